This design comes from an exercise in tuning for small area, a short achievable clock period and few clock cycles per item on the open sky130 flow, not from production work.
Function was checked by simulation only, so behaviour that the tests miss may differ from the original.
The runs stand in the order in which they began. Some may have run side by side, so a run need not build on the results above it, and the first need not be the original design.
Not every run is shown, and edits may drop behaviour that the tests do not exercise.
Power figures rest on the tool's default switching activity, not on a simulated workload.

`config.mk`:
```
export PLATFORM = sky130hd
export DESIGN_NAME = kvx_bal
export DESIGN_NICKNAME = kvx_bal
export VERILOG_FILES = /design/flow/design.v
export SDC_FILE = /design/flow/constraint.sdc
export NUM_CORES = 4
export LEC_CHECK = 0
export CAP_MARGIN = 20
export CORE_MARGIN = 2
export CORE_UTILIZATION = 40
export SLEW_MARGIN = 20
```
`constraint.sdc`:
```
create_clock -name core_clock -period 14.0 [get_ports {clk}]
set_input_delay 2.8000 -clock core_clock [delete_from_list [all_inputs] [get_ports {clk}]]
set_output_delay 2.8000 -clock core_clock [all_outputs]
set_load 0.01 [all_outputs]
```
`design.v`:
```
module kvx_bal_div (
    input  wire               clk,
    input  wire               rst,
    input  wire               start,
    input  wire signed [35:0] a,       
    input  wire        [10:0] b,       
    output wire               busy,
    output reg  signed [35:0] q        
);
    reg        run, fin;
    reg        neg;
    reg [37:0] quo;                    
    reg [11:0] rem;
    reg [11:0] den;
    reg [5:0]  cnt;
    wire signed [37:0] num   = {a[35], a, 1'b0} + $signed({27'd0, b});
    wire        [37:0] num_m = num[37] ? -num : num;
    wire        [12:0] trial = {rem, quo[37]};
    wire        [13:0] diff  = {1'b0, trial} - {2'b00, den};
    wire               take  = !diff[13];
    assign busy = run || fin;
    always @(posedge clk) begin
        if (rst) begin
            run <= 1'b0;
            fin <= 1'b0;
            neg <= 1'b0;
            quo <= 38'd0;
            rem <= 12'd0;
            den <= 12'd0;
            cnt <= 6'd0;
            q   <= 36'sd0;
        end else if (start) begin
            run <= 1'b1;
            fin <= 1'b0;
            neg <= num[37];
            quo <= num_m;
            rem <= 12'd0;
            den <= {b, 1'b0};
            cnt <= 6'd37;
        end else if (run) begin
            rem <= take ? diff[11:0] : trial[11:0];
            quo <= {quo[36:0], take};
            cnt <= cnt - 6'd1;
            if (cnt == 6'd0) begin
                run <= 1'b0;
                fin <= 1'b1;
            end
        end else if (fin) begin
            fin <= 1'b0;
            if (neg)
                q <= -$signed(quo[35:0]) - ((rem != 12'd0) ? 36'sd1 : 36'sd0);
            else
                q <= $signed(quo[35:0]);
        end
    end
endmodule
module kvx_bal (
    input  wire         clk,
    input  wire         rst,
    input  wire         cfg_we,
    input  wire [1:0]   cfg_addr,
    input  wire [15:0]  cfg_data,
    input  wire         in_valid,
    output wire         in_ready,
    input  wire [31:0]  in_incl,       
    input  wire [511:0] in_cur,        
    output wire         out_valid,
    output reg          out_changed,
    output wire         out_bal_err,
    output wire [511:0] out_trims      
);
    localparam [3:0] S_IDLE    = 4'd0,
                     S_SUM     = 4'd1,
                     S_AVG_GO  = 4'd2,
                     S_AVG_W   = 4'd3,
                     S_TRIM    = 4'd4,
                     S_TRIM_W  = 4'd5,
                     S_M_GO    = 4'd6,
                     S_M_W     = 4'd7,
                     S_ADJ     = 4'd8,
                     S_DONE    = 4'd9;
    reg [3:0] state;
    reg [15:0] k_bal;
    reg [13:0] tmax;
    reg signed [15:0] trim [0:31];
    reg [4:0]  idx;
    reg [5:0]  n;
    reg signed [20:0] isum;
    reg signed [15:0] iavg;
    reg signed [21:0] tsum;
    reg signed [21:0] m;
    reg        err;
    reg               div_start;
    reg signed [35:0] div_a;
    reg        [10:0] div_b;
    wire              div_busy;
    wire signed [35:0] div_q;
    kvx_bal_div u_div (
        .clk(clk), .rst(rst), .start(div_start),
        .a(div_a), .b(div_b), .busy(div_busy), .q(div_q)
    );
    assign in_ready  = (state == S_IDLE);
    assign out_valid   = (state == S_DONE);
    assign out_bal_err = err;
    genvar g;
    generate
        for (g = 0; g < 32; g = g + 1) begin : g_out
            assign out_trims[16*g +: 16] = trim[g];
        end
    endgenerate
    wire signed [15:0] cur_i  = in_cur[16*idx +: 16];
    wire               incl_i = in_incl[idx];
    wire signed [15:0] trim_i = trim[idx];
    wire signed [36:0] t_raw  = trim_i + div_q;
    wire signed [36:0] tmax_p = $signed({23'd0, tmax});
    wire signed [36:0] tmax_n = -tmax_p;
    wire signed [15:0] t_clip = (t_raw > tmax_p) ? tmax_p[15:0] :
                                (t_raw < tmax_n) ? tmax_n[15:0] : t_raw[15:0];
    wire signed [21:0] t_adj  = incl_i ? (trim_i - m) : trim_i;
    wire signed [21:0] t_abs  = t_adj[21] ? -t_adj : t_adj;
    wire signed [15:0] t_adj16 = t_adj[15:0];
    wire signed [16:0] d_cur  = iavg - cur_i;
    wire signed [33:0] d_prod = $signed({1'b0, k_bal}) * d_cur;
    always @(*) begin
        div_start = 1'b0;
        div_a     = 36'sd0;
        div_b     = 11'd1;
        case (state)
            S_AVG_GO: begin
                div_start = (n >= 6'd2);
                div_a     = isum;
                div_b     = {5'd0, n};
            end
            S_TRIM: begin
                div_start = incl_i;
                div_a     = d_prod;
                div_b     = 11'd1000;
            end
            S_M_GO: begin
                div_start = 1'b1;
                div_a     = tsum;
                div_b     = {5'd0, n};
            end
            default: ;
        endcase
    end
    integer i;
    always @(posedge clk) begin
        if (rst) begin
            state       <= S_IDLE;
            k_bal       <= 16'd0;
            tmax        <= 14'd0;
            for (i = 0; i < 32; i = i + 1)
                trim[i] <= 16'sd0;
            idx         <= 5'd0;
            n           <= 6'd0;
            isum        <= 21'sd0;
            iavg        <= 16'sd0;
            tsum        <= 22'sd0;
            m           <= 22'sd0;
            err         <= 1'b0;
            out_changed <= 1'b0;
        end else begin
            if (cfg_we) begin
                case (cfg_addr)
                    2'd0: k_bal <= cfg_data;
                    2'd1: tmax  <= cfg_data[13:0];
                    2'd2: trim[cfg_data[4:0]] <= 16'sd0;
                    default:
                        for (i = 0; i < 32; i = i + 1)
                            trim[i] <= 16'sd0;
                endcase
            end
            case (state)
                S_IDLE: begin
                    if (in_valid) begin
                        idx   <= 5'd0;
                        n     <= 6'd0;
                        isum  <= 21'sd0;
                        state <= S_SUM;
                    end
                end
                S_SUM: begin
                    if (incl_i) begin
                        isum <= isum + cur_i;
                        n    <= n + 6'd1;
                    end
                    idx <= idx + 5'd1;
                    if (idx == 5'd31)
                        state <= S_AVG_GO;
                end
                S_AVG_GO: begin
                    idx <= 5'd0;
                    err <= 1'b0;
                    if (n < 6'd2) begin
                        m           <= 22'sd0;
                        out_changed <= 1'b0;
                        state       <= S_ADJ;
                    end else begin
                        out_changed <= 1'b1;
                        state       <= S_AVG_W;
                    end
                end
                S_AVG_W: begin
                    if (!div_busy) begin
                        iavg  <= div_q[15:0];
                        tsum  <= 22'sd0;
                        state <= S_TRIM;
                    end
                end
                S_TRIM: begin
                    if (incl_i) begin
                        state <= S_TRIM_W;
                    end else begin
                        idx <= idx + 5'd1;
                        if (idx == 5'd31)
                            state <= S_M_GO;
                    end
                end
                S_TRIM_W: begin
                    if (!div_busy) begin
                        trim[idx] <= t_clip;
                        tsum      <= tsum + t_clip;
                        idx       <= idx + 5'd1;
                        state     <= (idx == 5'd31) ? S_M_GO : S_TRIM;
                    end
                end
                S_M_GO: begin
                    state <= S_M_W;
                end
                S_M_W: begin
                    if (!div_busy) begin
                        m     <= div_q[21:0];
                        idx   <= 5'd0;
                        state <= S_ADJ;
                    end
                end
                S_ADJ: begin
                    trim[idx] <= t_adj16;
                    if (t_abs >= $signed({8'd0, tmax}))
                        err <= 1'b1;
                    idx <= idx + 5'd1;
                    if (idx == 5'd31)
                        state <= S_DONE;
                end
                S_DONE: begin
                    state <= S_IDLE;
                end
                default: state <= S_IDLE;
            endcase
        end
    end
endmodule
```
`run.sh`:
```
#!/bin/bash
# synth_recipe.tcl (not shown) runs the flow's synth.tcl, then flattens the netlist and writes it again
# the make line also repeats each setting of config.mk as NAME=value (left out here)
make -C /OpenROAD-flow-scripts/flow DESIGN_CONFIG=/design/flow/config.mk WORK_HOME=/design/flow/orfs CLKGATE_MAP_FILE= SYNTH_SCRIPT=/design/flow/synth_recipe.tcl finish
```
==> impl_metrics.json, run 1 <==
{
  "gp_congestion": 1.044,
  "cpMaxStageDelayCell": "mux4_2",
  "clockBufferDepth": 3,
  "rows": 141,
  "postCtsHoldBufs": 0,
  "fin_ws_ps": 511.1,
  "synth_edf_count": 512,
  "grt.total_usage": 0.4062,
  "cts_max_level": 3,
  "synth_warnings": 2,
  "final.setup.tns_ps": 0,
  "tightest_slew_ps": 1262,
  "ios": 1082,
  "nFillCells": 13450,
  "leakage_uw": 0.03026,
  "slew_viol_final": 0,
  "power.density_nw_per_um2": 154.6,
  "cp_common_cell": "fa_1",
  "crit_type": "input pin to register",
  "pre_cts_slack_ps": -1246,
  "regArea_um2": 20100,
  "total_power_uw": 12060,
  "grt_max_degree": 70,
  "antenna_found_initial": 73,
  "die_y_um": 390.4,
  "rsz0062_at_grt": "no",
  "cts.sinks": 747,
  "finalCritPeriodShare": 0.9635,
  "viasPerCell": 6.176,
  "routedWlPerCell_um": 33.82,
  "yosys.area.top_type_share": 0.2574,
  "clk_pin_slew_worst_paths_ps": 60,
  "period_needed_ps": 13490,
  "slew-limit-headroom": 0.1568,
  "start_util": 0.4035,
  "async_reset_ff_frac": 0,
  "cts_root_buf": "clkbuf_16",
  "cts_buffers": 85,
  "multi_input_area_um2": 36670,
  "drive_gt1_frac": 0.1286,
  "drc": 0,
  "synth.area.top_cells": "edfxtp_1 26%, mux4_2 9.2%, dfxtp_1 7.9%",
  "place_hpwl_um": 259700,
  "ir_drop_mv": 0.1019,
  "status": "complete, no violations",
  "synth.cell_area_um2": 59730,
  "grt.overflow.total": 0,
  "dieArea_um2": 152400,
  "grt_pass1_vias": 53950,
  "grt_pass1_wl_um": 432400,
  "crit_fanout": 6,
  "synth_nets": 7356,
  "fmax_ghz": 0.07414,
  "critPathMaxStageDelay_ps": 630,
  "drtPass1Iterations": 6,
  "synth_cells": 6198,
  "dieWidth_um": 390.4,
  "design_area_um2": 78010,
  "finalWirelength_um": 319300,
  "final_hold_viol_count": 0,
  "hold_class": "register to register",
  "whs_ps": 456.0,
  "synth_top_cell_by_area": "edfxtp_1",
  "postPlaceCellArea_um2": 74810,
  "vias": 58320,
  "critPathLaunchType": "input pin",
  "endpoint_kind": "register",
  "io_buffers": 1081,
  "cts_tree": "done",
  "seq_area_frac_synth": 0.3362,
  "area_delta_synth_final_pct": 30.61,
  "skew_ps": 66.06,
  "yosysUniqueCellTypes": 101,
  "critPathArrivalTime_ps": 14060,
  "clk_latency_ps": 750,
  "core_area_um2": 148000,
  "synth_seq_cells": 747,
  "final_antenna_net_count": 0,
  "maxCapViolCount": 0,
  "syn_avg_cell_area_um2": 9.637,
  "setup_viol": 0,
  "cp.required_ps": 14570,
  "synth_top_flop_cell": "edfxtp_1",
  "nets": 8544,
  "dr.first_iter.drc_count": 7950
}
## state kept, by name (all words and copies together), names as in the netlist, named ones only
signal       cells
err              1
iavg            16
idx              5
isum            21
k_bal           16
m               22
n                6
out_changed      1
state            4
tmax            14
trim           512
tsum            22
u_div.cnt        6
u_div.den        7
u_div.fin        1
u_div.neg        1
u_div.q         36
u_div.quo       38
u_div.rem       12
u_div.run        1
## what timing repair did
action	4_1_cts	5_1_grt
setup endpoints to repair	36	36
resized for setup	11	49
pin swaps	2	27
setup buffers	1	4
## metrics by stage
step,std cells,utilization
2_1_floorplan,6198,-
6_report,9443,0.5270
3_5_place_dp,9224,0.5054
4_1_cts,9378,0.5248
5_1_grt,9424,0.5267
3_3_place_gp,9224,0.5054
## power by group
part | switching [µW] | internal (µW)
sequential | 248 | 2490
combinational | 4100 | 2920
clock | 1030 | 1280
total | 5370 | 6690
## per-layer routing
layer / global-route usage / wire length (µm) / share of wire
met5: 0 / 268 / 0.00084
met4: 0.2345 / 22960 / 0.072
met3: 0.1790 / 46080 / 0.14
met2: 0.5892 / 133400 / 0.42
met1: 0.4994 / 116700 / 0.37
## cells in the mapped netlist (all sizes together) (15+ instances only)
master / instances
nor2b: 84
nor2: 895
or3: 42
a311oi: 23
nand2: 540
mux2i: 170
a22oi: 80
edfxtp: 512
clkbuf: 316
dfxtp: 235
a211oi: 86
inv: 462
o22ai: 15
o21a: 36
or2: 31
mux4: 244
a21oi: 282
xor2: 65
a21boi: 21
nor4: 51
a21o: 90
a22o: 60
a211o: 19
o21bai: 22
buf: 92
and2: 105
o211ai: 81
a31oi: 39
xnor2: 138
fa: 216
nor3b: 17
nand4: 44
nand2b: 38
ha: 376
o31ai: 18
nand3: 100
o21ai: 167
and3: 36
mux2: 17
nand3b: 17
nor3: 125
## layout make-up
type                            count  share of cell area
Antenna cell                       61            0.001957
Clock buffer                      113             0.02993
Clock inverter                     40            0.006223
Inverter                          463             0.02228
Multi-Input combinational cell   4580              0.4700
Sequential cell                   747              0.2577
Tap cell                         1930             0.03096
Timing Repair Buffer             1509              0.1810
## logic make-up (layout without fill, tap and decap cells)
kind of cell / count (synthesis) / count (layout) / share of synthesized area
XOR/XNOR: 203 / 203 / 0.02977
flip-flops: 747 / 747 / 0.3362
AO/OA/AOI/OAI: 1181 / 1181 / 0.1358
AND/OR/NAND/NOR: 2173 / 2173 / 0.1664
buffers and inverters: 871 / 2125 / 0.05704
other: 0 / 61 / 0
adder cells (fa/ha/maj): 592 / 592 / 0.1512
multiplexers: 431 / 431 / 0.1237
## critical path, delay by kind of cell
| kind | cells | cell delay [ps] |
|---|---|---|
| buffers and inverters | 9 | 1520 |
| and+or+nand+nor | 6 | 1590 |
| AOI/OAI and AO/OA | 23 | 3870 |
| adders and majority gates | 8 | 3640 |
| muxes | 1 | 630 |
## layout by cell type, fill, tap and decap left out, types with 65 or more instances in the layout
cell type	count
nand3_1	100
nor3_1	121
and2_1	104
a21o_1	90
o21ai_0	138
xnor2_1	138
mux4_2	244
clkbuf_16	87
nand2_1	537
mux2i_1	167
a22oi_1	80
buf_4	422
fa_1	215
nor2_1	891
a21oi_1	277
a211oi_1	84
edfxtp_1	512
inv_1	460
nor2b_1	84
o211ai_1	80
dfxtp_1	227
xor2_1	65
clkdlybuf4s50_1	1077
ha_1	374
## path summary, 6_finish.rpt
check	to	cells past startpoint	slack, ps	startpoint
worst max-delay path	u_div.quo[33]	47	510	in_cur[403]
worst min-delay path	k_bal[6]	2	460	k_bal[6]
worst max register to register	tsum[21]	41	1440	register
worst min register to register	k_bal[6]	2	460	k_bal[6]
Testbench counts, summed over its fixed seeds: cycles 902,830, items 1,280.
==> run 2, diff against run 1 <==
==> design.v (replaced) <==
module kvx_bal_fetch (
    input  wire [511:0] cur,
    input  wire [31:0]  incl,
    input  wire [2:0]   sel,
    output wire [63:0]  gcur,
    output wire [3:0]   ginc
);
    genvar g;
    generate
        for (g = 0; g < 4; g = g + 1) begin : g_grp
            wire [127:0] cg = cur[128*g +: 128];
            wire [7:0]   ig = incl[8*g +: 8];
            assign gcur[16*g +: 16] = cg[16*sel +: 16];
            assign ginc[g]          = ig[sel];
        end
    endgenerate
endmodule
module kvx_bal_p1 (
    input  wire [63:0] gcur,
    input  wire [3:0]  ginc,
    output wire [18:0] sum,
    output wire [2:0]  cnt
);
    function [16:0] cterm;
        input [15:0] v;
        input        on;
        cterm = on ? {~v[15], v[14:0], 1'b1} : 17'd0;
    endfunction
    assign sum = cterm(gcur[15:0], ginc[0]) + cterm(gcur[31:16], ginc[1])
               + cterm(gcur[47:32], ginc[2]) + cterm(gcur[63:48], ginc[3]);
    assign cnt = ginc[0] + ginc[1] + ginc[2] + ginc[3];
endmodule
module kvx_bal_div2 (
    input  wire [21:0] a,
    input  wire [5:0]  n,        
    input  wire [6:0]  n3,       
    output wire [21:0] y
);
    wire [7:0] e1 = {1'b0, n, 1'b0};
    wire [7:0] e2 = {n, 2'b00};
    wire [7:0] e3 = {n3, 1'b0};
    function [21:0] step;
        input [21:0] v;
        input [7:0]  d1, d2, d3;
        reg   [7:0]  t;
        reg   [8:0]  s1, s2, s3;
        reg   [5:0]  r;
        reg   [1:0]  q;
        begin
            t  = {v[21:16], v[15:14]};
            s1 = {1'b0, t} - {1'b0, d1};
            s2 = {1'b0, t} - {1'b0, d2};
            s3 = {1'b0, t} - {1'b0, d3};
            if (!s3[8])      begin r = s3[5:0]; q = 2'd3; end
            else if (!s2[8]) begin r = s2[5:0]; q = 2'd2; end
            else if (!s1[8]) begin r = s1[5:0]; q = 2'd1; end
            else             begin r = t[5:0];  q = 2'd0; end
            step = {r, v[13:0], q};
        end
    endfunction
    assign y = step(step(a, e1, e2, e3), e1, e2, e3);
endmodule
module kvx_bal_mul (
    input  wire [15:0]        k,
    input  wire signed [16:0] d,
    output wire [34:0]        s,
    output wire [34:0]        cy
);
    wire [18:0] kb = {2'b00, k, 1'b0};
    localparam [34:0] KC = 35'd67109500 - ((35'd1 << 17) * 35'd87381);
    reg [34:0] row [0:8];
    reg [34:0] nrow;
    integer i;
    reg one, two, neg;
    reg [17:0] pp;
    always @(*) begin
        nrow = 35'd0;
        for (i = 0; i < 9; i = i + 1) begin
            one = kb[2*i+1] ^ kb[2*i];
            two = (kb[2*i+2] & ~kb[2*i+1] & ~kb[2*i]) | (~kb[2*i+2] & kb[2*i+1] & kb[2*i]);
            neg = kb[2*i+2] & ~(kb[2*i+1] & kb[2*i]);
            pp  = ({d[16], d} & {18{one}}) | ({d, 1'b0} & {18{two}});
            pp  = pp ^ {18{neg}};
            row[i] = {17'd0, ~pp[17], pp[16:0]} << (2*i);
            nrow[2*i] = neg;
        end
    end
    function [69:0] csa;
        input [34:0] a, b, c;
        begin
            csa[34:0]  = a ^ b ^ c;
            csa[69:35] = {((a & b) | (a & c) | (b & c)), 1'b0};
        end
    endfunction
    wire [69:0] l1a = csa(row[0], row[1], row[2]);
    wire [69:0] l1b = csa(row[3], row[4], row[5]);
    wire [69:0] l1c = csa(row[6], row[7], row[8]);
    wire [69:0] l2a = csa(l1a[34:0], l1a[69:35], l1b[34:0]);
    wire [69:0] l2b = csa(l1b[69:35], l1c[34:0], l1c[69:35]);
    wire [69:0] l2c = csa(nrow, KC, l2a[34:0]);
    wire [69:0] l3a = csa(l2a[69:35], l2b[34:0], l2b[69:35]);
    wire [69:0] l3b = csa(l2c[34:0], l2c[69:35], l3a[34:0]);
    wire [69:0] l4a = csa(l3a[69:35], l3b[34:0], l3b[69:35]);
    assign s  = l4a[34:0];
    assign cy = l4a[69:35];
endmodule
module kvx_bal_q1 (
    input  wire [34:0] ms,
    input  wire [34:0] mc,
    output wire [18:0] w,
    output wire [16:0] h,
    output wire        sh,
    output wire        sl
);
    wire [34:0] u = ms + mc;
    assign sl = u[34];
    assign sh = ~u[34] & (|u[33:27]);
    assign h  = u[26:10];
    assign w  = {h, 1'b0} + h + u[9:3];
endmodule
module kvx_bal_q2 (
    input  wire [18:0] w,
    input  wire [16:0] h,
    output wire [8:0]  w3,
    output wire [17:0] pq
);
    wire [11:0] h1 = w[18:7];
    wire [13:0] w2 = {h1, 1'b0} + h1 + w[6:0];
    wire [6:0]  h2 = w2[13:7];
    assign w3 = {h2, 1'b0} + h2 + w2[6:0];
    assign pq = h + h1 + h2 - 18'd67109;
endmodule
module kvx_bal_pa (
    input  wire [15:0] v,        
    input  wire        add,
    input  wire [8:0]  w3,
    input  wire [17:0] pq,
    input  wire        sh,
    input  wire        sl,
    output wire [18:0] s
);
    wire [1:0]  h3  = w3[8:7];
    wire [7:0]  w4  = {h3, 1'b0} + h3 + w3[6:0];
    wire [1:0]  inc = h3 + (w4 >= 8'd125);
    wire [18:0] sum = {{3{v[15]}}, v} + {pq[17], pq} + inc;
    assign s = !add ? {{3{v[15]}}, v} :
               sh   ? 19'sd131072 :
               sl   ? -19'sd131072 : sum;
endmodule
module kvx_bal_pb (
    input  wire [18:0] s,
    input  wire        clamp,
    input  wire        sub,
    input  wire [15:0] m,
    input  wire [13:0] tmax,
    output wire [15:0] t,
    output wire        bad
);
    wire signed [18:0] ss = s;
    wire signed [14:0] tp = {1'b0, tmax};
    wire signed [15:0] cl = (ss > tp) ? tp : (ss < -tp) ? -tp : ss[15:0];
    wire signed [15:0] sm = s[15:0] - m;
    wire signed [15:0] bv = sub ? sm : s[15:0];
    assign t   = clamp ? cl : bv;
    assign bad = (bv >= tp) || (bv <= -tp);
endmodule
module kvx_bal_pm (
    input  wire [15:0] v,
    input  wire        sub,
    input  wire [15:0] m,
    input  wire [13:0] tmax,
    output wire [15:0] t,
    output wire        bad
);
    wire signed [14:0] tp = {1'b0, tmax};
    wire signed [15:0] sm = sub ? v - m : v;
    assign t   = sm;
    assign bad = (sm >= tp) || (sm <= -tp);
endmodule
module kvx_bal (
    input  wire         clk,
    input  wire         rst,
    input  wire         cfg_we,
    input  wire [1:0]   cfg_addr,
    input  wire [15:0]  cfg_data,
    input  wire         in_valid,
    output wire         in_ready,
    input  wire [31:0]  in_incl,
    input  wire [511:0] in_cur,
    output reg          out_valid,
    output reg          out_changed,
    output reg          out_bal_err,
    output wire [511:0] out_trims
);
    localparam integer LAT  = 6;              
    localparam integer F2S  = 11;             
    localparam integer P2S  = F2S + LAT;      
    localparam integer D2S  = P2S + 33;       
    localparam integer P3S  = D2S + 4;        
    localparam integer DONE = P3S + 8;        
    reg [15:0]  k_bal;
    reg [13:0]  tmax;
    reg [511:0] ring;
    reg [2:0]   ext;                          
    reg [4:0]   c;
    reg [31:0]  clr;
    reg         busy;
    reg [6:0]   e;
    assign out_trims = ring;
    assign in_ready  = ~busy;
    wire start = in_valid & ~busy;
    reg  [2:0]  sel;
    reg  [63:0] gr;
    reg  [3:0]  ginc;
    wire [63:0] gcur_w;
    wire [3:0]  ginc_w;
    kvx_bal_fetch u_fetch (.cur(in_cur), .incl(in_incl), .sel(sel),
                           .gcur(gcur_w), .ginc(ginc_w));
    wire [4:0]  c1   = c + 5'd1;
    wire [4:0]  cf   = c + LAT[4:0] + 5'd1;   
    wire [4:0]  c3   = c + 5'd3;
    wire [4:0]  ct   = c + LAT[4:0];   
    wire [6:0]  e1   = e + 7'd1;
    always @(posedge clk) begin
        if (!busy)
            sel <= start ? 3'd1 : 3'd0;
        else if (out_valid)
            sel <= 3'd0;
        else if (e1 <= 7'd6)
            sel <= e1[2:0] + 3'd1;
        else if (e1 >= F2S && e1 < F2S + 32)
            sel <= ~cf[2:0];
        else if (e1 >= P3S - 2 && e1 < P3S + 6)
            sel <= ~c3[2:0];
        else
            sel <= 3'd0;
        gr   <= gcur_w;
        ginc <= ginc_w;
    end
    reg  [21:0] acc;
    reg  [5:0]  n;
    reg  [6:0]  n3;
    reg         chg;
    reg  [15:0] iavg;
    wire [18:0] p1sum;
    wire [2:0]  p1cnt;
    kvx_bal_p1 u_p1 (.gcur(gr), .ginc(ginc), .sum(p1sum), .cnt(p1cnt));
    wire [21:0] acc_div;
    kvx_bal_div2 u_div (.a(acc), .n(n), .n3(n3), .y(acc_div));
    reg  [1:0]  tg;
    reg         fw;
    reg  signed [16:0] d1;
    reg         v1;
    reg  [34:0] ms, mc;
    reg         v2;
    reg  [18:0] w3r;
    reg  [16:0] h3r;
    reg         sh3, sl3, v3;
    reg  [8:0]  w4r;
    reg  [17:0] pq4;
    reg         sh4, sl4, v4;
    reg         v5;
    wire [34:0] mso, mco;
    kvx_bal_mul u_mul (.k(k_bal), .d(d1), .s(mso), .cy(mco));
    wire [18:0] q1w;
    wire [16:0] q1h;
    wire        q1sh, q1sl;
    kvx_bal_q1 u_q1 (.ms(ms), .mc(mc), .w(q1w), .h(q1h), .sh(q1sh), .sl(q1sl));
    wire [8:0]  q2w;
    wire [17:0] q2pq;
    kvx_bal_q2 u_q2 (.w(w3r), .h(h3r), .w3(q2w), .pq(q2pq));
    wire [15:0] gsel = gr[16*tg +: 16];
    always @(posedge clk) begin
        tg   <= ~ct[4:3];
        d1   <= $signed(iavg) - $signed(gsel);
        v1   <= fw & chg & ginc[tg];
        ms   <= mso;
        mc   <= mco;
        v2   <= v1;
        w3r  <= q1w;
        h3r  <= q1h;
        sh3  <= q1sh;
        sl3  <= q1sl;
        v3   <= v2;
        w4r  <= q2w;
        pq4  <= q2pq;
        sh4  <= sh3;
        sl4  <= sl3;
        v4   <= v3;
        v5   <= v4;
    end
    reg         cl;                         
    reg  [3:0]  do3;                        
    wire [15:0] mm = {~acc[15], acc[14:0]};
    wire [15:0] s30 = cl ? 16'd0 : ring[16*30 +: 16];
    wire [18:0] s31n;
    kvx_bal_pa u_pa (.v(s30), .add(v4), .w3(w4r), .pq(pq4), .sh(sh4), .sl(sl4), .s(s31n));
    wire [15:0] pt [0:3];
    wire [3:0]  bad;
    kvx_bal_pb u_pb (.s({ext, ring[16*31 +: 16]}), .clamp(v5), .sub(do3[3]), .m(mm),
                     .tmax(tmax), .t(pt[3]), .bad(bad[3]));
    genvar gj;
    generate
        for (gj = 0; gj < 3; gj = gj + 1) begin : g_pm
            kvx_bal_pm u_pm (.v(ring[16*(8*gj+7) +: 16]), .sub(do3[gj]), .m(mm),
                             .tmax(tmax), .t(pt[gj]), .bad(bad[gj]));
        end
    endgenerate
    reg vt;
    integer s;
    always @(posedge clk) begin
        for (s = 1; s < 31; s = s + 1)
            if (s % 8 != 0)
                ring[16*s +: 16] <= ring[16*(s-1) +: 16];
        {ext, ring[16*31 +: 16]} <= s31n;
        ring[16*8  +: 16] <= pt[0];
        ring[16*16 +: 16] <= pt[1];
        ring[16*24 +: 16] <= pt[2];
        ring[0     +: 16] <= pt[3];
        vt <= v5;
    end
    wire [4:0] pn  = ~c1;                       
    wire [4:0] pn0 = ~c1 - 5'd1;                
    wire       w3n = busy && chg && e1 >= P3S && e1 < P3S + 8;
    integer    j;
    always @(posedge clk) begin
        cl <= clr[pn0];
        for (j = 0; j < 4; j = j + 1)
            do3[j] <= w3n & ginc[pn[4:3] + j[1:0] + 2'd1];
        fw <= busy && e1 >= F2S + 1 && e1 < F2S + 33;
    end
    always @(posedge clk) begin
        if (rst) begin
            k_bal       <= 16'd0;
            tmax        <= 14'd0;
            c           <= 5'd0;
            clr         <= 32'hFFFF_FFFF;
            busy        <= 1'b0;
            e           <= 7'd0;
            out_valid   <= 1'b0;
            out_changed <= 1'b0;
            out_bal_err <= 1'b0;
            chg         <= 1'b0;
        end else begin
            c <= c1;
            if (cl)
                clr[~c - 5'd1] <= 1'b0;
            if (cfg_we) begin
                case (cfg_addr)
                    2'd0: k_bal <= cfg_data;
                    2'd1: tmax  <= cfg_data[13:0];
                    2'd2: clr[cfg_data[4:0]] <= 1'b1;
                    default: clr <= 32'hFFFF_FFFF;
                endcase
            end
            out_valid <= busy && !out_valid && e >= DONE - 1 && c == 5'd31;
            if (start) begin
                busy <= 1'b1;
                e    <= 7'd0;
            end else if (busy) begin
                if (out_valid)
                    busy <= 1'b0;
                if (e != 7'h7F)
                    e <= e1;
            end
            if (busy && e == 7'd8) begin
                chg         <= (n >= 6'd2);
                out_changed <= (n >= 6'd2);
            end
            if (busy && e == P3S - 1)
                out_bal_err <= 1'b0;
            else if (busy && e >= P3S && e < P3S + 8 && |bad)
                out_bal_err <= 1'b1;
        end
    end
    always @(posedge clk) begin
        if (!busy) begin
            acc <= 22'd0;
            n   <= 6'd0;
            n3  <= 7'd0;
        end else if (e < 7'd8) begin
            acc <= acc + p1sum;
            n   <= n + p1cnt;
            n3  <= n3 + p1cnt + {p1cnt, 1'b0};
        end else if (e < 7'd12) begin
            acc <= acc_div;
        end else if (e == P2S) begin
            acc <= 22'd0;
        end else if (e > P2S && e <= P2S + 32) begin
            if (vt)
                acc <= acc + {~ring[15], ring[14:0], 1'b1};
        end else if (e >= D2S && e < D2S + 4) begin
            acc <= acc_div;
        end
        if (busy && e == 7'd11)
            iavg <= {~acc_div[15], acc_div[14:0]};
    end
endmodule
==> run 2 against run 1 <==
Effect of this change: largest power group unchanged; clock-buffer cell count increased by 25; final cell count decreased by 14%; via count decreased by 25%.
==> impl_metrics.json, run 2 <==
{
  "status": "complete, no violations",
  "finalWirelength_um": 205700,
  "largest_register_ffs": 512,
  "crit_path_end": "acc[19]",
  "skew_ps": 55.91,
  "rows": 133,
  "timing.rr.end": "acc[19]",
  "cts_root_buf": "clkbuf_16",
  "seq_area_frac_synth": 0.3361,
  "top_regs": "ring: 512 flops, gr: 64 flops",
  "dieArea_um2": 134500,
  "design_area_um2": 68610,
  "critPathLaunchType": "register",
  "clk_latency_ps": 700,
  "syn_avg_cell_area_um2": 10.06,
  "postCtsHoldBufs": 0,
  "period_needed_ps": 7095,
  "internal_power_uw": 8722,
  "pwr-share-comb": 0.608,
  "cts_tree": "done",
  "synth_nets": 6585,
  "r2r_cells": 28,
  "leakage_uw": 0.02862,
  "tightest_slew_ps": 1147,
  "drtPass1Iterations": 6,
  "hold_class": "register to register",
  "endpoint_kind": "register",
  "pre_cts_slack_ps": 6944,
  "finalCritPeriodShare": 0.5068,
  "gp_congestion": 0.9622,
  "cp.required_ps": 14570,
  "routedWlPerCell_um": 25.42,
  "core_area_um2": 131100,
  "fmax_ghz": 0.1409,
  "worstSetupStartpoint": "ginc[0]",
  "critPathMaxStageDelay_ps": 550,
  "holdPathStages": 0,
  "power.density_nw_per_um2": 221.7,
  "synth_edf_count": 16,
  "start_util": 0.4015,
  "crit_fanout": 22,
  "cp_common_cell": "a21oi_1",
  "grt_pass1_vias": 42340,
  "yosysUniqueCellTypes": 81,
  "grt.total_usage": 0.2951,
  "final_cell_mix": "1080 x clkdlybuf4s50_1, 856 x dfxtp_1, 601 x ha_1, 450 x inv_1, 359 x nand2_1",
  "regMostFlops": "ring",
  "slew-limit-headroom": 0.2270,
  "synth_top_cell_by_area": "dfxtp_1",
  "yosysMostFrequentCell": "dfxtp_1",
  "critPathArrivalTime_ps": 7660,
  "nets": 7586,
  "place_hpwl_um": 171600,
  "p_seq_frac": 0.218,
  "grt_pass1_wl_um": 292500,
  "synth_warnings": 5,
  "clockBufferDepth": 3,
  "synth_cells": 5235,
  "drc": 0,
  "async_reset_ff_frac": 0,
  "synth_top_flop_cell": "dfxtp_1",
  "area_delta_synth_final_pct": 30.32,
  "dieWidth_um": 366.8,
  "ir_drop_mv": 0.4363,
  "antenna_found_initial": 47,
  "yosys.area.top_type_share": 0.3270,
  "maxCapViolCount": 0,
  "ios": 1082,
  "postPlaceCellArea_um2": 65210,
  "clkPwrFrac": 0.174,
  "r2r_slack_ps": 6910,
  "crit_type": "register to register",
  "cts.sinks": 876,
  "drive_gt1_frac": 0.08315,
  "postCtsSetupBuffers": 0,
  "cts_buffers": 95,
  "final_antenna_net_count": 0,
  "grt.overflow.total": 0,
  "slew_viol_final": 0,
  "fin_ws_ps": 6905,
  "netlist_top_cells_count": "860 x dfxtp_1, 601 x ha_1, 450 x inv_1, 359 x nand2_1, 277 x a21oi_1",
  "cts_max_level": 3,
  "vias": 43630,
  "synth.area.top_cells": "dfxtp_1 33%, ha_1 14%, mux4_2 7.0%",
  "dr.first_iter.drc_count": 3359,
  "viasPerCell": 5.391,
  "setup_viol": 0,
  "die_y_um": 366.8,
  "synth.cell_area_um2": 52650,
  "r2r-start": "ginc[0]",
  "io_buffers": 1081,
  "final.setup.tns_ps": 0,
  "layout_commonest_cell": "clkdlybuf4s50_1",
  "cpMaxStageDelayCell": "fa_1",
  "synth_seq_cells": 876,
  "postCtsResizedCells": 0,
  "rsz0062_at_grt": "no",
  "power_switching_uw": 6487,
  "swShare": 0.4265,
  "clk_pin_slew_worst_paths_ps": 60,
  "grt_max_degree": 73,
  "final_hold_viol_count": 0
}
[run 2: changes by cell type in the layout (fill, tap and decap cells not counted), moves of 178 or more]
cell      delta
ha_1       +227
nor2_1     -633
dfxtp_1    +629
buf_4      -380
edfxtp_1   -496
nand2_1    -178
[run 2: kinds of logic after synthesis]
kind of cell               after synthesis  share of synthesized area
AOI/OAI and AO/OA                     1111                     0.1392
and+or+nand+nor                       1094                    0.09917
DFF                                    876                     0.3361
adders and majority gates              784                     0.2124
buffers and inverters                  673                    0.04822
xor gates and xnor gates               393                    0.06537
muxes                                  304                    0.09950
[run 2: how the worst min path moves through the flow]
stage,from,endpoint
after global routing,v2,v3
after global placement,sl3,sl4
final,v2,v3
after detailed placement,v2,v3
after CTS,v2,v3
after floorplan,sh3,sh4
[run 2: cell type report]
class | instances | area (µm²)
fill | 11910 | 62520
multi-input combinational | 3686 | 32480
sequential | 876 | 17710
timing repair buffer | 1123 | 11130
clock buffer | 138 | 2779
tap | 1755 | 2196
inverter | 454 | 1704
clock inverter | 37 | 559.3
antenna | 24 | 60.06
[run 2: layer usage]
layer / vias to the layer above / track usage / share of wire
met5: - / 0 / 0.00028
met3: 277 / 0.06415 / 0.071
met4: 10 / 0.1286 / 0.049
met1: 21200 / 0.3767 / 0.42
li1: 20550 / - / -
met2: 1599 / 0.4798 / 0.46
[run 2: power by group through the flow]
stage               Sequential, µW  Clock [µW]  Combinational [µW]
detailed placement            3360           0                9210
global route                  3350        2790               10600
finish                        3310        2640                9250
global placement              3360           0                9120
floorplan                     3140           0                7210
CTS                           3310        2690                9320
[run 2: per-stage QoR]
step,utilization,power (µW),instances,hold slack [ps]
after floorplan,-,10350,5235,309.6
after global placement,0.4973,12480,7894,313.8
after detailed placement,0.4973,12570,7894,312.1
after CTS,0.5227,15330,8069,325.9
after global routing,0.5231,16700,8085,335.4
final,0.5233,15210,8093,325.9
[run 2: critical path, delay by kind of cell (launching register included)]
family	cells	cell delay (ps)
fa+ha+maj	5	2050
simple gates	1	190
compound gates	17	3450
buf+inv	2	250
flops	1	530
xor+xnor	2	260
mux	1	270
Testbench counts for the RTL of run 2, summed over its fixed seeds: cycles 82,944, items 1,280.
==> run 3, diff against run 2 <==
--- a/design.v
+++ b/design.v
@@ -17,16 +17,27 @@
 endmodule
 module kvx_bal_p1 (
+    input  wire [21:0] acc,
     input  wire [63:0] gcur,
     input  wire [3:0]  ginc,
-    output wire [18:0] sum,
+    output wire [21:0] sum,
     output wire [2:0]  cnt
 );
-    function [16:0] cterm;
+    function [21:0] cterm;
         input [15:0] v;
         input        on;
-        cterm = on ? {~v[15], v[14:0], 1'b1} : 17'd0;
+        cterm = on ? {5'd0, ~v[15], v[14:0], 1'b1} : 22'd0;
     endfunction
-    assign sum = cterm(gcur[15:0], ginc[0]) + cterm(gcur[31:16], ginc[1])
-               + cterm(gcur[47:32], ginc[2]) + cterm(gcur[63:48], ginc[3]);
+    function [43:0] csa;
+        input [21:0] a, b, c;
+        begin
+            csa[21:0]  = a ^ b ^ c;
+            csa[43:22] = {((a & b) | (a & c) | (b & c)), 1'b0};
+        end
+    endfunction
+    wire [43:0] l1 = csa(cterm(gcur[15:0], ginc[0]), cterm(gcur[31:16], ginc[1]),
+                         cterm(gcur[47:32], ginc[2]));
+    wire [43:0] l2 = csa(cterm(gcur[63:48], ginc[3]), acc, l1[21:0]);
+    wire [43:0] l3 = csa(l1[43:22], l2[21:0], l2[43:22]);
+    assign sum = l3[21:0] + l3[43:22];
     assign cnt = ginc[0] + ginc[1] + ginc[2] + ginc[3];
 endmodule
@@ -109,39 +120,46 @@
     input  wire [34:0] mc,
     output wire [18:0] w,
-    output wire [16:0] h,
+    output wire [17:0] hq,
     output wire        sh,
     output wire        sl
 );
     wire [34:0] u = ms + mc;
+    wire [16:0] h = u[26:10];
     assign sl = u[34];
     assign sh = ~u[34] & (|u[33:27]);
-    assign h  = u[26:10];
     assign w  = {h, 1'b0} + h + u[9:3];
+    assign hq = {1'b0, h} - 18'd67109;
 endmodule
 module kvx_bal_q2 (
     input  wire [18:0] w,
-    input  wire [16:0] h,
-    output wire [8:0]  w3,
-    output wire [17:0] pq
+    output wire [11:0] f
 );
-    wire [11:0] h1 = w[18:7];
-    wire [13:0] w2 = {h1, 1'b0} + h1 + w[6:0];
-    wire [6:0]  h2 = w2[13:7];
-    assign w3 = {h2, 1'b0} + h2 + w2[6:0];
-    assign pq = h + h1 + h2 - 18'd67109;
+    function [79:0] csa;
+        input [39:0] a, b, c;
+        begin
+            csa[39:0]  = a ^ b ^ c;
+            csa[79:40] = {((a & b) | (a & c) | (b & c)), 1'b0};
+        end
+    endfunction
+    wire [39:0] w0 = {21'd0, w};
+    wire [79:0] l1a = csa(w0 << 19, w0 << 14, ~(w0 << 12));
+    wire [79:0] l1b = csa(w0 << 8, w0 << 5, w0 << 3);
+    wire [79:0] l2a = csa(l1a[39:0], l1a[79:40], l1b[39:0]);
+    wire [79:0] l2b = csa(l1b[79:40], ~w0, 40'd2);
+    wire [79:0] l3a = csa(l2a[39:0], l2a[79:40], l2b[39:0]);
+    wire [79:0] l4a = csa(l3a[39:0], l3a[79:40], l2b[79:40]);
+    wire [39:0] pr  = l4a[39:0] + l4a[79:40];
+    assign f = pr[37:26];
 endmodule
 module kvx_bal_pa (
     input  wire [15:0] v,        
     input  wire        add,
-    input  wire [8:0]  w3,
-    input  wire [17:0] pq,
+    input  wire [17:0] hq,
+    input  wire [11:0] f,
     input  wire        sh,
     input  wire        sl,
     output wire [18:0] s
 );
-    wire [1:0]  h3  = w3[8:7];
-    wire [7:0]  w4  = {h3, 1'b0} + h3 + w3[6:0];
-    wire [1:0]  inc = h3 + (w4 >= 8'd125);
-    wire [18:0] sum = {{3{v[15]}}, v} + {pq[17], pq} + inc;
+    wire [18:0] sum = {{3{v[15]}}, v} + {hq[17], hq} + {7'd0, f};
     assign s = !add ? {{3{v[15]}}, v} :
                sh   ? 19'sd131072 :
@@ -154,4 +172,5 @@
     input  wire [15:0] m,
     input  wire [13:0] tmax,
+    input  wire [14:0] thr,
     output wire [15:0] t,
     output wire        bad
@@ -163,5 +182,5 @@
     wire signed [15:0] bv = sub ? sm : s[15:0];
     assign t   = clamp ? cl : bv;
-    assign bad = (bv >= tp) || (bv <= -tp);
+    assign bad = {bv[14:0] ^ {15{bv[15]}}, bv[15]} >= {1'b0, thr};
 endmodule
 module kvx_bal_pm (
@@ -169,12 +188,11 @@
     input  wire        sub,
     input  wire [15:0] m,
-    input  wire [13:0] tmax,
+    input  wire [14:0] thr,
     output wire [15:0] t,
     output wire        bad
 );
-    wire signed [14:0] tp = {1'b0, tmax};
-    wire signed [15:0] sm = sub ? v - m : v;
+    wire [15:0] sm = sub ? v - m : v;
     assign t   = sm;
-    assign bad = (sm >= tp) || (sm <= -tp);
+    assign bad = {sm[14:0] ^ {15{sm[15]}}, sm[15]} >= {1'b0, thr};
 endmodule
 module kvx_bal (
@@ -201,4 +219,5 @@
     reg [15:0]  k_bal;
     reg [13:0]  tmax;
+    reg [14:0]  thr;                          
     reg [511:0] ring;
     reg [2:0]   ext;                          
@@ -243,7 +262,7 @@
     reg         chg;
     reg  [15:0] iavg;
-    wire [18:0] p1sum;
+    wire [21:0] p1sum;
     wire [2:0]  p1cnt;
-    kvx_bal_p1 u_p1 (.gcur(gr), .ginc(ginc), .sum(p1sum), .cnt(p1cnt));
+    kvx_bal_p1 u_p1 (.acc(acc), .gcur(gr), .ginc(ginc), .sum(p1sum), .cnt(p1cnt));
     wire [21:0] acc_div;
     kvx_bal_div2 u_div (.a(acc), .n(n), .n3(n3), .y(acc_div));
@@ -255,8 +274,8 @@
     reg         v2;
     reg  [18:0] w3r;
-    reg  [16:0] h3r;
+    reg  [17:0] h3r;
     reg         sh3, sl3, v3;
-    reg  [8:0]  w4r;
-    reg  [17:0] pq4;
+    reg  [11:0] f4;
+    reg  [17:0] hq4;
     reg         sh4, sl4, v4;
     reg         v5;
@@ -264,10 +283,9 @@
     kvx_bal_mul u_mul (.k(k_bal), .d(d1), .s(mso), .cy(mco));
     wire [18:0] q1w;
-    wire [16:0] q1h;
+    wire [17:0] q1h;
     wire        q1sh, q1sl;
-    kvx_bal_q1 u_q1 (.ms(ms), .mc(mc), .w(q1w), .h(q1h), .sh(q1sh), .sl(q1sl));
-    wire [8:0]  q2w;
-    wire [17:0] q2pq;
-    kvx_bal_q2 u_q2 (.w(w3r), .h(h3r), .w3(q2w), .pq(q2pq));
+    kvx_bal_q1 u_q1 (.ms(ms), .mc(mc), .w(q1w), .hq(q1h), .sh(q1sh), .sl(q1sl));
+    wire [11:0] q2f;
+    kvx_bal_q2 u_q2 (.w(w3r), .f(q2f));
     wire [15:0] gsel = gr[16*tg +: 16];
     always @(posedge clk) begin
@@ -283,6 +301,6 @@
         sl3  <= q1sl;
         v3   <= v2;
-        w4r  <= q2w;
-        pq4  <= q2pq;
+        f4   <= q2f;
+        hq4  <= h3r;
         sh4  <= sh3;
         sl4  <= sl3;
@@ -295,14 +313,14 @@
     wire [15:0] s30 = cl ? 16'd0 : ring[16*30 +: 16];
     wire [18:0] s31n;
-    kvx_bal_pa u_pa (.v(s30), .add(v4), .w3(w4r), .pq(pq4), .sh(sh4), .sl(sl4), .s(s31n));
+    kvx_bal_pa u_pa (.v(s30), .add(v4), .hq(hq4), .f(f4), .sh(sh4), .sl(sl4), .s(s31n));
     wire [15:0] pt [0:3];
     wire [3:0]  bad;
     kvx_bal_pb u_pb (.s({ext, ring[16*31 +: 16]}), .clamp(v5), .sub(do3[3]), .m(mm),
-                     .tmax(tmax), .t(pt[3]), .bad(bad[3]));
+                     .tmax(tmax), .thr(thr), .t(pt[3]), .bad(bad[3]));
     genvar gj;
     generate
         for (gj = 0; gj < 3; gj = gj + 1) begin : g_pm
             kvx_bal_pm u_pm (.v(ring[16*(8*gj+7) +: 16]), .sub(do3[gj]), .m(mm),
-                             .tmax(tmax), .t(pt[gj]), .bad(bad[gj]));
+                             .thr(thr), .t(pt[gj]), .bad(bad[gj]));
         end
     endgenerate
@@ -334,4 +352,5 @@
             k_bal       <= 16'd0;
             tmax        <= 14'd0;
+            thr         <= 15'd0;
             c           <= 5'd0;
             clr         <= 32'hFFFF_FFFF;
@@ -349,5 +368,8 @@
                 case (cfg_addr)
                     2'd0: k_bal <= cfg_data;
-                    2'd1: tmax  <= cfg_data[13:0];
+                    2'd1: begin
+                        tmax <= cfg_data[13:0];
+                        thr  <= (cfg_data[13:0] == 14'd0) ? 15'd0 : {cfg_data[13:0], 1'b0} - 15'd1;
+                    end
                     2'd2: clr[cfg_data[4:0]] <= 1'b1;
                     default: clr <= 32'hFFFF_FFFF;
@@ -380,5 +402,5 @@
             n3  <= 7'd0;
         end else if (e < 7'd8) begin
-            acc <= acc + p1sum;
+            acc <= p1sum;
             n   <= n + p1cnt;
             n3  <= n3 + p1cnt + {p1cnt, 1'b0};
--- a/config.mk
+++ b/config.mk
@@ -6,6 +6,7 @@
 export NUM_CORES = 4
 export LEC_CHECK = 0
+export ABC_CLOCK_PERIOD_IN_PS = 4300
 export CAP_MARGIN = 20
 export CORE_MARGIN = 2
-export CORE_UTILIZATION = 40
+export CORE_UTILIZATION = 55
 export SLEW_MARGIN = 20
==> run 3 against run 2 <==
Effect of this change: non-clock buffer count rose by 16; core utilization is 19 points higher; worst setup slack gained 790 ps; first-iteration DRC count is 54% higher; die area shrank 25%; critical path depth fell by 8; final cell count down 4.8%; register-to-register slack improved by 790 ps; flip-flop and latch count rose by 19; still clean on timing, DRC and antenna; critical path type unchanged; largest cell class unchanged; via count increased by 6.9%.
==> impl_metrics.json, run 3 <==
{
  "status": "complete, no violations",
  "fmax_ghz": 0.1585,
  "async_reset_ff_frac": 0,
  "seq_area_frac_synth": 0.3337,
  "cts.sinks": 895,
  "total_power_uw": 18010,
  "slew-limit-headroom": 0.2199,
  "viasPerCell": 6.057,
  "rows": 115,
  "ios": 1082,
  "grt.overflow.total": 0,
  "crit_type": "register to register",
  "slew_viol_final": 0,
  "timing.rr.end": "out_bal_err",
  "final_antenna_net_count": 0,
  "routedWlPerCell_um": 29.92,
  "cts_tree": "done",
  "synth_seq_cells": 895,
  "grt_pass1_wl_um": 324800,
  "antenna_found_initial": 68,
  "synth_cells": 5286,
  "final_hold_viol_count": 0,
  "postPlaceCellArea_um2": 66150,
  "gp_congestion": 1.070,
  "place_inst": 7479,
  "cts_max_level": 3,
  "nFillCells": 7280,
  "clockBufferDepth": 3,
  "netlist_top_cells_count": "879 x dfxtp_1, 600 x inv_1, 541 x ha_1, 305 x nand2_1, 282 x fa_1",
  "synth_nets": 6675,
  "core_area_um2": 97990,
  "endpoint_kind": "register",
  "setup_viol": 0,
  "syn_avg_cell_area_um2": 10.25,
  "power.density_nw_per_um2": 258.6,
  "critPathLaunchType": "register",
  "holdPathStages": 0,
  "r2r_slack_ps": 7690,
  "r2r_cells": 20,
  "vias": 46640,
  "dr.first_iter.drc_count": 5167,
  "ir_drop_mv": 0.4765,
  "maxCapViolCount": 0,
  "drive_gt1_frac": 0.08498,
  "synth.cell_area_um2": 54170,
  "final.setup.tns_ps": 0,
  "postCtsHoldBufs": 0,
  "synth_warnings": 6,
  "hold_class": "register to register",
  "wl_met3_um": 26520,
  "multi_input_area_um2": 32930,
  "crit_fanout": 16,
  "cts_buffers": 93,
  "tightest_slew_ps": 1141,
  "fin_cells": 7701,
  "top_regs": "ring: 512 flops, gr: 64 flops",
  "synth.area.top_cells": "dfxtp_1 32%, ha_1 12%, fa_1 10%",
  "yosys.area.top_type_share": 0.3248,
  "design_area_um2": 69630,
  "cp.required_ps": 14550,
  "final_cell_mix": "1080 x clkdlybuf4s50_1, 876 x dfxtp_1, 600 x inv_1, 541 x ha_1, 305 x nand2_1",
  "drc": 0,
  "start_util": 0.5528,
  "regMostFlops": "ring",
  "r2r-start": "acc[1]",
  "skew_ps": 71.40,
  "io_buffers": 1081,
  "wl_met1_um": 87020,
  "drtPass1Iterations": 6,
  "highest_layer": "met5",
  "yosysUniqueCellTypes": 95,
  "postCtsResizedCells": 0,
  "largest_register_ffs": 512,
  "synth_edf_count": 16,
  "dieWidth_um": 317.8,
  "area_delta_synth_final_pct": 28.54,
  "synth_top_flop_cell": "dfxtp_1",
  "clk_latency_ps": 720,
  "postCtsSetupBuffers": 0,
  "period_needed_ps": 6308,
  "grt.total_usage": 0.4481,
  "nets": 7676,
  "place_hpwl_um": 189300,
  "leakage_uw": 0.02933,
  "dieArea_um2": 101000,
  "regArea_um2": 18090,
  "grt_max_degree": 72,
  "finalCritPeriodShare": 0.4506,
  "die_y_um": 317.8,
  "rsz0062_at_grt": "no",
  "wl_met2_um": 96420,
  "grt_pass1_vias": 45300,
  "synth_top_cell_by_area": "dfxtp_1",
  "hold_end": "sl4",
  "fin_util": 0.7106,
  "finalWirelength_um": 230400,
  "critPathArrivalTime_ps": 6860,
  "worstHoldStart": "sl3",
  "cts_root_buf": "clkbuf_16",
  "clk_pin_slew_worst_paths_ps": 60,
  "layout_commonest_cell": "clkdlybuf4s50_1",
  "yosysMostFrequentCell": "dfxtp_1"
}
## run 3: logic make-up after synthesis
group	Yosys count	synth area share
flip-flops	895	0.3337
AO/OA/AOI/OAI	1022	0.1258
adder cells (fa/ha/maj)	823	0.2292
multiplexers	297	0.09526
buffers and inverters	840	0.05904
XOR/XNOR	434	0.07045
AND/OR/NAND/NOR	975	0.08657
## run 3: worst max-delay path: stages, from the launching register on
cell	delay (ps)
dfxtp_1	360
inv_1	490
ha_1	340
nand2b_1	110
a21oi_2	80
nor4_2	270
o31ai_2	150
o31ai_1	380
nand4b_1	190
a21oi_1	80
nor3_2	220
xor2_2	820
xnor2_1	240
ha_1	290
nor4_1	320
nand2_1	140
a2111oi_0	730
o2111ai_1	290
a211o_2	350
a221oi_2	170
a41oi_1	130
## run 3: how the worst max path moves through the flow
stage                        from          end  slack (ps)  cells past startpoint
final                      acc[1]  out_bal_err        7690                     20
after global routing       acc[1]  out_bal_err        7360                     20
after CTS                 acc[15]      acc[21]        7970                     19
after detailed placement  acc[15]      acc[21]        8000                     19
after global placement    acc[15]      acc[21]        8150                     19
after floorplan            acc[1]  out_bal_err        8960                     24
## run 3: report_power, final
group / internal, µW / total (µW) / switching, µW
registers: 3000 / 3450 / 454
logic: 5190 / 11900 / 6670
clock network: 1560 / 2690 / 1130
## run 3: layout make-up
cell class | instances | area share
clock inverter | 45 | 0.009775
antenna | 48 | 0.001725
sequential | 895 | 0.2598
multi-input combinational | 3551 | 0.4729
timing repair buffer | 1139 | 0.1616
clock buffer | 129 | 0.03840
inverter | 607 | 0.03272
tap | 1287 | 0.02313
## run 3: layer usage
layer / global-route usage / vias to the layer above
li1: - / 20290
met1: 0.5570 / 22640
met2: 0.6498 / 3017
met3: 0.1386 / 664
met4: 0.3454 / 26
met5: 0 / -
## run 3: stage by stage
| stage | worst slack (ps) | hold slack (ps) |
|---|---|---|
| 2_1_floorplan | 8961 | 309.6 |
| 3_3_place_gp | 8148 | 311.8 |
| 3_5_place_dp | 8002 | 312.1 |
| 4_1_cts | 7970 | 295.6 |
| 5_1_grt | 7364 | 307.3 |
| 6_report | 7692 | 292.6 |
Testbench counts for the RTL of run 3, summed over its fixed seeds: cycles 82,944, items 1,280.
==> run 4, diff against run 3 <==
--- a/design.v
+++ b/design.v
@@ -3,5 +3,5 @@
     input  wire [31:0]  incl,
     input  wire [2:0]   sel,
-    output wire [63:0]  gcur,
+    output wire [67:0]  gct,
     output wire [3:0]   ginc
 );
@@ -11,6 +11,8 @@
             wire [127:0] cg = cur[128*g +: 128];
             wire [7:0]   ig = incl[8*g +: 8];
-            assign gcur[16*g +: 16] = cg[16*sel +: 16];
-            assign ginc[g]          = ig[sel];
+            wire [15:0]  v  = cg[16*sel +: 16];
+            wire         on = ig[sel];
+            assign gct[17*g +: 17] = on ? {~v[15], v[14:0], 1'b1} : 17'd0;
+            assign ginc[g]         = on;
         end
     endgenerate
@@ -18,14 +20,9 @@
 module kvx_bal_p1 (
     input  wire [21:0] acc,
-    input  wire [63:0] gcur,
+    input  wire [67:0] gct,
     input  wire [3:0]  ginc,
     output wire [21:0] sum,
     output wire [2:0]  cnt
 );
-    function [21:0] cterm;
-        input [15:0] v;
-        input        on;
-        cterm = on ? {5'd0, ~v[15], v[14:0], 1'b1} : 22'd0;
-    endfunction
     function [43:0] csa;
         input [21:0] a, b, c;
@@ -35,7 +32,6 @@
         end
     endfunction
-    wire [43:0] l1 = csa(cterm(gcur[15:0], ginc[0]), cterm(gcur[31:16], ginc[1]),
-                         cterm(gcur[47:32], ginc[2]));
-    wire [43:0] l2 = csa(cterm(gcur[63:48], ginc[3]), acc, l1[21:0]);
+    wire [43:0] l1 = csa({5'd0, gct[16:0]}, {5'd0, gct[33:17]}, {5'd0, gct[50:34]});
+    wire [43:0] l2 = csa({5'd0, gct[67:51]}, acc, l1[21:0]);
     wire [43:0] l3 = csa(l1[43:22], l2[21:0], l2[43:22]);
     assign sum = l3[21:0] + l3[43:22];
@@ -135,20 +131,22 @@
     output wire [11:0] f
 );
-    function [79:0] csa;
-        input [39:0] a, b, c;
+    function [47:0] csa;
+        input [23:0] a, b, c;
         begin
-            csa[39:0]  = a ^ b ^ c;
-            csa[79:40] = {((a & b) | (a & c) | (b & c)), 1'b0};
+            csa[23:0]  = a ^ b ^ c;
+            csa[47:24] = {((a & b) | (a & c) | (b & c)), 1'b0};
         end
     endfunction
     wire [39:0] w0 = {21'd0, w};
-    wire [79:0] l1a = csa(w0 << 19, w0 << 14, ~(w0 << 12));
-    wire [79:0] l1b = csa(w0 << 8, w0 << 5, w0 << 3);
-    wire [79:0] l2a = csa(l1a[39:0], l1a[79:40], l1b[39:0]);
-    wire [79:0] l2b = csa(l1b[79:40], ~w0, 40'd2);
-    wire [79:0] l3a = csa(l2a[39:0], l2a[79:40], l2b[39:0]);
-    wire [79:0] l4a = csa(l3a[39:0], l3a[79:40], l2b[79:40]);
-    wire [39:0] pr  = l4a[39:0] + l4a[79:40];
-    assign f = pr[37:26];
+    wire [39:0] r0 = w0 << 19, r1 = w0 << 14, r2 = ~(w0 << 12), r3 = w0 << 8,
+                r4 = w0 << 5,  r5 = w0 << 3,  r6 = ~w0;
+    wire [47:0] l1a = csa(r0[39:16], r1[39:16], r2[39:16]);
+    wire [47:0] l1b = csa(r3[39:16], r4[39:16], r5[39:16]);
+    wire [47:0] l2a = csa(l1a[23:0], l1a[47:24], l1b[23:0]);
+    wire [47:0] l2b = csa(l1b[47:24], r6[39:16], 24'd7);
+    wire [47:0] l3a = csa(l2a[23:0], l2a[47:24], l2b[23:0]);
+    wire [47:0] l4a = csa(l3a[23:0], l3a[47:24], l2b[47:24]);
+    wire [23:0] pr  = l4a[23:0] + l4a[47:24];
+    assign f = pr[21:10];
 endmodule
 module kvx_bal_pa (
@@ -227,13 +225,22 @@
     reg [6:0]   e;
     assign out_trims = ring;
-    assign in_ready  = ~busy;
+    reg         rdy;                          
+    assign in_ready  = rdy;
     wire start = in_valid & ~busy;
+    reg         cw_we;
+    reg  [1:0]  cw_addr;
+    reg  [15:0] cw_data;
+    always @(posedge clk) begin
+        cw_we   <= cfg_we & ~rst;
+        cw_addr <= cfg_addr;
+        cw_data <= cfg_data;
+    end
     reg  [2:0]  sel;
-    reg  [63:0] gr;
+    reg  [67:0] gr;
     reg  [3:0]  ginc;
-    wire [63:0] gcur_w;
+    wire [67:0] gct_w;
     wire [3:0]  ginc_w;
     kvx_bal_fetch u_fetch (.cur(in_cur), .incl(in_incl), .sel(sel),
-                           .gcur(gcur_w), .ginc(ginc_w));
+                           .gct(gct_w), .ginc(ginc_w));
     wire [4:0]  c1   = c + 5'd1;
     wire [4:0]  cf   = c + LAT[4:0] + 5'd1;   
@@ -254,5 +261,5 @@
         else
             sel <= 3'd0;
-        gr   <= gcur_w;
+        gr   <= gct_w;
         ginc <= ginc_w;
     end
@@ -264,5 +271,5 @@
     wire [21:0] p1sum;
     wire [2:0]  p1cnt;
-    kvx_bal_p1 u_p1 (.acc(acc), .gcur(gr), .ginc(ginc), .sum(p1sum), .cnt(p1cnt));
+    kvx_bal_p1 u_p1 (.acc(acc), .gct(gr), .ginc(ginc), .sum(p1sum), .cnt(p1cnt));
     wire [21:0] acc_div;
     kvx_bal_div2 u_div (.a(acc), .n(n), .n3(n3), .y(acc_div));
@@ -288,5 +295,6 @@
     wire [11:0] q2f;
     kvx_bal_q2 u_q2 (.w(w3r), .f(q2f));
-    wire [15:0] gsel = gr[16*tg +: 16];
+    wire [16:0] gtm  = gr[17*tg +: 17];
+    wire [15:0] gsel = {~gtm[16], gtm[15:1]};    
     always @(posedge clk) begin
         tg   <= ~ct[4:3];
@@ -356,4 +364,5 @@
             clr         <= 32'hFFFF_FFFF;
             busy        <= 1'b0;
+            rdy         <= 1'b1;
             e           <= 7'd0;
             out_valid   <= 1'b0;
@@ -365,12 +374,12 @@
             if (cl)
                 clr[~c - 5'd1] <= 1'b0;
-            if (cfg_we) begin
-                case (cfg_addr)
-                    2'd0: k_bal <= cfg_data;
+            if (cw_we) begin
+                case (cw_addr)
+                    2'd0: k_bal <= cw_data;
                     2'd1: begin
-                        tmax <= cfg_data[13:0];
-                        thr  <= (cfg_data[13:0] == 14'd0) ? 15'd0 : {cfg_data[13:0], 1'b0} - 15'd1;
+                        tmax <= cw_data[13:0];
+                        thr  <= (cw_data[13:0] == 14'd0) ? 15'd0 : {cw_data[13:0], 1'b0} - 15'd1;
                     end
-                    2'd2: clr[cfg_data[4:0]] <= 1'b1;
+                    2'd2: clr[cw_data[4:0]] <= 1'b1;
                     default: clr <= 32'hFFFF_FFFF;
                 endcase
@@ -379,8 +388,11 @@
             if (start) begin
                 busy <= 1'b1;
+                rdy  <= 1'b0;
                 e    <= 7'd0;
             end else if (busy) begin
-                if (out_valid)
+                if (out_valid) begin
                     busy <= 1'b0;
+                    rdy  <= 1'b1;
+                end
                 if (e != 7'h7F)
                     e <= e1;
==> flow/run.sh (new file) <==
#!/bin/bash
# Layout: the standard flow (standard.sh, all steps), except that every
# input and output port is buffered with sky130_fd_sc_hd__buf_1 instead of the
# cell buffer_ports picks by itself.  make's full output goes to standard.log;
# each ORFS step also keeps its own log under orfs/logs.
set -euo pipefail
export BUFFER_PORTS_ARGS="-buffer_cell sky130_fd_sc_hd__buf_1"
bash standard.sh > standard.log 2>&1
==> standard.sh (new file) <==
#!/bin/bash
# synth_recipe.tcl (not shown) runs the flow's synth.tcl, then flattens the netlist and writes it again
# the make line also repeats each setting of config.mk as NAME=value (left out here)
make -C /OpenROAD-flow-scripts/flow DESIGN_CONFIG=/design/flow/config.mk WORK_HOME=/design/flow/orfs CLKGATE_MAP_FILE= SYNTH_SCRIPT=/design/flow/synth_recipe.tcl "${@:-finish}"
removed: run.sh
==> run 4 against run 3 <==
Effect of this change: combinational power shrank 22%; sequential share of layout area increased by 3.9 points; highest routed layer unchanged; routed wire length down 12%.
==> impl_metrics.json, run 4 <==
{
  "status": "complete, no violations",
  "dieWidth_um": 315.3,
  "cpMaxStageDelayCell": "nand3_1",
  "synth_warnings": 6,
  "start_util": 0.5526,
  "period_needed_ps": 5847,
  "synth_seq_cells": 915,
  "clk_latency_ps": 720,
  "dr.first_iter.drc_count": 4074,
  "regMostFlops": "ring",
  "slew-limit-headroom": 0.2832,
  "maxCapViolCount": 0,
  "final_antenna_net_count": 0,
  "drc": 0,
  "largest_register_ffs": 512,
  "drtPass1Iterations": 6,
  "place_hpwl_um": 167100,
  "power.density_nw_per_um2": 249.1,
  "worstHoldStart": "v2",
  "critPathLaunchType": "register",
  "critPathMaxStageDelay_ps": 650,
  "yosys.area.top_type_share": 0.3377,
  "cts_buffers": 94,
  "clk_pin_slew_worst_paths_ps": 60,
  "syn_avg_cell_area_um2": 10.19,
  "dieArea_um2": 99390,
  "finalWirelength_um": 203800,
  "cp.required_ps": 14560,
  "tightest_slew_ps": 1053,
  "rsz0062_at_grt": "no",
  "wl_met1_um": 79980,
  "grt.overflow.total": 0,
  "final.setup.tns_ps": 0,
  "fin_util": 0.6411,
  "setup_viol": 0,
  "finalCritPeriodShare": 0.4177,
  "grt.total_usage": 0.4005,
  "synth_edf_count": 16,
  "wl_met3_um": 19150,
  "slew_viol_final": 0,
  "skew_ps": 73.79,
  "viasPerCell": 5.866,
  "wl_met2_um": 89610,
  "postCtsResizedCells": 0,
  "synth_top_cell_by_area": "dfxtp_1",
  "antenna_found_initial": 23,
  "synth.area.top_cells": "dfxtp_1 34%, ha_1 12%, fa_1 9.3%",
  "cts_root_buf": "clkbuf_16",
  "drive_gt1_frac": 0.07559,
  "clockBufferDepth": 3,
  "yosysUniqueCellTypes": 103,
  "cts_max_level": 3,
  "endpoint_kind": "register",
  "vias": 44600,
  "ios": 1082,
  "leakage_uw": 0.02583,
  "highest_layer": "met5",
  "gp_congestion": 0.9837,
  "postCtsSetupBuffers": 0,
  "synth_top_flop_cell": "dfxtp_1",
  "final_cell_mix": "1080 x buf_1, 896 x dfxtp_1, 574 x inv_1, 495 x ha_1, 299 x nand2_1",
  "seq_area_frac_synth": 0.3468,
  "die_y_um": 315.3,
  "grt_max_degree": 68,
  "postCtsHoldBufs": 0,
  "synth_nets": 6540,
  "final_hold_viol_count": 0,
  "area_delta_synth_final_pct": 16.01,
  "synth.cell_area_um2": 53290,
  "ir_drop_mv": 0.3676,
  "critPathArrivalTime_ps": 6410,
  "yosysMostFrequentCell": "dfxtp_1",
  "layout_commonest_cell": "buf_1",
  "io_buffers": 1081,
  "top_regs": "ring: 512 flops, gr: 65 flops",
  "worstSetupStartpoint": "acc[4]",
  "crit_chain": "inv_1 -> ha_1 -> or3_1 -> o21ai_0 -> a2111oi_0 -> o31a_1 -> o21ai_0 -> a21o_1 -> nand3_1 -> xor2_1 -> ha_1 -> a21o_1 -> a21oi_1 -> nor2_1 -> a2111oi_0 -> o22ai_1 -> nor3_1 -> nand3_1 -> a211oi_1 -> a31oi_1",
  "cts_tree": "done",
  "r2r-start": "acc[4]",
  "core_area_um2": 96420,
  "netlist_top_cells_count": "899 x dfxtp_1, 574 x inv_1, 495 x ha_1, 299 x nand2_1, 266 x nor2_1",
  "crit_type": "register to register",
  "grt_pass1_vias": 42710,
  "fmax_ghz": 0.1710,
  "routedWlPerCell_um": 26.81,
  "crit_fanout": 16,
  "rows": 114,
  "hold_class": "register to register",
  "nets": 7539,
  "async_reset_ff_frac": 0,
  "grt_pass1_wl_um": 289000,
  "synth_cells": 5231,
  "cts.sinks": 915
}
run 4: final cells by class:
cell class / instances / area (µm²)
Antenna cell: 17 / 42.54
Clock buffer: 135 / 2778
Clock inverter: 41 / 509.2
Fill cell: 8090 / 34610
Inverter: 585 / 2196
Multi-Input combinational cell: 3511 / 31830
Sequential cell: 915 / 18490
Tap cell: 1276 / 1597
Timing Repair Buffer: 1123 / 4377
run 4: worst max-delay path, delay by kind of cell (launching register included):
| family | cells | cell delay (ps) |
|---|---|---|
| compound gates | 11 | 2470 |
| xor+xnor | 1 | 390 |
| fa+ha+maj | 2 | 680 |
| buf+inv | 1 | 440 |
| flops | 1 | 360 |
| simple gates | 5 | 1340 |
run 4: where the power goes:
group | leakage, µW | switching, µW | internal [µW] | total [µW]
combinational | 0.0167 | 5250 | 4030 | 9290
clock | 0.00162 | 1130 | 1510 | 2640
sequential | 0.00748 | 451 | 3020 | 3470
total | 0.0258 | 6830 | 8560 | 15400
run 4: worst paths after layout:
path	end	slack, ps	cells after the start
max	out_bal_err	8150	20
min	v3	320	0
max reg2reg	out_bal_err	8150	20
min reg2reg	v3	320	0
run 4: cell families (layout without fill, tap and decap cells):
kind of cell / after synthesis / count (layout) / share of synthesized area
flip-flops: 915 / 915 / 0.3468
AO/OA/AOI/OAI: 1051 / 1051 / 0.1319
AND/OR/NAND/NOR: 1005 / 1005 / 0.09033
buffers and inverters: 805 / 1884 / 0.05750
other: 0 / 17 / 0
multiplexers: 296 / 296 / 0.09545
adder cells (fa/ha/maj): 743 / 743 / 0.2094
XOR/XNOR: 416 / 416 / 0.06866
run 4: layer usage:
metal | vias to the layer above | track usage
li1 | 20190 | -
met1 | 21910 | 0.5040
met2 | 2070 | 0.6087
met3 | 421 | 0.1047
met4 | 12 | 0.2602
met5 | - | 0.01064
run 4: per-stage QoR:
stage | setup WS (ps) | power [µW] | hold WS, ps | instance area, µm² | instances
2_1_floorplan | 9385 | 10330 | 309.6 | 53290 | 5231
6_report | 8153 | 15400 | 322.8 | 61820 | 7603
5_1_grt | 7688 | 16720 | 328.7 | 61790 | 7591
3_3_place_gp | 8360 | 12420 | 311.6 | 58470 | 7410
3_5_place_dp | 8255 | 12600 | 312.1 | 58480 | 7410
4_1_cts | 8219 | 15330 | 325.2 | 61770 | 7586
Testbench counts for the RTL of run 4, summed over its fixed seeds: cycles 82,944, items 1,280.
==> run 5, diff against run 4 <==
==> flow/run.sh (replaced) <==
#!/bin/bash
# Layout: the standard flow (standard.sh, all steps), except that
#  - every input and output port is buffered with sky130_fd_sc_hd__buf_1
#    instead of the cell buffer_ports picks by itself;
set -euo pipefail
export BUFFER_PORTS_ARGS="-buffer_cell sky130_fd_sc_hd__buf_1"
export SETUP_SLACK_MARGIN=9.3
bash standard.sh > standard.log 2>&1
==> run 5 against run 4 <==
Effect of this change: critical path depth decreased by 19; via count increased by 0.94%; fmax increased by 26%; global-route usage increased by 0.17 points; largest cell class unchanged; core utilization increased by 1.3 points; sequential power about the same; largest power group unchanged.
==> impl_metrics.json, run 5 <==
{
  "ios": 1082,
  "grt_max_degree": 68,
  "crit_chain": "buf_1",
  "final_cell_mix": "1080 x buf_1, 875 x dfxtp_1, 557 x inv_1, 478 x ha_1, 299 x nand2_1",
  "drive_gt1_frac": 0.1051,
  "nets": 7605,
  "swShare": 0.4439,
  "r2r_cells": 16,
  "clk_latency_ps": 710,
  "synth_nets": 6540,
  "grt_use_met3": 0.09867,
  "netlist_top_cells_count": "899 x dfxtp_1, 574 x inv_1, 495 x ha_1, 299 x nand2_1, 266 x nor2_1",
  "dieArea_um2": 99390,
  "grt_pass1_vias": 43050,
  "final.setup.tns_ps": 0,
  "finalWirelength_um": 205800,
  "cpMaxStageDelayCell": "dfxtp_1",
  "syn_avg_cell_area_um2": 10.19,
  "leakage_uw": 0.02629,
  "vias": 45020,
  "dr.first_iter.drc_count": 3994,
  "regMostFlops": "ring",
  "crit_type": "register to primary output",
  "cts.sinks": 915,
  "cts_buffers": 94,
  "r2r_slack_ps": 9440,
  "fin_cells": 7663,
  "viasPerCell": 5.875,
  "hold_end": "v3",
  "crit_buf_inv": 1,
  "cts_max_level": 3,
  "yosys.area.top_type_share": 0.3377,
  "ir_drop_mv": 0.4896,
  "top_regs": "ring: 512 flops, gr: 65 flops",
  "tightest_slew_ps": 1052,
  "seq_area_frac_synth": 0.3468,
  "start_util": 0.5526,
  "synth_top_flop_cell": "dfxtp_1",
  "critPathMaxStageDelay_ps": 780,
  "hold_class": "register to register",
  "slew-limit-headroom": 0.2837,
  "grt.total_usage": 0.4023,
  "gp_congestion": 0.9837,
  "yosysUniqueCellTypes": 103,
  "critPathArrivalTime_ps": 1840,
  "global_route.peak_usage_layer": "met2",
  "area_delta_synth_final_pct": 18.39,
  "maxCapViolCount": 0,
  "yosysMostFrequentCell": "dfxtp_1",
  "largest_register_ffs": 512,
  "skew_ps": 71.07,
  "core_area_um2": 96420,
  "routedWlPerCell_um": 26.86,
  "rsz0062_at_grt": "yes",
  "fin_util": 0.6542,
  "finalCritPeriodShare": 0.3316,
  "design_area_um2": 63080,
  "clockBufferDepth": 3,
  "synth_warnings": 6,
  "synth.cell_area_um2": 53290,
  "postPlaceCellArea_um2": 58480,
  "pwr-share-comb": 0.624,
  "async_reset_ff_frac": 0,
  "synth_cells": 5231,
  "final_antenna_net_count": 0,
  "synth_seq_cells": 915,
  "io_buffers": 1081,
  "r2r-start": "mc[5]",
  "period_needed_ps": 4642,
  "endpoint_kind": "primary output",
  "clkPwrFrac": 0.162,
  "cp.required_ps": 11200,
  "die_y_um": 315.3,
  "p_seq_frac": 0.214,
  "power_switching_uw": 7218,
  "grt_pass1_wl_um": 290500,
  "dieWidth_um": 315.3,
  "status": "complete, no violations",
  "drc": 0,
  "place_hpwl_um": 167100,
  "critPathLaunchType": "register",
  "synth_top_cell_by_area": "dfxtp_1",
  "worstHoldStart": "v2",
  "fmax_ghz": 0.2154,
  "setup_viol": 0,
  "crit_family": "flip-flops",
  "internal_power_uw": 9043,
  "timing.rr.end": "w3r[18]",
  "place_inst": 7410,
  "synth.area.top_cells": "dfxtp_1 34%, ha_1 12%, fa_1 9.3%",
  "grt.overflow.total": 0,
  "whs_ps": 322.9,
  "final_hold_viol_count": 0,
  "grtUsageMet1": 0.5094,
  "grt_util_met2": 0.6082,
  "power.density_nw_per_um2": 257.8,
  "holdPathStages": 0,
  "rows": 114,
  "antenna_found_initial": 22,
  "layout_commonest_cell": "buf_1",
  "synth_edf_count": 16,
  "drtPass1Iterations": 6,
  "slew_viol_final": 0,
  "cts_root_buf": "clkbuf_16",
  "cts_tree": "done",
  "crit_fanout": 3,
  "clk_pin_slew_worst_paths_ps": 70
}
[run 5: cell count changes in the layout (fill, tap and decap cells not counted), sizes merged]
cell and delta:
and2 +1, inv -6, clkinvlp +6, diode -6, buf +65
[run 5: area by class of cell]
type / count / area [µm²]
clock buffer: 135 / 2778
timing repair buffer: 1188 / 4926
multi-input combinational: 3512 / 32480
antenna: 11 / 27.53
sequential: 915 / 18540
tap: 1276 / 1597
clock inverter: 41 / 509.2
inverter: 585 / 2222
fill: 7944 / 33340
[run 5: metrics by stage]
step / worst slack [ps] / total power [µW]
floorplan: 9385 / 10330
global placement: 8360 / 12420
detailed placement: 8255 / 12600
CTS: 9237 / 15560
global route: 9262 / 17610
finish: 9358 / 16260
[run 5: timing repair]
item | 4_1_cts | 5_1_grt
setup buffers | 19 | 45
setup endpoints to repair | 27 | 39
hold buffers | 0 | 0
cloned | 0 | 2
resized for setup | 55 | 133
pin swaps | 9 | 37
[run 5: cells by family after synthesis]
group,after synthesis,synth area share
buffers and inverters,805,0.05750
multiplexers,296,0.09545
AND/OR/NAND/NOR,1005,0.09033
adder cells (fa/ha/maj),743,0.2094
XOR/XNOR,416,0.06866
AO/OA/AOI/OAI,1051,0.1319
flip-flops,915,0.3468
[run 5: metal layers]
metal / share of wire / up-vias
li1: - / 20310
met1: 0.39 / 22030
met2: 0.43 / 2199
met3: 0.097 / 466
met4: 0.080 / 16
met5: 0.0011 / -
[run 5: worst max-delay path by stage]
stage,start,end,cells past startpoint
after CTS,acc[4],out_bal_err,21
after global placement,acc[4],out_bal_err,20
after floorplan,w3r[15],f4[10],18
final,ring[9],out_trims[9],1
after detailed placement,acc[0],out_bal_err,19
after global routing,acc[1],out_bal_err,21
[run 5: power by group through the flow]
stage	Clock, µW	Sequential (µW)	Combinational (µW)
floorplan	0	3230	7090
global placement	0	3510	8910
detailed placement	0	3520	9090
CTS	2660	3470	9440
global route	2760	3510	11300
finish	2640	3480	10100
==> run 6, diff against run 5 <==
--- a/design.v
+++ b/design.v
@@ -170,7 +170,5 @@
     input  wire [15:0] m,
     input  wire [13:0] tmax,
-    input  wire [14:0] thr,
-    output wire [15:0] t,
-    output wire        bad
+    output wire [15:0] t
 );
     wire signed [18:0] ss = s;
@@ -180,5 +178,4 @@
     wire signed [15:0] bv = sub ? sm : s[15:0];
     assign t   = clamp ? cl : bv;
-    assign bad = {bv[14:0] ^ {15{bv[15]}}, bv[15]} >= {1'b0, thr};
 endmodule
 module kvx_bal_pm (
@@ -186,11 +183,14 @@
     input  wire        sub,
     input  wire [15:0] m,
+    output wire [15:0] t
+);
+    assign t = sub ? v - m : v;
+endmodule
+module kvx_bal_chk (
+    input  wire [15:0] v,
     input  wire [14:0] thr,
-    output wire [15:0] t,
     output wire        bad
 );
-    wire [15:0] sm = sub ? v - m : v;
-    assign t   = sm;
-    assign bad = {sm[14:0] ^ {15{sm[15]}}, sm[15]} >= {1'b0, thr};
+    assign bad = {v[14:0] ^ {15{v[15]}}, v[15]} >= {1'b0, thr};
 endmodule
 module kvx_bal (
@@ -212,7 +212,7 @@
     localparam integer F2S  = 11;             
     localparam integer P2S  = F2S + LAT;      
-    localparam integer D2S  = P2S + 33;       
+    localparam integer D2S  = P2S + 32;       
     localparam integer P3S  = D2S + 4;        
-    localparam integer DONE = P3S + 8;        
+    localparam integer DONE = P3S + 9;        
     reg [15:0]  k_bal;
     reg [13:0]  tmax;
@@ -325,13 +325,15 @@
     wire [3:0]  bad;
     kvx_bal_pb u_pb (.s({ext, ring[16*31 +: 16]}), .clamp(v5), .sub(do3[3]), .m(mm),
-                     .tmax(tmax), .thr(thr), .t(pt[3]), .bad(bad[3]));
+                     .tmax(tmax), .t(pt[3]));
     genvar gj;
     generate
         for (gj = 0; gj < 3; gj = gj + 1) begin : g_pm
             kvx_bal_pm u_pm (.v(ring[16*(8*gj+7) +: 16]), .sub(do3[gj]), .m(mm),
-                             .thr(thr), .t(pt[gj]), .bad(bad[gj]));
+                             .t(pt[gj]));
+        end
+        for (gj = 0; gj < 4; gj = gj + 1) begin : g_chk
+            kvx_bal_chk u_chk (.v(ring[16*8*gj +: 16]), .thr(thr), .bad(bad[gj]));
         end
     endgenerate
-    reg vt;
     integer s;
     always @(posedge clk) begin
@@ -344,5 +346,4 @@
         ring[16*24 +: 16] <= pt[2];
         ring[0     +: 16] <= pt[3];
-        vt <= v5;
     end
     wire [4:0] pn  = ~c1;                       
@@ -402,7 +403,7 @@
                 out_changed <= (n >= 6'd2);
             end
-            if (busy && e == P3S - 1)
+            if (busy && e == P3S)
                 out_bal_err <= 1'b0;
-            else if (busy && e >= P3S && e < P3S + 8 && |bad)
+            else if (busy && e > P3S && e <= P3S + 8 && |bad)
                 out_bal_err <= 1'b1;
         end
@@ -419,9 +420,9 @@
         end else if (e < 7'd12) begin
             acc <= acc_div;
-        end else if (e == P2S) begin
+        end else if (e == P2S - 1) begin
             acc <= 22'd0;
-        end else if (e > P2S && e <= P2S + 32) begin
-            if (vt)
-                acc <= acc + {~ring[15], ring[14:0], 1'b1};
+        end else if (e >= P2S && e < P2S + 32) begin
+            if (v5)
+                acc <= acc + {~pt[3][15], pt[3][14:0], 1'b1};
         end else if (e >= D2S && e < D2S + 4) begin
             acc <= acc_div;
==> run 6 against run 5 <==
Effect of this change: via count is 1.9% higher; worst setup slack worse by 2000 ps; hold slack worse by 22 ps; flip-flop and latch count is 1 lower; clock power hardly changed; clock-buffer cell count is 10 lower; sequential share of layout area is 0.075 points higher; sequential power is 2% lower.
==> impl_metrics.json, run 6 <==
{
  "clkPwrFrac": 0.162,
  "synth.area.top_cells": "dfxtp_1 34%, ha_1 12%, fa_1 9.4%",
  "holdPathStages": 0,
  "start_util": 0.5556,
  "critPathLaunchType": "register",
  "drc": 0,
  "hold_class": "register to register",
  "synth.cell_area_um2": 52790,
  "power_switching_uw": 7359,
  "syn_avg_cell_area_um2": 10.20,
  "finalWirelength_um": 218300,
  "final_cell_mix": "1080 x buf_1, 874 x dfxtp_1, 552 x inv_1, 494 x ha_1, 320 x nand2_1",
  "vias": 45900,
  "synth_seq_cells": 914,
  "synth_nets": 6493,
  "area_delta_synth_final_pct": 18.96,
  "synth_top_flop_cell": "dfxtp_1",
  "r2r_slack_ps": 7330,
  "layout_commonest_cell": "buf_1",
  "cts_buffers": 92,
  "slew_viol_final": 0,
  "clk_latency_ps": 700,
  "netlist_top_cells_count": "898 x dfxtp_1, 563 x inv_1, 504 x ha_1, 322 x nand2_1, 280 x nor2_1",
  "grt.total_usage": 0.4295,
  "tightest_slew_ps": 1123,
  "postCtsHoldBufs": 0,
  "whs_ps": 300.9,
  "place_hpwl_um": 178700,
  "nFillCells": 7586,
  "setup_viol": 0,
  "skew_ps": 65.97,
  "fmax_ghz": 0.1500,
  "top_regs": "ring: 512 flops, gr: 65 flops",
  "grt.overflow.total": 0,
  "crit_type": "register to register",
  "routedWlPerCell_um": 28.65,
  "worstHoldStart": "h3r[9]",
  "crit_fanout": 5,
  "cts.sinks": 914,
  "dr.first_iter.drc_count": 5059,
  "async_reset_ff_frac": 0,
  "power.density_nw_per_um2": 261.7,
  "endpoint_kind": "register",
  "cts_tree": "done",
  "ir_drop_mv": 0.6580,
  "cp_common_cell": "or3_4",
  "period_needed_ps": 6668,
  "p_seq_frac": 0.208,
  "yosys.area.top_type_share": 0.3405,
  "die_y_um": 313.8,
  "drtPass1Iterations": 7,
  "antenna_found_initial": 60,
  "slew-limit-headroom": 0.2435,
  "r2r_cells": 29,
  "regMostFlops": "ring",
  "pwr-share-comb": 0.631,
  "swShare": 0.4478,
  "viasPerCell": 6.025,
  "critPathArrivalTime_ps": 7210,
  "place_inst": 7351,
  "grt_max_degree": 105,
  "rsz0062_at_grt": "yes",
  "grt_pass1_wl_um": 303100,
  "nets": 7569,
  "fin_cells": 7617,
  "largest_register_ffs": 512,
  "seq_area_frac_synth": 0.3496,
  "internal_power_uw": 9075,
  "cp.required_ps": 14550,
  "core_area_um2": 95010,
  "final_hold_viol_count": 0,
  "final_antenna_net_count": 0,
  "critPathMaxStageDelay_ps": 450,
  "final.setup.tns_ps": 0,
  "synth_edf_count": 16,
  "rows": 113,
  "maxCapViolCount": 0,
  "timing.rr.end": "acc[13]",
  "ios": 1082,
  "leakage_uw": 0.02623,
  "cts_root_buf": "clkbuf_16",
  "cpMaxStageDelayCell": "or4_4",
  "status": "complete, no violations",
  "gp_congestion": 1.065,
  "io_buffers": 1081,
  "synth_warnings": 6,
  "r2r-start": "tmax[1]",
  "grt_pass1_vias": 42970,
  "dieWidth_um": 313.8,
  "drive_gt1_frac": 0.1037,
  "yosysUniqueCellTypes": 89,
  "synth_cells": 5175,
  "clk_pin_slew_worst_paths_ps": 60,
  "yosysMostFrequentCell": "dfxtp_1",
  "hold_end": "hq4[9]",
  "clockBufferDepth": 3,
  "synth_top_cell_by_area": "dfxtp_1",
  "cts_max_level": 3,
  "dieArea_um2": 98480,
  "worstSetupStartpoint": "tmax[1]",
  "finalCritPeriodShare": 0.4763
}
## run 6: changes by cell type after synthesis, moves of 10 or more
| cell | delta |
|---|---|
| nand2_1 | +23 |
| o211ai_1 | -14 |
| xnor2_1 | -37 |
| and4_1 | -10 |
| nor2_1 | +14 |
| buf_2 | -12 |
| a211oi_1 | +18 |
| inv_1 | -11 |
| a21oi_1 | -39 |
| xor2_1 | +41 |
| a221o_1 | +36 |
| clkbuf_1 | +13 |
## run 6: per-stage QoR
step	worst slack [ps]	total power [µW]	util	cell area, µm²
global route	7131	17640	0.6607	62780
global placement	6817	12210	0.6114	58090
CTS	7441	16000	0.6549	62220
floorplan	7504	10120	-	52850
detailed placement	6696	12460	0.6115	58100
finish	7332	16430	0.6610	62800
## run 6: layout make-up
class,instances,area [µm²],area share
clock inverter,44,661.9,0.01054
antenna,26,65.06,0.001036
tap,1265,1583,0.02520
inverter,569,2145,0.03415
timing repair buffer,1197,4969,0.07911
sequential,914,18510,0.2947
multi-input combinational,3477,32220,0.5131
clock buffer,125,2650,0.04220
## run 6: kinds of logic (layout without fill, tap and decap cells)
kind of cell,after synthesis,in the layout,share of synthesized area
xor+xnor,418,418,0.06935
simple gates,1031,1033,0.09220
mux,281,281,0.09279
other cells,0,26,0
flops,914,914,0.3496
buf+inv,786,1935,0.05600
compound gates,993,993,0.1265
fa+ha+maj,752,752,0.2135
## run 6: worst max path at each step
stage              end  slack, ps  cells after the start
6_report       acc[13]       7330                     29
2_1_floorplan  acc[20]       7500                     29
3_3_place_gp   acc[20]       6820                     28
3_5_place_dp   acc[20]       6700                     28
4_1_cts        acc[20]       7440                     28
5_1_grt        acc[13]       7130                     29
## run 6: what timing repair did
item,4_1_cts,5_1_grt
gates resized for setup,110,90
pin swaps,84,79
setup buffers,45,24
setup endpoints to repair,58,53
hold endpoints to repair,0,0
gates cloned,2,0
## run 6: metal layers
| layer | vias to the layer above | routed length, µm | GRT usage |
|---|---|---|---|
| li1 | 20150 | - | - |
| met4 | 16 | 15330 | 0.2592 |
| met1 | 22400 | 84920 | 0.5614 |
| met3 | 501 | 26700 | 0.1413 |
| met2 | 2823 | 91210 | 0.6174 |
| met5 | - | 112 | 0 |
## run 6: worst max-delay path: cells and delay by family, from the launching register on
family | cells | cell delay [ps]
AO/OA/AOI/OAI | 11 | 2140
XOR/XNOR | 1 | 140
adder cells (fa/ha/maj) | 2 | 520
buffers and inverters | 1 | 110
flip-flops | 1 | 320
multiplexers | 1 | 330
AND/OR/NAND/NOR | 13 | 3020
## run 6: power groups by stage
stage,Clock (µW),Combinational [µW],Sequential [µW]
global route,2770,11400,3440
finish,2650,10400,3420
floorplan,0,6910,3210
CTS,2660,9960,3390
global placement,0,8770,3440
detailed placement,0,9010,3440
Testbench counts for the RTL of run 6, summed over its fixed seeds: cycles 82,944, items 1,280.
==> run 7, diff against run 6 <==
--- a/design.v
+++ b/design.v
@@ -116,48 +116,50 @@
     input  wire [34:0] mc,
     output wire [18:0] w,
-    output wire [17:0] hq,
+    output wire [16:0] h,
     output wire        sh,
     output wire        sl
 );
     wire [34:0] u = ms + mc;
-    wire [16:0] h = u[26:10];
+    assign h  = u[26:10];
     assign sl = u[34];
     assign sh = ~u[34] & (|u[33:27]);
     assign w  = {h, 1'b0} + h + u[9:3];
-    assign hq = {1'b0, h} - 18'd67109;
 endmodule
 module kvx_bal_q2 (
     input  wire [18:0] w,
-    output wire [11:0] f
+    input  wire [16:0] h,
+    output wire [17:0] d
 );
-    function [47:0] csa;
-        input [23:0] a, b, c;
+    function [55:0] csa;
+        input [27:0] a, b, c;
         begin
-            csa[23:0]  = a ^ b ^ c;
-            csa[47:24] = {((a & b) | (a & c) | (b & c)), 1'b0};
+            csa[27:0]  = a ^ b ^ c;
+            csa[55:28] = {((a & b) | (a & c) | (b & c)), 1'b0};
         end
     endfunction
-    wire [39:0] w0 = {21'd0, w};
-    wire [39:0] r0 = w0 << 19, r1 = w0 << 14, r2 = ~(w0 << 12), r3 = w0 << 8,
+    localparam [27:0] KQ = 28'd7 - (28'd67109 << 10);
+    wire [43:0] w0 = {25'd0, w};
+    wire [43:0] r0 = w0 << 19, r1 = w0 << 14, r2 = ~(w0 << 12), r3 = w0 << 8,
                 r4 = w0 << 5,  r5 = w0 << 3,  r6 = ~w0;
-    wire [47:0] l1a = csa(r0[39:16], r1[39:16], r2[39:16]);
-    wire [47:0] l1b = csa(r3[39:16], r4[39:16], r5[39:16]);
-    wire [47:0] l2a = csa(l1a[23:0], l1a[47:24], l1b[23:0]);
-    wire [47:0] l2b = csa(l1b[47:24], r6[39:16], 24'd7);
-    wire [47:0] l3a = csa(l2a[23:0], l2a[47:24], l2b[23:0]);
-    wire [47:0] l4a = csa(l3a[23:0], l3a[47:24], l2b[47:24]);
-    wire [23:0] pr  = l4a[23:0] + l4a[47:24];
-    assign f = pr[21:10];
+    wire [27:0] rh = {11'd0, h} << 10;
+    wire [55:0] l1a = csa(r0[43:16], r1[43:16], r2[43:16]);
+    wire [55:0] l1b = csa(r3[43:16], r4[43:16], r5[43:16]);
+    wire [55:0] l1c = csa(r6[43:16], KQ, rh);
+    wire [55:0] l2a = csa(l1a[27:0], l1a[55:28], l1b[27:0]);
+    wire [55:0] l2b = csa(l1b[55:28], l1c[27:0], l1c[55:28]);
+    wire [55:0] l3a = csa(l2a[27:0], l2a[55:28], l2b[27:0]);
+    wire [55:0] l4a = csa(l3a[27:0], l3a[55:28], l2b[55:28]);
+    wire [27:0] pr  = l4a[27:0] + l4a[55:28];
+    assign d = pr[27:10];
 endmodule
 module kvx_bal_pa (
     input  wire [15:0] v,        
     input  wire        add,
-    input  wire [17:0] hq,
-    input  wire [11:0] f,
+    input  wire [17:0] d,
     input  wire        sh,
     input  wire        sl,
     output wire [18:0] s
 );
-    wire [18:0] sum = {{3{v[15]}}, v} + {hq[17], hq} + {7'd0, f};
+    wire [18:0] sum = {{3{v[15]}}, v} + {d[17], d};
     assign s = !add ? {{3{v[15]}}, v} :
                sh   ? 19'sd131072 :
@@ -170,5 +172,7 @@
     input  wire [15:0] m,
     input  wire [13:0] tmax,
-    output wire [15:0] t
+    input  wire [14:0] thr,
+    output wire [15:0] t,
+    output wire        bad
 );
     wire signed [18:0] ss = s;
@@ -178,4 +182,5 @@
     wire signed [15:0] bv = sub ? sm : s[15:0];
     assign t   = clamp ? cl : bv;
+    assign bad = {bv[14:0] ^ {15{bv[15]}}, bv[15]} >= {1'b0, thr};
 endmodule
 module kvx_bal_pm (
@@ -183,14 +188,11 @@
     input  wire        sub,
     input  wire [15:0] m,
-    output wire [15:0] t
-);
-    assign t = sub ? v - m : v;
-endmodule
-module kvx_bal_chk (
-    input  wire [15:0] v,
     input  wire [14:0] thr,
+    output wire [15:0] t,
     output wire        bad
 );
-    assign bad = {v[14:0] ^ {15{v[15]}}, v[15]} >= {1'b0, thr};
+    wire [15:0] sm = sub ? v - m : v;
+    assign t   = sm;
+    assign bad = {sm[14:0] ^ {15{sm[15]}}, sm[15]} >= {1'b0, thr};
 endmodule
 module kvx_bal (
@@ -212,7 +214,7 @@
     localparam integer F2S  = 11;             
     localparam integer P2S  = F2S + LAT;      
-    localparam integer D2S  = P2S + 32;       
+    localparam integer D2S  = P2S + 33;       
     localparam integer P3S  = D2S + 4;        
-    localparam integer DONE = P3S + 9;        
+    localparam integer DONE = P3S + 8;        
     reg [15:0]  k_bal;
     reg [13:0]  tmax;
@@ -281,8 +283,7 @@
     reg         v2;
     reg  [18:0] w3r;
-    reg  [17:0] h3r;
+    reg  [16:0] h3r;
     reg         sh3, sl3, v3;
-    reg  [11:0] f4;
-    reg  [17:0] hq4;
+    reg  [17:0] d4;
     reg         sh4, sl4, v4;
     reg         v5;
@@ -290,9 +291,9 @@
     kvx_bal_mul u_mul (.k(k_bal), .d(d1), .s(mso), .cy(mco));
     wire [18:0] q1w;
-    wire [17:0] q1h;
+    wire [16:0] q1h;
     wire        q1sh, q1sl;
-    kvx_bal_q1 u_q1 (.ms(ms), .mc(mc), .w(q1w), .hq(q1h), .sh(q1sh), .sl(q1sl));
-    wire [11:0] q2f;
-    kvx_bal_q2 u_q2 (.w(w3r), .f(q2f));
+    kvx_bal_q1 u_q1 (.ms(ms), .mc(mc), .w(q1w), .h(q1h), .sh(q1sh), .sl(q1sl));
+    wire [17:0] q2d;
+    kvx_bal_q2 u_q2 (.w(w3r), .h(h3r), .d(q2d));
     wire [16:0] gtm  = gr[17*tg +: 17];
     wire [15:0] gsel = {~gtm[16], gtm[15:1]};    
@@ -309,6 +310,5 @@
         sl3  <= q1sl;
         v3   <= v2;
-        f4   <= q2f;
-        hq4  <= h3r;
+        d4   <= q2d;
         sh4  <= sh3;
         sl4  <= sl3;
@@ -321,19 +321,17 @@
     wire [15:0] s30 = cl ? 16'd0 : ring[16*30 +: 16];
     wire [18:0] s31n;
-    kvx_bal_pa u_pa (.v(s30), .add(v4), .hq(hq4), .f(f4), .sh(sh4), .sl(sl4), .s(s31n));
+    kvx_bal_pa u_pa (.v(s30), .add(v4), .d(d4), .sh(sh4), .sl(sl4), .s(s31n));
     wire [15:0] pt [0:3];
     wire [3:0]  bad;
     kvx_bal_pb u_pb (.s({ext, ring[16*31 +: 16]}), .clamp(v5), .sub(do3[3]), .m(mm),
-                     .tmax(tmax), .t(pt[3]));
+                     .tmax(tmax), .thr(thr), .t(pt[3]), .bad(bad[3]));
     genvar gj;
     generate
         for (gj = 0; gj < 3; gj = gj + 1) begin : g_pm
             kvx_bal_pm u_pm (.v(ring[16*(8*gj+7) +: 16]), .sub(do3[gj]), .m(mm),
-                             .t(pt[gj]));
-        end
-        for (gj = 0; gj < 4; gj = gj + 1) begin : g_chk
-            kvx_bal_chk u_chk (.v(ring[16*8*gj +: 16]), .thr(thr), .bad(bad[gj]));
+                             .thr(thr), .t(pt[gj]), .bad(bad[gj]));
         end
     endgenerate
+    reg vt;
     integer s;
     always @(posedge clk) begin
@@ -346,4 +344,5 @@
         ring[16*24 +: 16] <= pt[2];
         ring[0     +: 16] <= pt[3];
+        vt <= v5;
     end
     wire [4:0] pn  = ~c1;                       
@@ -372,5 +371,8 @@
             chg         <= 1'b0;
         end else begin
-            c <= c1;
+            if (cw_we && cw_addr == 2'd3)
+                c <= 5'd2;
+            else
+                c <= c1;
             if (cl)
                 clr[~c - 5'd1] <= 1'b0;
@@ -403,7 +405,7 @@
                 out_changed <= (n >= 6'd2);
             end
-            if (busy && e == P3S)
+            if (busy && e == P3S - 1)
                 out_bal_err <= 1'b0;
-            else if (busy && e > P3S && e <= P3S + 8 && |bad)
+            else if (busy && e >= P3S && e < P3S + 8 && |bad)
                 out_bal_err <= 1'b1;
         end
@@ -420,9 +422,9 @@
         end else if (e < 7'd12) begin
             acc <= acc_div;
-        end else if (e == P2S - 1) begin
+        end else if (e == P2S) begin
             acc <= 22'd0;
-        end else if (e >= P2S && e < P2S + 32) begin
-            if (v5)
-                acc <= acc + {~pt[3][15], pt[3][14:0], 1'b1};
+        end else if (e > P2S && e <= P2S + 32) begin
+            if (vt)
+                acc <= acc + {~ring[15], ring[14:0], 1'b1};
         end else if (e >= D2S && e < D2S + 4) begin
             acc <= acc_div;
--- a/flow/run.sh
+++ b/flow/run.sh
@@ -5,4 +5,4 @@
 set -euo pipefail
 export BUFFER_PORTS_ARGS="-buffer_cell sky130_fd_sc_hd__buf_1"
-export SETUP_SLACK_MARGIN=9.3
+export SETUP_SLACK_MARGIN=9.8
 bash standard.sh > standard.log 2>&1
==> run 7 against run 6 <==
Effect of this change: still clean on timing, DRC and antenna; routed wire length is 3.3% lower; global-route usage is 1.5 points lower; critical path depth is 10 lower; final area is 1.2% higher; die area is 0.47% higher; clock power is 4% lower; synthesized cell count is 0.19% lower; clock skew is 29 ps lower; non-clock buffer count is 28 higher; critical endpoint is now d4[17]; largest power group unchanged.
==> impl_metrics.json, run 7 <==
{
  "synth_top_flop_cell": "dfxtp_1",
  "slew_viol_final": 0,
  "finalCritPeriodShare": 0.3369,
  "vias": 45470,
  "critPathLaunchType": "register",
  "skew_ps": 37.03,
  "rsz0062_at_grt": "yes",
  "synth.cell_area_um2": 53040,
  "fin_cells": 7639,
  "largest_register_ffs": 512,
  "crit_type": "register to register",
  "dr.first_iter.drc_count": 4771,
  "tightest_slew_ps": 1073,
  "cpMaxStageDelayCell": "fa_1",
  "hold_class": "register to register",
  "period_needed_ps": 4717,
  "critPathArrivalTime_ps": 5350,
  "cts_max_level": 3,
  "drtPass1Iterations": 6,
  "synth_edf_count": 16,
  "maxCapViolCount": 0,
  "synth_seq_cells": 902,
  "slew-limit-headroom": 0.2691,
  "cp_common_cell": "fa_1",
  "yosysMostFrequentCell": "dfxtp_1",
  "status": "complete, no violations",
  "cts_root_buf": "clkbuf_16",
  "cts_tree": "done",
  "critPathMaxStageDelay_ps": 540,
  "synth.area.top_cells": "dfxtp_1 33%, ha_1 11%, fa_1 9.9%",
  "cts.sinks": 902,
  "fmax_ghz": 0.2120,
  "finalWirelength_um": 211100,
  "synth_cells": 5165,
  "area_delta_synth_final_pct": 19.84,
  "top_regs": "ring: 512 flops, gr: 65 flops",
  "dieWidth_um": 314.6,
  "seq_area_frac_synth": 0.3435,
  "syn_avg_cell_area_um2": 10.27,
  "gp_congestion": 1.025,
  "start_util": 0.5566,
  "core_area_um2": 95290,
  "routedWlPerCell_um": 27.63,
  "grt_pass1_vias": 43450,
  "power.density_nw_per_um2": 283.6,
  "crit_chain": "fa_1 -> inv_2 -> fa_1 -> inv_1 -> fa_1 -> inv_1 -> fa_1 -> inv_2 -> ha_4 -> a2111oi_4 -> nand2_1 -> a31o_1 -> and3_4 -> a211oi_4 -> o21bai_4 -> a31oi_4 -> o21ai_2 -> a2111o_1 -> nand3_1",
  "crit_buf_inv": 4,
  "grt_pass1_wl_um": 297100,
  "clk_pin_slew_worst_paths_ps": 70,
  "dieArea_um2": 98940,
  "netlist_top_cells_count": "886 x dfxtp_1, 566 x inv_1, 480 x ha_1, 325 x nor2_1",
  "crit_family": "adder cells",
  "yosysUniqueCellTypes": 111,
  "die_y_um": 314.6,
  "clk_latency_ps": 690,
  "synth_nets": 6473,
  "async_reset_ff_frac": 0,
  "drive_gt1_frac": 0.1383,
  "synth_top_cell_by_area": "dfxtp_1",
  "crit_fanout": 3,
  "place_inst": 7341,
  "final_hold_viol_count": 0,
  "grt_max_degree": 101,
  "cts_buffers": 90,
  "ios": 1082,
  "io_buffers": 1081,
  "grt.overflow.total": 0,
  "final_antenna_net_count": 0,
  "viasPerCell": 5.952,
  "regMostFlops": "ring",
  "antenna_found_initial": 38,
  "final.setup.tns_ps": 0,
  "synth_warnings": 6,
  "setup_viol": 0,
  "total_power_uw": 18030,
  "ir_drop_mv": 0.6075,
  "pre_cts_slack_ps": 8741,
  "final_cell_mix": "1064 x buf_1, 760 x dfxtp_1, 541 x inv_1, 452 x ha_1, 316 x nor2_1",
  "yosys.area.top_type_share": 0.3344,
  "drc": 0,
  "postCtsHoldBufs": 0,
  "clockBufferDepth": 3,
  "endpoint_kind": "register",
  "layout_commonest_cell": "buf_1",
  "rows": 113,
  "leakage_uw": 0.02632,
  "grt.total_usage": 0.4150,
  "nets": 7581,
  "fin_ws_ps": 9283,
  "cp.required_ps": 14630,
  "place_hpwl_um": 170000
}
-- run 7: changes by cell type after synthesis, moves of 21 or more --
cell / delta
o21ai_0: -36
nor3_1: -21
nand2_1: -60
xor2_1: -26
nor2_1: +45
a21oi_1: +26
ha_1: -24
clkbuf_1: -26
xnor2_1: +23
-- run 7: cell type report --
| class | count | area, µm² |
|---|---|---|
| Fill cell | 7667 | 31730 |
| Timing Repair Buffer | 1225 | 5336 |
| Multi-Input combinational cell | 3481 | 32820 |
| Antenna cell | 26 | 65.06 |
| Clock inverter | 50 | 558.0 |
| Inverter | 573 | 2191 |
| Tap cell | 1265 | 1583 |
| Clock buffer | 117 | 2536 |
| Sequential cell | 902 | 18480 |
-- run 7: through the flow --
stage / hold slack (ps) / instance area (µm²) / utilization
detailed placement: 313.2 / 58390 / 0.6127
CTS: 331.1 / 62610 / 0.6571
finish: 332.3 / 63570 / 0.6671
floorplan: 309.6 / 53210 / -
global placement: 313.5 / 58390 / 0.6127
global route: 337.1 / 63530 / 0.6666
-- run 7: logic make-up after synthesis --
logic type / share of synthesized area
muxes: 0.09848
xor gates and xnor gates: 0.06935
buffers and inverters: 0.05680
AOI/OAI and AO/OA: 0.1285
adders and majority gates: 0.2121
and+or+nand+nor: 0.09131
DFF: 0.3435
-- run 7: per-layer routing --
layer | global-route usage | part of all wire | vias up | wire [µm]
li1 | - | - | 20230 | -
met1 | 0.5376 | 0.39 | 22150 | 81570
met2 | 0.6077 | 0.43 | 2535 | 90450
met3 | 0.1288 | 0.12 | 532 | 24390
met4 | 0.2500 | 0.069 | 20 | 14570
met5 | 0 | 0.00057 | - | 120
-- run 7: worst reg2reg max path, stage by stage, from the launching register on --
cell and delay [ps]:
dfxtp_2 340, fa_1 540, inv_2 40, fa_1 520, inv_1 50, fa_1 470
inv_1 50, fa_1 490, inv_2 40, ha_4 220, a2111oi_4 280, nand2_1 80
a31o_1 200, and3_4 170, a211oi_4 320, o21bai_4 120, a31oi_4 190, o21ai_2 80
a2111o_1 350, nand3_1 80
-- run 7: what timing repair did --
item / 4_1_cts / 5_1_grt
setup buffers: 66 / 38
gates cloned: 0 / 1
pin swaps: 71 / 72
gates resized for setup: 228 / 164
endpoints found under the setup margin: 149 / 97
-- run 7: path summary, 6_finish.rpt --
| check | depth (start not counted) | startpoint | to | slack (ps) |
|---|---|---|---|---|
| min reg2reg | 0 | v3 | v4 | 330 |
| max reg2reg | 19 | w3r[2] | d4[17] | 9280 |
| min | 0 | v3 | v4 | 330 |
| max | 19 | w3r[2] | d4[17] | 9280 |
-- run 7: power by group --
part	switching [µW]	internal [µW]	total, µW	leakage (µW)
clock	1110	1430	2540	0.00152
sequential	401	2980	3380	0.00743
combinational	6470	5630	12100	0.0174
Testbench counts for the RTL of run 7, summed over its fixed seeds: cycles 82,016, items 1,280.
==> run 8, diff against run 7 <==
--- a/config.mk
+++ b/config.mk
@@ -9,4 +9,4 @@
 export CAP_MARGIN = 20
 export CORE_MARGIN = 2
-export CORE_UTILIZATION = 55
+export CORE_UTILIZATION = 65
 export SLEW_MARGIN = 20
==> run 8 against run 7 <==
Effect of this change: the run now fails in I/O pin placement (3_2_place_iop); area after synthesis stayed put; synthesized cell count stayed put.
==> impl_metrics.json, run 8 <==
{
  "synth.area.top_cells": "dfxtp_1 33%, ha_1 11%, fa_1 9.9%",
  "yosys.area.top_type_share": 0.3344,
  "netlist_top_cells_count": "886 x dfxtp_1, 566 x inv_1, 480 x ha_1, 325 x nor2_1",
  "synth_warnings": 6,
  "firstError": "[ERROR PPL-0024] Number of IO pins (1082) exceeds maximum number of available positions (1044). Increase the die perimeter from 1158.64um to 1471.52um.",
  "yosysUniqueCellTypes": 111,
  "rows": 104,
  "synth_cells": 5165,
  "async_reset_ff_frac": 0,
  "die_y_um": 289.7,
  "synth_edf_count": 16,
  "start_util": 0.6575,
  "seq_area_frac_synth": 0.3435,
  "yosysMostFrequentCell": "dfxtp_1",
  "syn_avg_cell_area_um2": 10.27,
  "dieWidth_um": 289.7,
  "synth_top_flop_cell": "dfxtp_1",
  "status": "stopped before the end",
  "lastStage": "I/O pin placement (3_2_place_iop)",
  "synth_nets": 6473,
  "synth.cell_area_um2": 53040,
  "synth_seq_cells": 902,
  "synth_top_cell_by_area": "dfxtp_1"
}
[run 8: cell counts after synthesis]
Identical to the previous run, type by type.
[run 8: cell families after synthesis]
group / count (synthesis) / share of synthesized area
AOI/OAI and AO/OA: 996 / 0.1285
xor gates and xnor gates: 417 / 0.06935
adders and majority gates: 742 / 0.2121
buffers and inverters: 783 / 0.05680
DFF: 902 / 0.3435
muxes: 311 / 0.09848
and+or+nand+nor: 1014 / 0.09131
==> run 9, diff against run 8 <==
--- a/design.v
+++ b/design.v
@@ -6,12 +6,24 @@
     output wire [3:0]   ginc
 );
+    reg [7:0] oh;
+    integer j;
+    always @(*)
+        for (j = 0; j < 8; j = j + 1)
+            oh[j] = (sel == j);
     genvar g;
     generate
         for (g = 0; g < 4; g = g + 1) begin : g_grp
-            wire [127:0] cg = cur[128*g +: 128];
-            wire [7:0]   ig = incl[8*g +: 8];
-            wire [15:0]  v  = cg[16*sel +: 16];
-            wire         on = ig[sel];
-            assign gct[17*g +: 17] = on ? {~v[15], v[14:0], 1'b1} : 17'd0;
+            reg [15:0] v;
+            reg        on;
+            integer    i;
+            always @(*) begin
+                v  = 16'd0;
+                on = 1'b0;
+                for (i = 0; i < 8; i = i + 1) begin
+                    v  = v  | (cur[128*g + 16*i +: 16] & {16{oh[i] & incl[8*g+i]}});
+                    on = on | (incl[8*g+i] & oh[i]);
+                end
+            end
+            assign gct[17*g +: 17] = {on & ~v[15], v[14:0], on};
             assign ginc[g]         = on;
         end
@@ -230,12 +242,7 @@
     assign in_ready  = rdy;
     wire start = in_valid & ~busy;
-    reg         cw_we;
-    reg  [1:0]  cw_addr;
-    reg  [15:0] cw_data;
-    always @(posedge clk) begin
-        cw_we   <= cfg_we & ~rst;
-        cw_addr <= cfg_addr;
-        cw_data <= cfg_data;
-    end
+    wire        cw_we   = cfg_we;
+    wire [1:0]  cw_addr = cfg_addr;
+    wire [15:0] cw_data = cfg_data;
     reg  [2:0]  sel;
     reg  [67:0] gr;
@@ -372,5 +379,5 @@
         end else begin
             if (cw_we && cw_addr == 2'd3)
-                c <= 5'd2;
+                c <= 5'd1;
             else
                 c <= c1;
--- a/config.mk
+++ b/config.mk
@@ -9,4 +9,4 @@
 export CAP_MARGIN = 20
 export CORE_MARGIN = 2
-export CORE_UTILIZATION = 65
+export CORE_UTILIZATION = 55
 export SLEW_MARGIN = 20
==> run 9 against run 8 <==
Effect of this change: the run now finishes clean; area after synthesis down 4.7%; synthesized cell count is 0.43% lower.
==> impl_metrics.json, run 9 <==
{
  "status": "complete, no violations",
  "cts_max_level": 3,
  "dr.first_iter.drc_count": 6203,
  "cts.sinks": 883,
  "nets": 7599,
  "power.density_nw_per_um2": 301.9,
  "drc": 0,
  "grt.total_usage": 0.4858,
  "viasPerCell": 6.229,
  "maxCapViolCount": 0,
  "finalWirelength_um": 236200,
  "critPathMaxStageDelay_ps": 390,
  "grt_max_degree": 54,
  "dieArea_um2": 94320,
  "grt_pass1_vias": 43810,
  "clk_latency_ps": 710,
  "vias": 47330,
  "die_y_um": 307.1,
  "setup_viol": 0,
  "crit_type": "register to register",
  "synth_warnings": 7,
  "seq_area_frac_synth": 0.3530,
  "tightest_slew_ps": 1202,
  "synth_seq_cells": 883,
  "cp.required_ps": 14590,
  "ios": 1082,
  "start_util": 0.5530,
  "cpMaxStageDelayCell": "dfxtp_4",
  "routedWlPerCell_um": 31.08,
  "crit_buf_inv": 3,
  "place_inst": 7229,
  "crit_family": "compound AO/OA/AOI/OAI gates",
  "io_buffers": 1081,
  "clk_pin_slew_worst_paths_ps": 70,
  "synth_nets": 6453,
  "final_antenna_net_count": 0,
  "final.setup.tns_ps": 0,
  "endpoint_kind": "register",
  "nFillCells": 7062,
  "dieWidth_um": 307.1,
  "drive_gt1_frac": 0.1430,
  "synth_cells": 5143,
  "final_cell_mix": "1047 x buf_1, 716 x dfxtp_1, 508 x inv_1, 446 x ha_1, 357 x a22oi_1",
  "clockBufferDepth": 3,
  "synth_top_cell_by_area": "dfxtp_1",
  "synth.cell_area_um2": 50530,
  "hold_class": "register to register",
  "slew_viol_final": 0,
  "place_hpwl_um": 189700,
  "finalCritPeriodShare": 0.3502,
  "rows": 111,
  "synth.area.top_cells": "dfxtp_1 34%, ha_1 12%, fa_1 10%",
  "regMostFlops": "ring",
  "antenna_found_initial": 66,
  "area_delta_synth_final_pct": 23.23,
  "leakage_uw": 0.02614,
  "grt_pass1_wl_um": 323200,
  "synth_edf_count": 16,
  "critPathLaunchType": "register",
  "syn_avg_cell_area_um2": 9.826,
  "drtPass1Iterations": 7,
  "cts_root_buf": "clkbuf_16",
  "yosysUniqueCellTypes": 88,
  "gp_congestion": 1.083,
  "critPathArrivalTime_ps": 5490,
  "fmax_ghz": 0.2040,
  "top_regs": "ring: 512 flops, gr: 65 flops",
  "core_area_um2": 91390,
  "crit_fanout": 7,
  "yosys.area.top_type_share": 0.3435,
  "synth_top_flop_cell": "dfxtp_1",
  "cts_tree": "done",
  "skew_ps": 53.34,
  "layout_commonest_cell": "buf_1",
  "async_reset_ff_frac": 0,
  "grt.overflow.total": 0,
  "final_hold_viol_count": 0,
  "rsz0062_at_grt": "yes",
  "ir_drop_mv": 0.5848,
  "fin_util": 0.6815,
  "slew-limit-headroom": 0.1988,
  "largest_register_ffs": 512,
  "postCtsHoldBufs": 0,
  "yosysMostFrequentCell": "dfxtp_1",
  "period_needed_ps": 4903,
  "fin_cells": 7599,
  "cts_buffers": 90,
  "netlist_top_cells_count": "867 x dfxtp_1, 550 x inv_1, 482 x ha_1, 370 x a22oi_1, 284 x nand2_1"
}
## run 9: changes by cell type after synthesis, moves of 22 or more
cell and change:
mux4_2 -134, a22oi_1 +240, clkbuf_1 +54, nand2_1 +22
nand4_1 +56, nor2_1 -112, and2_1 +31, mux2i_1 -78
## run 9: per-layer routing
metal	GRT usage	vias to the layer above	part of all wire
met5	0	-	0.00057
met4	0.3662	22	0.088
met3	0.2245	884	0.14
met2	0.6702	3531	0.40
met1	0.5870	22630	0.37
li1	-	20260	-
## run 9: kinds of logic after synthesis
family | Yosys count | synth area share
simple gates | 984 | 0.09533
mux | 97 | 0.02771
fa+ha+maj | 744 | 0.2231
compound gates | 1216 | 0.1667
xor+xnor | 430 | 0.07534
flops | 883 | 0.3530
buf+inv | 789 | 0.05883
## run 9: cell type report
cell class	count	area [µm²]	share of cell area
repair buffers	1287	5923	0.09511
clock buffers	116	2511	0.04032
well taps	1186	1484	0.02383
flip-flops and latches	883	18180	0.2920
inverters	556	2157	0.03464
diodes	50	125.1	0.002009
clock inverters	50	644.4	0.01035
multi-input cells	3471	31250	0.5017
## run 9: report_power, final
part           switching, µW  internal (µW)  total [µW]
Combinational           6780           6130       12900
Clock                   1120           1430        2550
Sequential               401           2950        3350
## run 9: worst register-to-register path, stage by stage (launching register included)
cell and delay [ps]:
dfxtp_4 390, clkinvlp_4 130, buf_4 170, ha_1 290, nor2b_4 140, o31ai_4 280
a21oi_2 130, a211oi_2 260, nor3_2 80, a31oi_1 170, xnor2_1 140, nand2_1 140
xor2_4 210, buf_12 160, xnor2_1 200, ha_1 290, a21o_1 210, a21o_1 190
a21oi_2 150, nand2_1 80, nand4_1 130, a31oi_2 70, a211oi_2 230, o211ai_1 140
nor4_1 300, a31oi_1 120
## run 9: what timing repair did
| item | CTS | global route |
|---|---|---|
| gates resized for setup | 305 | 196 |
| gates cloned | 0 | 1 |
| pin swaps | 77 | 102 |
| endpoints found under the setup margin | 205 | 138 |
| setup buffers | 77 | 76 |
## run 9: path summary, 6_finish.rpt
kind                              from          end  slack [ps]  cells after the start
worst max-delay path            acc[1]  out_bal_err        9100                     25
worst min-delay path               sl3          sl4         330                      0
worst max register to register  acc[1]  out_bal_err        9100                     25
worst min register to register     sl3          sl4         330                      0
## run 9: per-stage QoR
stage	total power [µW]	area [µm²]	setup slack, ps	hold WS (ps)
after global placement	13260	56070	8838	312.7
after detailed placement	13540	56070	8652	314.3
after global routing	20260	62200	8886	335.4
final	18800	62270	9097	328.9
after CTS	17200	60690	9069	325.0
after floorplan	11250	51020	9437	309.6
Testbench counts for the RTL of run 9, summed over its fixed seeds: cycles 82,016, items 1,280.
==> run 10, diff against run 9 <==
--- a/design.v
+++ b/design.v
@@ -128,50 +128,47 @@
     input  wire [34:0] mc,
     output wire [18:0] w,
-    output wire [16:0] h,
+    output wire [17:0] hq,
     output wire        sh,
     output wire        sl
 );
     wire [34:0] u = ms + mc;
-    assign h  = u[26:10];
+    wire [16:0] h = u[26:10];
     assign sl = u[34];
     assign sh = ~u[34] & (|u[33:27]);
     assign w  = {h, 1'b0} + h + u[9:3];
+    assign hq = {1'b0, h} - 18'd67109;
 endmodule
 module kvx_bal_q2 (
     input  wire [18:0] w,
-    input  wire [16:0] h,
-    output wire [17:0] d
+    output wire [11:0] f
 );
-    function [55:0] csa;
-        input [27:0] a, b, c;
+    function [47:0] csa;
+        input [23:0] a, b, c;
         begin
-            csa[27:0]  = a ^ b ^ c;
-            csa[55:28] = {((a & b) | (a & c) | (b & c)), 1'b0};
+            csa[23:0]  = a ^ b ^ c;
+            csa[47:24] = {((a & b) | (a & c) | (b & c)), 1'b0};
         end
     endfunction
-    localparam [27:0] KQ = 28'd7 - (28'd67109 << 10);
-    wire [43:0] w0 = {25'd0, w};
-    wire [43:0] r0 = w0 << 19, r1 = w0 << 14, r2 = ~(w0 << 12), r3 = w0 << 8,
+    wire [39:0] w0 = {21'd0, w};
+    wire [39:0] r0 = w0 << 19, r1 = w0 << 14, r2 = ~(w0 << 12), r3 = w0 << 8,
                 r4 = w0 << 5,  r5 = w0 << 3,  r6 = ~w0;
-    wire [27:0] rh = {11'd0, h} << 10;
-    wire [55:0] l1a = csa(r0[43:16], r1[43:16], r2[43:16]);
-    wire [55:0] l1b = csa(r3[43:16], r4[43:16], r5[43:16]);
-    wire [55:0] l1c = csa(r6[43:16], KQ, rh);
-    wire [55:0] l2a = csa(l1a[27:0], l1a[55:28], l1b[27:0]);
-    wire [55:0] l2b = csa(l1b[55:28], l1c[27:0], l1c[55:28]);
-    wire [55:0] l3a = csa(l2a[27:0], l2a[55:28], l2b[27:0]);
-    wire [55:0] l4a = csa(l3a[27:0], l3a[55:28], l2b[55:28]);
-    wire [27:0] pr  = l4a[27:0] + l4a[55:28];
-    assign d = pr[27:10];
+    wire [47:0] l1a = csa(r0[39:16] | 24'd7, r1[39:16], r2[39:16]);
+    wire [47:0] l1b = csa(r3[39:16], r4[39:16], r5[39:16]);
+    wire [47:0] l2a = csa(l1a[23:0], l1a[47:24], l1b[23:0]);
+    wire [47:0] l2b = csa(l1b[47:24], r6[39:16], l2a[47:24]);
+    wire [47:0] l3a = csa(l2a[23:0], l2b[23:0], l2b[47:24]);
+    wire [23:0] pr  = l3a[23:0] + l3a[47:24];
+    assign f = pr[21:10];
 endmodule
 module kvx_bal_pa (
     input  wire [15:0] v,        
     input  wire        add,
-    input  wire [17:0] d,
+    input  wire [17:0] hq,
+    input  wire [11:0] f,
     input  wire        sh,
     input  wire        sl,
     output wire [18:0] s
 );
-    wire [18:0] sum = {{3{v[15]}}, v} + {d[17], d};
+    wire [18:0] sum = {{3{v[15]}}, v} + {hq[17], hq} + {7'd0, f};
     assign s = !add ? {{3{v[15]}}, v} :
                sh   ? 19'sd131072 :
@@ -290,7 +287,8 @@
     reg         v2;
     reg  [18:0] w3r;
-    reg  [16:0] h3r;
+    reg  [17:0] h3r;
     reg         sh3, sl3, v3;
-    reg  [17:0] d4;
+    reg  [11:0] f4;
+    reg  [17:0] hq4;
     reg         sh4, sl4, v4;
     reg         v5;
@@ -298,9 +296,9 @@
     kvx_bal_mul u_mul (.k(k_bal), .d(d1), .s(mso), .cy(mco));
     wire [18:0] q1w;
-    wire [16:0] q1h;
+    wire [17:0] q1h;
     wire        q1sh, q1sl;
-    kvx_bal_q1 u_q1 (.ms(ms), .mc(mc), .w(q1w), .h(q1h), .sh(q1sh), .sl(q1sl));
-    wire [17:0] q2d;
-    kvx_bal_q2 u_q2 (.w(w3r), .h(h3r), .d(q2d));
+    kvx_bal_q1 u_q1 (.ms(ms), .mc(mc), .w(q1w), .hq(q1h), .sh(q1sh), .sl(q1sl));
+    wire [11:0] q2f;
+    kvx_bal_q2 u_q2 (.w(w3r), .f(q2f));
     wire [16:0] gtm  = gr[17*tg +: 17];
     wire [15:0] gsel = {~gtm[16], gtm[15:1]};    
@@ -317,5 +315,6 @@
         sl3  <= q1sl;
         v3   <= v2;
-        d4   <= q2d;
+        f4   <= q2f;
+        hq4  <= h3r;
         sh4  <= sh3;
         sl4  <= sl3;
@@ -328,5 +327,5 @@
     wire [15:0] s30 = cl ? 16'd0 : ring[16*30 +: 16];
     wire [18:0] s31n;
-    kvx_bal_pa u_pa (.v(s30), .add(v4), .d(d4), .sh(sh4), .sl(sl4), .s(s31n));
+    kvx_bal_pa u_pa (.v(s30), .add(v4), .hq(hq4), .f(f4), .sh(sh4), .sl(sl4), .s(s31n));
     wire [15:0] pt [0:3];
     wire [3:0]  bad;
--- a/flow/run.sh
+++ b/flow/run.sh
@@ -5,4 +5,4 @@
 set -euo pipefail
 export BUFFER_PORTS_ARGS="-buffer_cell sky130_fd_sc_hd__buf_1"
-export SETUP_SLACK_MARGIN=9.8
+export SETUP_SLACK_MARGIN=9.4
 bash standard.sh > standard.log 2>&1
==> run 10 against run 9 <==
Effect of this change: hold slack worse by 32 ps; clock skew is 7.6 ps lower; sequential share of layout area is 0.19 points higher; final area is 0.79% lower; worst setup slack worse by 2.8 ps; core utilization is 0.74 points lower; register-to-register slack hardly changed; total power is 9.3% lower; sequential power hardly changed; die area is 0.79% higher; critical path type unchanged; synthesized cell count is 1.2% higher.
==> impl_metrics.json, run 10 <==
{
  "tightest_slew_ps": 1152,
  "highest_layer": "met5",
  "place_inst": 7295,
  "wl_met1_um": 79490,
  "antenna_found_initial": 25,
  "grt_pass1_wl_um": 300800,
  "pwr-share-comb": 0.648,
  "finalCritPeriodShare": 0.3504,
  "worstSetupStartpoint": "acc[4]",
  "final_cell_mix": "1080 x buf_1, 853 x dfxtp_1, 515 x inv_1, 460 x ha_1, 360 x a22oi_1",
  "internal_power_uw": 9484,
  "leakage_uw": 0.02584,
  "swShare": 0.4435,
  "hold_class": "register to register",
  "critPathArrivalTime_ps": 5510,
  "viasPerCell": 6.055,
  "top_regs": "ring: 512 flops, gr: 65 flops",
  "cts_buffers": 94,
  "async_reset_ff_frac": 0,
  "io_buffers": 1081,
  "cp.required_ps": 14610,
  "slew_viol_final": 0,
  "synth.area.top_cells": "dfxtp_1 35%, ha_1 12%, fa_1 9.9%",
  "grt.overflow.total": 0,
  "routedWlPerCell_um": 28.33,
  "nets": 7644,
  "gp_congestion": 1.022,
  "fmax_ghz": 0.2038,
  "core_area_um2": 91660,
  "power.density_nw_per_um2": 275.9,
  "status": "complete, no violations",
  "vias": 46170,
  "grt_max_degree": 51,
  "yosys.area.top_type_share": 0.3458,
  "place_hpwl_um": 170500,
  "syn_avg_cell_area_um2": 9.791,
  "power_switching_uw": 7560,
  "regMostFlops": "ring",
  "die_y_um": 308.3,
  "final_hold_viol_count": 0,
  "endpoint_kind": "register",
  "clockBufferDepth": 3,
  "synth_seq_cells": 896,
  "maxCapViolCount": 0,
  "ios": 1082,
  "ir_drop_mv": 0.4490,
  "yosysMostFrequentCell": "dfxtp_1",
  "wl_met2_um": 90430,
  "netlist_top_cells_count": "880 x dfxtp_1, 534 x inv_1, 483 x ha_1, 367 x a22oi_1, 306 x nand2_1",
  "skew_ps": 45.70,
  "setup_viol": 0,
  "drive_gt1_frac": 0.1023,
  "rsz0062_at_grt": "yes",
  "dieArea_um2": 95070,
  "cts_max_level": 3,
  "p_seq_frac": 0.197,
  "final_antenna_net_count": 0,
  "synth_edf_count": 16,
  "synth_cells": 5203,
  "clk_pin_slew_worst_paths_ps": 70,
  "drc": 0,
  "nFillCells": 7459,
  "cts_root_buf": "clkbuf_16",
  "drtPass1Iterations": 6,
  "largest_register_ffs": 512,
  "cts_tree": "done",
  "dr.first_iter.drc_count": 4736,
  "cts.sinks": 896,
  "layout_commonest_cell": "buf_1",
  "grt.total_usage": 0.4390,
  "r2r_cells": 22,
  "yosysUniqueCellTypes": 94,
  "clkPwrFrac": 0.155,
  "multi_input_area_um2": 31070,
  "timing.rr.end": "out_bal_err",
  "seq_area_frac_synth": 0.3553,
  "final.setup.tns_ps": 0,
  "synth.cell_area_um2": 50940,
  "critPathLaunchType": "register",
  "r2r_slack_ps": 9090,
  "synth_top_cell_by_area": "dfxtp_1",
  "synth_top_flop_cell": "dfxtp_1",
  "crit_type": "register to register",
  "r2r-start": "acc[4]",
  "dieWidth_um": 308.3,
  "synth_nets": 6505,
  "regArea_um2": 18160,
  "rows": 111,
  "start_util": 0.5557,
  "crit_fanout": 4,
  "clk_latency_ps": 710,
  "crit_path_end": "out_bal_err",
  "wl_met3_um": 24000,
  "period_needed_ps": 4906,
  "grt_pass1_vias": 44010,
  "finalWirelength_um": 216100,
  "slew-limit-headroom": 0.2319,
  "fin_cells": 7625,
  "synth_warnings": 7,
  "area_delta_synth_final_pct": 21.29
}
-- run 10: cell types whose count changed after synthesis, moves of 11 or more --
cell / previous run / this run
or3_1: 15 / 35
o21ai_0: 148 / 134
o21a_1: 36 / 47
mux2i_1: 27 / 40
dfxtp_1: 867 / 880
a21oi_1: 240 / 216
nand2_1: 284 / 306
nor3_1: 59 / 92
xor2_1: 171 / 142
xnor2_1: 255 / 284
and3_1: 22 / 36
a211oi_1: 26 / 43
inv_1: 550 / 534
-- run 10: layout make-up --
type / count / share of cell area
flip-flops and latches: 896 / 0.2939
clock inverters: 49 / 0.01100
multi-input cells: 3536 / 0.5030
diodes: 19 / 0.0007695
well taps: 1186 / 0.02402
inverters: 544 / 0.03384
repair buffers: 1270 / 0.09085
clock buffers: 125 / 0.04271
-- run 10: worst max-delay path, stage by stage, from the launching register on --
cell and delay (ps):
dfxtp_4 360, clkinvlp_4 150, buf_12 180, buf_4 130, ha_1 330, o21a_1 190
o21ai_1 210, a211oi_2 90, o211ai_1 340, nand2b_1 90, a21oi_1 190, xnor2_1 140
mux2i_1 130, xnor2_1 180, ha_1 200, a211o_1 280, a2111oi_2 350, o221ai_2 180
a2111oi_4 260, o41ai_2 150, nor4bb_1 310, o32ai_1 130, o31a_1 240
-- run 10: how the worst min path moves through the flow --
stage            from      to  slack, ps  cells past startpoint
2_1_floorplan  h3r[0]  hq4[0]        310                      0
3_3_place_gp       v3      v4        310                      0
3_5_place_dp   h3r[9]  hq4[9]        310                      0
4_1_cts            v3      v4        290                      0
5_1_grt            v3      v4        310                      0
6_report           v3      v4        300                      0
-- run 10: metal layers --
layer  track usage  vias to the layer above
met5      0.004651                        -
met2        0.6341                     2707
met3        0.1343                      648
met4        0.3879                       22
met1        0.5273                    22290
li1              -                    20510
-- run 10: what timing repair did --
item | CTS | global route
gates resized for setup | 130 | 98
cloned | 1 | 0
setup buffers | 88 | 48
hold buffers | 0 | 0
pin swaps | 52 | 54
setup endpoints to repair | 48 | 45
-- run 10: power groups by stage --
| stage | clock network (µW) | logic [µW] | registers, µW |
|---|---|---|---|
| after floorplan | 0 | 7160 | 3180 |
| after global placement | 0 | 9110 | 3380 |
| after detailed placement | 0 | 9280 | 3390 |
| after global routing | 2760 | 12200 | 3390 |
| final | 2640 | 11000 | 3360 |
| after CTS | 2640 | 10100 | 3340 |
-- run 10: metrics by stage --
stage	cell area (µm²)	util	hold WS, ps	total power, µW	worst slack, ps
final	61780	0.6740	297.0	17040	9094
after global routing	61740	0.6736	309.6	18330	8877
after CTS	60940	0.6648	294.4	16080	9185
after detailed placement	56290	0.6141	312.1	12680	7763
after global placement	56260	0.6138	310.8	12490	7939
after floorplan	51180	-	309.6	10330	9116
-- run 10: logic make-up after synthesis --
kind of cell / share of synthesized area
adder cells (fa/ha/maj): 0.2181
multiplexers: 0.02952
AND/OR/NAND/NOR: 0.1038
buffers and inverters: 0.05706
XOR/XNOR: 0.07356
AO/OA/AOI/OAI: 0.1627
flip-flops: 0.3553
Testbench counts for the RTL of run 10, summed over its fixed seeds: cycles 82,016, items 1,280.
==> run 11, diff against run 10 <==
--- a/design.v
+++ b/design.v
@@ -181,7 +181,5 @@
     input  wire [15:0] m,
     input  wire [13:0] tmax,
-    input  wire [14:0] thr,
-    output wire [15:0] t,
-    output wire        bad
+    output wire [15:0] t
 );
     wire signed [18:0] ss = s;
@@ -191,5 +189,4 @@
     wire signed [15:0] bv = sub ? sm : s[15:0];
     assign t   = clamp ? cl : bv;
-    assign bad = {bv[14:0] ^ {15{bv[15]}}, bv[15]} >= {1'b0, thr};
 endmodule
 module kvx_bal_pm (
@@ -197,11 +194,14 @@
     input  wire        sub,
     input  wire [15:0] m,
+    output wire [15:0] t
+);
+    assign t = v - (m & {16{sub}});
+endmodule
+module kvx_bal_chk (
+    input  wire [15:0] v,
     input  wire [14:0] thr,
-    output wire [15:0] t,
     output wire        bad
 );
-    wire [15:0] sm = sub ? v - m : v;
-    assign t   = sm;
-    assign bad = {sm[14:0] ^ {15{sm[15]}}, sm[15]} >= {1'b0, thr};
+    assign bad = {v[14:0] ^ {15{v[15]}}, v[15]} >= {1'b0, thr};
 endmodule
 module kvx_bal (
@@ -329,12 +329,11 @@
     kvx_bal_pa u_pa (.v(s30), .add(v4), .hq(hq4), .f(f4), .sh(sh4), .sl(sl4), .s(s31n));
     wire [15:0] pt [0:3];
-    wire [3:0]  bad;
     kvx_bal_pb u_pb (.s({ext, ring[16*31 +: 16]}), .clamp(v5), .sub(do3[3]), .m(mm),
-                     .tmax(tmax), .thr(thr), .t(pt[3]), .bad(bad[3]));
+                     .tmax(tmax), .t(pt[3]));
     genvar gj;
     generate
         for (gj = 0; gj < 3; gj = gj + 1) begin : g_pm
             kvx_bal_pm u_pm (.v(ring[16*(8*gj+7) +: 16]), .sub(do3[gj]), .m(mm),
-                             .thr(thr), .t(pt[gj]), .bad(bad[gj]));
+                             .t(pt[gj]));
         end
     endgenerate
@@ -411,8 +410,27 @@
                 out_changed <= (n >= 6'd2);
             end
-            if (busy && e == P3S - 1)
-                out_bal_err <= 1'b0;
-            else if (busy && e >= P3S && e < P3S + 8 && |bad)
-                out_bal_err <= 1'b1;
+            if (busy && e == P3S)
+                out_bal_err <= errn | (chg & (~ea[17] | eb[17]));
+        end
+    end
+    reg         errn;
+    reg  [15:0] tmx, tmn;
+    wire        bad0;
+    kvx_bal_chk u_chk (.v(ring[15:0]), .thr(thr), .bad(bad0));
+    wire signed [17:0] ea = $signed(tmx) - $signed(mm) - $signed({4'd0, tmax});
+    wire signed [17:0] eb = $signed(tmn) - $signed(mm) + $signed({4'd0, tmax}) - 18'sd1;
+    always @(posedge clk) begin
+        if (busy && e == P2S) begin
+            errn <= 1'b0;
+            tmx  <= 16'h8000;
+            tmn  <= 16'h7FFF;
+        end else if (busy && e > P2S && e <= P2S + 32) begin
+            if (vt) begin
+                if ($signed(ring[15:0]) > $signed(tmx))
+                    tmx <= ring[15:0];
+                if ($signed(ring[15:0]) < $signed(tmn))
+                    tmn <= ring[15:0];
+            end else if (bad0)
+                errn <= 1'b1;
         end
     end
--- a/config.mk
+++ b/config.mk
@@ -6,5 +6,5 @@
 export NUM_CORES = 4
 export LEC_CHECK = 0
-export ABC_CLOCK_PERIOD_IN_PS = 4300
+export ABC_CLOCK_PERIOD_IN_PS = 6000
 export CAP_MARGIN = 20
 export CORE_MARGIN = 2
==> run 11 against run 10 <==
Effect of this change: global-route usage grew 2.2 points; worst setup slack better by 250 ps; clock skew shrank 9.2 ps.
==> impl_metrics.json, run 11 <==
{
  "yosys.area.top_type_share": 0.3481,
  "synth_seq_cells": 929,
  "critPathLaunchType": "register",
  "netlist_top_cells_count": "913 x dfxtp_1, 614 x inv_1, 511 x ha_1, 376 x a22oi_1, 362 x nand2_1",
  "wl_met1_um": 85900,
  "critPathArrivalTime_ps": 1850,
  "ios": 1082,
  "cp.required_ps": 11200,
  "endpoint_kind": "primary output",
  "largest_register_ffs": 512,
  "grt_pass1_vias": 44750,
  "drive_gt1_frac": 0.06598,
  "synth_nets": 6757,
  "hold_end": "hq4[8]",
  "async_reset_ff_frac": 0,
  "cts_buffers": 94,
  "tightest_slew_ps": 1327,
  "r2r-start": "mc[6]",
  "period_needed_ps": 4655,
  "gp_congestion": 1.078,
  "finalWirelength_um": 234600,
  "r2r_cells": 21,
  "r2r_slack_ps": 9350,
  "synth_cells": 5402,
  "grt_pass1_wl_um": 322400,
  "dieWidth_um": 313.0,
  "clk_pin_slew_worst_paths_ps": 70,
  "drtPass1Iterations": 6,
  "p_seq_frac": 0.234,
  "timing.rr.end": "w3r[15]",
  "final.setup.tns_ps": 0,
  "area_delta_synth_final_pct": 17.73,
  "pre_cts_slack_ps": 8711,
  "yosysMostFrequentCell": "dfxtp_1",
  "regMostFlops": "ring",
  "cts_max_level": 3,
  "grt.total_usage": 0.4614,
  "place_inst": 7551,
  "synthAdderAreaFrac": 0.2278,
  "crit_buf_inv": 1,
  "hold_class": "register to register",
  "regArea_um2": 18800,
  "finalCritPeriodShare": 0.3325,
  "skew_ps": 36.49,
  "nFillCells": 7791,
  "cts_root_buf": "clkbuf_16",
  "synth_comb_area_leader": "adder cells",
  "final_antenna_net_count": 0,
  "seq_area_frac_synth": 0.3573,
  "grt_max_degree": 54,
  "swShare": 0.4570,
  "synth.area.top_cells": "dfxtp_1 35%, ha_1 12%, fa_1 11%",
  "synth_mux_area_frac": 0.02159,
  "cts.sinks": 929,
  "vias": 48150,
  "multi_input_area_um2": 30850,
  "crit_type": "register to primary output",
  "cts_tree": "done",
  "clkPwrFrac": 0.153,
  "slew-limit-headroom": 0.1152,
  "power.density_nw_per_um2": 287.4,
  "antenna_found_initial": 66,
  "rows": 113,
  "rsz0062_at_grt": "yes",
  "clockBufferDepth": 3,
  "viasPerCell": 6.171,
  "power_switching_uw": 8118,
  "highest_layer": "met5",
  "dr.first_iter.drc_count": 5936,
  "slew_viol_final": 0,
  "crit_family": "flip-flops",
  "whs_ps": 321.2,
  "pwr-share-comb": 0.613,
  "place_hpwl_um": 189200,
  "total_power_uw": 17770,
  "synth_top_flop_cell": "dfxtp_1",
  "leakage_uw": 0.02613,
  "cpMaxStageDelayCell": "dfxtp_1",
  "fmax_ghz": 0.2148,
  "routedWlPerCell_um": 30.07,
  "postCtsHoldBufs": 0,
  "core_area_um2": 94870,
  "final_hold_viol_count": 0,
  "dieArea_um2": 97950,
  "wl_met3_um": 33440,
  "synth_warnings": 7,
  "top_regs": "ring: 512 flops, gr: 65 flops",
  "maxCapViolCount": 0,
  "wl_met2_um": 97020,
  "fin_cells": 7803,
  "yosysUniqueCellTypes": 93,
  "synth-simple-area-share": 0.1071,
  "critPathMaxStageDelay_ps": 610,
  "layout_commonest_cell": "buf_1",
  "crit_fanout": 2,
  "synth_compound_area_frac": 0.1619,
  "internal_power_uw": 9647,
  "status": "complete, no violations",
  "setup_viol": 0,
  "synth_edf_count": 16,
  "worstHoldStart": "h3r[8]",
  "crit_chain": "buf_1",
  "start_util": 0.5534,
  "syn_avg_cell_area_um2": 9.719,
  "synth.cell_area_um2": 52500,
  "worstSetupStartpoint": "ring[96]",
  "io_buffers": 1081,
  "die_y_um": 313.0,
  "clk_latency_ps": 700,
  "nets": 7779,
  "final_cell_mix": "1079 x buf_1, 881 x dfxtp_1, 607 x inv_1, 503 x ha_1, 376 x a22oi_1",
  "drc": 0,
  "synth_top_cell_by_area": "dfxtp_1",
  "synth_xor_area_frac": 0.06220,
  "fin_ws_ps": 9345,
  "holdPathStages": 0,
  "grt.overflow.total": 0,
  "ir_drop_mv": 0.3682
}
==> run 11: cells by family after synthesis <==
family                     count (synthesis)
buffers and inverters                    868
adders and majority gates                789
DFF                                      929
and+or+nand+nor                         1163
AOI/OAI and AO/OA                       1209
muxes                                     75
xor gates and xnor gates                 369
==> run 11: layout make-up <==
cell class                 instances  area share
sequential                       929      0.3042
timing repair buffer            1174     0.07716
inverter                         620     0.03797
multi-input combinational       3605      0.4991
clock inverter                    45     0.01097
antenna                           36    0.001457
tap                             1265     0.02561
clock buffer                     129     0.04358
==> run 11: repair_timing <==
action	4_1_cts	5_1_grt
resized for setup	48	70
setup endpoints to repair	67	51
pin swaps	15	48
setup buffers	15	26
==> run 11: how the worst max path moves through the flow <==
stage | cells after the start | slack [ps] | end
floorplan | 20 | 9410 | w3r[17]
global placement | 19 | 8990 | acc[18]
detailed placement | 20 | 8710 | acc[18]
CTS | 20 | 9380 | acc[18]
global route | 21 | 9210 | w3r[15]
finish | 1 | 9350 | out_trims[96]
==> run 11: power groups by stage <==
stage | sequential [µW] | combinational, µW | clock, µW
5_1_grt | 4180 | 12000 | 2820
6_report | 4160 | 10900 | 2710
3_5_place_dp | 4150 | 9730 | 0
2_1_floorplan | 3930 | 7110 | 0
4_1_cts | 4110 | 10200 | 2710
3_3_place_gp | 4130 | 9470 | 0
==> run 11: layer usage <==
layer | up-vias | GRT usage
li1 | 20800 | -
met1 | 23260 | 0.5636
met3 | 749 | 0.2108
met4 | 44 | 0.3003
met2 | 3296 | 0.6525
met5 | - | 0.01789
==> run 11: per-stage QoR <==
stage	cell area, µm²	util
floorplan	52530	-
global placement	57640	0.6075
detailed placement	57640	0.6075
CTS	61270	0.6458
global route	61740	0.6508
finish	61810	0.6515
Testbench counts for the RTL of run 11, summed over its fixed seeds: cycles 82,016, items 1,280.
==> run 12, diff against run 11 <==
--- a/config.mk
+++ b/config.mk
@@ -6,5 +6,5 @@
 export NUM_CORES = 4
 export LEC_CHECK = 0
-export ABC_CLOCK_PERIOD_IN_PS = 6000
+export ABC_CLOCK_PERIOD_IN_PS = 4300
 export CAP_MARGIN = 20
 export CORE_MARGIN = 2
==> run 12 against run 11 <==
Effect of this change: die area unchanged; still clean; largest cell class unchanged; register-to-register slack about the same; via count stayed put; first-iteration DRC count is the same.
==> impl_metrics.json, run 12 <==
{
  "status": "complete, no violations",
  "grt.overflow.total": 0,
  "skew_ps": 36.49,
  "gp_congestion": 1.078,
  "synth.cell_area_um2": 52500,
  "io_buffers": 1081,
  "cts_max_level": 3,
  "slew_viol_final": 0,
  "layout_commonest_cell": "buf_1",
  "grt_pass1_wl_um": 322400,
  "synth_top_cell_by_area": "dfxtp_1",
  "synth_seq_cells": 929,
  "grt_pass1_vias": 44750,
  "postCtsHoldBufs": 0,
  "synth.area.top_cells": "dfxtp_1 35%, ha_1 12%, fa_1 11%",
  "final_hold_viol_count": 0,
  "synth_top_flop_cell": "dfxtp_1",
  "finalWirelength_um": 234600,
  "syn_avg_cell_area_um2": 9.719,
  "cts_root_buf": "clkbuf_16",
  "dieArea_um2": 97950,
  "netlist_top_cells_count": "913 x dfxtp_1, 614 x inv_1, 511 x ha_1, 376 x a22oi_1, 362 x nand2_1",
  "routedWlPerCell_um": 30.07,
  "rsz0062_at_grt": "yes",
  "drtPass1Iterations": 6,
  "r2r_cells": 21,
  "synthAdderAreaFrac": 0.2278,
  "synth_edf_count": 16,
  "synth_nets": 6757,
  "start_util": 0.5534,
  "pwr-share-comb": 0.613,
  "crit_buf_inv": 1,
  "largest_register_ffs": 512,
  "final_cell_mix": "1079 x buf_1, 881 x dfxtp_1, 607 x inv_1, 503 x ha_1, 376 x a22oi_1",
  "nFillCells": 7791,
  "final.setup.tns_ps": 0,
  "core_area_um2": 94870,
  "clockBufferDepth": 3,
  "cpMaxStageDelayCell": "dfxtp_1",
  "drc": 0,
  "crit_family": "flip-flops",
  "period_needed_ps": 4655,
  "synth_cells": 5402,
  "leakage_uw": 0.02613,
  "ir_drop_mv": 0.3682,
  "antenna_found_initial": 66,
  "crit_fanout": 2,
  "place_inst": 7551,
  "cts.sinks": 929,
  "grt.total_usage": 0.4614,
  "synth-simple-area-share": 0.1071,
  "synth_xor_area_frac": 0.06220,
  "cts_buffers": 94,
  "crit_type": "register to primary output",
  "swShare": 0.4570,
  "crit_chain": "buf_1",
  "slew-limit-headroom": 0.1152,
  "synth_compound_area_frac": 0.1619,
  "holdPathStages": 0,
  "drive_gt1_frac": 0.06598,
  "hold_class": "register to register",
  "multi_input_area_um2": 30850,
  "clk_pin_slew_worst_paths_ps": 70,
  "total_power_uw": 17770,
  "yosysUniqueCellTypes": 93,
  "clk_latency_ps": 700,
  "synth_mux_area_frac": 0.02159,
  "critPathMaxStageDelay_ps": 610,
  "worst-path-stages": 1,
  "regArea_um2": 18800,
  "fin_cells": 7803,
  "yosysMostFrequentCell": "dfxtp_1",
  "internal_power_uw": 9647,
  "setup_viol": 0,
  "regMostFlops": "ring",
  "top_regs": "ring: 512 flops, gr: 65 flops",
  "endpoint_kind": "primary output",
  "critPathArrivalTime_ps": 1850,
  "nets": 7779,
  "area_delta_synth_final_pct": 17.73,
  "fin_util": 0.6515,
  "synth_comb_area_leader": "adder cells",
  "dieWidth_um": 313.0,
  "clkPwrFrac": 0.153,
  "die_y_um": 313.0,
  "place_hpwl_um": 189200,
  "power_switching_uw": 8118,
  "async_reset_ff_frac": 0,
  "cts_tree": "done",
  "seq_area_frac_synth": 0.3573,
  "final_antenna_net_count": 0,
  "tightest_slew_ps": 1327,
  "synth_warnings": 7,
  "vias": 48150,
  "finalCritPeriodShare": 0.3325,
  "maxCapViolCount": 0,
  "yosys.area.top_type_share": 0.3481,
  "grt_max_degree": 54,
  "rows": 113,
  "fmax_ghz": 0.2148,
  "dr.first_iter.drc_count": 5936,
  "viasPerCell": 6.171,
  "cp.required_ps": 11200,
  "critPathLaunchType": "register",
  "p_seq_frac": 0.234,
  "ios": 1082,
  "power.density_nw_per_um2": 287.4
}
-- run 12: kinds of logic after synthesis --
family	count (synthesis)
buffers and inverters	868
AO/OA/AOI/OAI	1209
flip-flops	929
multiplexers	75
XOR/XNOR	369
AND/OR/NAND/NOR	1163
adder cells (fa/ha/maj)	789
-- run 12: path summary, 6_finish.rpt --
path                            startpoint            end  slack [ps]
worst min-delay path                h3r[8]         hq4[8]         320
worst max-delay path              ring[96]  out_trims[96]        9350
worst max register to register       mc[6]        w3r[15]        9350
worst min register to register      h3r[8]         hq4[8]         320
-- run 12: what timing repair did --
action	4_1_cts	5_1_grt
pin swaps	15	48
resized for setup	48	70
setup buffers	15	26
setup endpoints to repair	67	51
-- run 12: through the flow --
stage | worst slack [ps] | instance area (µm²) | hold slack (ps)
6_report | 9345 | 61810 | 321.2
5_1_grt | 9212 | 61740 | 327.5
4_1_cts | 9381 | 61270 | 324.8
3_5_place_dp | 8711 | 57640 | 314.4
3_3_place_gp | 8993 | 57640 | 311.4
2_1_floorplan | 9413 | 52530 | 309.6
-- run 12: power by group through the flow --
stage | registers (µW) | clock network [µW] | logic, µW
after floorplan | 3930 | 0 | 7110
after global placement | 4130 | 0 | 9470
after detailed placement | 4150 | 0 | 9730
after CTS | 4110 | 2710 | 10200
after global routing | 4180 | 2820 | 12000
final | 4160 | 2710 | 10900
-- run 12: area by class of cell --
class                           instances  share of cell area
Multi-Input combinational cell       3605              0.4991
Sequential cell                       929              0.3042
Timing Repair Buffer                 1174             0.07716
Clock buffer                          129             0.04358
Inverter                              620             0.03797
Tap cell                             1265             0.02561
Clock inverter                         45             0.01097
Antenna cell                           36            0.001457
-- run 12: per-layer routing --
layer  GRT usage  wire, µm
met2      0.6525     97020
met3      0.2108     33440
met5     0.01789       322
met1      0.5636     85900
met4      0.3003     17960
==> run 13, diff against run 12 <==
--- a/flow/run.sh
+++ b/flow/run.sh
@@ -5,4 +5,4 @@
 set -euo pipefail
 export BUFFER_PORTS_ARGS="-buffer_cell sky130_fd_sc_hd__buf_1"
-export SETUP_SLACK_MARGIN=9.4
+export SETUP_SLACK_MARGIN=10.1
 bash standard.sh > standard.log 2>&1
==> run 13 against run 12 <==
Effect of this change: the flow now stops in global routing (5_1_grt); area after synthesis is the same; synthesized cell count is the same.
==> impl_metrics.json, run 13 <==
{
  "synth_seq_cells": 929,
  "synth_warnings": 7,
  "status": "stopped before the end",
  "synth.cell_area_um2": 52500,
  "synth_cells": 5402,
  "io_buffers": 1081,
  "rows": 113,
  "cts.sinks": 929,
  "synth_top_flop_cell": "dfxtp_1",
  "cts_root_buf": "clkbuf_16",
  "start_util": 0.5534,
  "place_inst": 7553,
  "synth_top_cell_by_area": "dfxtp_1",
  "synth_edf_count": 16,
  "yosysUniqueCellTypes": 93,
  "die_y_um": 313.0,
  "firstError": "[ERROR GRT-0232] Routing congestion too high. Check the congestion heatmap in the GUI.",
  "yosys.area.top_type_share": 0.3481,
  "seq_area_frac_synth": 0.3573,
  "lastStage": "global routing (5_1_grt)",
  "yosysMostFrequentCell": "dfxtp_1",
  "grt_worst_setup_endpoint": "w3r[17]$_DFF_P_/D",
  "cts_max_level": 3,
  "grt_max_degree": 54,
  "netlist_top_cells_count": "913 x dfxtp_1, 614 x inv_1, 511 x ha_1, 376 x a22oi_1, 362 x nand2_1",
  "synth.area.top_cells": "dfxtp_1 35%, ha_1 12%, fa_1 11%",
  "cts_buffers": 93,
  "ios": 1082,
  "dieWidth_um": 313.0,
  "async_reset_ff_frac": 0,
  "syn_avg_cell_area_um2": 9.719,
  "grt.total_usage": 0.8151,
  "postCtsHoldBufs": 0,
  "clockBufferDepth": 3,
  "place_hpwl_um": 191300,
  "endpoint_type": "sequential cell input",
  "postPlaceCellArea_um2": 58070,
  "gp_congestion": 1.115,
  "synth_nets": 6757,
  "grt.overflow.total": 546
}
-- run 13: worst min-delay path by stage --
stage	start	to	depth (start not counted)
after CTS	h3r[13]	hq4[13]	0
after detailed placement	h3r[13]	hq4[13]	0
after global placement	h3r[14]	hq4[14]	0
after floorplan	h3r[0]	hq4[0]	0
-- run 13: power groups by stage --
stage	sequential, µW	combinational [µW]	clock (µW)
floorplan	3930	7270	0
global placement	4170	9560	0
detailed placement	4180	9880	0
CTS	4220	11800	2690
-- run 13: cells by family after synthesis --
group / after synthesis / share of synthesized area
fa+ha+maj: 789 / 0.2278
flops: 929 / 0.3573
compound gates: 1209 / 0.1619
mux: 75 / 0.02159
xor+xnor: 369 / 0.06220
buf+inv: 868 / 0.06215
simple gates: 1163 / 0.1071
-- run 13: repair_timing --
action                     4_1_cts
setup endpoints to repair      636
pin swaps                       91
gates cloned                     4
gates resized for setup       1982
setup buffers                  273
-- run 13: through the flow --
stage	setup slack [ps]	power [µW]	hold WS, ps
4_1_cts	9520	18740	325.7
3_5_place_dp	9122	14060	312.1
3_3_place_gp	9179	13720	310.9
2_1_floorplan	9575	11210	309.6
-- run 13: layer usage --
layer,overflow,GRT usage
met2,217,0.9489
met4,191,0.8025
met5,6,0.4845
met1,61,0.8054
met3,71,0.7072
==> run 14, diff against run 13 <==
--- a/flow/run.sh
+++ b/flow/run.sh
@@ -5,4 +5,4 @@
 set -euo pipefail
 export BUFFER_PORTS_ARGS="-buffer_cell sky130_fd_sc_hd__buf_1"
-export SETUP_SLACK_MARGIN=10.1
+export SETUP_SLACK_MARGIN=9.8
 bash standard.sh > standard.log 2>&1
==> run 14 against run 13 <==
Effect of this change: now clean on timing, DRC and antenna; area after synthesis did not move; synthesized cell count did not move.
==> impl_metrics.json, run 14 <==
{
  "slew_viol_final": 0,
  "grt_max_degree": 54,
  "skew_ps": 64.84,
  "cts_max_level": 3,
  "synth_cells": 5402,
  "yosysMostFrequentCell": "dfxtp_1",
  "status": "complete, no violations",
  "tightest_slew_ps": 1273,
  "netlist_top_cells_count": "913 x dfxtp_1, 614 x inv_1, 511 x ha_1, 376 x a22oi_1, 362 x nand2_1",
  "final_hold_viol_count": 0,
  "slew-limit-headroom": 0.1515,
  "cts_buffers": 92,
  "yosysUniqueCellTypes": 93,
  "clk_latency_ps": 720,
  "critPathMaxStageDelay_ps": 410,
  "dieArea_um2": 97950,
  "clkPwrFrac": 0.139,
  "fmax_ghz": 0.2052,
  "crit_family": "compound AO/OA/AOI/OAI gates",
  "whs_ps": 325.4,
  "dr.first_iter.drc_count": 6539,
  "synth_seq_cells": 929,
  "synth_top_cell_by_area": "dfxtp_1",
  "leakage_uw": 0.02681,
  "cts_tree": "done",
  "core_area_um2": 94870,
  "cts.sinks": 929,
  "async_reset_ff_frac": 0,
  "crit_type": "register to register",
  "antenna_found_initial": 60,
  "largest_register_ffs": 512,
  "clockBufferDepth": 3,
  "r2r-start": "mc[7]",
  "swShare": 0.4587,
  "clk_pin_slew_worst_paths_ps": 70,
  "worstHoldStart": "h3r[13]",
  "dieWidth_um": 313.0,
  "synth_edf_count": 16,
  "yosys.area.top_type_share": 0.3481,
  "endpoint_kind": "register",
  "vias": 48950,
  "fin_util": 0.6686,
  "synth_nets": 6757,
  "total_power_uw": 19370,
  "worstSetupStartpoint": "mc[7]",
  "grt_pass1_wl_um": 324000,
  "drive_gt1_frac": 0.1105,
  "grt_pass1_vias": 45370,
  "synth_top_flop_cell": "dfxtp_1",
  "layout_commonest_cell": "buf_1",
  "routedWlPerCell_um": 30.29,
  "area_delta_synth_final_pct": 20.81,
  "drtPass1Iterations": 7,
  "finalWirelength_um": 238300,
  "critPathLaunchType": "register",
  "grt.total_usage": 0.4637,
  "synth_warnings": 7,
  "top_regs": "ring: 512 flops, gr: 65 flops",
  "period_needed_ps": 4873,
  "hold_class": "register to register",
  "p_seq_frac": 0.215,
  "gp_congestion": 1.066,
  "nets": 7851,
  "rows": 113,
  "final_antenna_net_count": 0,
  "ios": 1082,
  "synth.cell_area_um2": 52500,
  "die_y_um": 313.0,
  "internal_power_uw": 10480,
  "setup_viol": 0,
  "viasPerCell": 6.223,
  "place_hpwl_um": 188800,
  "pwr-share-comb": 0.646,
  "cp.required_ps": 14640,
  "syn_avg_cell_area_um2": 9.719,
  "crit_fanout": 5,
  "ir_drop_mv": 0.6061,
  "drc": 0,
  "final_cell_mix": "1046 x buf_1, 791 x dfxtp_1, 595 x inv_1, 485 x ha_1, 376 x a22oi_1",
  "finalCritPeriodShare": 0.3481,
  "critPathArrivalTime_ps": 5510,
  "regMostFlops": "ring",
  "grt.overflow.total": 0,
  "power.density_nw_per_um2": 305.3,
  "cpMaxStageDelayCell": "or3_4",
  "power_switching_uw": 8883,
  "cp_common_cell": "ha_1",
  "seq_area_frac_synth": 0.3573,
  "io_buffers": 1081,
  "crit_buf_inv": 1,
  "maxCapViolCount": 0,
  "synth.area.top_cells": "dfxtp_1 35%, ha_1 12%, fa_1 11%",
  "cts_root_buf": "clkbuf_16",
  "final.setup.tns_ps": 0,
  "rsz0062_at_grt": "yes",
  "start_util": 0.5534,
  "crit_chain": "ha_4 -> or3_4 -> o221a_4 -> a211o_4 -> a21oi_4 -> o21ai_4 -> and2_4 -> a211oi_4 -> xnor2_2 -> ha_1 -> ha_1 -> and3_1 -> a21oi_1 -> o21ai_2 -> o41ai_4 -> buf_4 -> o21bai_1 -> a21oi_2 -> xnor2_1"
}
run 14: cell counts after synthesis:
No cell type changed its count.
run 14: metal layers:
| layer | track usage | vias up | routed length (µm) |
|---|---|---|---|
| met5 | 0.01596 | - | 648 |
| met4 | 0.3021 | 44 | 18820 |
| met3 | 0.1911 | 846 | 33500 |
| met2 | 0.6608 | 3460 | 98510 |
| met1 | 0.5756 | 23670 | 86790 |
| li1 | - | 20930 | - |
run 14: area by class of cell:
type / instances / area [µm²]
clock buffer: 120 / 2557
sequential: 929 / 19040
multi-input combinational: 3606 / 31570
clock inverter: 50 / 764.5
tap: 1265 / 1583
fill: 7354 / 31440
inverter: 620 / 2360
antenna: 29 / 72.57
timing repair buffer: 1247 / 5480
run 14: what timing repair did:
item	in CTS	in global routing
cloned	0	3
gates resized for setup	287	131
setup buffers	60	47
hold buffers	0	0
pin swaps	71	72
endpoints found under the setup margin	188	104
hold endpoints to repair	0	0
run 14: path summary, 6_finish.rpt:
| kind | to | slack [ps] | cells past startpoint |
|---|---|---|---|
| max | w3r[15] | 9130 | 19 |
| min | hq4[13] | 330 | 0 |
| max reg2reg | w3r[15] | 9130 | 19 |
| min reg2reg | hq4[13] | 330 | 0 |
run 14: power by group through the flow:
stage               logic (µW)  registers, µW  clock network, µW
finish                   12500           4160               2700
global route             13500           4180               2800
CTS                      11100           4110               2700
detailed placement        9860           4150                  0
global placement          9530           4130                  0
floorplan                 7230           3930                  0
run 14: through the flow:
stage | instance area (µm²) | worst slack [ps] | instances
finish | 63430 | 9127 | 7866
global route | 63370 | 9010 | 7841
CTS | 62420 | 9421 | 7786
detailed placement | 57800 | 8644 | 7556
global placement | 57790 | 8675 | 7556
floorplan | 52660 | 9575 | 5402
run 14: worst reg2reg max path, stage by stage, from the launching register on:
cell and delay (ps):
dfxtp_2 330, ha_4 160, or3_4 410, o221a_4 260, a211o_4 360, a21oi_4 260, o21ai_4 90, and2_4 200
a211oi_4 290, xnor2_2 270, ha_1 350, ha_1 370, and3_1 190, a21oi_1 180, o21ai_2 150, o41ai_4 400
buf_4 180, o21bai_1 80, a21oi_2 130, xnor2_1 120
run 14: cells by family (layout without fill, tap and decap cells):
logic type / after synthesis / count (layout) / share of synthesized area
AOI/OAI and AO/OA: 1209 / 1210 / 0.1619
and+or+nand+nor: 1163 / 1163 / 0.1071
DFF: 929 / 929 / 0.3573
buffers and inverters: 868 / 2037 / 0.06215
adders and majority gates: 789 / 789 / 0.2278
xor gates and xnor gates: 369 / 369 / 0.06220
muxes: 75 / 75 / 0.02159
other: 0 / 29 / 0
==> run 15, diff against run 14 <==
--- a/design.v
+++ b/design.v
@@ -128,14 +128,13 @@
     input  wire [34:0] mc,
     output wire [18:0] w,
-    output wire [17:0] hq,
+    output wire [16:0] h,
     output wire        sh,
     output wire        sl
 );
     wire [34:0] u = ms + mc;
-    wire [16:0] h = u[26:10];
+    assign h  = u[26:10];
     assign sl = u[34];
     assign sh = ~u[34] & (|u[33:27]);
     assign w  = {h, 1'b0} + h + u[9:3];
-    assign hq = {1'b0, h} - 18'd67109;
 endmodule
 module kvx_bal_q2 (
@@ -164,5 +163,5 @@
     input  wire [15:0] v,        
     input  wire        add,
-    input  wire [17:0] hq,
+    input  wire [16:0] h,
     input  wire [11:0] f,
     input  wire        sh,
@@ -170,5 +169,5 @@
     output wire [18:0] s
 );
-    wire [18:0] sum = {{3{v[15]}}, v} + {hq[17], hq} + {7'd0, f};
+    wire [18:0] sum = {{3{v[15]}}, v} + {2'd0, h} + {7'd0, f} - 19'd67109;
     assign s = !add ? {{3{v[15]}}, v} :
                sh   ? 19'sd131072 :
@@ -200,8 +199,9 @@
 module kvx_bal_chk (
     input  wire [15:0] v,
-    input  wire [14:0] thr,
+    input  wire [13:0] tmax,
     output wire        bad
 );
-    assign bad = {v[14:0] ^ {15{v[15]}}, v[15]} >= {1'b0, thr};
+    wire signed [14:0] tp = {1'b0, tmax};
+    assign bad = ($signed(v) >= tp) || ($signed(v) <= -tp);
 endmodule
 module kvx_bal (
@@ -228,5 +228,4 @@
     reg [15:0]  k_bal;
     reg [13:0]  tmax;
-    reg [14:0]  thr;                          
     reg [511:0] ring;
     reg [2:0]   ext;                          
@@ -287,8 +286,8 @@
     reg         v2;
     reg  [18:0] w3r;
-    reg  [17:0] h3r;
+    reg  [16:0] h3r;
     reg         sh3, sl3, v3;
     reg  [11:0] f4;
-    reg  [17:0] hq4;
+    reg  [16:0] hq4;
     reg         sh4, sl4, v4;
     reg         v5;
@@ -296,7 +295,7 @@
     kvx_bal_mul u_mul (.k(k_bal), .d(d1), .s(mso), .cy(mco));
     wire [18:0] q1w;
-    wire [17:0] q1h;
+    wire [16:0] q1h;
     wire        q1sh, q1sl;
-    kvx_bal_q1 u_q1 (.ms(ms), .mc(mc), .w(q1w), .hq(q1h), .sh(q1sh), .sl(q1sl));
+    kvx_bal_q1 u_q1 (.ms(ms), .mc(mc), .w(q1w), .h(q1h), .sh(q1sh), .sl(q1sl));
     wire [11:0] q2f;
     kvx_bal_q2 u_q2 (.w(w3r), .f(q2f));
@@ -327,5 +326,5 @@
     wire [15:0] s30 = cl ? 16'd0 : ring[16*30 +: 16];
     wire [18:0] s31n;
-    kvx_bal_pa u_pa (.v(s30), .add(v4), .hq(hq4), .f(f4), .sh(sh4), .sl(sl4), .s(s31n));
+    kvx_bal_pa u_pa (.v(s30), .add(v4), .h(hq4), .f(f4), .sh(sh4), .sl(sl4), .s(s31n));
     wire [15:0] pt [0:3];
     kvx_bal_pb u_pb (.s({ext, ring[16*31 +: 16]}), .clamp(v5), .sub(do3[3]), .m(mm),
@@ -365,5 +364,4 @@
             k_bal       <= 16'd0;
             tmax        <= 14'd0;
-            thr         <= 15'd0;
             c           <= 5'd0;
             clr         <= 32'hFFFF_FFFF;
@@ -385,8 +383,5 @@
                 case (cw_addr)
                     2'd0: k_bal <= cw_data;
-                    2'd1: begin
-                        tmax <= cw_data[13:0];
-                        thr  <= (cw_data[13:0] == 14'd0) ? 15'd0 : {cw_data[13:0], 1'b0} - 15'd1;
-                    end
+                    2'd1: tmax  <= cw_data[13:0];
                     2'd2: clr[cw_data[4:0]] <= 1'b1;
                     default: clr <= 32'hFFFF_FFFF;
@@ -417,5 +412,5 @@
     reg  [15:0] tmx, tmn;
     wire        bad0;
-    kvx_bal_chk u_chk (.v(ring[15:0]), .thr(thr), .bad(bad0));
+    kvx_bal_chk u_chk (.v(ring[15:0]), .tmax(tmax), .bad(bad0));
     wire signed [17:0] ea = $signed(tmx) - $signed(mm) - $signed({4'd0, tmax});
     wire signed [17:0] eb = $signed(tmn) - $signed(mm) + $signed({4'd0, tmax}) - 18'sd1;
--- a/flow/run.sh
+++ b/flow/run.sh
@@ -5,4 +5,4 @@
 set -euo pipefail
 export BUFFER_PORTS_ARGS="-buffer_cell sky130_fd_sc_hd__buf_1"
-export SETUP_SLACK_MARGIN=9.8
+export SETUP_SLACK_MARGIN=9.4
 bash standard.sh > standard.log 2>&1
==> run 15 against run 14 <==
Effect of this change: still clean on timing, DRC and antenna; synthesized cell count is 0.67% lower; die area is 1.1% lower; clock-buffer cell count is 1 higher; worst setup slack better by 220 ps; sequential power is 1% lower; critical path type is now register to primary output.
==> impl_metrics.json, run 15 <==
{
  "cp.required_ps": 11200,
  "dieWidth_um": 311.3,
  "power.density_nw_per_um2": 282.3,
  "vias": 47300,
  "synth_warnings": 7,
  "drc": 0,
  "area_delta_synth_final_pct": 17.50,
  "critPathLaunchType": "register",
  "grt.total_usage": 0.4423,
  "grt_max_degree": 39,
  "nFillCells": 7725,
  "yosysUniqueCellTypes": 95,
  "cts_max_level": 3,
  "setup_viol": 0,
  "pwr-share-comb": 0.606,
  "place_hpwl_um": 179400,
  "clk_pin_slew_worst_paths_ps": 60,
  "p_seq_frac": 0.239,
  "netlist_top_cells_count": "896 x dfxtp_1, 618 x inv_1, 529 x ha_1, 370 x nand2_1, 362 x a22oi_1",
  "rows": 112,
  "synth.cell_area_um2": 51930,
  "grt.overflow.total": 0,
  "tightest_slew_ps": 1076,
  "antenna_found_initial": 46,
  "power_switching_uw": 7805,
  "cts_root_buf": "clkbuf_16",
  "drive_gt1_frac": 0.06211,
  "cts_tree": "done",
  "cts_buffers": 93,
  "yosys.area.top_type_share": 0.3454,
  "crit_fanout": 9,
  "leakage_uw": 0.02597,
  "crit_family": "flip-flops",
  "synth_edf_count": 16,
  "yosysMostFrequentCell": "dfxtp_1",
  "critPathArrivalTime_ps": 1860,
  "ir_drop_mv": 0.4457,
  "seq_area_frac_synth": 0.3546,
  "hold_class": "register to register",
  "start_util": 0.5556,
  "dr.first_iter.drc_count": 5500,
  "routedWlPerCell_um": 28.71,
  "final_hold_viol_count": 0,
  "synth_cells": 5366,
  "skew_ps": 39.99,
  "critPathMaxStageDelay_ps": 760,
  "rsz0062_at_grt": "yes",
  "synth_top_flop_cell": "dfxtp_1",
  "syn_avg_cell_area_um2": 9.678,
  "async_reset_ff_frac": 0,
  "crit_buf_inv": 1,
  "drtPass1Iterations": 6,
  "period_needed_ps": 4656,
  "fmax_ghz": 0.2148,
  "slew-limit-headroom": 0.2829,
  "finalCritPeriodShare": 0.3326,
  "nets": 7766,
  "clk_latency_ps": 700,
  "finalWirelength_um": 222500,
  "final_antenna_net_count": 0,
  "regMostFlops": "ring",
  "top_regs": "ring: 512 flops, gr: 65 flops",
  "synth.area.top_cells": "dfxtp_1 35%, ha_1 13%, fa_1 11%",
  "final_cell_mix": "1080 x buf_1, 876 x dfxtp_1, 614 x inv_1, 519 x ha_1, 370 x nand2_1",
  "internal_power_uw": 9423,
  "dieArea_um2": 96900,
  "clockBufferDepth": 3,
  "maxCapViolCount": 0,
  "r2r_slack_ps": 9410,
  "clkPwrFrac": 0.155,
  "gp_congestion": 1.087,
  "slew_viol_final": 0,
  "viasPerCell": 6.105,
  "endpoint_kind": "primary output",
  "io_buffers": 1081,
  "layout_commonest_cell": "buf_1",
  "swShare": 0.4530,
  "largest_register_ffs": 512,
  "die_y_um": 311.3,
  "status": "complete, no violations",
  "crit_type": "register to primary output",
  "core_area_um2": 93470,
  "ios": 1082,
  "synth_top_cell_by_area": "dfxtp_1",
  "grt_pass1_vias": 44590,
  "final.setup.tns_ps": 0,
  "cts.sinks": 912,
  "synth_seq_cells": 912,
  "cpMaxStageDelayCell": "dfxtp_1",
  "crit_chain": "buf_1",
  "grt_pass1_wl_um": 310400,
  "synth_nets": 6738,
  "whs_ps": 303.1
}
## run 15: changes by cell type in the layout (fill, tap and decap cells not counted), moves of 21 or more
cell / previous run / this run
dfxtp_1: 791 / 876
buf_4: 160 / 82
dfxtp_4: 51 / 2
a21oi_1: 170 / 249
buf_1: 1046 / 1080
dfxtp_2: 71 / 18
a221o_1: 34 / 13
ha_1: 485 / 519
buf_2: 22 / 0
xor2_1: 151 / 127
## run 15: routing by layer
metal  wire [µm]  global-route usage  share of wire  vias up
li1            -                   -              -    20650
met1       83640              0.5656           0.38    22890
met2       94230              0.6462           0.42     3102
met3       29410              0.1573           0.13      645
met4       15100              0.2541          0.068       16
met5          91                   0        0.00041        -
## run 15: worst paths after layout
path	start	end	cells past startpoint
setup reg to reg	tmax[0]	ring[4]	14
hold / removal	v3	v4	0
hold reg to reg	v3	v4	0
setup / recovery	ring[3]	out_trims[3]	1
## run 15: kinds of logic (layout without fill, tap and decap cells)
group | count (synthesis) | in the layout | synth area share
buffers and inverters | 854 | 1960 | 0.06250
multiplexers | 75 | 75 | 0.02183
flip-flops | 912 | 912 | 0.3546
other | 0 | 23 | 0
AO/OA/AOI/OAI | 1204 | 1204 | 0.1589
AND/OR/NAND/NOR | 1166 | 1166 | 0.1091
XOR/XNOR | 349 | 349 | 0.05886
adder cells (fa/ha/maj) | 806 | 806 | 0.2342
## run 15: timing repair
action,CTS,global route
hold buffers,0,0
setup buffers,1,17
setup endpoints to repair,42,49
resized for setup,19,69
pin swaps,2,25
## run 15: per-stage QoR
step	util	area, µm²	setup WS [ps]	instances	total power (µW)
global route	0.6524	60980	9261	7733	18550
floorplan	-	51930	9536	5366	11030
detailed placement	0.6117	57170	8896	7535	13720
finish	0.6528	61020	9344	7749	17230
global placement	0.6117	57170	8969	7535	13510
CTS	0.6482	60580	9287	7709	16540
## run 15: power by group through the flow
stage	registers, µW	logic (µW)	clock network [µW]
floorplan	3910	7120	0
finish	4110	10400	2680
detailed placement	4110	9610	0
global route	4140	11600	2770
global placement	4100	9410	0
CTS	4070	9790	2680
## run 15: cell type report
| cell class | count | area [µm²] | area share |
|---|---|---|---|
| sequential | 912 | 18450 | 0.3023 |
| inverter | 624 | 2355 | 0.03859 |
| clock inverter | 52 | 689.4 | 0.01130 |
| timing repair buffer | 1163 | 4674 | 0.07661 |
| clock buffer | 121 | 2644 | 0.04333 |
| tap | 1254 | 1569 | 0.02571 |
| antenna | 23 | 57.56 | 0.0009432 |
| multi-input combinational | 3600 | 30580 | 0.5012 |
Testbench counts for the RTL of run 15, summed over its fixed seeds: cycles 82,016, items 1,280.
==> run 16, diff against run 15 <==
--- a/design.v
+++ b/design.v
@@ -132,9 +132,10 @@
     output wire        sl
 );
-    wire [34:0] u = ms + mc;
-    assign h  = u[26:10];
-    assign sl = u[34];
+    wire [34:0] u  = ms + mc;                  
+    wire [10:0] ls = ms[9:0] + mc[9:0];
+    assign h  = ms[26:10] + mc[26:10];
+    assign w  = {h, 1'b0} + h + ls[10:3];
+    assign sl = u[34] | ~(|u[33:24]);
     assign sh = ~u[34] & (|u[33:27]);
-    assign w  = {h, 1'b0} + h + u[9:3];
 endmodule
 module kvx_bal_q2 (
==> run 16 against run 15 <==
Effect of this change: first-iteration DRC count is 5.5% higher; global-route usage is 1.3 points higher; die area hardly changed; clock skew is 6.2 ps lower; via count is 1.1% higher; largest cell class unchanged; highest routed layer unchanged.
==> impl_metrics.json, run 16 <==
{
  "synth_top_flop_cell": "dfxtp_1",
  "final_cell_mix": "1078 x buf_1, 868 x dfxtp_1, 624 x inv_1, 523 x ha_1, 386 x nand2_1",
  "fin_util": 0.6504,
  "setup_viol": 0,
  "finalWirelength_um": 229300,
  "dr.first_iter.drc_count": 5803,
  "final_antenna_net_count": 0,
  "start_util": 0.5558,
  "yosys.area.top_type_share": 0.3453,
  "finalCritPeriodShare": 0.3285,
  "status": "complete, no violations",
  "synth_comb_area_leader": "adder cells",
  "dieArea_um2": 96930,
  "yosysUniqueCellTypes": 102,
  "netlist_top_cells_count": "896 x dfxtp_1, 630 x inv_1, 527 x ha_1, 386 x nand2_1, 359 x a22oi_1",
  "place_inst": 7501,
  "grt.total_usage": 0.4550,
  "synth_seq_cells": 912,
  "whs_ps": 326.1,
  "antenna_found_initial": 58,
  "drive_gt1_frac": 0.05784,
  "grt_pass1_wl_um": 317700,
  "synth.cell_area_um2": 51950,
  "syn_avg_cell_area_um2": 9.697,
  "critPathLaunchType": "register",
  "synth-simple-area-share": 0.1085,
  "area_delta_synth_final_pct": 17.02,
  "synth_xor_area_frac": 0.05699,
  "yosysMostFrequentCell": "dfxtp_1",
  "nets": 7728,
  "power.density_nw_per_um2": 285.6,
  "place_hpwl_um": 185300,
  "routedWlPerCell_um": 29.72,
  "crit_buf_inv": 1,
  "synth.area.top_cells": "dfxtp_1 35%, ha_1 13%, fa_1 11%",
  "crit_chain": "buf_1",
  "async_reset_ff_frac": 0,
  "clk_latency_ps": 710,
  "dieWidth_um": 311.3,
  "postCtsHoldBufs": 0,
  "cpMaxStageDelayCell": "dfxtp_1",
  "leakage_uw": 0.02575,
  "rows": 112,
  "final_hold_viol_count": 0,
  "crit_family": "flip-flops",
  "total_power_uw": 17360,
  "slew-limit-headroom": 0.2073,
  "critPathMaxStageDelay_ps": 870,
  "maxCapViolCount": 0,
  "slew_viol_final": 0,
  "tightest_slew_ps": 1189,
  "synthAdderAreaFrac": 0.2344,
  "ios": 1082,
  "io_buffers": 1081,
  "fmax_ghz": 0.2174,
  "vias": 47810,
  "period_needed_ps": 4599,
  "clockBufferDepth": 3,
  "clk_pin_slew_worst_paths_ps": 60,
  "gp_congestion": 1.207,
  "synth_mux_area_frac": 0.01633,
  "layout_commonest_cell": "buf_1",
  "ir_drop_mv": 0.3320,
  "fin_cells": 7715,
  "rsz0062_at_grt": "yes",
  "synth_compound_area_frac": 0.1658,
  "hold_class": "register to register",
  "synth_top_cell_by_area": "dfxtp_1",
  "largest_register_ffs": 512,
  "nFillCells": 7634,
  "viasPerCell": 6.197,
  "skew_ps": 33.84,
  "grt.overflow.total": 0,
  "regArea_um2": 18460,
  "synth_cells": 5357,
  "drtPass1Iterations": 8,
  "drc": 0,
  "cts_root_buf": "clkbuf_16",
  "seq_area_frac_synth": 0.3545,
  "crit_type": "register to primary output",
  "regMostFlops": "ring",
  "multi_input_area_um2": 30540,
  "cts_tree": "done",
  "synth_nets": 6729,
  "critPathArrivalTime_ps": 1800,
  "cts_max_level": 3,
  "endpoint_kind": "primary output",
  "top_regs": "ring: 512 flops, gr: 65 flops",
  "synth_edf_count": 16,
  "cp.required_ps": 11200,
  "grt_pass1_vias": 45050,
  "crit_fanout": 5,
  "final.setup.tns_ps": 0,
  "grt_max_degree": 39,
  "cts_buffers": 93,
  "synth_warnings": 7,
  "core_area_um2": 93470,
  "cts.sinks": 912,
  "die_y_um": 311.3
}
run 16: cell types whose count changed after synthesis, sizes merged, moves of 13 or more:
cell	delta
a21o	-17
a221o	+21
a21oi	-49
mux2i	-24
nand2	+15
o22ai	+18
nand4	-16
nor3	-27
a221oi	+13
nor2b	+17
o21a	-14
o211ai	+29
run 16: area by class of cell:
type / instances / share of cell area
multi-input cells: 3581 / 0.5024
clock inverters: 43 / 0.01081
diodes: 30 / 0.001235
flip-flops and latches: 912 / 0.3037
repair buffers: 1134 / 0.07354
clock buffers: 127 / 0.04320
inverters: 634 / 0.03937
well taps: 1254 / 0.02581
run 16: final timing paths:
path	startpoint	endpoint	cells past startpoint	slack (ps)
setup reg to reg	gr[35]	acc[19]	16	9440
setup / recovery	ring[89]	out_trims[89]	1	9400
hold / removal	h3r[7]	hq4[7]	0	330
hold reg to reg	h3r[7]	hq4[7]	0	330
run 16: through the flow:
| step | area [µm²] | setup WS [ps] |
|---|---|---|
| after global routing | 60740 | 9326 |
| after CTS | 60390 | 9353 |
| after global placement | 56960 | 9008 |
| final | 60790 | 9401 |
| after floorplan | 51950 | 9533 |
| after detailed placement | 57000 | 8854 |
run 16: worst reg2reg max path, stage by stage (launching register included):
cell      delay, ps
dfxtp_1         430
inv_1            90
fa_1            500
fa_1            510
inv_1            60
fa_1            390
ha_1            260
a211oi_2        260
o21bai_1        110
or3_4           410
a211oi_4        280
nor3b_2          80
or3_1           340
a21oi_2         230
o22ai_1         120
a221oi_2        250
o22ai_1         110
run 16: repair_timing:
item,in CTS,in global routing
setup buffers,2,12
endpoints found under the setup margin,52,31
pin swaps,3,16
resized for setup,37,58
run 16: report_power, final:
part / switching [µW] / internal [µW]
sequential: 799 / 3400
combinational: 6090 / 4430
clock: 1130 / 1510
total: 8020 / 9340
run 16: cells by family after synthesis:
| family | Yosys count |
|---|---|
| compound gates | 1224 |
| flops | 912 |
| simple gates | 1164 |
| xor+xnor | 338 |
| buf+inv | 864 |
| fa+ha+maj | 806 |
| mux | 49 |
run 16: routing by layer:
layer	track usage	wire length, µm	up-vias
met2	0.6716	97310	3252
met3	0.1768	30560	852
li1	-	-	20610
met1	0.5599	83900	23060
met4	0.2773	17260	32
met5	0	219	-
Testbench counts for the RTL of run 16, summed over its fixed seeds: cycles 82,016, items 1,280.
==> run 17, diff against run 16 <==
--- a/flow/run.sh
+++ b/flow/run.sh
@@ -5,4 +5,4 @@
 set -euo pipefail
 export BUFFER_PORTS_ARGS="-buffer_cell sky130_fd_sc_hd__buf_1"
-export SETUP_SLACK_MARGIN=9.4
+export SETUP_SLACK_MARGIN=9.65
 bash standard.sh > standard.log 2>&1
==> run 17 against run 16 <==
Effect of this change: still clean; first-iteration DRC count increased by 10%; register-to-register slack improved by 180 ps; synthesized cell count unchanged; global-route usage increased by 0.75 points; non-clock buffer count increased by 43; clock-buffer cell count decreased by 11; sequential power about the same; routed wire length increased by 1.6%; via count increased by 1.3%; final cell count increased by 0.62%; area after synthesis unchanged; total power increased by 5.7%; critical path type is now register to register; critical endpoint is now acc[19]; largest power group unchanged.
==> impl_metrics.json, run 17 <==
{
  "yosys.area.top_type_share": 0.3453,
  "dieWidth_um": 311.3,
  "synth.area.top_cells": "dfxtp_1 35%, ha_1 13%, fa_1 11%",
  "cp.required_ps": 14610,
  "gp_congestion": 1.291,
  "status": "complete, no violations",
  "nets": 7771,
  "grt.total_usage": 0.4625,
  "critPathLaunchType": "register",
  "cts_tree": "done",
  "cts.sinks": 912,
  "layout_commonest_cell": "buf_1",
  "synth.cell_area_um2": 51950,
  "rsz0062_at_grt": "yes",
  "maxCapViolCount": 0,
  "regArea_um2": 18580,
  "wl_met2_um": 99640,
  "synthAdderAreaFrac": 0.2344,
  "dieArea_um2": 96930,
  "routedWlPerCell_um": 30.02,
  "synth_nets": 6729,
  "skew_ps": 59.72,
  "power.density_nw_per_um2": 297.1,
  "total_power_uw": 18360,
  "vias": 48410,
  "tightest_slew_ps": 1188,
  "drc": 0,
  "synth_compound_area_frac": 0.1658,
  "highest_layer": "met5",
  "ir_drop_mv": 0.4023,
  "final.setup.tns_ps": 0,
  "endpoint_kind": "register",
  "drtPass1Iterations": 7,
  "place_hpwl_um": 186800,
  "top_regs": "ring: 512 flops, gr: 65 flops",
  "clk_pin_slew_worst_paths_ps": 70,
  "final_hold_viol_count": 0,
  "fmax_ghz": 0.2281,
  "regMostFlops": "ring",
  "netlist_top_cells_count": "896 x dfxtp_1, 630 x inv_1, 527 x ha_1, 386 x nand2_1, 359 x a22oi_1",
  "crit_type": "register to register",
  "die_y_um": 311.3,
  "drive_gt1_frac": 0.08695,
  "yosysUniqueCellTypes": 102,
  "core_area_um2": 93470,
  "cts_max_level": 3,
  "final_antenna_net_count": 0,
  "synth_mux_area_frac": 0.01633,
  "yosysMostFrequentCell": "dfxtp_1",
  "syn_avg_cell_area_um2": 9.697,
  "synth_top_cell_by_area": "dfxtp_1",
  "area_delta_synth_final_pct": 18.93,
  "leakage_uw": 0.02615,
  "synth_edf_count": 16,
  "synth_seq_cells": 912,
  "synth_warnings": 7,
  "slew-limit-headroom": 0.2060,
  "critPathArrivalTime_ps": 5000,
  "rows": 112,
  "postCtsHoldBufs": 0,
  "ios": 1082,
  "seq_area_frac_synth": 0.3545,
  "grt_max_degree": 39,
  "cts_buffers": 93,
  "multi_input_area_um2": 30930,
  "cts_root_buf": "clkbuf_16",
  "hold_class": "register to register",
  "period_needed_ps": 4385,
  "start_util": 0.5558,
  "clk_latency_ps": 730,
  "finalWirelength_um": 233000,
  "wl_met3_um": 31750,
  "clockBufferDepth": 3,
  "grt.overflow.total": 0,
  "io_buffers": 1081,
  "synth_cells": 5357,
  "grt_pass1_wl_um": 323500,
  "largest_register_ffs": 512,
  "antenna_found_initial": 64,
  "final_cell_mix": "1068 x buf_1, 806 x dfxtp_1, 614 x inv_1, 509 x ha_1, 384 x nand2_1",
  "crit_fanout": 7,
  "async_reset_ff_frac": 0,
  "setup_viol": 0,
  "nFillCells": 7356,
  "grt_pass1_vias": 45780,
  "dr.first_iter.drc_count": 6381,
  "wl_met1_um": 83430,
  "synth_comb_area_leader": "adder cells",
  "finalCritPeriodShare": 0.3132,
  "synth_top_flop_cell": "dfxtp_1",
  "synth_xor_area_frac": 0.05699,
  "viasPerCell": 6.236,
  "synth-simple-area-share": 0.1085,
  "slew_viol_final": 0
}
run 17: cell type report:
| cell class | instances | share of cell area |
|---|---|---|
| tap | 1254 | 0.02539 |
| inverter | 634 | 0.03898 |
| multi-input combinational | 3581 | 0.5007 |
| clock buffer | 116 | 0.04101 |
| clock inverter | 55 | 0.01420 |
| antenna | 34 | 0.001377 |
| timing repair buffer | 1177 | 0.07772 |
| sequential | 912 | 0.3006 |
run 17: metal layers:
| metal | global-route usage | vias up |
|---|---|---|
| li1 | - | 20730 |
| met4 | 0.2881 | 34 |
| met5 | 0 | - |
| met2 | 0.6883 | 3441 |
| met1 | 0.5561 | 23350 |
| met3 | 0.1885 | 861 |
run 17: path summary, 6_finish.rpt:
kind         slack, ps  cells after the start    start  endpoint
min reg2reg        320                      0   h3r[3]    hq4[3]
max reg2reg       9620                     14  ginc[1]   acc[19]
min                320                      0   h3r[3]    hq4[3]
max               9620                     14  ginc[1]   acc[19]
run 17: critical path: stages (launching register included):
cell      delay, ps
dfxtp_1         620
fa_1            520
fa_1            450
fa_1            450
ha_4            210
a211oi_2        210
o21bai_1        130
or3_4           370
a211oi_4        260
nor3b_2          90
or3_4           380
a21oi_4         190
o22ai_2         100
a221oi_2        240
o22ai_1         100
run 17: power breakdown:
group | internal, µW | switching [µW]
logic | 4870 | 6530
clock network | 1600 | 1140
registers | 3410 | 805
total | 9880 | 8480
run 17: kinds of logic (layout without fill, tap and decap cells):
logic type | count (synthesis) | in the layout
adders and majority gates | 806 | 806
muxes | 49 | 49
DFF | 912 | 912
other | 0 | 34
AOI/OAI and AO/OA | 1224 | 1224
buffers and inverters | 864 | 1982
xor gates and xnor gates | 338 | 338
and+or+nand+nor | 1164 | 1164
run 17: timing repair:
item,CTS,global route
resized for setup,143,132
pin swaps,27,60
cloned,0,0
setup buffers,23,33
endpoints found under the setup margin,101,67
run 17: metrics by stage:
stage	hold slack [ps]	instance area (µm²)	utilization	setup WS (ps)	instances
floorplan	309.6	51960	-	9683	5357
CTS	324.6	60950	0.6521	9623	7695
finish	324.1	61780	0.6610	9615	7763
global placement	309.9	56980	0.6096	9200	7501
global route	321.6	61720	0.6604	9525	7739
detailed placement	312.1	56980	0.6096	9074	7501
==> run 18, diff against run 17 <==
--- a/design.v
+++ b/design.v
@@ -306,19 +306,19 @@
         tg   <= ~ct[4:3];
         d1   <= $signed(iavg) - $signed(gsel);
-        v1   <= fw & chg & ginc[tg];
+        v1   <= fw & chg & ginc[tg] & ~rst;
         ms   <= mso;
         mc   <= mco;
-        v2   <= v1;
+        v2   <= v1 & ~rst;
         w3r  <= q1w;
         h3r  <= q1h;
         sh3  <= q1sh;
         sl3  <= q1sl;
-        v3   <= v2;
+        v3   <= v2 & ~rst;
         f4   <= q2f;
         hq4  <= h3r;
         sh4  <= sh3;
         sl4  <= sl3;
-        v4   <= v3;
-        v5   <= v4;
+        v4   <= v3 & ~rst;
+        v5   <= v4 & ~rst;
     end
     reg         cl;                         
--- a/flow/run.sh
+++ b/flow/run.sh
@@ -5,4 +5,4 @@
 set -euo pipefail
 export BUFFER_PORTS_ARGS="-buffer_cell sky130_fd_sc_hd__buf_1"
-export SETUP_SLACK_MARGIN=9.65
+export SETUP_SLACK_MARGIN=9.4
 bash standard.sh > standard.log 2>&1
==> run 18 against run 17 <==
Effect of this change: core utilization decreased by 1.1 points; final area fell by 1.7%; highest routed layer unchanged; sequential share of layout area grew 0.33 points; clock skew decreased by 10 ps.
==> impl_metrics.json, run 18 <==
{
  "clk_latency_ps": 720,
  "final_antenna_net_count": 0,
  "critPathMaxStageDelay_ps": 790,
  "grt.total_usage": 0.4419,
  "crit_fanout": 6,
  "drc": 0,
  "hold_class": "register to register",
  "leakage_uw": 0.02600,
  "synth_top_cell_by_area": "dfxtp_1",
  "place_hpwl_um": 179500,
  "rows": 112,
  "layout_commonest_cell": "buf_1",
  "yosys.area.top_type_share": 0.3456,
  "gp_congestion": 1.036,
  "nets": 7719,
  "regArea_um2": 18450,
  "drive_gt1_frac": 0.05665,
  "finalWirelength_um": 221400,
  "seq_area_frac_synth": 0.3548,
  "ios": 1082,
  "multi_input_area_um2": 30460,
  "cp.required_ps": 11200,
  "tightest_slew_ps": 1278,
  "cts_tree": "done",
  "critPathArrivalTime_ps": 1780,
  "power_switching_uw": 7889,
  "die_y_um": 311.2,
  "syn_avg_cell_area_um2": 9.733,
  "synth.cell_area_um2": 51900,
  "critPathLaunchType": "register",
  "whs_ps": 293.0,
  "area_delta_synth_final_pct": 16.99,
  "netlist_top_cells_count": "896 x dfxtp_1, 604 x inv_1, 527 x ha_1, 358 x a22oi_1, 358 x nand2_1",
  "final.setup.tns_ps": 0,
  "io_buffers": 1081,
  "swShare": 0.4608,
  "dr.first_iter.drc_count": 5420,
  "yosysMostFrequentCell": "dfxtp_1",
  "grt.overflow.total": 0,
  "final_cell_mix": "1079 x buf_1, 873 x dfxtp_1, 600 x inv_1, 526 x ha_1",
  "internal_power_uw": 9230,
  "clk_pin_slew_worst_paths_ps": 70,
  "synth_warnings": 7,
  "fmax_ghz": 0.2184,
  "status": "complete, no violations",
  "synth.area.top_cells": "dfxtp_1 35%, ha_1 13%, fa_1 11%",
  "regMostFlops": "ring",
  "cts_root_buf": "clkbuf_16",
  "nFillCells": 7754,
  "synth_nets": 6705,
  "crit_family": "flip-flops",
  "async_reset_ff_frac": 0,
  "crit_buf_inv": 1,
  "top_regs": "ring: 512 flops, gr: 65 flops",
  "crit_chain": "buf_1",
  "pwr-share-comb": 0.605,
  "maxCapViolCount": 0,
  "clockBufferDepth": 3,
  "rsz0062_at_grt": "yes",
  "start_util": 0.5553,
  "skew_ps": 49.32,
  "power.density_nw_per_um2": 281.9,
  "dieWidth_um": 311.2,
  "final_hold_viol_count": 0,
  "grt_max_degree": 45,
  "slew_viol_final": 0,
  "crit_type": "register to primary output",
  "largest_register_ffs": 512,
  "slew-limit-headroom": 0.1477,
  "finalCritPeriodShare": 0.3270,
  "ir_drop_mv": 0.3691,
  "routedWlPerCell_um": 28.74,
  "period_needed_ps": 4578,
  "yosysUniqueCellTypes": 94,
  "grt_pass1_vias": 43770,
  "endpoint_kind": "primary output",
  "synth_seq_cells": 912,
  "cts_max_level": 3,
  "setup_viol": 0,
  "synth_top_flop_cell": "dfxtp_1",
  "viasPerCell": 6.054,
  "synth_edf_count": 16,
  "vias": 46620,
  "dieArea_um2": 96850,
  "grt_pass1_wl_um": 309600,
  "cpMaxStageDelayCell": "dfxtp_1",
  "clkPwrFrac": 0.156,
  "p_seq_frac": 0.239,
  "fin_util": 0.6496,
  "synth_cells": 5333,
  "drtPass1Iterations": 8,
  "core_area_um2": 93470,
  "antenna_found_initial": 44,
  "fin_cells": 7701,
  "cts.sinks": 912,
  "total_power_uw": 17120,
  "place_inst": 7490,
  "cts_buffers": 92
}
-- run 18: cell count changes after synthesis, sizes merged, moves of 9 or more --
cell | previous run | this run
a21oi | 208 | 194
a21o | 54 | 73
o211ai | 55 | 14
o22ai | 27 | 18
nand2b | 47 | 59
xor2 | 119 | 133
a211oi | 48 | 32
mux2i | 15 | 46
inv | 630 | 605
o21a | 41 | 50
a31oi | 19 | 39
nand4 | 74 | 92
nand2 | 386 | 358
-- run 18: metrics by stage --
step           instance area (µm²)  worst slack (ps)
6_report                     60720              9422
5_1_grt                      60680              9180
4_1_cts                      60470              9335
3_5_place_dp                 57060              8890
3_3_place_gp                 57060              8973
2_1_floorplan                51900              9521
-- run 18: logic make-up after synthesis --
logic type / share of synthesized area
AO/OA/AOI/OAI: 0.1573
XOR/XNOR: 0.05923
adder cells (fa/ha/maj): 0.2346
buffers and inverters: 0.06145
flip-flops: 0.3548
multiplexers: 0.02232
AND/OR/NAND/NOR: 0.1102
-- run 18: power by group through the flow --
| stage | clock network (µW) | registers, µW | logic [µW] |
|---|---|---|---|
| after CTS | 2660 | 4050 | 10000 |
| after global placement | 0 | 4080 | 9540 |
| after global routing | 2770 | 4120 | 11600 |
| final | 2660 | 4090 | 10400 |
| after detailed placement | 0 | 4090 | 9760 |
| after floorplan | 0 | 3870 | 7120 |
-- run 18: timing repair --
action | in CTS | in global routing
cloned | 0 | 1
setup buffers | 6 | 10
resized for setup | 31 | 34
endpoints found under the setup margin | 54 | 52
pin swaps | 8 | 21
hold buffers | 0 | 0
-- run 18: final timing paths --
kind | start | endpoint | slack (ps) | cells after the start
min | h3r[14] | hq4[14] | 290 | 0
max reg2reg | acc[18] | acc[17] | 9460 | 16
min reg2reg | h3r[14] | hq4[14] | 290 | 0
max | ring[502] | out_trims[502] | 9420 | 1
-- run 18: cell type report --
| cell class | instances | share of cell area |
|---|---|---|
| diodes | 22 | 0.0009066 |
| clock buffers | 110 | 0.04068 |
| clock inverters | 62 | 0.01356 |
| inverters | 608 | 0.03775 |
| multi-input cells | 3580 | 0.5016 |
| flip-flops and latches | 912 | 0.3039 |
| well taps | 1254 | 0.02584 |
| repair buffers | 1153 | 0.07577 |
-- run 18: layer usage --
layer | vias to the layer above | global-route usage | wire length, µm
met3 | 599 | 0.1544 | 27560
li1 | 20530 | - | -
met5 | - | 0 | 168
met4 | 28 | 0.2364 | 14130
met2 | 2796 | 0.6583 | 95130
met1 | 22660 | 0.5627 | 84360
Testbench counts for the RTL of run 18, summed over its fixed seeds: cycles 82,016, items 1,280.
==> run 19, diff against run 18 <==
--- a/flow/run.sh
+++ b/flow/run.sh
@@ -5,4 +5,4 @@
 set -euo pipefail
 export BUFFER_PORTS_ARGS="-buffer_cell sky130_fd_sc_hd__buf_1"
-export SETUP_SLACK_MARGIN=9.4
+export SETUP_SLACK_MARGIN=9.85
 bash standard.sh > standard.log 2>&1
==> run 19 against run 18 <==
Effect of this change: still clean on timing, DRC and antenna; clock power rose by 2%; worst setup slack improved by 68 ps; clock-buffer cell count rose by 8; sequential share of layout area fell by 0.37 points; final cell count rose by 1.1%; critical path type is now register to register; largest cell class unchanged; largest power group unchanged.
==> impl_metrics.json, run 19 <==
{
  "status": "complete, no violations",
  "ios": 1082,
  "swShare": 0.4560,
  "gp_congestion": 1.084,
  "maxCapViolCount": 0,
  "drc": 0,
  "area_delta_synth_final_pct": 20.53,
  "final_antenna_net_count": 0,
  "regMostFlops": "ring",
  "yosysUniqueCellTypes": 94,
  "fmax_ghz": 0.2217,
  "hold_class": "register to register",
  "yosysMostFrequentCell": "dfxtp_1",
  "cts.sinks": 912,
  "critPathLaunchType": "register",
  "grt_pass1_wl_um": 316700,
  "hold_end": "hq4[3]",
  "seq_area_frac_synth": 0.3548,
  "viasPerCell": 6.140,
  "io_buffers": 1081,
  "largest_register_ffs": 512,
  "cp.required_ps": 14600,
  "critPathArrivalTime_ps": 5110,
  "crit_type": "register to register",
  "rsz0062_at_grt": "yes",
  "tightest_slew_ps": 1144,
  "leakage_uw": 0.02697,
  "fin_cells": 7785,
  "place_hpwl_um": 181700,
  "syn_avg_cell_area_um2": 9.733,
  "drive_gt1_frac": 0.1155,
  "layout_commonest_cell": "buf_1",
  "holdPathStages": 0,
  "place_inst": 7485,
  "top_regs": "ring: 512 flops, gr: 65 flops",
  "yosys.area.top_type_share": 0.3456,
  "cts_root_buf": "clkbuf_16",
  "crit_buf_inv": 7,
  "synth.area.top_cells": "dfxtp_1 35%, ha_1 13%, fa_1 11%",
  "grt.total_usage": 0.4515,
  "start_util": 0.5553,
  "rows": 112,
  "period_needed_ps": 4510,
  "cpMaxStageDelayCell": "fa_1",
  "antenna_found_initial": 49,
  "fin_ws_ps": 9490,
  "r2r-start": "w3r[9]",
  "die_y_um": 311.2,
  "grt_pass1_vias": 45490,
  "final.setup.tns_ps": 0,
  "skew_ps": 54.96,
  "slew_viol_final": 0,
  "clockBufferDepth": 3,
  "nets": 7804,
  "final_hold_viol_count": 0,
  "dieArea_um2": 96850,
  "r2r_cells": 19,
  "synth_seq_cells": 912,
  "endpoint_kind": "register",
  "finalCritPeriodShare": 0.3222,
  "crit_fanout": 2,
  "finalWirelength_um": 227900,
  "grt.overflow.total": 0,
  "final_cell_mix": "1002 x buf_1, 733 x dfxtp_1, 589 x inv_1, 514 x ha_1, 357 x a22oi_1",
  "worstSetupStartpoint": "w3r[9]",
  "setup_viol": 0,
  "synth_cells": 5333,
  "synth.cell_area_um2": 51900,
  "netlist_top_cells_count": "896 x dfxtp_1, 604 x inv_1, 527 x ha_1, 358 x a22oi_1, 358 x nand2_1",
  "clk_pin_slew_worst_paths_ps": 70,
  "timing.rr.end": "f4[7]",
  "power.density_nw_per_um2": 291.8,
  "cts_tree": "done",
  "p_seq_frac": 0.227,
  "drtPass1Iterations": 6,
  "vias": 47800,
  "synth_top_flop_cell": "dfxtp_1",
  "synth_warnings": 7,
  "dieWidth_um": 311.2,
  "critPathMaxStageDelay_ps": 530,
  "worstHoldStart": "h3r[3]",
  "nFillCells": 7331,
  "internal_power_uw": 9931,
  "cts_buffers": 93,
  "power_switching_uw": 8325,
  "clk_latency_ps": 720,
  "ir_drop_mv": 0.4435,
  "r2r_slack_ps": 9490,
  "cts_max_level": 3,
  "async_reset_ff_frac": 0,
  "cp_common_cell": "buf_4",
  "slew-limit-headroom": 0.2173,
  "core_area_um2": 93470,
  "pwr-share-comb": 0.626,
  "grt_max_degree": 53,
  "pre_cts_slack_ps": 8837,
  "crit_chain": "fa_1 -> inv_1 -> fa_2 -> fa_1 -> fa_1 -> inv_1 -> ha_1 -> and4b_1 -> o2111a_1 -> o2111ai_2 -> a21o_1 -> nand3_2 -> buf_4 -> buf_4 -> buf_4 -> buf_4 -> buf_4 -> a21oi_2 -> nor2_1",
  "synth_top_cell_by_area": "dfxtp_1",
  "postCtsHoldBufs": 0,
  "clkPwrFrac": 0.148,
  "synth_edf_count": 16,
  "crit_family": "adder cells",
  "dr.first_iter.drc_count": 5523,
  "synth_nets": 6705,
  "routedWlPerCell_um": 29.27
}
## run 19: worst max path at each step
| stage | cells past startpoint | endpoint | slack (ps) |
|---|---|---|---|
| after floorplan | 17 | f4[11] | 9740 |
| after global placement | 17 | acc[17] | 8980 |
| after detailed placement | 17 | acc[17] | 8840 |
| after CTS | 17 | f4[11] | 9550 |
| after global routing | 19 | f4[7] | 9310 |
| final | 19 | f4[7] | 9490 |
## run 19: final cells by class
type	count	area, µm²	area share
antenna	20	50.05	0.0008000
clock buffer	118	2571	0.04110
clock inverter	56	795.8	0.01272
inverter	608	2323	0.03714
multi-input combinational	3582	31040	0.4961
sequential	912	18780	0.3002
tap	1254	1569	0.02508
timing repair buffer	1235	5434	0.08686
## run 19: cells by family (layout without fill, tap and decap cells)
logic type                 Yosys count  in the layout  synth area share
AOI/OAI and AO/OA                 1169           1172            0.1573
xor gates and xnor gates           351            351           0.05923
adders and majority gates          806            806            0.2346
buffers and inverters              842           2017           0.06145
DFF                                912            912            0.3548
muxes                               79             79           0.02232
other                                0             20                 0
and+or+nand+nor                   1174           1174            0.1102
## run 19: power by group through the flow
stage               logic, µW  clock network [µW]  registers (µW)
global placement         9530                   0            4130
global route            12600                2810            4150
floorplan                7200                   0            3870
finish                  11400                2700            4140
detailed placement       9770                   0            4140
CTS                     10400                2710            4080
## run 19: repair_timing
item | 4_1_cts | 5_1_grt
resized for setup | 310 | 169
pin swaps | 28 | 54
setup buffers | 55 | 48
cloned | 2 | 1
endpoints found under the setup margin | 211 | 112
## run 19: per-layer routing
| layer | track usage | wire (µm) |
|---|---|---|
| met1 | 0.5626 | 84200 |
| met2 | 0.6657 | 96800 |
| met3 | 0.1688 | 30090 |
| met4 | 0.2700 | 16650 |
| met5 | 0 | 167 |
## run 19: through the flow
step                      area, µm²  hold WS (ps)  utilization  power, µW
after floorplan               51990         309.6            -      11070
after global placement        57100         309.9       0.6109      13660
after detailed placement      57100         313.5       0.6109      13910
after CTS                     61550         315.8       0.6585      17210
after global routing          62520         331.6       0.6689      19540
final                         62560         321.6       0.6693      18260
==> run 20, diff against run 19 <==
--- a/flow/run.sh
+++ b/flow/run.sh
@@ -5,4 +5,4 @@
 set -euo pipefail
 export BUFFER_PORTS_ARGS="-buffer_cell sky130_fd_sc_hd__buf_1"
-export SETUP_SLACK_MARGIN=9.85
+export SETUP_SLACK_MARGIN=9.65
 bash standard.sh > standard.log 2>&1
==> run 20 against run 19 <==
Effect of this change: register-to-register slack gained 70 ps; clock-buffer cell count up 3; routed wire length is 2.0% lower; fmax up 1.5%; critical path depth down 2; flip-flop and latch count did not move; clock power decreased by 4%; sequential share of layout area grew 0.33 points; critical path type unchanged; highest routed layer unchanged.
==> impl_metrics.json, run 20 <==
{
  "status": "complete, no violations",
  "leakage_uw": 0.02612,
  "grtUsageMet1": 0.5569,
  "dieArea_um2": 96850,
  "hold_class": "register to register",
  "drtPass1Iterations": 7,
  "final.setup.tns_ps": 0,
  "crit_chain": "fa_1 -> inv_2 -> fa_2 -> fa_1 -> fa_1 -> inv_1 -> ha_1 -> and4b_1 -> o2111a_1 -> o2111ai_2 -> a21o_1 -> nand3_2 -> and3_4 -> o31a_1 -> o21a_1 -> nor2_1 -> xnor2_1",
  "grt_pass1_wl_um": 310900,
  "final_antenna_net_count": 0,
  "regMostFlops": "ring",
  "yosysMostFrequentCell": "dfxtp_1",
  "cts_tree": "done",
  "grt_util_met2": 0.6531,
  "clockBufferDepth": 3,
  "pwr-share-comb": 0.617,
  "routedWlPerCell_um": 28.94,
  "synth_nets": 6705,
  "viasPerCell": 6.091,
  "cp_common_cell": "fa_1",
  "die_y_um": 311.2,
  "rsz0062_at_grt": "yes",
  "clk_latency_ps": 720,
  "syn_avg_cell_area_um2": 9.733,
  "critPathMaxStageDelay_ps": 540,
  "slew-limit-headroom": 0.2073,
  "whs_ps": 325.4,
  "gp_congestion": 1.091,
  "crit_fanout": 2,
  "dieWidth_um": 311.2,
  "power.density_nw_per_um2": 286.2,
  "maxCapViolCount": 0,
  "finalWirelength_um": 223400,
  "r2r_slack_ps": 9560,
  "dr.first_iter.drc_count": 5566,
  "layout_commonest_cell": "buf_1",
  "crit_family": "adder cells",
  "async_reset_ff_frac": 0,
  "synth_top_cell_by_area": "dfxtp_1",
  "core_area_um2": 93470,
  "cpMaxStageDelayCell": "fa_1",
  "synth_top_flop_cell": "dfxtp_1",
  "skew_ps": 58.84,
  "crit_buf_inv": 2,
  "critPathArrivalTime_ps": 5080,
  "fin_ws_ps": 9556,
  "synth_edf_count": 16,
  "start_util": 0.5553,
  "clkPwrFrac": 0.148,
  "place_hpwl_um": 179700,
  "grt_pass1_vias": 44220,
  "cts_root_buf": "clkbuf_16",
  "yosys.area.top_type_share": 0.3456,
  "endpoint_kind": "register",
  "final_hold_viol_count": 0,
  "cts_max_level": 3,
  "ir_drop_mv": 0.3747,
  "slew_viol_final": 0,
  "netlist_top_cells_count": "896 x dfxtp_1, 604 x inv_1, 527 x ha_1, 358 x a22oi_1, 358 x nand2_1",
  "grt.total_usage": 0.4448,
  "tightest_slew_ps": 1189,
  "cts.sinks": 912,
  "finalCritPeriodShare": 0.3175,
  "rows": 112,
  "seq_area_frac_synth": 0.3548,
  "pre_cts_slack_ps": 8925,
  "antenna_found_initial": 58,
  "final_cell_mix": "1071 x buf_1, 823 x dfxtp_1, 594 x inv_1, 516 x ha_1, 358 x a22oi_1",
  "period_needed_ps": 4444,
  "grt.overflow.total": 0,
  "area_delta_synth_final_pct": 17.77,
  "nets": 7734,
  "largest_register_ffs": 512,
  "cp.required_ps": 14640,
  "setup_viol": 0,
  "swShare": 0.4563,
  "synth_cells": 5333,
  "cts_buffers": 90,
  "synth.cell_area_um2": 51900,
  "p_seq_frac": 0.234,
  "drive_gt1_frac": 0.07211,
  "drc": 0,
  "grt_use_met3": 0.1599,
  "postCtsHoldBufs": 0,
  "power_switching_uw": 7982,
  "crit_type": "register to register",
  "critPathLaunchType": "register",
  "yosysUniqueCellTypes": 94,
  "synth_warnings": 7,
  "io_buffers": 1081,
  "clk_pin_slew_worst_paths_ps": 70,
  "fmax_ghz": 0.2250,
  "top_regs": "ring: 512 flops, gr: 65 flops",
  "internal_power_uw": 9511,
  "ios": 1082,
  "global_route.peak_usage_layer": "met2",
  "synth_seq_cells": 912,
  "grt_max_degree": 45,
  "synth.area.top_cells": "dfxtp_1 35%, ha_1 13%, fa_1 11%",
  "vias": 47010
}
[run 20: cell counts after synthesis]
No cell type changed its count.
[run 20: area by class of cell]
class / instances / area, µm²
clock inverter: 44 / 629.4
clock buffer: 121 / 2551
antenna: 30 / 75.07
timing repair buffer: 1169 / 4762
tap: 1254 / 1569
sequential: 912 / 18550
multi-input combinational: 3581 / 30680
fill: 7697 / 32340
inverter: 608 / 2305
[run 20: final timing paths]
check        depth (start not counted)       to    start
max                                 17   f4[11]   w3r[9]
min                                  0  hq4[10]  h3r[10]
max reg2reg                         17   f4[11]   w3r[9]
min reg2reg                          0  hq4[10]  h3r[10]
[run 20: per-layer routing]
layer  wire (µm)  vias to the layer above
met5         459                        -
met4       15710                       32
met3       27750                      692
met2       95310                     3014
met1       84190                    22680
li1            -                    20590
[run 20: repair_timing]
action	in CTS	in global routing
pin swaps	27	40
gates cloned	2	0
endpoints found under the setup margin	115	51
gates resized for setup	112	73
hold endpoints to repair	0	0
setup buffers	16	21
[run 20: metrics by stage]
stage,total power [µW],util,instances,area [µm²]
2_1_floorplan,11040,-,5333,51920
3_3_place_gp,13650,0.6104,7485,57050
3_5_place_dp,13850,0.6104,7485,57050
4_1_cts,16870,0.6483,7668,60600
5_1_grt,18760,0.6534,7696,61070
6_report,17490,0.6540,7719,61130
[run 20: kinds of logic (layout without fill, tap and decap cells)]
kind of cell / Yosys count / count (layout) / synth area share
AND/OR/NAND/NOR: 1174 / 1174 / 0.1102
AO/OA/AOI/OAI: 1169 / 1171 / 0.1573
adder cells (fa/ha/maj): 806 / 806 / 0.2346
other: 0 / 30 / 0
buffers and inverters: 842 / 1942 / 0.06145
multiplexers: 79 / 79 / 0.02232
flip-flops: 912 / 912 / 0.3548
XOR/XNOR: 351 / 351 / 0.05923
[run 20: power groups by stage]
stage | Sequential [µW] | Clock (µW) | Combinational [µW]
floorplan | 3870 | 0 | 7170
global placement | 4080 | 0 | 9570
detailed placement | 4090 | 0 | 9750
CTS | 4060 | 2600 | 10200
global route | 4130 | 2690 | 11900
finish | 4100 | 2590 | 10800
==> run 21, diff against run 20 <==
--- a/config.mk
+++ b/config.mk
@@ -10,3 +10,4 @@
 export CORE_MARGIN = 2
 export CORE_UTILIZATION = 55
+export CTS_BUF_LIST = sky130_fd_sc_hd__clkbuf_8
 export SLEW_MARGIN = 20
==> run 21 against run 20 <==
Effect of this change: die area unchanged; clock skew fell by 7.6 ps; fmax shrank 0.39%; non-clock buffer count is 41 higher; global-route usage grew 0.38 points; critical endpoint is now f4[7].
==> impl_metrics.json, run 21 <==
{
  "status": "complete, no violations",
  "routedWlPerCell_um": 28.64,
  "final.setup.tns_ps": 0,
  "highest_layer": "met5",
  "synth_seq_cells": 912,
  "r2r_slack_ps": 9540,
  "final_antenna_net_count": 0,
  "largest_register_ffs": 512,
  "top_regs": "ring: 512 flops, gr: 65 flops",
  "area_delta_synth_final_pct": 18.88,
  "synth_nets": 6705,
  "layout_commonest_cell": "buf_1",
  "slew_viol_final": 0,
  "hold_end": "hq4[10]",
  "grt.total_usage": 0.4486,
  "netlist_top_cells_count": "896 x dfxtp_1, 604 x inv_1, 527 x ha_1, 358 x a22oi_1, 358 x nand2_1",
  "regMostFlops": "ring",
  "skew_ps": 51.27,
  "ir_drop_mv": 0.3822,
  "setup_viol": 0,
  "rows": 112,
  "wl_met2_um": 95340,
  "synth_warnings": 7,
  "gp_congestion": 1.091,
  "dieWidth_um": 311.2,
  "place_hpwl_um": 179700,
  "synth_cells": 5333,
  "drc": 0,
  "cts_buffers": 145,
  "drtPass1Iterations": 6,
  "grt_pass1_wl_um": 313000,
  "slew-limit-headroom": 0.2008,
  "crit_type": "register to register",
  "maxCapViolCount": 0,
  "io_buffers": 1081,
  "cts.sinks": 912,
  "synth.cell_area_um2": 51900,
  "start_util": 0.5553,
  "dieArea_um2": 96850,
  "cts_max_level": 4,
  "period_needed_ps": 4462,
  "leakage_uw": 0.02676,
  "die_y_um": 311.2,
  "vias": 47670,
  "design_area_um2": 61700,
  "fmax_ghz": 0.2241,
  "cp.required_ps": 14760,
  "wl_met3_um": 29080,
  "clk_latency_ps": 890,
  "power.density_nw_per_um2": 284.7,
  "drive_gt1_frac": 0.1015,
  "wl_met1_um": 84080,
  "finalCritPeriodShare": 0.3187,
  "clockBufferDepth": 3,
  "regArea_um2": 18700,
  "timing.rr.end": "f4[7]",
  "rsz0062_at_grt": "yes",
  "endpoint_kind": "register",
  "postCtsHoldBufs": 0,
  "yosysUniqueCellTypes": 94,
  "synth_top_flop_cell": "dfxtp_1",
  "final_cell_mix": "1037 x buf_1, 777 x dfxtp_1, 626 x inv_1, 517 x ha_1, 358 x a22oi_1",
  "yosysMostFrequentCell": "dfxtp_1",
  "core_area_um2": 93470,
  "nFillCells": 7636,
  "syn_avg_cell_area_um2": 9.733,
  "synth_top_cell_by_area": "dfxtp_1",
  "holdPathStages": 0,
  "hold_class": "register to register",
  "postPlaceCellArea_um2": 57050,
  "r2r-start": "w3r[9]",
  "multi_input_area_um2": 30680,
  "synth.area.top_cells": "dfxtp_1 35%, ha_1 13%, fa_1 11%",
  "viasPerCell": 6.067,
  "final_hold_viol_count": 0,
  "dr.first_iter.drc_count": 5851,
  "grt_pass1_vias": 44920,
  "r2r_cells": 20,
  "critPathArrivalTime_ps": 5220,
  "grt.overflow.total": 0,
  "nets": 7830,
  "finalWirelength_um": 225000,
  "grt_max_degree": 45,
  "yosys.area.top_type_share": 0.3456,
  "cts_tree": "done",
  "crit_fanout": 2,
  "tightest_slew_ps": 1190,
  "antenna_found_initial": 60,
  "async_reset_ff_frac": 0,
  "cts_root_buf": "clkbuf_8",
  "critPathLaunchType": "register",
  "seq_area_frac_synth": 0.3548,
  "ios": 1082,
  "worstHoldStart": "h3r[10]",
  "clk_pin_slew_worst_paths_ps": 70,
  "synth_edf_count": 16
}
-- run 21: cell types whose count changed in the layout (fill, tap and decap cells not counted), moves of 34 or more --
cell,delta
dfxtp_4,+38
clkbuf_8,+165
clkbuf_16,-92
buf_1,-34
dfxtp_1,-46
buf_4,+46
-- run 21: worst max path at each step --
stage,slack [ps],start,to
3_3_place_gp,9040,n[1],acc[17]
5_1_grt,9400,w3r[9],f4[11]
3_5_place_dp,8930,n[1],acc[17]
4_1_cts,9490,w3r[9],f4[11]
6_report,9540,w3r[9],f4[7]
2_1_floorplan,9680,n[1],acc[17]
-- run 21: what timing repair did --
| item | 4_1_cts | 5_1_grt |
|---|---|---|
| pin swaps | 29 | 42 |
| endpoints found under the setup margin | 170 | 65 |
| gates resized for setup | 237 | 83 |
| gates cloned | 2 | 0 |
| setup buffers | 43 | 35 |
-- run 21: per-layer routing --
layer,up-vias,track usage
met5,-,0
met4,34,0.2776
met3,763,0.1675
met2,3112,0.6572
met1,22980,0.5592
li1,20780,-
-- run 21: cells by family after synthesis --
logic type	share of synthesized area
xor+xnor	0.05923
fa+ha+maj	0.2346
simple gates	0.1102
flops	0.3548
compound gates	0.1573
buf+inv	0.06145
mux	0.02232
-- run 21: final cells by class --
type,count,share of cell area
diodes,24,0.0009733
clock buffers,179,0.03993
flip-flops and latches,912,0.3031
repair buffers,1210,0.08360
clock inverters,89,0.01223
inverters,608,0.03745
well taps,1254,0.02543
multi-input cells,3581,0.4973
-- run 21: per-stage QoR --
stage	setup slack [ps]	utilization	cells	total power [µW]	hold slack, ps
6_report	9538	0.6602	7857	17570	318.2
5_1_grt	9396	0.6597	7840	18840	321.2
4_1_cts	9493	0.6534	7798	16770	318.8
3_5_place_dp	8925	0.6104	7485	13850	312.8
3_3_place_gp	9042	0.6104	7485	13650	310.0
2_1_floorplan	9675	-	5333	11040	309.6
-- run 21: power by group --
| group | internal [µW] | switching [µW] |
|---|---|---|
| combinational | 4780 | 6240 |
| sequential | 3370 | 689 |
| clock | 1290 | 1190 |
| total | 9450 | 8120 |
-- run 21: worst max-delay path, cell delays in order, from the launching register on --
cell	delay, ps
dfxtp_4	350
fa_1	540
inv_2	40
fa_2	330
fa_1	460
fa_1	490
inv_1	40
ha_1	250
and4b_1	170
o2111a_1	270
o2111ai_2	240
a21o_1	200
nand3_2	80
buf_4	150
buf_6	100
buf_6	110
buf_6	100
buf_6	100
buf_6	100
a21oi_2	150
nor2_1	60
==> run 22, diff against run 21 <==
--- a/config.mk
+++ b/config.mk
@@ -10,4 +10,5 @@
 export CORE_MARGIN = 2
 export CORE_UTILIZATION = 55
-export CTS_BUF_LIST = sky130_fd_sc_hd__clkbuf_8
+export CTS_CLUSTER_DIAMETER = 100
+export CTS_CLUSTER_SIZE = 30
 export SLEW_MARGIN = 20
==> run 22 against run 21 <==
Effect of this change: clock power fell by 39%; flip-flop and latch count stayed put; critical endpoint unchanged; critical path type unchanged; highest routed layer unchanged; final area down 3.9%.
==> impl_metrics.json, run 22 <==
{
  "status": "complete, no violations",
  "leakage_uw": 0.02523,
  "wl_met1_um": 83230,
  "postCtsHoldBufs": 0,
  "grt_pass1_wl_um": 306000,
  "yosysMostFrequentCell": "dfxtp_1",
  "io_buffers": 1081,
  "syn_avg_cell_area_um2": 9.733,
  "ios": 1082,
  "core_area_um2": 93470,
  "clkPwrFrac": 0.093,
  "fmax_ghz": 0.2258,
  "grt.overflow.total": 0,
  "routedWlPerCell_um": 28.84,
  "dieWidth_um": 311.2,
  "clk_pin_slew_worst_paths_ps": 110,
  "synth_warnings": 7,
  "cts_buffers": 42,
  "synth.cell_area_um2": 51900,
  "critPathLaunchType": "register",
  "antenna_found_initial": 63,
  "yosysUniqueCellTypes": 94,
  "regMostFlops": "ring",
  "finalWirelength_um": 219700,
  "synth_seq_cells": 912,
  "holdPathStages": 0,
  "highest_layer": "met5",
  "grt_pass1_vias": 43400,
  "pwr-share-comb": 0.658,
  "async_reset_ff_frac": 0,
  "area_delta_synth_final_pct": 14.23,
  "grt_max_degree": 45,
  "final_cell_mix": "1073 x buf_1, 829 x dfxtp_1, 594 x inv_1, 517 x ha_1, 358 x a22oi_1",
  "rsz0062_at_grt": "yes",
  "clockBufferDepth": 3,
  "design_area_um2": 59290,
  "die_y_um": 311.2,
  "seq_area_frac_synth": 0.3548,
  "cts_tree": "done",
  "maxCapViolCount": 0,
  "viasPerCell": 6.113,
  "synth_edf_count": 16,
  "synth_cells": 5333,
  "final_hold_viol_count": 0,
  "cp.required_ps": 14550,
  "cts.sinks": 912,
  "layout_commonest_cell": "buf_1",
  "pre_cts_slack_ps": 8925,
  "dieArea_um2": 96850,
  "critPathArrivalTime_ps": 4980,
  "final_antenna_net_count": 0,
  "dr.first_iter.drc_count": 5510,
  "wl_met3_um": 27430,
  "vias": 46580,
  "cts_max_level": 2,
  "rows": 112,
  "hold_class": "register to register",
  "period_needed_ps": 4428,
  "endpoint_kind": "register",
  "slew-limit-headroom": 0.1791,
  "grt.total_usage": 0.4367,
  "power.density_nw_per_um2": 275.9,
  "setup_viol": 0,
  "largest_register_ffs": 512,
  "power_switching_uw": 7705,
  "top_regs": "ring: 512 flops, gr: 65 flops",
  "gp_congestion": 1.091,
  "ir_drop_mv": 0.3759,
  "p_seq_frac": 0.250,
  "final.setup.tns_ps": 0,
  "netlist_top_cells_count": "896 x dfxtp_1, 604 x inv_1, 527 x ha_1, 358 x a22oi_1, 358 x nand2_1",
  "synth_top_cell_by_area": "dfxtp_1",
  "fin_ws_ps": 9572,
  "drc": 0,
  "clk_latency_ps": 670,
  "drive_gt1_frac": 0.05886,
  "crit_fanout": 2,
  "internal_power_uw": 8652,
  "place_hpwl_um": 179700,
  "finalCritPeriodShare": 0.3163,
  "cts_root_buf": "clkbuf_16",
  "start_util": 0.5553,
  "swShare": 0.4710,
  "nets": 7690,
  "whs_ps": 338.5,
  "tightest_slew_ps": 1222,
  "synth_nets": 6705,
  "slew_viol_final": 0,
  "synth.area.top_cells": "dfxtp_1 35%, ha_1 13%, fa_1 11%",
  "synth_top_flop_cell": "dfxtp_1",
  "r2r_cells": 20,
  "crit_type": "register to register",
  "yosys.area.top_type_share": 0.3456,
  "postPlaceCellArea_um2": 57050,
  "skew_ps": 42.93,
  "wl_met2_um": 93380,
  "drtPass1Iterations": 7
}
## run 22: cell counts after synthesis
Identical to the previous run, type by type.
## run 22: metal layers
metal,GRT usage,up-vias
li1,-,20410
met1,0.5575,22530
met2,0.6472,2958
met3,0.1444,657
met4,0.2511,36
met5,0,-
## run 22: worst max-delay path: stages (launching register included)
cell and delay, ps:
dfxtp_4 370, fa_1 540, inv_2 40, fa_2 330
fa_1 460, fa_1 490, inv_1 40, ha_1 250
and4b_1 170, o2111a_1 260, o2111ai_2 240, a21o_1 200
nand3_2 80, buf_4 150, buf_6 100, buf_4 120
buf_6 100, buf_6 100, buf_6 100, a21oi_2 120
nor2_1 60
## run 22: final cells by class
cell class / instances / area [µm²]
diodes: 29 / 72.57
clock buffers: 44 / 1059
clock inverters: 19 / 277.8
fillers: 7937 / 34180
inverters: 608 / 2308
multi-input cells: 3581 / 30710
flip-flops and latches: 912 / 18520
well taps: 1254 / 1569
repair buffers: 1173 / 4777
## run 22: power by group through the flow
stage	registers, µW	logic, µW	clock network [µW]
floorplan	3870	7170	0
global placement	4080	9570	0
detailed placement	4090	9750	0
CTS	4040	10200	1520
global route	4110	11900	1600
finish	4080	10800	1510
## run 22: cell families (layout without fill, tap and decap cells)
family / count (synthesis) / after routing / synth area share
XOR/XNOR: 351 / 351 / 0.05923
buffers and inverters: 842 / 1844 / 0.06145
AO/OA/AOI/OAI: 1169 / 1171 / 0.1573
multiplexers: 79 / 79 / 0.02232
flip-flops: 912 / 912 / 0.3548
AND/OR/NAND/NOR: 1174 / 1174 / 0.1102
adder cells (fa/ha/maj): 806 / 806 / 0.2346
other: 0 / 29 / 0
## run 22: worst paths after layout
kind / end / slack, ps / startpoint
hold / removal: hq4[6] / 340 / h3r[6]
setup / recovery: f4[7] / 9570 / w3r[12]
hold reg to reg: hq4[6] / 340 / h3r[6]
setup reg to reg: f4[7] / 9570 / w3r[12]
## run 22: per-stage QoR
stage | total power, µW | util | instances
floorplan | 11040 | - | 5333
global placement | 13650 | 0.6104 | 7485
detailed placement | 13850 | 0.6104 | 7485
CTS | 15720 | 0.6282 | 7566
global route | 17640 | 0.6338 | 7599
finish | 16360 | 0.6344 | 7620
## run 22: timing repair
item | CTS | global route
setup buffers | 16 | 25
endpoints found under the setup margin | 107 | 60
gates resized for setup | 95 | 78
pin swaps | 28 | 40
cloned | 2 | 0
==> run 23, diff against run 22 <==
--- a/config.mk
+++ b/config.mk
@@ -11,4 +11,4 @@
 export CORE_UTILIZATION = 55
 export CTS_CLUSTER_DIAMETER = 100
-export CTS_CLUSTER_SIZE = 30
+export CTS_CLUSTER_SIZE = 24
 export SLEW_MARGIN = 20
==> run 23 against run 22 <==
Effect of this change: hold slack worse by 22 ps; final cell count stayed put; clock-buffer cell count is 7 higher; first-iteration DRC count is 1.6% lower; die area stayed put; non-clock buffer count is 1 higher; sequential power hardly changed; combinational power hardly changed; total power is 0.39% higher; area after synthesis stayed put; worst setup slack better by 8.3 ps.
==> impl_metrics.json, run 23 <==
{
  "cts_buffers": 47,
  "drive_gt1_frac": 0.05821,
  "nets": 7696,
  "cts.sinks": 912,
  "clockBufferDepth": 3,
  "endpoint_kind": "register",
  "hold_end": "hq4[1]",
  "multi_input_area_um2": 30720,
  "nFillCells": 7922,
  "yosys.area.top_type_share": 0.3456,
  "place_hpwl_um": 179700,
  "cp.required_ps": 14550,
  "gp_congestion": 1.091,
  "netlist_top_cells_count": "896 x dfxtp_1, 604 x inv_1, 527 x ha_1, 358 x a22oi_1, 358 x nand2_1",
  "dieWidth_um": 311.2,
  "cts_root_buf": "clkbuf_16",
  "synth_nets": 6705,
  "final_cell_mix": "1073 x buf_1, 831 x dfxtp_1, 596 x inv_1, 516 x ha_1, 358 x a22oi_1",
  "worstHoldStart": "h3r[1]",
  "r2r_cells": 20,
  "hold_class": "register to register",
  "start_util": 0.5553,
  "critPathMaxStageDelay_ps": 540,
  "skew_ps": 38.50,
  "async_reset_ff_frac": 0,
  "grt_pass1_wl_um": 306100,
  "slew_viol_final": 0,
  "final_hold_viol_count": 0,
  "clk_latency_ps": 680,
  "grt.total_usage": 0.4370,
  "layout_commonest_cell": "buf_1",
  "seq_area_frac_synth": 0.3548,
  "maxCapViolCount": 0,
  "rsz0062_at_grt": "yes",
  "crit_buf_inv": 8,
  "synth.cell_area_um2": 51900,
  "top_regs": "ring: 512 flops, gr: 65 flops",
  "routedWlPerCell_um": 28.88,
  "clk_pin_slew_worst_paths_ps": 90,
  "synth.area.top_cells": "dfxtp_1 35%, ha_1 13%, fa_1 11%",
  "drtPass1Iterations": 8,
  "postCtsHoldBufs": 0,
  "timing.rr.end": "f4[7]",
  "critPathLaunchType": "register",
  "synth_seq_cells": 912,
  "fmax_ghz": 0.2263,
  "viasPerCell": 6.124,
  "setup_viol": 0,
  "largest_register_ffs": 512,
  "holdPathStages": 0,
  "crit_type": "register to register",
  "ios": 1082,
  "io_buffers": 1081,
  "core_area_um2": 93470,
  "regArea_um2": 18530,
  "r2r_slack_ps": 9580,
  "place_inst": 7485,
  "fin_cells": 7620,
  "rows": 112,
  "tightest_slew_ps": 1222,
  "critPathArrivalTime_ps": 4970,
  "dieArea_um2": 96850,
  "status": "complete, no violations",
  "ir_drop_mv": 0.3790,
  "finalCritPeriodShare": 0.3157,
  "cts_tree": "done",
  "period_needed_ps": 4420,
  "r2r-start": "w3r[12]",
  "crit_fanout": 2,
  "drc": 0,
  "grt.overflow.total": 0,
  "slew-limit-headroom": 0.1852,
  "dr.first_iter.drc_count": 5422,
  "final_antenna_net_count": 0,
  "antenna_found_initial": 62,
  "area_delta_synth_final_pct": 14.35,
  "die_y_um": 311.2,
  "crit_family": "adder cells",
  "final.setup.tns_ps": 0,
  "synth_top_flop_cell": "dfxtp_1",
  "synth_warnings": 7,
  "regMostFlops": "ring",
  "grt_pass1_vias": 43490,
  "vias": 46660,
  "grt_max_degree": 45,
  "syn_avg_cell_area_um2": 9.733,
  "cp_common_cell": "buf_6",
  "synth_top_cell_by_area": "dfxtp_1",
  "yosysMostFrequentCell": "dfxtp_1",
  "fin_util": 0.6350,
  "power.density_nw_per_um2": 276.7,
  "leakage_uw": 0.02527,
  "crit_chain": "fa_1 -> inv_2 -> fa_2 -> fa_1 -> fa_1 -> inv_1 -> ha_1 -> and4b_1 -> o2111a_1 -> o2111ai_2 -> a21o_1 -> nand3_2 -> buf_4 -> buf_6 -> buf_6 -> buf_6 -> buf_6 -> buf_6 -> a21oi_2 -> nor2_1",
  "yosysUniqueCellTypes": 94,
  "synth_cells": 5333,
  "cts_max_level": 2,
  "cpMaxStageDelayCell": "fa_1",
  "finalWirelength_um": 220100,
  "synth_edf_count": 16
}
-- run 23: cell types whose count changed in the layout (fill, tap and decap cells not counted), moves of 3 or more --
cell	before	now
clkbuf_16	42	47
dfxtp_2	58	54
clkinv_8	3	0
inv_16	0	3
inv_12	5	2
-- run 23: metal layers --
| layer | part of all wire | up-vias | GRT usage |
|---|---|---|---|
| met2 | 0.43 | 2871 | 0.6458 |
| met1 | 0.38 | 22690 | 0.5564 |
| met4 | 0.069 | 38 | 0.2505 |
| met5 | 0.0011 | - | 0 |
| li1 | - | 20430 | - |
| met3 | 0.12 | 645 | 0.1495 |
-- run 23: worst reg2reg max path, stage by stage (launching register included) --
cell       delay, ps
dfxtp_4          360
fa_1             540
inv_2             40
fa_2             330
fa_1             460
fa_1             490
inv_1             40
ha_1             260
and4b_1          170
o2111a_1         270
o2111ai_2        240
a21o_1           200
nand3_2           80
buf_4            150
buf_6            100
buf_6            100
buf_6            100
buf_6            100
buf_6            100
a21oi_2          120
nor2_1            60
-- run 23: logic make-up after synthesis --
family | count (synthesis) | share of synthesized area
DFF | 912 | 0.3548
buffers and inverters | 842 | 0.06145
and+or+nand+nor | 1174 | 0.1102
adders and majority gates | 806 | 0.2346
xor gates and xnor gates | 351 | 0.05923
AOI/OAI and AO/OA | 1169 | 0.1573
muxes | 79 | 0.02232
-- run 23: worst max path at each step --
stage | start | to | slack [ps] | cells past startpoint
2_1_floorplan | n[1] | acc[17] | 9680 | 17
3_3_place_gp | n[1] | acc[17] | 9040 | 19
3_5_place_dp | n[1] | acc[17] | 8930 | 19
4_1_cts | w3r[12] | f4[11] | 9500 | 17
5_1_grt | w3r[12] | f4[11] | 9400 | 18
6_report | w3r[12] | f4[7] | 9580 | 20
-- run 23: repair_timing --
action | CTS | global route
endpoints found under the setup margin | 106 | 57
pin swaps | 29 | 32
gates resized for setup | 100 | 74
setup buffers | 17 | 25
gates cloned | 2 | 0
-- run 23: power by group --
group / internal (µW) / switching (µW) / leakage (µW)
registers: 3360 / 727 / 0.00755
clock network: 651 / 893 / 0.000672
logic: 4720 / 6070 / 0.0170
-- run 23: final cells by class --
| cell class | count | share of cell area |
|---|---|---|
| timing repair buffer | 1174 | 0.08068 |
| antenna | 27 | 0.001138 |
| clock buffer | 51 | 0.02007 |
| sequential | 912 | 0.3121 |
| multi-input combinational | 3581 | 0.5175 |
| clock inverter | 13 | 0.003099 |
| tap | 1254 | 0.02644 |
| inverter | 608 | 0.03889 |
-- run 23: per-stage QoR --
stage	power, µW	area [µm²]	setup WS, ps	hold WS [ps]
detailed placement	13850	57050	8925	312.8
global placement	13650	57050	9042	310.0
finish	16420	59350	9580	317.0
CTS	15760	58780	9496	321.3
floorplan	11040	51920	9675	309.6
global route	17700	59300	9397	336.8
==> run 24, diff against run 23 <==
--- a/config.mk
+++ b/config.mk
@@ -10,5 +10,5 @@
 export CORE_MARGIN = 2
 export CORE_UTILIZATION = 55
-export CTS_CLUSTER_DIAMETER = 100
-export CTS_CLUSTER_SIZE = 24
+export CTS_CLUSTER_DIAMETER = 70
+export CTS_CLUSTER_SIZE = 30
 export SLEW_MARGIN = 20
==> run 24 against run 23 <==
Effect of this change: core utilization increased by 0.64 points; non-clock buffer count up 4; first-iteration DRC count down 1.7%; clock-buffer cell count grew 3; flip-flop and latch count unchanged; die area did not move; sequential power about the same; worst setup slack lost 13 ps; register-to-register slack is essentially flat; final area is 1.0% higher; routed wire length is 0.36% higher; total power rose by 2.4%; critical path type unchanged.
==> impl_metrics.json, run 24 <==
{
  "status": "complete, no violations",
  "layout_commonest_cell": "buf_1",
  "dieArea_um2": 96850,
  "fmax_ghz": 0.2256,
  "yosys.area.top_type_share": 0.3456,
  "pre_cts_slack_ps": 8925,
  "fin_cells": 7652,
  "rsz0062_at_grt": "yes",
  "netlist_top_cells_count": "896 x dfxtp_1, 604 x inv_1, 527 x ha_1, 358 x a22oi_1, 358 x nand2_1",
  "drive_gt1_frac": 0.06329,
  "endpoint_kind": "register",
  "yosysMostFrequentCell": "dfxtp_1",
  "synth_top_flop_cell": "dfxtp_1",
  "postPlaceCellArea_um2": 57050,
  "nets": 7705,
  "crit_fanout": 2,
  "final_cell_mix": "1073 x buf_1, 829 x dfxtp_1, 595 x inv_1, 516 x ha_1, 358 x a22oi_1",
  "synth.cell_area_um2": 51900,
  "hold_class": "register to register",
  "viasPerCell": 6.116,
  "synth_cells": 5333,
  "slew-limit-headroom": 0.1472,
  "design_area_um2": 59950,
  "cp.required_ps": 14630,
  "place_hpwl_um": 179700,
  "fin_ws_ps": 9567,
  "cts_max_level": 2,
  "clk_pin_slew_worst_paths_ps": 100,
  "grt_max_degree": 45,
  "crit_family": "adder cells",
  "cts.sinks": 912,
  "yosysUniqueCellTypes": 94,
  "dieWidth_um": 311.2,
  "ios": 1082,
  "synth.area.top_cells": "dfxtp_1 35%, ha_1 13%, fa_1 11%",
  "clockBufferDepth": 3,
  "critPathMaxStageDelay_ps": 540,
  "grt.overflow.total": 0,
  "fin_util": 0.6414,
  "syn_avg_cell_area_um2": 9.733,
  "core_area_um2": 93470,
  "period_needed_ps": 4433,
  "final_antenna_net_count": 0,
  "finalWirelength_um": 220900,
  "final.setup.tns_ps": 0,
  "grt_pass1_vias": 43600,
  "drtPass1Iterations": 6,
  "start_util": 0.5553,
  "area_delta_synth_final_pct": 15.50,
  "synth_top_cell_by_area": "dfxtp_1",
  "drc": 0,
  "grt.total_usage": 0.4378,
  "regMostFlops": "ring",
  "leakage_uw": 0.02555,
  "crit_chain": "fa_1 -> inv_2 -> fa_2 -> fa_1 -> fa_1 -> inv_1 -> ha_1 -> and4b_1 -> o2111a_1 -> o2111ai_2 -> a21o_1 -> nand3_2 -> and3_4 -> o31a_1 -> o21a_1 -> nor2_1 -> xnor2_1",
  "postCtsHoldBufs": 0,
  "crit_type": "register to register",
  "routedWlPerCell_um": 28.87,
  "synth_edf_count": 16,
  "setup_viol": 0,
  "crit_buf_inv": 2,
  "io_buffers": 1081,
  "final_hold_viol_count": 0,
  "critPathLaunchType": "register",
  "ir_drop_mv": 0.3857,
  "synth_nets": 6705,
  "dr.first_iter.drc_count": 5329,
  "maxCapViolCount": 0,
  "slew_viol_final": 0,
  "synth_seq_cells": 912,
  "gp_congestion": 1.091,
  "cts_buffers": 52,
  "cts_tree": "done",
  "finalCritPeriodShare": 0.3166,
  "cp_common_cell": "fa_1",
  "place_inst": 7485,
  "die_y_um": 311.2,
  "rows": 112,
  "skew_ps": 46.90,
  "seq_area_frac_synth": 0.3548,
  "cpMaxStageDelayCell": "fa_1",
  "clk_latency_ps": 700,
  "vias": 46800,
  "tightest_slew_ps": 1279,
  "largest_register_ffs": 512,
  "grt_pass1_wl_um": 306400,
  "synth_warnings": 7,
  "cts_root_buf": "clkbuf_16",
  "antenna_found_initial": 64,
  "critPathArrivalTime_ps": 5060,
  "top_regs": "ring: 512 flops, gr: 65 flops",
  "async_reset_ff_frac": 0,
  "power.density_nw_per_um2": 280.5
}
-- run 24: changes by cell type in the layout (fill, tap and decap cells not counted), sizes merged --
cell and change:
inv +9, buf +4, clkinvlp -1, bufinv +2
clkinv +12, diode +3, clkbuf +3
-- run 24: where the power goes --
part	internal, µW	total (µW)	switching [µW]
registers	3360	4080	727
clock network	823	1870	1050
logic	4740	10900	6120
total	8920	16800	7890
-- run 24: kinds of logic after synthesis --
| family | synth area share |
|---|---|
| and+or+nand+nor | 0.1102 |
| AOI/OAI and AO/OA | 0.1573 |
| DFF | 0.3548 |
| buffers and inverters | 0.06145 |
| adders and majority gates | 0.2346 |
| xor gates and xnor gates | 0.05923 |
| muxes | 0.02232 |
-- run 24: layout make-up --
type                            count  area (µm²)
Tap cell                         1254        1569
Clock inverter                     35       606.8
Antenna cell                       30       75.07
Sequential cell                   912       18540
Timing Repair Buffer             1178        4818
Fill cell                        7855       33520
Inverter                          608        2305
Clock buffer                       54        1330
Multi-Input combinational cell   3581       30700
-- run 24: path summary, 6_finish.rpt --
path,depth (start not counted),end,startpoint,slack [ps]
max,17,f4[11],w3r[12],9570
min,0,hq4[11],h3r[11],340
max reg2reg,17,f4[11],w3r[12],9570
min reg2reg,0,hq4[11],h3r[11],340
-- run 24: metal layers --
metal  part of all wire  vias up  global-route usage
met5             0.0010        -                   0
met4              0.069       36              0.2480
met3               0.13      683              0.1588
met2               0.42     2982              0.6478
met1               0.38    22610              0.5523
li1                   -    20490                   -
-- run 24: timing repair --
action,in CTS,in global routing
pin swaps,29,43
endpoints found under the setup margin,110,57
gates cloned,2,0
resized for setup,104,75
setup buffers,17,29
-- run 24: through the flow --
| stage | total power [µW] | hold slack, ps |
|---|---|---|
| 6_report | 16820 | 336.8 |
| 5_1_grt | 18080 | 341.1 |
| 4_1_cts | 16100 | 336.1 |
| 3_5_place_dp | 13850 | 312.8 |
| 3_3_place_gp | 13650 | 310.0 |
| 2_1_floorplan | 11040 | 309.6 |

[separate check: timing with driven ports]
No port has a modelled driver above. Below, the same layouts with a new extraction and two added sets of constraints. Step 1 (the two cells are an assumption about what drives the block):
set clk [get_ports {clk}]
set_driving_cell -lib_cell sky130_fd_sc_hd__clkbuf_16 $clk
set_driving_cell -lib_cell sky130_fd_sc_hd__buf_2 [delete_from_list [all_inputs] $clk]
Step 2 moves the port delays by t, midway between the first and last clock arrival at a register: inputs arrive t later, outputs are due t later. That takes back most of the time a late clock gives input paths. Slacks: no drivers / after step 1 / after step 2; pairs: no drivers / after step 1.
run | t, ns | setup slack, ns | hold slack, ns | worst register clock-pin slew, ns | pins driven straight from the clock port
run 1 | 0.808 | 0.511 / 0.537 / -0.271 | 0.456 / 0.456 / 0.456 | 0.07 / 0.07 | 1
run 2 | 0.748 | 6.905 / 6.905 / 6.905 | 0.326 / 0.326 / 0.326 | 0.07 / 0.07 | 1
run 3 | 0.765 | 7.692 / 7.692 / 7.692 | 0.293 / 0.293 / 0.293 | 0.07 / 0.07 | 1
run 4 | 0.757 | 8.153 / 8.153 / 8.153 | 0.323 / 0.323 / 0.323 | 0.07 / 0.07 | 1
run 5 | 0.756 | 9.358 / 9.281 / 9.425 | 0.323 / 0.323 / 0.323 | 0.07 / 0.07 | 1
run 6 | 0.740 | 7.332 / 7.332 / 7.332 | 0.301 / 0.301 / 0.301 | 0.07 / 0.07 | 1
run 7 | 0.756 | 9.283 / 9.283 / 9.219 | 0.332 / 0.332 / 0.332 | 0.07 / 0.07 | 1
run 9 | 0.764 | 9.097 / 9.097 / 9.090 | 0.329 / 0.329 / 0.329 | 0.07 / 0.07 | 1
run 10 | 0.768 | 9.094 / 9.094 / 8.784 | 0.297 / 0.297 / 0.297 | 0.07 / 0.07 | 1
run 11 | 0.762 | 9.345 / 9.268 / 8.889 | 0.321 / 0.321 / 0.321 | 0.07 / 0.07 | 1
run 12 | 0.762 | 9.345 / 9.268 / 8.889 | 0.321 / 0.321 / 0.321 | 0.07 / 0.07 | 1
run 14 | 0.770 | 9.127 / 9.127 / 9.127 | 0.325 / 0.325 / 0.325 | 0.07 / 0.07 | 1
run 15 | 0.750 | 9.344 / 9.270 / 8.861 | 0.303 / 0.303 / 0.303 | 0.07 / 0.07 | 1
run 16 | 0.772 | 9.401 / 9.325 / 9.065 | 0.326 / 0.326 / 0.326 | 0.07 / 0.07 | 1
run 17 | 0.772 | 9.615 / 9.567 / 9.082 | 0.324 / 0.324 / 0.324 | 0.07 / 0.07 | 1
run 18 | 0.767 | 9.422 / 9.347 / 9.000 | 0.293 / 0.293 / 0.293 | 0.07 / 0.07 | 1
run 19 | 0.768 | 9.490 / 9.490 / 9.265 | 0.322 / 0.322 / 0.322 | 0.07 / 0.07 | 1
run 20 | 0.768 | 9.556 / 9.556 / 9.064 | 0.325 / 0.325 / 0.325 | 0.07 / 0.07 | 1
run 21 | 0.931 | 9.538 / 9.538 / 9.045 | 0.318 / 0.318 / 0.318 | 0.07 / 0.07 | 1
run 22 | 0.720 | 9.572 / 9.547 / 9.133 | 0.339 / 0.339 / 0.339 | 0.12 / 0.12 | 1
run 23 | 0.731 | 9.580 / 9.564 / 9.069 | 0.317 / 0.317 / 0.317 | 0.10 / 0.10 | 1
run 24 | 0.750 | 9.567 / 9.561 / 9.109 | 0.337 / 0.337 / 0.337 | 0.11 / 0.11 | 1
With both steps, setup timing fails in run 1, where it was met with ideal ports. For run 1, which loses most, drivers alone change the setup slack by +0.026 ns; drivers and shift together by -0.782 ns.
